Background: an optimization exercise with open tools, aiming at small area, a short achievable clock period and few clock cycles per item. Do not read the settings as production practice.
In this exercise RTL edits were held to simulation tests only and were not proved equivalent to the original.
Runs are listed by start time; runs that overlapped did not see each other's results, and the first one shown may already differ from the original design.
The series may have gaps, and a smaller design here may also do less where the tests do not look.

**config.mk**
```make
export PLATFORM = sky130hd
export DESIGN_NAME = aes_cmac256
export DESIGN_NICKNAME = aes_cmac256
export VERILOG_FILES = /design/flow/design.v
export SDC_FILE = /design/flow/constraint.sdc
export NUM_CORES = 4
export LEC_CHECK = 0
export CAP_MARGIN = 20
export CELL_PAD_IN_SITES_DETAIL_PLACEMENT = 1
export CELL_PAD_IN_SITES_GLOBAL_PLACEMENT = 2
export CORE_MARGIN = 2
export CORE_UTILIZATION = 30
export SLEW_MARGIN = 20
```
**constraint.sdc**
```tcl
create_clock -name core_clock -period 9.0 [get_ports {clk}]
set_input_delay 1.8000 -clock core_clock [delete_from_list [all_inputs] [get_ports {clk}]]
set_output_delay 1.8000 -clock core_clock [all_outputs]
set_load 0.01 [all_outputs]
```
**design.v**
```verilog
module aes_sbox (
  input  wire [7:0] a,
  output wire [7:0] y
);
  function automatic [3:0] gf4_mul(input [3:0] p, input [3:0] q);
    reg [6:0] r;
    begin
      r = ({3'b0, p} & {7{q[0]}}) ^ ({2'b0, p, 1'b0} & {7{q[1]}}) ^
          ({1'b0, p, 2'b0} & {7{q[2]}}) ^ ({p, 3'b0} & {7{q[3]}});
      if (r[6]) r = r ^ 7'b1001100;
      if (r[5]) r = r ^ 7'b0100110;
      if (r[4]) r = r ^ 7'b0010011;
      gf4_mul = r[3:0];
    end
  endfunction
  function automatic [3:0] gf4_sq(input [3:0] p);
    gf4_sq = gf4_mul(p, p);
  endfunction
  function automatic [3:0] gf4_mul8(input [3:0] p);    
    gf4_mul8 = gf4_mul(p, 4'h8);
  endfunction
  function automatic [3:0] gf4_inv(input [3:0] p);
    case (p)
      4'h0: gf4_inv = 4'h0;
      4'h1: gf4_inv = 4'h1;
      4'h2: gf4_inv = 4'h9;
      4'h3: gf4_inv = 4'he;
      4'h4: gf4_inv = 4'hd;
      4'h5: gf4_inv = 4'hb;
      4'h6: gf4_inv = 4'h7;
      4'h7: gf4_inv = 4'h6;
      4'h8: gf4_inv = 4'hf;
      4'h9: gf4_inv = 4'h2;
      4'ha: gf4_inv = 4'hc;
      4'hb: gf4_inv = 4'h5;
      4'hc: gf4_inv = 4'ha;
      4'hd: gf4_inv = 4'h4;
      4'he: gf4_inv = 4'h3;
      4'hf: gf4_inv = 4'h8;
      default: gf4_inv = 4'h0;
    endcase
  endfunction
  reg [7:0] t, u, o;
  reg [3:0] ah, al, d, di;
  always @(*) begin
    t[0] = a[0] ^ a[5] ^ a[7];
    t[1] = a[2];
    t[2] = a[2] ^ a[3] ^ a[4] ^ a[5] ^ a[6] ^ a[7];
    t[3] = a[3] ^ a[4];
    t[4] = a[4] ^ a[5] ^ a[6];
    t[5] = a[1] ^ a[4] ^ a[6] ^ a[7];
    t[6] = a[2] ^ a[3] ^ a[5] ^ a[7];
    t[7] = a[5] ^ a[7];
    ah = t[7:4];
    al = t[3:0];
    d  = gf4_mul8(gf4_sq(ah)) ^ gf4_mul(ah, al) ^ gf4_sq(al);
    di = gf4_inv(d);
    u  = {gf4_mul(ah, di), gf4_mul(ah ^ al, di)};
    o[0] = u[0] ^ u[2] ^ u[6];
    o[1] = u[0] ^ u[1] ^ u[2] ^ u[3] ^ u[4] ^ u[5];
    o[2] = u[0] ^ u[3] ^ u[5] ^ u[6];
    o[3] = u[0] ^ u[2] ^ u[5];
    o[4] = u[0] ^ u[1] ^ u[3] ^ u[4] ^ u[5];
    o[5] = u[1] ^ u[2] ^ u[3] ^ u[5] ^ u[6] ^ u[7];
    o[6] = u[4] ^ u[6] ^ u[7];
    o[7] = u[1] ^ u[2];
  end
  assign y = o ^ 8'h63;
endmodule
module aes_cmac256 (
  input  wire         clk,
  input  wire         rst,         
  output wire         in_ready,    
  input  wire         key_valid,
  input  wire [255:0] key,
  input  wire         blk_valid,
  input  wire [127:0] blk_data,
  input  wire         blk_last,
  input  wire [4:0]   blk_len,     
  output reg          tag_valid,
  output reg  [127:0] tag
);
  reg [255:0] key_r;      
  reg [127:0] k1;         
  reg [127:0] chain;      
  reg [127:0] st;         
  reg [255:0] kw;         
  reg [3:0]   rnd;        
  reg         busy;
  reg         is_sub;     
  reg         is_last;    
  assign in_ready = !busy;
  function automatic [127:0] dbl(input [127:0] x);
    dbl = {x[126:0], 1'b0} ^ (x[127] ? 128'h87 : 128'h0);
  endfunction
  function automatic [7:0] xtime(input [7:0] b);
    xtime = {b[6:0], 1'b0} ^ (b[7] ? 8'h1b : 8'h00);
  endfunction
  function automatic [31:0] mix_col(input [31:0] c);
    reg [7:0] a0, a1, a2, a3;
    begin
      a0 = c[31:24]; a1 = c[23:16]; a2 = c[15:8]; a3 = c[7:0];
      mix_col[31:24] = xtime(a0) ^ xtime(a1) ^ a1 ^ a2 ^ a3;
      mix_col[23:16] = a0 ^ xtime(a1) ^ xtime(a2) ^ a2 ^ a3;
      mix_col[15:8]  = a0 ^ a1 ^ xtime(a2) ^ xtime(a3) ^ a3;
      mix_col[7:0]   = xtime(a0) ^ a0 ^ a1 ^ a2 ^ xtime(a3);
    end
  endfunction
  function automatic [127:0] pad_block(input [127:0] d, input [4:0] len);
    integer i;
    begin
      for (i = 0; i < 16; i = i + 1) begin
        if (i < len)
          pad_block[127-8*i -: 8] = d[127-8*i -: 8];
        else if (i == len)
          pad_block[127-8*i -: 8] = 8'h80;
        else
          pad_block[127-8*i -: 8] = 8'h00;
      end
    end
  endfunction
  wire [127:0] sb;
  genvar g;
  generate
    for (g = 0; g < 16; g = g + 1) begin : g_sbox
      aes_sbox u_sbox (.a(st[127-8*g -: 8]), .y(sb[127-8*g -: 8]));
    end
  endgenerate
  wire [127:0] sr;
  generate
    for (g = 0; g < 16; g = g + 1) begin : g_shift
      localparam integer R = g % 4;
      localparam integer C = g / 4;
      localparam integer SRC = R + 4 * ((C + R) % 4);
      assign sr[127-8*g -: 8] = sb[127-8*SRC -: 8];
    end
  endgenerate
  wire [127:0] mc = {mix_col(sr[127:96]), mix_col(sr[95:64]),
                     mix_col(sr[63:32]),  mix_col(sr[31:0])};
  wire         final_rnd = (rnd == 4'd14);
  wire [127:0] rnd_out   = (final_rnd ? sr : mc) ^ kw[127:0];
  wire [31:0] last_w = kw[31:0];
  wire        rot    = rnd[0];     
  wire [31:0] sub_in = rot ? {last_w[23:0], last_w[31:24]} : last_w;
  wire [31:0] sub_out;
  generate
    for (g = 0; g < 4; g = g + 1) begin : g_ksbox
      aes_sbox u_sbox (.a(sub_in[31-8*g -: 8]), .y(sub_out[31-8*g -: 8]));
    end
  endgenerate
  reg [7:0] rcon;
  always @(*) begin
    case (rnd)
      4'd1:  rcon = 8'h01;
      4'd3:  rcon = 8'h02;
      4'd5:  rcon = 8'h04;
      4'd7:  rcon = 8'h08;
      4'd9:  rcon = 8'h10;
      4'd11: rcon = 8'h20;
      4'd13: rcon = 8'h40;
      default: rcon = 8'h00;
    endcase
  end
  wire [31:0] t  = sub_out ^ {rot ? rcon : 8'h00, 24'h0};
  wire [31:0] n0 = kw[255:224] ^ t;
  wire [31:0] n1 = kw[223:192] ^ n0;
  wire [31:0] n2 = kw[191:160] ^ n1;
  wire [31:0] n3 = kw[159:128] ^ n2;
  wire [127:0] k2       = dbl(k1);
  wire         full_blk = (blk_len == 5'd16);
  wire [127:0] msg_blk  = !blk_last ? blk_data :
                          full_blk  ? blk_data ^ k1 :
                                      pad_block(blk_data, blk_len) ^ k2;
  always @(posedge clk) begin
    tag_valid <= 1'b0;
    if (rst) begin
      busy  <= 1'b0;
      chain <= 128'h0;
    end else if (!busy) begin
      if (key_valid) begin
        key_r  <= key;
        st     <= key[255:128];           
        kw     <= key;
        rnd    <= 4'd1;
        busy   <= 1'b1;
        is_sub <= 1'b1;
        chain  <= 128'h0;
      end else if (blk_valid) begin
        st      <= chain ^ msg_blk ^ key_r[255:128];
        kw      <= key_r;
        rnd     <= 4'd1;
        busy    <= 1'b1;
        is_sub  <= 1'b0;
        is_last <= blk_last;
      end
    end else begin
      st  <= rnd_out;
      kw  <= {kw[127:0], n0, n1, n2, n3};
      rnd <= rnd + 4'd1;
      if (final_rnd) begin
        busy <= 1'b0;
        if (is_sub) begin
          k1 <= dbl(rnd_out);
        end else if (is_last) begin
          tag       <= rnd_out;
          tag_valid <= 1'b1;
          chain     <= 128'h0;
        end else begin
          chain <= rnd_out;
        end
      end
    end
  end
endmodule
```
**run.sh**
```bash
#!/bin/bash
# synth_recipe.tcl (not shown) runs the flow's synth.tcl, then flattens the netlist and writes it again
# the make line also repeats each setting of config.mk as NAME=value (left out here)
make -C /OpenROAD-flow-scripts/flow DESIGN_CONFIG=/design/flow/config.mk WORK_HOME=/design/flow/orfs CLKGATE_MAP_FILE= SYNTH_SCRIPT=/design/flow/synth_recipe.tcl finish
```
==> impl_metrics.py, run 1 <==
metrics = {
    "run_status": {
        "status": "no timing/DRC/antenna violations",
    },
    "critical_path": {
        "cp.required_ps": 9710,
        "rr_startpoint": "st[116]$_DFFE_PP_",
        "start_kind": "flop",
        "cp-end-kind": "flop",
        "worstSetupPathType": "flop to flop",
        "crit_start": "st[116]$_DFFE_PP_",
        "path_max_fanout": 13,
        "cp.arrival_ps": 9250,
    },
    "timing": {
        "hold_violations": 0,
        "maxSlewHeadroom": 0.0947,
        "layout_worst_path_cycle_share": 0.949,
        "setup_violations": 0,
        "fmax_mhz": 117,
        "layout_min_cycle_time_ps": 8540,
        "rsz0062_at_grt": "false",
        "fin_skew_ps": 71.8,
        "slew_viol_final": 0,
        "worst_pin_slew_ps": 1340,
    },
    "logic_synthesis": {
        "synthArstFlopShare": 0,
        "synth_edf_count": 902,
        "netlist_instances": 9457,
        "syn_area_per_cell_sq_um": 9.71,
        "ys.warnings.count": 2,
        "synth-main-ff-cell": "edfxtp_1",
        "seq_area_frac_synth": 0.323,
        "synthDistinctLibCells": 116,
        "ys_ff_latch": 1032,
        "synth_area_sq_um": 91800,
    },
    "place": {
        "globalplace.congestion": 0.928,
        "portBuffers": 523,
        "dpl.hpwl_um": 344000,
        "dp.cells": 13900,
    },
    "clock_tree": {
        "cts_hold_buf": 0,
        "clkSinkCount": 1032,
        "cts_buffer_depth": 4,
        "cts.htree.levels": 4,
        "tritoncts": "done",
        "cts_root_buf": "clkbuf_16",
        "clk_pin_slew_ps": 60,
        "cts_made_buffers": 145,
        "clock_latency_ps": 860,
    },
    "floorplanning": {
        "die_area_sq_um": 311000,
        "fp.dieW_um": 557,
        "rows": 203,
        "io_pins": 524,
        "core_sq_um": 305000,
        "die_h_um": 557,
        "initial_core_util": 0.301,
    },
    "routing": {
        "routed_wl_um": 438000,
        "num_vias": 75800,
        "wl_per_cell_um": 31.0,
        "drtIter0Drc": 6550,
        "drc_errors": 0,
        "ant_nets": 0,
        "avgViaCountPerCell": 5.36,
        "firstDrtPassIters": 5,
    },
    "layout": {
        "instances_no_fill": 14100,
        "area_growth_syn_to_layout_pct": 17.0,
        "final_util": 0.352,
        "drive_above_1_share": 0.0850,
        "fin_nets": 10500,
        "n_fill_cell": 34300,
    },
    "grt": {
        "grt_pass1_vias": 75800,
        "grt_overflow": 0,
        "grtUsageTotal": 0.274,
        "antenna_found_initial": 57,
        "grt_max_degree": 138,
        "grt_pass1_wl_um": 605000,
    },
    "min_path": {
        "hp-class": "flop to flop",
        "hold_path_startpoint": "chain[27]$_SDFFE_PP0P_",
    },
    "job": {
        "drv_cap": 0,
    },
}
==> logic make-up after synthesis <==
logic type	Yosys count	share of synthesized area
mux	555	0.0631
xor+xnor	2403	0.290
fa+ha+maj	241	0.0322
simple gates	2412	0.117
compound gates	2097	0.143
buf+inv	717	0.0320
flops	1032	0.323
==> final timing paths <==
| path | endpoint | slack, ps | cells past startpoint |
|---|---|---|---|
| worst max register to register | st[9]$_DFFE_PP_ | 460 | 21 |
| worst min register to register | chain[27]$_SDFFE_PP0P_ | 450 | 2 |
| worst min-delay path | chain[27]$_SDFFE_PP0P_ | 450 | 2 |
| worst max-delay path | st[9]$_DFFE_PP_ | 460 | 21 |
==> worst max-delay path: stages (launching register included) <==
cell,delay (ps)
edfxtp_1,660
xor3_1,750
xnor2_1,420
ha_1,230
xor2_1,200
xnor2_1,200
xor2_1,150
xnor2_1,500
inv_1,200
ha_1,260
mux2_2,270
mux2i_2,590
nor2_1,70
mux2_2,300
a221oi_2,570
xnor3_1,550
xnor2_2,280
xnor2_1,730
xnor3_1,600
mux2i_1,190
xor2_1,480
o21a_1,170
==> cell type report <==
class	instances	area (sq um)	area share
antenna	24	60.1	0.000559
clock buffer	194	4030	0.0375
clock inverter	65	701	0.00652
inverter	205	777	0.00723
multi-input combinational	7708	59400	0.553
sequential	1032	29700	0.276
tap	4100	5130	0.0478
timing repair buffer	809	7650	0.0712
==> metal layers <==
metal,vias to the layer above,part of all wire,GRT usage
met5,-,0.00030,0
met4,20,0.031,0.0759
met3,413,0.052,0.0318
met2,2079,0.45,0.429
met1,39000,0.47,0.395
li1,34300,-,-
==> cells in the mapped netlist (23+ instances only) <==
| cell type | count | area share |
|---|---|---|
| a22o_1 | 139 | 0.013 |
| xor2_1 | 612 | 0.058 |
| buf_2 | 102 | 0.0056 |
| nor3_1 | 101 | 0.0055 |
| nand3b_1 | 29 | 0.0024 |
| o21ai_1 | 34 | 0.0019 |
| o31ai_1 | 24 | 0.0020 |
| nand3_1 | 151 | 0.0082 |
| inv_2 | 32 | 0.0013 |
| inv_1 | 171 | 0.0070 |
| o221ai_1 | 32 | 0.0031 |
| or3_1 | 48 | 0.0033 |
| xnor2_2 | 72 | 0.013 |
| a22oi_1 | 84 | 0.0069 |
| o22ai_1 | 30 | 0.0020 |
| nand2_1 | 1040 | 0.043 |
| a211oi_1 | 98 | 0.0080 |
| nand2b_1 | 66 | 0.0045 |
| or2_2 | 23 | 0.0016 |
| a21o_1 | 36 | 0.0029 |
| o21a_1 | 106 | 0.0087 |
| ha_1 | 217 | 0.030 |
| nor2_1 | 660 | 0.027 |
| a31oi_1 | 23 | 0.0016 |
| nand4_1 | 30 | 0.0020 |
| a21oi_1 | 331 | 0.018 |
| mux2i_1 | 457 | 0.050 |
| and3_1 | 47 | 0.0032 |
| xnor3_1 | 248 | 0.061 |
| and2_1 | 52 | 0.0035 |
| xor3_1 | 67 | 0.017 |
| nor3b_1 | 23 | 0.0019 |
| o21ai_0 | 879 | 0.048 |
| xnor2_1 | 1355 | 0.13 |
| clkbuf_1 | 338 | 0.014 |
| edfxtp_1 | 902 | 0.29 |
| maj3_1 | 23 | 0.0025 |
| o211ai_1 | 79 | 0.0065 |
| buf_1 | 44 | 0.0018 |
| mux2_2 | 80 | 0.0098 |
| dfxtp_1 | 130 | 0.028 |
| nor2b_1 | 59 | 0.0040 |
==> sequential cells by signal, summed over array words and instances, names as in the netlist <==
register   cells
key_r        256
kw           256
chain        128
k1           128
st           128
tag          128
rnd            4
busy           1
is_last        1
is_sub         1
tag_valid      1
==> cells in the final DEF (no fill, tap or decap), types with 129 or more instances in the layout <==
cell type and n:
nand2_1 1040, o21ai_0 866, nor2_1 656, xnor2_1 1354
edfxtp_1 902, xor2_1 612, clkdlybuf4s50_1 520, a22o_1 139
clkbuf_16 147, buf_4 265, a21oi_1 328, nand3_1 150
ha_1 217, xnor3_1 248, dfxtp_1 129, mux2i_1 453
inv_1 171
==> repair_timing <==
item,CTS,global route
setup endpoints to repair,0,18
gates resized for setup,0,3
setup buffers,0,4
==> per-stage QoR <==
stage	hold slack [ps]	worst slack (ps)	TNS [ps]	instance area, sq um
floorplan	431	-440	-189370	92000
global placement	438	288	0	103000
detailed placement	450	245	0	103000
CTS	457	159	0	107000
global route	477	9.55	0	107000
finish	455	458	0	107000
Testbench counts, summed over its fixed seeds: cycles 10,553, blocks 637.
Power of run 1 is left out: the tool's default activity adds up to more than one toggle a clock period on the data nets, which glitch-free logic cannot reach.
==> run 2, diff against run 1 <==
==> design.v (replaced) <==
module aes_sbox (
  input  wire [7:0] a,
  output wire [7:0] y
);
  wire U0, U1, U2, U3, U4, U5, U6, U7;
  assign U0 = a[7];
  assign U1 = a[6];
  assign U2 = a[5];
  assign U3 = a[4];
  assign U4 = a[3];
  assign U5 = a[2];
  assign U6 = a[1];
  assign U7 = a[0];
  wire T1, T2, T3, T4, T5, T6, T7, T8, T9, T10, T11, T12, T13, T14, T15, T16, T17, T18, T19, T20, T21, T22, T23, T24, T25, T26, T27, M1, M2, M3, M4, M5, M6, M7, M8, M9, M10, M11, M12, M13, M14, M15, M16, M17, M18, M19, M20, M21, M22, M23, M24, M25, M26, M27, M28, M29, M30, M31, M32, M33, M34, M35, M36, M37, M38, M39, M40, M41, M42, M43, M44, M45, M46, M47, M48, M49, M50, M51, M52, M53, M54, M55, M56, M57, M58, M59, M60, M61, M62, M63, L0, L1, L2, L3, L4, L5, L6, L7, L8, L9, L10, L11, L12, L13, L14, L15, L16, L17, L18, L19, L20, L21, L22, L23, L24, L25, L26, L27, L28, L29, S0, S1, S2, S3, S4, S5, S6, S7;
  assign T1 = U0 ^ U3;
  assign T2 = U0 ^ U5;
  assign T3 = U0 ^ U6;
  assign T4 = U3 ^ U5;
  assign T5 = U4 ^ U6;
  assign T6 = T1 ^ T5;
  assign T7 = U1 ^ U2;
  assign T8 = U7 ^ T6;
  assign T9 = U7 ^ T7;
  assign T10 = T6 ^ T7;
  assign T11 = U1 ^ U5;
  assign T12 = U2 ^ U5;
  assign T13 = T3 ^ T4;
  assign T14 = T6 ^ T11;
  assign T15 = T5 ^ T11;
  assign T16 = T5 ^ T12;
  assign T17 = T9 ^ T16;
  assign T18 = U3 ^ U7;
  assign T19 = T7 ^ T18;
  assign T20 = T1 ^ T19;
  assign T21 = U6 ^ U7;
  assign T22 = T7 ^ T21;
  assign T23 = T2 ^ T22;
  assign T24 = T2 ^ T10;
  assign T25 = T20 ^ T17;
  assign T26 = T3 ^ T16;
  assign T27 = T1 ^ T12;
  assign M1 = T13 & T6;
  assign M2 = T23 & T8;
  assign M3 = T14 ^ M1;
  assign M4 = T19 & U7;
  assign M5 = M4 ^ M1;
  assign M6 = T3 & T16;
  assign M7 = T22 & T9;
  assign M8 = T26 ^ M6;
  assign M9 = T20 & T17;
  assign M10 = M9 ^ M6;
  assign M11 = T1 & T15;
  assign M12 = T4 & T27;
  assign M13 = M12 ^ M11;
  assign M14 = T2 & T10;
  assign M15 = M14 ^ M11;
  assign M16 = M3 ^ M2;
  assign M17 = M5 ^ T24;
  assign M18 = M8 ^ M7;
  assign M19 = M10 ^ M15;
  assign M20 = M16 ^ M13;
  assign M21 = M17 ^ M15;
  assign M22 = M18 ^ M13;
  assign M23 = M19 ^ T25;
  assign M24 = M22 ^ M23;
  assign M25 = M22 & M20;
  assign M26 = M21 ^ M25;
  assign M27 = M20 ^ M21;
  assign M28 = M23 ^ M25;
  assign M29 = M28 & M27;
  assign M30 = M26 & M24;
  assign M31 = M20 & M23;
  assign M32 = M27 & M31;
  assign M33 = M27 ^ M25;
  assign M34 = M21 & M22;
  assign M35 = M24 & M34;
  assign M36 = M24 ^ M25;
  assign M37 = M21 ^ M29;
  assign M38 = M32 ^ M33;
  assign M39 = M23 ^ M30;
  assign M40 = M35 ^ M36;
  assign M41 = M38 ^ M40;
  assign M42 = M37 ^ M39;
  assign M43 = M37 ^ M38;
  assign M44 = M39 ^ M40;
  assign M45 = M42 ^ M41;
  assign M46 = M44 & T6;
  assign M47 = M40 & T8;
  assign M48 = M39 & U7;
  assign M49 = M43 & T16;
  assign M50 = M38 & T9;
  assign M51 = M37 & T17;
  assign M52 = M42 & T15;
  assign M53 = M45 & T27;
  assign M54 = M41 & T10;
  assign M55 = M44 & T13;
  assign M56 = M40 & T23;
  assign M57 = M39 & T19;
  assign M58 = M43 & T3;
  assign M59 = M38 & T22;
  assign M60 = M37 & T20;
  assign M61 = M42 & T1;
  assign M62 = M45 & T4;
  assign M63 = M41 & T2;
  assign L0 = M61 ^ M62;
  assign L1 = M50 ^ M56;
  assign L2 = M46 ^ M48;
  assign L3 = M47 ^ M55;
  assign L4 = M54 ^ M58;
  assign L5 = M49 ^ M61;
  assign L6 = M62 ^ L5;
  assign L7 = M46 ^ L3;
  assign L8 = M51 ^ M59;
  assign L9 = M52 ^ M53;
  assign L10 = M53 ^ L4;
  assign L11 = M60 ^ L2;
  assign L12 = M48 ^ M51;
  assign L13 = M50 ^ L0;
  assign L14 = M52 ^ M61;
  assign L15 = M55 ^ L1;
  assign L16 = M56 ^ L0;
  assign L17 = M57 ^ L1;
  assign L18 = M58 ^ L8;
  assign L19 = M63 ^ L4;
  assign L20 = L0 ^ L1;
  assign L21 = L1 ^ L7;
  assign L22 = L3 ^ L12;
  assign L23 = L18 ^ L2;
  assign L24 = L15 ^ L9;
  assign L25 = L6 ^ L10;
  assign L26 = L7 ^ L9;
  assign L27 = L8 ^ L10;
  assign L28 = L11 ^ L14;
  assign L29 = L11 ^ L17;
  assign S0 = L6 ^ L24;
  assign S1 = ~(L16 ^ L26);
  assign S2 = ~(L19 ^ L28);
  assign S3 = L6 ^ L21;
  assign S4 = L20 ^ L22;
  assign S5 = L25 ^ L29;
  assign S6 = ~(L13 ^ L27);
  assign S7 = ~(L6 ^ L23);
  assign y = {S0, S1, S2, S3, S4, S5, S6, S7};
endmodule
module aes_cmac256 (
  input  wire         clk,
  input  wire         rst,         
  output wire         in_ready,    
  input  wire         key_valid,
  input  wire [255:0] key,
  input  wire         blk_valid,
  input  wire [127:0] blk_data,
  input  wire         blk_last,
  input  wire [4:0]   blk_len,     
  output reg          tag_valid,
  output wire [127:0] tag
);
  reg [255:0] key_r;      
  reg [127:0] k1;         
  reg [127:0] st;         
  reg [255:0] kw;         
  reg [3:0]   rnd;        
  reg         busy;       
  reg         kstart;     
  reg         is_sub;     
  reg         is_last;    
  wire fin = busy && (rnd == 4'd14);
  assign in_ready = (!busy && !kstart) || (fin && !is_last);
  wire hs_key = key_valid && in_ready;
  wire hs_blk = blk_valid && in_ready;
  assign tag = st;
  function automatic [127:0] dbl(input [127:0] x);
    dbl = {x[126:0], 1'b0} ^ (x[127] ? 128'h87 : 128'h0);
  endfunction
  function automatic [7:0] xtime(input [7:0] b);
    xtime = {b[6:0], 1'b0} ^ (b[7] ? 8'h1b : 8'h00);
  endfunction
  function automatic [31:0] mix_col(input [31:0] c);
    reg [7:0] a0, a1, a2, a3, s;
    begin
      a0 = c[31:24]; a1 = c[23:16]; a2 = c[15:8]; a3 = c[7:0];
      s = a0 ^ a1 ^ a2 ^ a3;
      mix_col[31:24] = a0 ^ s ^ xtime(a0 ^ a1);
      mix_col[23:16] = a1 ^ s ^ xtime(a1 ^ a2);
      mix_col[15:8]  = a2 ^ s ^ xtime(a2 ^ a3);
      mix_col[7:0]   = a3 ^ s ^ xtime(a3 ^ a0);
    end
  endfunction
  function automatic [127:0] pad_block(input [127:0] d, input [4:0] len);
    integer i;
    begin
      for (i = 0; i < 16; i = i + 1) begin
        if (i < len)
          pad_block[127-8*i -: 8] = d[127-8*i -: 8];
        else if (i == len)
          pad_block[127-8*i -: 8] = 8'h80;
        else
          pad_block[127-8*i -: 8] = 8'h00;
      end
    end
  endfunction
  wire [127:0] sb;
  genvar g;
  generate
    for (g = 0; g < 16; g = g + 1) begin : g_sbox
      aes_sbox u_sbox (.a(st[127-8*g -: 8]), .y(sb[127-8*g -: 8]));
    end
  endgenerate
  wire [127:0] sr;
  generate
    for (g = 0; g < 16; g = g + 1) begin : g_shift
      localparam integer R = g % 4;
      localparam integer C = g / 4;
      localparam integer SRC = R + 4 * ((C + R) % 4);
      assign sr[127-8*g -: 8] = sb[127-8*SRC -: 8];
    end
  endgenerate
  wire [127:0] mc = {mix_col(sr[127:96]), mix_col(sr[95:64]),
                     mix_col(sr[63:32]),  mix_col(sr[31:0])};
  wire [127:0] rk     = kw[127:0];
  wire [127:0] mid_out = mc ^ rk;    
  wire [127:0] fin_out = sr ^ rk;    
  wire [31:0] last_w = kw[31:0];
  wire        rot    = rnd[0];     
  wire [31:0] sub_in = rot ? {last_w[23:0], last_w[31:24]} : last_w;
  wire [31:0] sub_out;
  generate
    for (g = 0; g < 4; g = g + 1) begin : g_ksbox
      aes_sbox u_sbox (.a(sub_in[31-8*g -: 8]), .y(sub_out[31-8*g -: 8]));
    end
  endgenerate
  reg [7:0] rcon;
  always @(*) begin
    case (rnd)
      4'd1:  rcon = 8'h01;
      4'd3:  rcon = 8'h02;
      4'd5:  rcon = 8'h04;
      4'd7:  rcon = 8'h08;
      4'd9:  rcon = 8'h10;
      4'd11: rcon = 8'h20;
      4'd13: rcon = 8'h40;
      default: rcon = 8'h00;
    endcase
  end
  wire [31:0] t  = sub_out ^ {rcon, 24'h0};
  wire [31:0] n0 = kw[255:224] ^ t;
  wire [31:0] n1 = kw[223:192] ^ n0;
  wire [31:0] n2 = kw[191:160] ^ n1;
  wire [31:0] n3 = kw[159:128] ^ n2;
  wire         full_blk = (blk_len == 5'd16);
  wire         use_k1   = blk_last && full_blk;
  wire         use_k2   = blk_last && !full_blk;
  wire [127:0] p_blk    = blk_last ? pad_block(blk_data, blk_len) : blk_data;
  wire [127:0] k2       = dbl(k1);
  wire [127:0] mask_r   = (use_k1 ? k1 : 128'h0) ^ (use_k2 ? k2 : 128'h0);
  wire [127:0] in_base  = p_blk ^ key_r[255:128];
  wire [127:0] l1       = dbl(fin_out);
  wire [127:0] l2       = dbl(l1);
  wire [127:0] fin_term = is_sub ? ((use_k1 ? l1 : 128'h0) ^ (use_k2 ? l2 : 128'h0))
                                 : (fin_out ^ mask_r);
  wire         chain_ok  = !is_sub && !is_last;
  wire [127:0] idle_term = (chain_ok ? st : 128'h0) ^ mask_r;
  always @(posedge clk) begin
    tag_valid <= 1'b0;
    if (rst) begin
      busy    <= 1'b0;
      kstart  <= 1'b0;
      is_last <= 1'b1;
    end else begin
      kstart <= hs_key;
      if (hs_key)
        key_r <= key;
      if (fin && is_sub)
        k1 <= dbl(fin_out);
      if (busy && !fin) begin
        st  <= mid_out;
        kw  <= {kw[127:0], n0, n1, n2, n3};
        rnd <= rnd + 4'd1;
      end else begin
        kw  <= key_r;
        rnd <= 4'd1;
        if (fin) begin
          tag_valid <= is_last && !is_sub;
          if (hs_blk)
            st <= fin_term ^ in_base;
          else
            st <= fin_out;
        end else if (kstart) begin
          st <= key_r[255:128];         
        end else if (hs_blk) begin
          st <= idle_term ^ in_base;
        end
        busy <= kstart || hs_blk;
        if (kstart) begin
          is_sub  <= 1'b1;
          is_last <= 1'b0;
        end else if (hs_blk) begin
          is_sub  <= 1'b0;
          is_last <= blk_last;
        end
      end
    end
  end
endmodule
==> run 2 against run 1 <==
Compared with the run above:
- still clean on timing, DRC and antenna
- fmax up 2.0%
- via count up 14%
- area after synthesis down 1.4%
- sequential share of layout area down 5.3 points
- core utilization down 0.35 points
- setup slack better by 170 ps
- cell area down 2.7%
- flip-flop and latch count down 255
- global-route usage up 4.4 points
- critical path type unchanged
==> impl_metrics.py, run 2 <==
metrics = {
    "place": {
        "globalplace.congestion": 0.974,
        "portBuffers": 523,
        "dpl.hpwl_um": 394000,
        "place_ws_ps": 820,
    },
    "critical_path": {
        "path_max_fanout": 20,
        "rr_worst_depth": 19,
        "worstSetupPathType": "flop to flop",
        "crit_chain": "xnor2_1 > xnor2_1 > xor2_1 > inv_1 > ha_1 > a21boi_0 > nor3_1 > o211ai_1 > and2_1 > o211ai_1 > and4_1 > a221oi_2 > xnor3_2 > xor2_2 > xnor2_1 > xor2_1 > o21ai_0 > xnor2_1 > a211oi_1",
        "cp-end-kind": "flop",
        "cp.required_ps": 9490,
        "start_kind": "flop",
        "cpLargestDelayFamily": "XOR/XNOR gates",
        "r2r-end": "st[36]$_DFFE_PP_",
        "slowest_stage": "xor2_2",
        "critPathBufInv": 1,
        "rrSetupSlack_ps": 630,
        "cp.arrival_ps": 8870,
        "rr_startpoint": "st[68]$_DFFE_PP_",
        "slowest_delay_ps": 880,
        "cpMostUsedCell": "xnor2_1",
    },
    "layout": {
        "fin_nets": 11000,
        "drive_above_1_share": 0.0913,
        "multi_input_area_sq_um": 64000,
        "regArea_sq_um": 23300,
        "n_fill_cell": 34400,
        "layout_common_cells": "1,601 x xnor2_1, 1,356 x nand2_1, 818 x xor2_1",
        "area_growth_syn_to_layout_pct": 15.5,
        "final_common_cell": "xnor2_1",
        "top_regs": "key_r: 256 flops, kw: 256 flops",
    },
    "floorplanning": {
        "die_area_sq_um": 306000,
        "rows": 201,
        "initial_core_util": 0.302,
        "fp.dieW_um": 553,
        "core_sq_um": 300000,
        "io_pins": 524,
        "die_h_um": 553,
    },
    "min_path": {
        "holdPathEnd": "kw[56]$_DFFE_PN_",
        "hp-class": "flop to flop",
        "hold_path_startpoint": "key_r[56]$_DFFE_PP_",
        "whs_path_depth": 2,
    },
    "clock_tree": {
        "clock_latency_ps": 790,
        "tritoncts": "done",
        "cts-resized-gates": 0,
        "clk_pin_slew_ps": 60,
        "cts_hold_buf": 0,
        "cts_root_buf": "clkbuf_16",
        "cts_made_buffers": 104,
        "clkSinkCount": 777,
        "cts.htree.levels": 3,
        "cts_buffer_depth": 3,
        "cts_setup_buffers": 0,
    },
    "logic_synthesis": {
        "yosys-top-cells-area": "edfxtp_1 26%, xnor2_1 16%, xor2_1 8.0%",
        "synth_edf_count": 773,
        "synth_top_area_frac": 0.256,
        "yosys.area.top_type": "edfxtp_1",
        "ys.warnings.count": 1,
        "seq_area_frac_synth": 0.257,
        "yosysMostFrequentCell": "xnor2_1",
        "syn_area_per_cell_sq_um": 8.86,
        "synthArstFlopShare": 0,
        "synth_area_sq_um": 90500,
        "synth-main-ff-cell": "edfxtp_1",
        "netlist_instances": 10200,
        "ys_ff_latch": 777,
        "synthDistinctLibCells": 133,
        "synth_common_cells": "1,617 x xnor2_1, 1,361 x nand2_1, 822 x xor2_1",
    },
    "run_status": {
        "status": "no timing/DRC/antenna violations",
    },
    "grt": {
        "grt_pass1_vias": 84700,
        "grt_max_degree": 151,
        "antenna_found_initial": 33,
        "grt_pass1_wl_um": 695000,
        "grtUsageTotal": 0.318,
        "grt_overflow": 0,
    },
    "timing": {
        "hold_violations": 0,
        "layout_worst_path_cycle_share": 0.930,
        "finalWorstSetupSlack_ps": 627,
        "rsz0062_at_grt": "false",
        "tns_ps": 0,
        "worst_pin_slew_ps": 1230,
        "slew_viol_final": 0,
        "layout_min_cycle_time_ps": 8370,
        "setup_violations": 0,
        "fin_skew_ps": 84.2,
        "maxSlewHeadroom": 0.177,
        "fmax_mhz": 119,
    },
    "routing": {
        "avgViaCountPerCell": 5.92,
        "routed_wl_um": 508000,
        "num_vias": 86400,
        "wl_per_cell_um": 34.8,
        "drc_errors": 0,
        "ant_nets": 0,
        "drtIter0Drc": 10200,
        "firstDrtPassIters": 6,
    },
    "job": {
        "drv_cap": 0,
    },
}
## run 2: layer usage
| metal | part of all wire | vias up | global-route usage | wire (um) |
|---|---|---|---|---|
| met5 | 0.000045 | - | 0 | 23 |
| met4 | 0.049 | 4 | 0.135 | 24800 |
| met3 | 0.077 | 729 | 0.0471 | 39000 |
| met2 | 0.43 | 4110 | 0.483 | 219000 |
| met1 | 0.44 | 44300 | 0.446 | 224000 |
| li1 | - | 37200 | - | - |
## run 2: per-stage QoR
stage	util	cells	hold slack (ps)	instance area [sq um]
after floorplan	-	10200	429	90500
after global placement	0.336	14400	509	101000
after detailed placement	0.336	14400	506	101000
after CTS	0.348	14600	522	104000
after global routing	0.348	14600	548	105000
final	0.348	14600	520	105000
## run 2: cell families after synthesis
| kind of cell | Yosys count | synth area share |
|---|---|---|
| AND/OR/NAND/NOR | 2903 | 0.143 |
| buffers and inverters | 816 | 0.0392 |
| adder cells (fa/ha/maj) | 56 | 0.00741 |
| multiplexers | 201 | 0.0235 |
| AO/OA/AOI/OAI | 2572 | 0.189 |
| flip-flops | 777 | 0.257 |
| XOR/XNOR | 2891 | 0.341 |
## run 2: final cells by class
type,count,share of cell area
timing repair buffer,895,0.0784
clock inverter,75,0.00859
antenna,13,0.000311
tap,3958,0.0474
multi-input combinational,8623,0.612
inverter,125,0.00454
sequential,777,0.223
clock buffer,119,0.0256
## run 2: worst max path at each step
stage | endpoint | cells after the start | from
2_1_floorplan | key_r[0]$_DFFE_PP_ | 2 | rst
3_3_place_gp | st[111]$_DFFE_PP_ | 17 | st[85]$_DFFE_PP_
3_5_place_dp | st[36]$_DFFE_PP_ | 19 | st[68]$_DFFE_PP_
4_1_cts | st[36]$_DFFE_PP_ | 19 | st[68]$_DFFE_PP_
5_1_grt | st[36]$_DFFE_PP_ | 19 | st[68]$_DFFE_PP_
6_report | st[36]$_DFFE_PP_ | 19 | st[68]$_DFFE_PP_
## run 2: worst min-delay path: stages (launching register included)
cell and delay (ps):
edfxtp_1 320, nand2_1 50, nand2_1 50
Testbench counts for the RTL of run 2, summed over its fixed seeds: cycles 10,108, blocks 637.
Power of run 2 is left out for the same reason.
==> run 3, diff against run 2 <==
==> flow/run.sh (new file) <==
#!/bin/bash
set -euo pipefail
W=$PWD
F=$W/flow
mkdir -p $W/mysynth

# ORFS's synth.tcl with only the ABC script swapped.
python3 - "$FLOW_HOME/scripts/synth.tcl" "$W/mysynth/synth.tcl" "$F/abc_map.script" <<'PY'
import sys
src, dst, script = sys.argv[1:]
s = open(src).read()
old = "  log_cmd abc {*}$abc_args\n"
assert s.count(old) == 1, "synth.tcl changed"
s = s.replace(old, "  set abc_args [lreplace $abc_args 1 1 %s]\n%s" % (script, old))
open(dst, "w").write(s)
PY
grep -q 'source $::env(SCRIPTS_DIR)/synth.tcl' synth_recipe.tcl
sed "s#source \$::env(SCRIPTS_DIR)/synth.tcl#source $W/mysynth/synth.tcl#" synth_recipe.tcl > $W/mysynth/synth_recipe.tcl

# standard.sh's make command, with that script, for the synth target only.
line=$(grep '^make ' standard.sh)
line=${line/SYNTH_SCRIPT=$W\/synth_recipe.tcl/SYNTH_SCRIPT=$W/mysynth/synth_recipe.tcl}
line=${line/\"\$\{@:-finish\}\"/synth}
grep -q "SYNTH_SCRIPT=$W/mysynth/synth_recipe.tcl" <<< "$line"
echo "$line" > $W/mysynth/make_synth.sh
bash $W/mysynth/make_synth.sh > $W/synth.log 2>&1

bash standard.sh > $W/layout.log 2>&1
test -f out/final.def
==> flow/abc_map.script (new file) <==
strash
&get -n
&fraig -x
&put
scorr
dc2
strash
&get -n
&dch -f
&nf
&put
buffer -c
topo
stime -c
upsize -c
dnsize -c
==> standard.sh (new file) <==
#!/bin/bash
# synth_recipe.tcl (not shown) runs the flow's synth.tcl, then flattens the netlist and writes it again
# the make line also repeats each setting of config.mk as NAME=value (left out here)
make -C /OpenROAD-flow-scripts/flow DESIGN_CONFIG=/design/flow/config.mk WORK_HOME=/design/flow/orfs CLKGATE_MAP_FILE= SYNTH_SCRIPT=/design/flow/synth_recipe.tcl "${@:-finish}"
removed: run.sh
==> run 3 against run 2 <==
Compared with the run above:
- clock skew fell by 25 ps
- register-to-register slack improved by 610 ps
- sequential share of layout area rose by 5.5 points
- die area fell by 21%
- still clean on timing, DRC and antenna
- via count fell by 29%
- non-clock buffer count fell by 215
- area after synthesis fell by 21%
- synthesized cell count fell by 26%
- global-route usage fell by 1.4 points
- critical path type unchanged
==> impl_metrics.py, run 3 <==
metrics = {
    "logic_synthesis": {
        "ys.warnings.count": 1,
        "synth_common_cells": "1,475 x xnor2_1, 1,016 x nand2_1, 890 x xor2_1",
        "yosysMostFrequentCell": "xnor2_1",
        "syn_area_per_cell_sq_um": 9.48,
        "netlist_instances": 7527,
        "seq_area_frac_synth": 0.327,
        "synth_edf_count": 773,
        "yosys-top-cells-area": "edfxtp_1 33%, xnor2_1 18%, xor2_1 11%",
        "synth-main-ff-cell": "edfxtp_1",
        "ys_ff_latch": 777,
        "yosys.area.top_type": "edfxtp_1",
        "synth_top_area_frac": 0.325,
        "synthDistinctLibCells": 107,
        "synthArstFlopShare": 0,
        "synth_area_sq_um": 71300,
    },
    "clock_tree": {
        "cts.htree.levels": 3,
        "cts_made_buffers": 100,
        "cts_hold_buf": 0,
        "clkSinkCount": 777,
        "tritoncts": "done",
        "cts_buffer_depth": 3,
        "clk_pin_slew_ps": 60,
        "cts-resized-gates": 0,
        "cts_root_buf": "clkbuf_16",
        "clock_latency_ps": 790,
        "cts_setup_buffers": 0,
    },
    "floorplanning": {
        "initial_core_util": 0.301,
        "die_h_um": 492,
        "core_sq_um": 237000,
        "rows": 179,
        "fp.dieW_um": 492,
        "die_area_sq_um": 242000,
        "io_pins": 524,
    },
    "layout": {
        "n_fill_cell": 26800,
        "stdcell_area_sq_um": 83900,
        "drive_above_1_share": 0.0649,
        "multi_input_area_sq_um": 46100,
        "regArea_sq_um": 23300,
        "final_common_cell": "xnor2_1",
        "fin_nets": 8390,
        "top_regs": "key_r: 256 flops, kw: 256 flops",
        "area_growth_syn_to_layout_pct": 17.6,
        "layout_common_cells": "1,473 x xnor2_1, 1,013 x nand2_1, 889 x xor2_1",
    },
    "timing": {
        "fmax_mhz": 129,
        "layout_worst_path_cycle_share": 0.863,
        "maxSlewHeadroom": 0.203,
        "finalWorstSetupSlack_ps": 1240,
        "hold_violations": 0,
        "setup_violations": 0,
        "fin_skew_ps": 58.8,
        "tns_ps": 0,
        "layout_min_cycle_time_ps": 7760,
        "worst_pin_slew_ps": 1190,
        "slew_viol_final": 0,
        "rsz0062_at_grt": "false",
    },
    "grt": {
        "grt_overflow": 0,
        "grtUsageTotal": 0.304,
        "grt_max_degree": 167,
        "grt_pass1_vias": 61000,
        "grt_pass1_wl_um": 515000,
        "antenna_found_initial": 32,
    },
    "job": {
        "drv_cap": 0,
    },
    "place": {
        "portBuffers": 523,
        "globalplace.congestion": 0.980,
        "place_ws_ps": 1200,
        "placed_area_sq_um": 80500,
        "dpl.hpwl_um": 305000,
    },
    "routing": {
        "num_vias": 61000,
        "wl_per_cell_um": 33.9,
        "avgViaCountPerCell": 5.44,
        "drc_errors": 0,
        "routed_wl_um": 380000,
        "firstDrtPassIters": 6,
        "drtIter0Drc": 6349,
        "ant_nets": 0,
    },
    "critical_path": {
        "cp.arrival_ps": 8240,
        "cp-end-kind": "flop",
        "crit_chain": "buf_12 > mux2i_1 > xnor2_1 > xnor2_1 > xor2_1 > ha_1 > xor2_1 > xnor2_1 > xnor2_1 > o21bai_1 > a21oi_1 > a31o_2 > nand2_2 > xor2_2 > xnor2_2 > xnor2_1 > xor2_1 > xor2_1 > xor2_1 > a21oi_1",
        "slowest_stage": "edfxtp_1",
        "worstSetupPathType": "flop to flop",
        "critPathBufInv": 1,
        "path_max_fanout": 24,
        "slowest_delay_ps": 840,
        "cpLargestDelayFamily": "XOR/XNOR gates",
        "start_kind": "flop",
        "cp.required_ps": 9470,
    },
    "run_status": {
        "status": "no timing/DRC/antenna violations",
    },
    "min_path": {
        "hp-class": "flop to flop",
    },
}
## run 3: cell count changes in the layout (fill, tap and decap cells not counted), moves of 80 or more
cell and change:
a21oi_1 -124, a211oi_1 -80, buf_4 -215, xnor2_1 -128
nand3_1 -125, nor2_1 -236, o22ai_1 -130, nor3_1 -185
mux2i_1 -107, xnor3_1 -81, nand2_1 -343
## run 3: cell families (layout without fill, tap and decap cells)
kind of cell | count (synthesis) | after routing | synth area share
compound gates | 1774 | 1774 | 0.155
xor+xnor | 2645 | 2645 | 0.371
fa+ha+maj | 43 | 43 | 0.00754
buf+inv | 498 | 1008 | 0.0289
flops | 777 | 777 | 0.327
mux | 56 | 56 | 0.00819
other cells | 0 | 8 | 0
simple gates | 1734 | 1734 | 0.103
## run 3: worst min-delay path, stage by stage (launching register included)
cell      delay (ps)
edfxtp_1         320
nand2_1           50
nand2_1           40
## run 3: final timing paths
check	startpoint	endpoint	slack, ps	depth (start not counted)
max	rnd[0]$_SDFFCE_PN1N_	kw[4]$_DFFE_PN_	1240	20
min reg2reg	key_r[106]$_DFFE_PP_	kw[106]$_DFFE_PN_	500	2
max reg2reg	rnd[0]$_SDFFCE_PN1N_	kw[4]$_DFFE_PN_	1240	20
min	key_r[106]$_DFFE_PP_	kw[106]$_DFFE_PN_	500	2
## run 3: area by class of cell
class                   count  share of cell area
diodes                      8            0.000239
clock buffers             125              0.0316
clock inverters            61             0.00877
inverters                 142             0.00647
multi-input cells        6252               0.549
flip-flops and latches    777               0.278
well taps                3167              0.0472
repair buffers            680              0.0788
## run 3: metal layers
layer	GRT usage	share of wire
met2	0.469	0.44
met4	0.105	0.038
met1	0.435	0.46
met3	0.0409	0.066
met5	0	0
## run 3: metrics by stage
| stage | cells | hold WS, ps | util |
|---|---|---|---|
| 6_report | 11200 | 503 | 0.354 |
| 5_1_grt | 11200 | 544 | 0.354 |
| 4_1_cts | 11200 | 507 | 0.354 |
| 3_5_place_dp | 11000 | 497 | 0.339 |
| 3_3_place_gp | 11000 | 498 | 0.339 |
| 2_1_floorplan | 7527 | 449 | - |
Power of run 3 is left out for the same reason.
==> run 4, diff against run 3 <==
--- a/design.v
+++ b/design.v
@@ -167,3 +167,3 @@
   wire fin = busy && (rnd == 4'd14);
-  assign in_ready = (!busy && !kstart) || (fin && !is_last);
+  assign in_ready = (!busy && !kstart) || (fin && !is_last && !is_sub);
   wire hs_key = key_valid && in_ready;
@@ -256,8 +256,6 @@
   wire [127:0] in_base  = p_blk ^ key_r[255:128];
-  wire [127:0] l1       = dbl(fin_out);
-  wire [127:0] l2       = dbl(l1);
-  wire [127:0] fin_term = is_sub ? ((use_k1 ? l1 : 128'h0) ^ (use_k2 ? l2 : 128'h0))
-                                 : (fin_out ^ mask_r);
-  wire         chain_ok  = !is_sub && !is_last;
-  wire [127:0] idle_term = (chain_ok ? st : 128'h0) ^ mask_r;
+  wire         chain_ok = !is_sub && !is_last;
+  wire [127:0] chain_v  = fin ? fin_out : (chain_ok ? st : 128'h0);
+  wire [127:0] blk_in   = chain_v ^ mask_r ^ in_base;
+  wire run = busy && !fin;    
   always @(posedge clk) begin
@@ -269,33 +267,11 @@
     end else begin
-      kstart <= hs_key;
-      if (hs_key)
-        key_r <= key;
-      if (fin && is_sub)
-        k1 <= dbl(fin_out);
-      if (busy && !fin) begin
-        st  <= mid_out;
-        kw  <= {kw[127:0], n0, n1, n2, n3};
-        rnd <= rnd + 4'd1;
-      end else begin
-        kw  <= key_r;
-        rnd <= 4'd1;
-        if (fin) begin
-          tag_valid <= is_last && !is_sub;
-          if (hs_blk)
-            st <= fin_term ^ in_base;
-          else
-            st <= fin_out;
-        end else if (kstart) begin
-          st <= key_r[255:128];         
-        end else if (hs_blk) begin
-          st <= idle_term ^ in_base;
-        end
-        busy <= kstart || hs_blk;
-        if (kstart) begin
-          is_sub  <= 1'b1;
-          is_last <= 1'b0;
-        end else if (hs_blk) begin
-          is_sub  <= 1'b0;
-          is_last <= blk_last;
-        end
+      kstart    <= hs_key;
+      busy      <= run || kstart || hs_blk;
+      tag_valid <= fin && is_last && !is_sub;
+      if (kstart) begin
+        is_sub  <= 1'b1;
+        is_last <= 1'b0;
+      end else if (hs_blk) begin
+        is_sub  <= 1'b0;
+        is_last <= blk_last;
       end
@@ -303,2 +279,23 @@
   end
+  always @(posedge clk) begin
+    if (hs_key)
+      key_r <= key;
+    if (fin && is_sub)
+      k1 <= dbl(fin_out);
+    if (run) begin
+      kw  <= {kw[127:0], n0, n1, n2, n3};
+      rnd <= rnd + 4'd1;
+    end else begin
+      kw  <= key_r;
+      rnd <= 4'd1;
+    end
+    if (run)
+      st <= mid_out;
+    else if (hs_blk)
+      st <= blk_in;
+    else if (kstart)
+      st <= key_r[255:128];           
+    else if (fin)
+      st <= fin_out;
+  end
 endmodule
--- a/config.mk
+++ b/config.mk
@@ -11,3 +11,4 @@
 export CORE_MARGIN = 2
-export CORE_UTILIZATION = 30
+export CORE_UTILIZATION = 60
+export PLACE_DENSITY = 0.72
 export SLEW_MARGIN = 20
==> run 4 against run 3 <==
Compared with the run above:
- the run now fails in 3_3_place_gp
- synthesized cell count is 12% lower
- area after synthesis is 9.8% lower
==> impl_metrics.py, run 4 <==
metrics = {
    "logic_synthesis": {
        "ys_ff_latch": 777,
        "synth_area_sq_um": 64300,
        "synthSimpleGateAreaFrac": 0.0928,
        "synth_adder_area_share": 0.00837,
        "yosys-top-cells-area": "edfxtp_1 24%, xnor2_1 21%, xor2_1 8.6%",
        "synth_top_area_frac": 0.240,
        "yosys.area.top_type": "edfxtp_1",
        "syn_area_per_cell_sq_um": 9.71,
        "synthXorXnorAreaFrac": 0.398,
        "synthArstFlopShare": 0,
        "netlist_instances": 6622,
        "ys.warnings.count": 1,
        "synth_compound_area_frac": 0.141,
        "synth-main-ff-cell": "edfxtp_1",
        "synth_common_cells": "1,508 x xnor2_1, 727 x nand2_1, 634 x xor2_1",
        "synth_comb_area_leader": "XOR/XNOR gates",
        "yosysMostFrequentCell": "xnor2_1",
        "synthDistinctLibCells": 107,
        "synth_edf_count": 513,
        "synth.mux.area_fraction": 0.0118,
        "seq_area_frac_synth": 0.322,
    },
    "run_status": {
        "firstError": "[ERROR GPL-0301] Utilization 105.907 % exceeds 100%.",
        "failing_step": "3_3_place_gp",
        "status": "did not finish",
    },
    "floorplanning": {
        "fp.dieW_um": 331,
        "rows": 120,
        "die_h_um": 331,
        "initial_core_util": 0.602,
        "io_pins": 524,
    },
    "place": {
        "portBuffers": 523,
    },
}
==> run 4: kinds of logic after synthesis <==
kind of cell / after synthesis
xor gates and xnor gates: 2465
AOI/OAI and AO/OA: 1468
and+or+nand+nor: 1384
DFF: 777
buffers and inverters: 426
muxes: 59
adders and majority gates: 43
Testbench counts for the RTL of run 4, summed over its fixed seeds: cycles 10,174, blocks 637.
==> run 5, diff against run 4 <==
--- a/flow/run.sh
+++ b/flow/run.sh
@@ -27,2 +27,3 @@
 
+export BUFFER_PORTS_ARGS="-buffer_cell sky130_fd_sc_hd__buf_1"
 bash standard.sh > $W/layout.log 2>&1
--- a/config.mk
+++ b/config.mk
@@ -13,2 +13,3 @@
 export PLACE_DENSITY = 0.72
+export SETUP_SLACK_MARGIN = 3
 export SLEW_MARGIN = 20
==> run 5 against run 4 <==
Compared with the run above:
- the flow again stops in 3_3_place_gp
- area after synthesis unchanged
- synthesized cell count unchanged
==> impl_metrics.py, run 5 <==
metrics = {
    "run_status": {
        "status": "did not finish",
        "failing_step": "3_3_place_gp",
        "firstError": "[ERROR GPL-0301] Utilization 101.734 % exceeds 100%.",
    },
    "logic_synthesis": {
        "ys.warnings.count": 1,
        "synthDistinctLibCells": 107,
        "netlist_instances": 6622,
        "yosysMostFrequentCell": "xnor2_1",
        "ys_ff_latch": 777,
        "synth-main-ff-cell": "edfxtp_1",
        "synthArstFlopShare": 0,
        "seq_area_frac_synth": 0.322,
        "synth_edf_count": 513,
        "synth_top_area_frac": 0.240,
        "syn_area_per_cell_sq_um": 9.71,
        "synth_common_cells": "1,508 x xnor2_1, 727 x nand2_1, 634 x xor2_1",
        "yosys.area.top_type": "edfxtp_1",
        "synth_area_sq_um": 64300,
        "yosys-top-cells-area": "edfxtp_1 24%, xnor2_1 21%, xor2_1 8.6%",
    },
    "floorplanning": {
        "io_pins": 524,
        "rows": 120,
        "initial_core_util": 0.602,
        "die_h_um": 331,
        "fp.dieW_um": 331,
    },
    "place": {
        "portBuffers": 523,
    },
}
[run 5: cell counts after synthesis]
Identical to the previous run, type by type.
[run 5: kinds of logic after synthesis]
logic type               after synthesis  share of synthesized area
AO/OA/AOI/OAI                       1468                      0.141
XOR/XNOR                            2465                      0.398
adder cells (fa/ha/maj)               43                    0.00837
buffers and inverters                426                     0.0264
flip-flops                           777                      0.322
multiplexers                          59                     0.0118
AND/OR/NAND/NOR                     1384                     0.0928
==> run 6, diff against run 5 <==
--- a/design.v
+++ b/design.v
@@ -167,3 +167,5 @@
   wire fin = busy && (rnd == 4'd14);
-  assign in_ready = (!busy && !kstart) || (fin && !is_last && !is_sub);
+  wire can_blk = !kstart && (!busy || (fin && !is_last && !is_sub));
+  wire can_key = !kstart && (!busy || is_last);
+  assign in_ready = key_valid ? can_key : can_blk;
   wire hs_key = key_valid && in_ready;
@@ -267,6 +269,9 @@
     end else begin
-      kstart    <= hs_key;
-      busy      <= run || kstart || hs_blk;
+      if (hs_key)
+        kstart <= 1'b1;
+      else if (!busy)
+        kstart <= 1'b0;
+      busy      <= run || (kstart && !busy) || hs_blk;
       tag_valid <= fin && is_last && !is_sub;
-      if (kstart) begin
+      if (kstart && !busy) begin
         is_sub  <= 1'b1;
@@ -295,3 +300,3 @@
       st <= blk_in;
-    else if (kstart)
+    else if (kstart && !busy)
       st <= key_r[255:128];           
==> config.mk (replaced) <==
export PLATFORM = sky130hd
export DESIGN_NAME = aes_cmac256
export DESIGN_NICKNAME = aes_cmac256
export VERILOG_FILES = /design/flow/design.v
export SDC_FILE = /design/flow/constraint.sdc
export NUM_CORES = 4
export LEC_CHECK = 0
export CAP_MARGIN = 20
export CORE_MARGIN = 2
export CORE_UTILIZATION = 55
export PLACE_DENSITY = 0.65
export SLEW_MARGIN = 20
==> run 6 against run 5 <==
Compared with the run above:
- now clean on timing, DRC and antenna
- synthesized cell count up 0.63%
- area after synthesis shrank 0.87%
==> impl_metrics.py, run 6 <==
metrics = {
    "run_status": {
        "status": "no timing/DRC/antenna violations",
    },
    "clock_tree": {
        "cts_made_buffers": 91,
        "cts_root_buf": "clkbuf_16",
        "cts-resized-gates": 0,
        "clock_latency_ps": 730,
        "clkSinkCount": 777,
        "cts_buffer_depth": 3,
        "cts_hold_buf": 0,
        "cts.htree.levels": 3,
        "clk_pin_slew_ps": 70,
        "tritoncts": "done",
        "cts_setup_buffers": 0,
    },
    "timing": {
        "rsz0062_at_grt": "false",
        "layout_worst_path_cycle_share": 0.837,
        "tns_ps": 0,
        "fin_skew_ps": 35.3,
        "fmax_mhz": 133,
        "maxSlewHeadroom": 0.147,
        "slew_viol_final": 0,
        "setup_violations": 0,
        "hold_violations": 0,
        "layout_min_cycle_time_ps": 7540,
        "worst_pin_slew_ps": 1280,
    },
    "logic_synthesis": {
        "synthDistinctLibCells": 103,
        "synth-main-ff-cell": "edfxtp_1",
        "synth_top_area_frac": 0.242,
        "synth_area_sq_um": 63800,
        "synth_common_cells": "1,527 x xnor2_1, 907 x nand2_1, 654 x xor2_1",
        "synth_edf_count": 513,
        "syn_area_per_cell_sq_um": 9.57,
        "synthArstFlopShare": 0,
        "yosysMostFrequentCell": "xnor2_1",
        "ys.warnings.count": 1,
        "seq_area_frac_synth": 0.325,
        "yosys.area.top_type": "edfxtp_1",
        "netlist_instances": 6664,
        "ys_ff_latch": 777,
        "yosys-top-cells-area": "edfxtp_1 24%, xnor2_1 21%, xor2_1 9.0%",
    },
    "floorplanning": {
        "io_pins": 524,
        "die_area_sq_um": 119000,
        "rows": 124,
        "initial_core_util": 0.556,
        "die_h_um": 344,
        "fp.dieW_um": 344,
        "core_sq_um": 115000,
    },
    "routing": {
        "num_vias": 53200,
        "routed_wl_um": 251000,
        "wl_per_cell_um": 29.0,
        "avgViaCountPerCell": 6.14,
        "ant_nets": 0,
        "drc_errors": 0,
        "drtIter0Drc": 7570,
        "firstDrtPassIters": 6,
    },
    "grt": {
        "grt_pass1_vias": 49400,
        "grt_overflow": 0,
        "grtUsageTotal": 0.413,
        "grt_max_degree": 151,
        "antenna_found_initial": 17,
        "grt_pass1_wl_um": 351000,
    },
    "critical_path": {
        "path_max_fanout": 37,
        "cp.depth": 20,
        "r2r-end": "kw[26]$_DFF_P_",
        "rr_startpoint": "rnd[0]$_SDFF_PN1_",
        "cp.arrival_ps": 8100,
        "slowest_delay_ps": 1050,
        "worstSetupPathType": "flop to flop",
        "rrSetupSlack_ps": 1460,
        "slowest_stage": "dfxtp_2",
        "crit_start": "rnd[0]$_SDFF_PN1_",
        "start_kind": "flop",
        "cpMostUsedCell": "xnor2_1",
        "critPathBufInv": 1,
        "cp.required_ps": 9560,
        "crit_end": "kw[26]$_DFF_P_",
        "rr_worst_depth": 20,
        "crit_chain": "mux2i_1 > xnor2_1 > xnor2_1 > xnor2_1 > inv_1 > ha_1 > or3_1 > and2_1 > xor2_1 > nor2_1 > o32ai_2 > mux2_2 > nand2_1 > xnor2_2 > xor2_2 > xnor3_1 > xor2_1 > xnor2_1 > xor2_1 > a21oi_1",
        "cpLargestDelayFamily": "XOR/XNOR gates",
        "cp-end-kind": "flop",
    },
    "place": {
        "portBuffers": 523,
        "globalplace.congestion": 1.04,
        "dpl.hpwl_um": 196000,
    },
    "job": {
        "drv_cap": 0,
    },
    "layout": {
        "top_regs": "key_r: 256 flops, kw: 256 flops",
        "drive_above_1_share": 0.0557,
        "n_fill_cell": 9956,
        "area_growth_syn_to_layout_pct": 10.1,
        "fin_nets": 7509,
        "layout_common_cells": "1,527 x xnor2_1, 904 x nand2_1, 654 x xor2_1",
        "final_common_cell": "xnor2_1",
    },
    "min_path": {
        "hp-class": "flop to flop",
    },
}
[run 6: cell count changes after synthesis, moves of 18 or more]
cell / change
a21oi_1: -50
a22o_1: -30
a31oi_1: -32
inv_1: -69
nand2_1: +180
nor2_1: +58
o21ai_1: -31
xnor2_1: +19
xnor2_2: -25
xnor3_1: +18
xor2_1: +20
[run 6: worst min path at each step]
stage / from / to / slack (ps) / cells after the start
after floorplan: key_r[100]$_DFFE_PP_ / kw[100]$_DFF_P_ / 410 / 2
after global placement: key_r[33]$_DFFE_PP_ / kw[33]$_DFF_P_ / 430 / 2
after detailed placement: key_r[33]$_DFFE_PP_ / kw[33]$_DFF_P_ / 440 / 2
after CTS: key_r[59]$_DFFE_PP_ / kw[59]$_DFF_P_ / 450 / 2
after global routing: key_r[33]$_DFFE_PP_ / kw[33]$_DFF_P_ / 470 / 2
final: key_r[59]$_DFFE_PP_ / kw[59]$_DFF_P_ / 440 / 2
[run 6: logic make-up after synthesis]
logic type | after synthesis | synth area share
compound gates | 1318 | 0.129
xor+xnor | 2468 | 0.396
fa+ha+maj | 43 | 0.00844
buf+inv | 352 | 0.0222
flops | 777 | 0.325
mux | 62 | 0.0105
simple gates | 1644 | 0.109
[run 6: area by class of cell]
cell class | count | area, sq um | area share
well taps | 1512 | 1890 | 0.0270
repair buffers | 586 | 2490 | 0.0354
inverters | 81 | 309 | 0.00440
clock buffers | 115 | 2490 | 0.0355
clock inverters | 56 | 567 | 0.00808
diodes | 4 | 10.0 | 0.000143
flip-flops and latches | 777 | 20700 | 0.295
multi-input cells | 5535 | 41700 | 0.595
[run 6: metrics by stage]
stage / worst slack, ps / util / instances / hold slack, ps / area (sq um)
6_report: 1460 / 0.612 / 8666 / 438 / 70200
3_3_place_gp: 1700 / 0.585 / 8491 / 432 / 67100
4_1_cts: 1580 / 0.612 / 8662 / 448 / 70200
5_1_grt: 1100 / 0.612 / 8663 / 472 / 70200
2_1_floorplan: 64.9 / - / 6664 / 408 / 63800
3_5_place_dp: 1660 / 0.585 / 8491 / 440 / 67100
[run 6: worst min-delay path, delay by kind of cell, from the launching register on]
kind / cells / cell delay, ps
flops: 1 / 330
compound gates: 1 / 50
simple gates: 1 / 40
[run 6: layer usage]
metal  GRT usage  wire (um)  up-vias
li1            -          -    23600
met1       0.586     102000    25400
met2       0.583     102000     3660
met3       0.116      34200      575
met4       0.182      13400       14
met5           0         93        -
Testbench counts for the RTL of run 6, summed over its fixed seeds: cycles 10,116, blocks 637.
Power of run 6 is left out for the same reason.
==> run 7, diff against run 6 <==
--- a/config.mk
+++ b/config.mk
@@ -11,2 +11,3 @@
 export PLACE_DENSITY = 0.65
+export SETUP_SLACK_MARGIN = 3
 export SLEW_MARGIN = 20
==> run 7 against run 6 <==
Compared with the run above:
- hold slack improved by 11 ps
- non-clock buffer count rose by 314
- critical path depth fell by 1
- register-to-register slack improved by 1500 ps
- wire length rose by 4.3%
- setup slack improved by 1500 ps
- critical path type unchanged
- highest routed layer unchanged
==> impl_metrics.py, run 7 <==
metrics = {
    "run_status": {
        "status": "no timing/DRC/antenna violations",
    },
    "floorplanning": {
        "fp.dieW_um": 344,
        "rows": 124,
        "core_sq_um": 115000,
        "io_pins": 524,
        "die_h_um": 344,
        "die_area_sq_um": 119000,
        "initial_core_util": 0.556,
    },
    "layout": {
        "fin_nets": 7823,
        "stdcell_area_sq_um": 77000,
        "regArea_sq_um": 20700,
        "n_fill_cell": 9127,
        "drive_above_1_share": 0.161,
        "area_growth_syn_to_layout_pct": 20.8,
        "final_common_cell": "xnor2_1",
        "multi_input_area_sq_um": 46100,
        "top_regs": "key_r: 256 flops, kw: 256 flops",
        "layout_common_cells": "1,320 x xnor2_1, 904 x nand2_1, 526 x xor2_1",
    },
    "grt": {
        "grt_pass1_wl_um": 360000,
        "grt_overflow": 0,
        "grtUsageTotal": 0.424,
        "grt_max_degree": 172,
        "antenna_found_initial": 12,
        "grt_pass1_vias": 50700,
    },
    "clock_tree": {
        "cts.htree.levels": 3,
        "cts_buffer_depth": 3,
        "clk_pin_slew_ps": 60,
        "cts_made_buffers": 90,
        "clkSinkCount": 777,
        "clock_latency_ps": 720,
        "tritoncts": "done",
        "cts_root_buf": "clkbuf_16",
    },
    "logic_synthesis": {
        "yosysMostFrequentCell": "xnor2_1",
        "synth_area_sq_um": 63800,
        "netlist_instances": 6664,
        "ys.warnings.count": 1,
        "synthSimpleGateAreaFrac": 0.109,
        "synthArstFlopShare": 0,
        "synth_adder_area_share": 0.00844,
        "synthXorXnorAreaFrac": 0.396,
        "synth.mux.area_fraction": 0.0105,
        "ys_ff_latch": 777,
        "yosys.area.top_type": "edfxtp_1",
        "syn_area_per_cell_sq_um": 9.57,
        "synth_top_area_frac": 0.242,
        "yosys-top-cells-area": "edfxtp_1 24%, xnor2_1 21%, xor2_1 9.0%",
        "synth_common_cells": "1,527 x xnor2_1, 907 x nand2_1, 654 x xor2_1",
        "synth-main-ff-cell": "edfxtp_1",
        "seq_area_frac_synth": 0.325,
        "synth_comb_area_leader": "XOR/XNOR gates",
        "synth_compound_area_frac": 0.129,
        "synth_edf_count": 513,
        "synthDistinctLibCells": 103,
    },
    "place": {
        "portBuffers": 523,
        "globalplace.congestion": 1.02,
        "placed_area_sq_um": 67200,
        "dpl.hpwl_um": 195000,
    },
    "timing": {
        "hold_violations": 0,
        "layout_worst_path_cycle_share": 0.667,
        "layout_min_cycle_time_ps": 6000,
        "fin_skew_ps": 29.4,
        "rsz0062_at_grt": "true",
        "worst_pin_slew_ps": 1170,
        "fmax_mhz": 167,
        "setup_violations": 0,
        "maxSlewHeadroom": 0.216,
        "slew_viol_final": 0,
        "tns_ps": 0,
    },
    "critical_path": {
        "worstSetupPathType": "flop to flop",
        "path_max_fanout": 7,
        "cp-end-kind": "flop",
        "cp.required_ps": 9410,
        "start_kind": "flop",
        "cp.arrival_ps": 6410,
        "crit_start": "st[67]$_DFFE_PP_",
        "rr_startpoint": "st[67]$_DFFE_PP_",
    },
    "routing": {
        "num_vias": 55000,
        "drtIter0Drc": 7748,
        "avgViaCountPerCell": 6.13,
        "firstDrtPassIters": 8,
        "wl_per_cell_um": 29.2,
        "routed_wl_um": 262000,
        "drc_errors": 0,
        "ant_nets": 0,
    },
    "min_path": {
        "hp-class": "flop to flop",
        "hold_path_startpoint": "key_r[127]$_DFFE_PP_",
    },
    "job": {
        "drv_cap": 0,
    },
}
==> run 7: changes by cell type in the layout (fill, tap and decap cells not counted), sizes merged <==
cell / delta
buf: +312
bufinv: -2
clkbuf: +11
clkinv: -8
clkinvlp: -1
diode: -1
xnor2: +1
==> run 7: worst max-delay path, stage by stage, from the launching register on <==
cell and delay, ps:
edfxtp_1 550, xnor2_4 380, xnor2_2 160, xnor2_2 180
ha_1 330, xnor2_1 230, nand3_1 190, o211a_1 200
or2_2 340, a211o_4 360, a22o_1 240, xnor2_2 250
nand2_1 110, xnor2_1 390, xnor3_1 410, xor3_2 380
xor2_2 330, xnor2_1 140, xnor2_1 370, a21oi_1 160
==> run 7: cells by family (layout without fill, tap and decap cells) <==
kind of cell	Yosys count	count (layout)
adder cells (fa/ha/maj)	43	43
XOR/XNOR	2468	2469
AND/OR/NAND/NOR	1644	1644
buffers and inverters	352	1150
AO/OA/AOI/OAI	1318	1318
flip-flops	777	777
multiplexers	62	62
other	0	3
==> run 7: path summary, 6_finish.rpt <==
check | endpoint | slack [ps] | cells after the start
worst max-delay path | st[57]$_DFFE_PP_ | 3000 | 19
worst min-delay path | kw[127]$_DFF_P_ | 450 | 2
worst max register to register | st[57]$_DFFE_PP_ | 3000 | 19
worst min register to register | kw[127]$_DFF_P_ | 450 | 2
==> run 7: routing by layer <==
layer | vias to the layer above | global-route usage | wire, um
li1 | 24100 | - | -
met1 | 26500 | 0.597 | 103000
met2 | 3829 | 0.602 | 107000
met3 | 650 | 0.114 | 35300
met4 | 2 | 0.200 | 16000
met5 | - | 0 | 13
==> run 7: what timing repair did <==
| item | 4_1_cts | 5_1_grt |
|---|---|---|
| setup buffers | 73 | 237 |
| endpoints found under the setup margin | 243 | 195 |
| hold buffers | 0 | 0 |
| gates cloned | 0 | 3 |
| resized for setup | 271 | 376 |
| pin swaps | 23 | 120 |
==> run 7: cell type report <==
class	instances	share of cell area
clock buffers	124	0.0338
multi-input cells	5536	0.598
inverters	81	0.00401
diodes	3	0.0000974
clock inverters	45	0.00482
repair buffers	900	0.0657
well taps	1512	0.0246
flip-flops and latches	777	0.269
==> run 7: metrics by stage <==
| stage | instances | hold slack (ps) | util | worst slack [ps] |
|---|---|---|---|---|
| after global routing | 8976 | 476 | 0.672 | 2790 |
| after CTS | 8734 | 444 | 0.633 | 2860 |
| after detailed placement | 8492 | 427 | 0.586 | 1930 |
| after global placement | 8491 | 424 | 0.586 | 2020 |
| final | 8978 | 449 | 0.672 | 3000 |
| after floorplan | 6664 | 408 | - | 3270 |
Power of run 7 is left out for the same reason.
==> run 8, diff against run 7 <==
--- a/design.v
+++ b/design.v
@@ -247,6 +247,10 @@
   wire [31:0] t  = sub_out ^ {rcon, 24'h0};
-  wire [31:0] n0 = kw[255:224] ^ t;
-  wire [31:0] n1 = kw[223:192] ^ n0;
-  wire [31:0] n2 = kw[191:160] ^ n1;
-  wire [31:0] n3 = kw[159:128] ^ n2;
+  wire [31:0] p0 = kw[255:224];
+  wire [31:0] p1 = p0 ^ kw[223:192];
+  wire [31:0] p2 = p1 ^ kw[191:160];
+  wire [31:0] p3 = p2 ^ kw[159:128];
+  wire [31:0] n0 = p0 ^ t;
+  wire [31:0] n1 = p1 ^ t;
+  wire [31:0] n2 = p2 ^ t;
+  wire [31:0] n3 = p3 ^ t;
   wire         full_blk = (blk_len == 5'd16);
==> flow/abc_map.script (replaced) <==
strash
dch
map -a
topo
buffer -c
upsize -c
dnsize -c
--- a/config.mk
+++ b/config.mk
@@ -9,5 +9,6 @@
 export CORE_MARGIN = 2
-export CORE_UTILIZATION = 55
-export PLACE_DENSITY = 0.65
-export SETUP_SLACK_MARGIN = 3
+export CORE_UTILIZATION = 62
+export CTS_BUF_LIST = sky130_fd_sc_hd__clkbuf_8
+export PLACE_DENSITY = 0.7
+export SETUP_SLACK_MARGIN = 2.5
 export SLEW_MARGIN = 20
==> run 8 against run 7 <==
Compared with the run above:
- register-to-register slack worse by 410 ps
- die area down 12%
- non-clock buffer count fell by 179
- core utilization grew 4.7 points
- area after synthesis decreased by 0.64%
==> impl_metrics.py, run 8 <==
metrics = {
    "run_status": {
        "status": "no timing/DRC/antenna violations",
    },
    "logic_synthesis": {
        "synth-main-ff-cell": "edfxtp_1",
        "yosys-top-cells-area": "edfxtp_1 24%, xor2_1 21%, xnor2_1 10%",
        "synthDistinctLibCells": 53,
        "syn_area_per_cell_sq_um": 7.98,
        "synth_common_cells": "1,610 x nand2_1, 1,505 x xor2_1, 880 x inv_1",
        "synth_edf_count": 513,
        "yosys.area.top_type": "edfxtp_1",
        "ys_ff_latch": 777,
        "synth_top_area_frac": 0.243,
        "yosysMostFrequentCell": "nand2_1",
        "seq_area_frac_synth": 0.327,
        "synthArstFlopShare": 0,
        "synth_area_sq_um": 63400,
        "ys.warnings.count": 1,
        "netlist_instances": 7934,
    },
    "min_path": {
        "whs_path_depth": 2,
        "hold_path_startpoint": "key_r[45]$_DFFE_PP_",
        "hp-class": "flop to flop",
    },
    "clock_tree": {
        "tritoncts": "done",
        "clkSinkCount": 777,
        "cts_root_buf": "clkbuf_8",
        "cts_hold_buf": 0,
        "cts.htree.levels": 4,
        "cts_buffer_depth": 3,
        "cts_made_buffers": 137,
        "clk_pin_slew_ps": 60,
        "clock_latency_ps": 900,
    },
    "routing": {
        "drc_errors": 0,
        "drtIter0Drc": 10400,
        "routed_wl_um": 272000,
        "wl_per_cell_um": 27.0,
        "ant_nets": 0,
        "firstDrtPassIters": 10,
        "num_vias": 60800,
        "avgViaCountPerCell": 6.03,
    },
    "layout": {
        "top_regs": "key_r: 256 flops, kw: 256 flops",
        "layout_common_cells": "1,580 x nand2_1, 1,351 x xor2_1, 928 x inv_1",
        "fin_nets": 9015,
        "area_growth_syn_to_layout_pct": 15.3,
        "n_fill_cell": 8025,
        "drive_above_1_share": 0.105,
        "final_common_cell": "nand2_1",
    },
    "timing": {
        "rsz0062_at_grt": "true",
        "layout_min_cycle_time_ps": 6490,
        "setup_violations": 0,
        "fmax_mhz": 154,
        "tns_ps": 0,
        "finalWorstSetupSlack_ps": 2510,
        "layout_worst_path_cycle_share": 0.721,
        "slew_viol_final": 0,
        "hold_violations": 0,
        "fin_skew_ps": 87.5,
        "holdWs_ps": 442,
        "maxSlewHeadroom": 0.184,
        "worst_pin_slew_ps": 1220,
    },
    "critical_path": {
        "cp.arrival_ps": 7040,
        "path_max_fanout": 17,
        "start_kind": "input port",
        "rr_startpoint": "st[45]$_DFFE_PP_",
        "cp-end-kind": "flop",
        "worstSetupPathType": "input port to flop",
        "rr_worst_depth": 26,
        "cp.required_ps": 9560,
        "crit_start": "blk_last",
    },
    "grt": {
        "grt_max_degree": 215,
        "grt_pass1_wl_um": 372000,
        "grt_pass1_vias": 55700,
        "grtUsageTotal": 0.495,
        "antenna_found_initial": 26,
        "grt_overflow": 0,
    },
    "place": {
        "dpl.hpwl_um": 211000,
        "globalplace.congestion": 1.10,
        "place_ws_ps": 1360,
        "portBuffers": 523,
    },
    "floorplanning": {
        "initial_core_util": 0.624,
        "core_sq_um": 102000,
        "die_area_sq_um": 105000,
        "fp.dieW_um": 324,
        "rows": 117,
        "io_pins": 524,
        "die_h_um": 324,
    },
    "job": {
        "drv_cap": 0,
    },
}
## run 8: critical path, cell delays in order
cell        delay (ps)
buf_1              350
inv_1              240
nor2_1             320
clkinv_1           440
nor2_1             720
clkinvlp_4         770
a21oi_1            360
clkinv_1           630
o21ai_2            660
xor2_1             220
xor2_1             200
a21oi_1             90
o21ai_0            110
a31oi_1            110
## run 8: repair_timing
item / 4_1_cts / 5_1_grt
gates resized for setup: 50 / 281
setup buffers: 4 / 148
endpoints found under the setup margin: 73 / 170
pin swaps: 3 / 62
## run 8: final timing paths
path	slack (ps)	end
worst min-delay path	440	kw[45]$_DFF_P_
worst max register to register	2590	st[116]$_DFFE_PP_
worst max-delay path	2510	st[79]$_DFFE_PP_
worst min register to register	440	kw[45]$_DFF_P_
## run 8: logic make-up after synthesis
kind of cell	count (synthesis)	share of synthesized area
adders and majority gates	43	0.00849
buffers and inverters	1142	0.0687
xor gates and xnor gates	2328	0.332
AOI/OAI and AO/OA	1243	0.111
muxes	4	0.000632
DFF	777	0.327
and+or+nand+nor	2397	0.152
## run 8: layer usage
metal / share of wire / vias up / global-route usage / routed length, um
met1: 0.35 / 28000 / 0.617 / 95400
li1: - / 26400 / - / -
met2: 0.40 / 5091 / 0.695 / 108000
met5: 0.0013 / - / 0.00694 / 350
met4: 0.082 / 24 / 0.312 / 22300
met3: 0.17 / 1198 / 0.221 / 46300
## run 8: final cells by class
cell class	instances	area [sq um]	share of cell area
Antenna cell	20	50.0	0.000685
Clock buffer	151	2080	0.0285
Clock inverter	101	657	0.00899
Inverter	926	3500	0.0479
Multi-Input combinational cell	6015	40700	0.558
Sequential cell	777	20700	0.284
Tap cell	1368	1710	0.0234
Timing Repair Buffer	721	3600	0.0493
## run 8: through the flow
step	utilization	area [sq um]	instances
after detailed placement	0.656	66700	9655
final	0.719	73000	10100
after global routing	0.718	73000	10100
after global placement	0.656	66700	9655
after floorplan	-	63400	7934
after CTS	0.687	69800	9911
Testbench counts for the RTL of run 8, summed over its fixed seeds: cycles 10,116, blocks 637.
Power of run 8 is left out for the same reason.
==> run 9, diff against run 8 <==
--- a/design.v
+++ b/design.v
@@ -247,10 +247,6 @@
   wire [31:0] t  = sub_out ^ {rcon, 24'h0};
-  wire [31:0] p0 = kw[255:224];
-  wire [31:0] p1 = p0 ^ kw[223:192];
-  wire [31:0] p2 = p1 ^ kw[191:160];
-  wire [31:0] p3 = p2 ^ kw[159:128];
-  wire [31:0] n0 = p0 ^ t;
-  wire [31:0] n1 = p1 ^ t;
-  wire [31:0] n2 = p2 ^ t;
-  wire [31:0] n3 = p3 ^ t;
+  wire [31:0] n0 = kw[255:224] ^ t;
+  wire [31:0] n1 = kw[223:192] ^ n0;
+  wire [31:0] n2 = kw[191:160] ^ n1;
+  wire [31:0] n3 = kw[159:128] ^ n2;
   wire         full_blk = (blk_len == 5'd16);
==> flow/abc_map.script (replaced) <==
strash
&get -n
&fraig -x
&put
scorr
dc2
strash
&get -n
&dch -f
&nf
&put
buffer -c
topo
stime -c
upsize -c
dnsize -c
--- a/config.mk
+++ b/config.mk
@@ -9,6 +9,6 @@
 export CORE_MARGIN = 2
-export CORE_UTILIZATION = 62
+export CORE_UTILIZATION = 55
 export CTS_BUF_LIST = sky130_fd_sc_hd__clkbuf_8
-export PLACE_DENSITY = 0.7
-export SETUP_SLACK_MARGIN = 2.5
+export PLACE_DENSITY = 0.65
+export SETUP_SLACK_MARGIN = 3
 export SLEW_MARGIN = 20
==> run 9 against run 8 <==
Compared with the run above:
- count of clock-buffer cells in the layout is 7 higher
- highest routed layer unchanged
- final cell count decreased by 10%
- non-clock buffer count is 166 higher
- synthesized cell count is 16% lower
- wire length decreased by 3.4%
- global-route usage is 6.9 points lower
- critical path type is now flop to flop
==> impl_metrics.py, run 9 <==
metrics = {
    "grt": {
        "grt_pass1_vias": 51400,
        "grt_max_degree": 172,
        "antenna_found_initial": 11,
        "grt_pass1_wl_um": 362000,
        "grt_overflow": 0,
        "grtUsageTotal": 0.426,
    },
    "critical_path": {
        "cpMostUsedCell": "xnor2_2",
        "slowest_stage": "edfxtp_1",
        "path_max_fanout": 7,
        "cp-end-kind": "flop",
        "cp.required_ps": 9570,
        "slowest_delay_ps": 550,
        "cp.arrival_ps": 6560,
        "worstSetupPathType": "flop to flop",
        "crit_chain": "xnor2_4 > xnor2_2 > xnor2_2 > ha_1 > xnor2_1 > nand3_1 > o211a_1 > or2_2 > a211o_4 > a22o_1 > xnor2_2 > buf_4 > nand2_1 > xnor2_2 > xnor3_1 > xor3_2 > xor2_2 > xnor2_1 > xnor2_1 > a21oi_1",
        "start_kind": "flop",
    },
    "routing": {
        "num_vias": 55200,
        "avgViaCountPerCell": 6.09,
        "firstDrtPassIters": 8,
        "wl_per_cell_um": 28.9,
        "drtIter0Drc": 7764,
        "routed_wl_um": 262000,
        "ant_nets": 0,
        "drc_errors": 0,
    },
    "place": {
        "dpl.hpwl_um": 195000,
        "portBuffers": 523,
        "globalplace.congestion": 1.02,
    },
    "layout": {
        "layout_common_cells": "1,323 x xnor2_1, 903 x nand2_1, 523 x buf_1",
        "final_common_cell": "xnor2_1",
        "top_regs": "key_r: 256 flops, kw: 256 flops",
        "drive_above_1_share": 0.165,
        "fin_nets": 7862,
        "area_growth_syn_to_layout_pct": 20.6,
    },
    "floorplanning": {
        "rows": 124,
        "die_area_sq_um": 119000,
        "io_pins": 524,
        "fp.dieW_um": 344,
        "initial_core_util": 0.556,
        "die_h_um": 344,
        "core_sq_um": 115000,
    },
    "logic_synthesis": {
        "synth-main-ff-cell": "edfxtp_1",
        "ys.warnings.count": 1,
        "netlist_instances": 6664,
        "synthArstFlopShare": 0,
        "yosys-top-cells-area": "edfxtp_1 24%, xnor2_1 21%, xor2_1 9.0%",
        "synth_top_area_frac": 0.242,
        "synth_edf_count": 513,
        "synth_common_cells": "1,527 x xnor2_1, 907 x nand2_1, 654 x xor2_1",
        "yosysMostFrequentCell": "xnor2_1",
        "synthDistinctLibCells": 103,
        "seq_area_frac_synth": 0.325,
        "syn_area_per_cell_sq_um": 9.57,
        "synth_area_sq_um": 63800,
        "ys_ff_latch": 777,
        "yosys.area.top_type": "edfxtp_1",
    },
    "clock_tree": {
        "cts.htree.levels": 4,
        "clkSinkCount": 777,
        "clock_latency_ps": 930,
        "cts_root_buf": "clkbuf_8",
        "tritoncts": "done",
        "cts_made_buffers": 142,
        "cts_buffer_depth": 3,
        "clk_pin_slew_ps": 70,
    },
    "timing": {
        "layout_worst_path_cycle_share": 0.666,
        "maxSlewHeadroom": 0.197,
        "hold_violations": 0,
        "layout_min_cycle_time_ps": 6000,
        "holdWs_ps": 436,
        "rsz0062_at_grt": "true",
        "tns_ps": 0,
        "slew_viol_final": 0,
        "worst_pin_slew_ps": 1200,
        "setup_violations": 0,
        "fin_skew_ps": 71.2,
        "fmax_mhz": 167,
    },
    "run_status": {
        "status": "no timing/DRC/antenna violations",
    },
    "job": {
        "drv_cap": 0,
    },
    "min_path": {
        "hp-class": "flop to flop",
    },
}
==> run 9: cell families after synthesis <==
kind of cell / after synthesis / share of synthesized area
buffers and inverters: 352 / 0.0222
AND/OR/NAND/NOR: 1644 / 0.109
multiplexers: 62 / 0.0105
adder cells (fa/ha/maj): 43 / 0.00844
flip-flops: 777 / 0.325
XOR/XNOR: 2468 / 0.396
AO/OA/AOI/OAI: 1318 / 0.129
==> run 9: repair_timing <==
| item | in CTS | in global routing |
|---|---|---|
| endpoints found under the setup margin | 242 | 210 |
| pin swaps | 24 | 102 |
| resized for setup | 276 | 366 |
| cloned | 0 | 3 |
| hold buffers | 0 | 0 |
| setup buffers | 81 | 216 |
==> run 9: routing by layer <==
layer  vias to the layer above  wire (um)  global-route usage
li1                      24200          -                   -
met1                     26500     103000               0.595
met2                      3861     108000               0.601
met3                       684      36000               0.123
met4                         4      15600               0.213
met5                         -         23                   0
==> run 9: area by class of cell <==
class,instances,area (sq um)
multi-input combinational,5536,46100
fill,9258,37700
sequential,777,20700
timing repair buffer,887,4940
clock buffer,158,2170
tap,1512,1890
clock inverter,107,792
inverter,81,309
antenna,10,25.0
==> run 9: critical path: cells and delay by family, from the launching register on <==
family,cells,cell delay [ps]
flip-flops,1,550
adder cells (fa/ha/maj),1,320
AO/OA/AOI/OAI,4,970
AND/OR/NAND/NOR,3,600
buffers and inverters,1,160
XOR/XNOR,11,3010
==> run 9: per-stage QoR <==
stage	instances	utilization	worst slack [ps]	cell area (sq um)
floorplan	6664	-	3270	63800
global placement	8491	0.586	2020	67100
detailed placement	8492	0.586	1930	67200
CTS	8838	0.633	2790	72600
global route	9062	0.671	2850	76900
finish	9068	0.671	3000	76900
==> run 9: worst paths after layout <==
kind	startpoint	end	slack, ps	cells past startpoint
worst max-delay path	st[67]$_DFFE_PP_	st[57]$_DFFE_PP_	3000	20
worst min-delay path	key_r[127]$_DFFE_PP_	kw[127]$_DFF_P_	440	2
worst max register to register	st[67]$_DFFE_PP_	st[57]$_DFFE_PP_	3000	20
worst min register to register	key_r[127]$_DFFE_PP_	kw[127]$_DFF_P_	440	2
Testbench counts for the RTL of run 9, summed over its fixed seeds: cycles 10,116, blocks 637.
Power of run 9 is left out for the same reason.
==> run 10, diff against run 9 <==
--- a/design.v
+++ b/design.v
@@ -221,6 +221,17 @@
                      mix_col(sr[63:32]),  mix_col(sr[31:0])};
-  wire [127:0] rk     = kw[127:0];
+  function automatic [127:0] pfx(input [127:0] g);
+    begin
+      pfx[127:96] = g[127:96];
+      pfx[95:64]  = g[127:96] ^ g[95:64];
+      pfx[63:32]  = g[127:96] ^ g[95:64] ^ g[63:32];
+      pfx[31:0]   = g[127:96] ^ g[95:64] ^ g[63:32] ^ g[31:0];
+    end
+  endfunction
+  function automatic [127:0] unpfx(input [127:0] p);
+    unpfx = {p[127:96], p[127:96] ^ p[95:64], p[95:64] ^ p[63:32], p[63:32] ^ p[31:0]};
+  endfunction
+  wire [127:0] rk      = unpfx(kw[127:0]);
   wire [127:0] mid_out = mc ^ rk;    
   wire [127:0] fin_out = sr ^ rk;    
-  wire [31:0] last_w = kw[31:0];
+  wire [31:0] last_w = rk[31:0];
   wire        rot    = rnd[0];     
@@ -247,6 +258,9 @@
   wire [31:0] t  = sub_out ^ {rcon, 24'h0};
-  wire [31:0] n0 = kw[255:224] ^ t;
-  wire [31:0] n1 = kw[223:192] ^ n0;
-  wire [31:0] n2 = kw[191:160] ^ n1;
-  wire [31:0] n3 = kw[159:128] ^ n2;
+  wire [31:0] q0 = kw[255:224];
+  wire [31:0] q1 = kw[223:192];
+  wire [31:0] q2 = kw[191:160];
+  wire [31:0] q3 = kw[159:128];
+  wire [31:0] a01  = q0 ^ q1;
+  wire [31:0] a012 = a01 ^ q2;
+  wire [127:0] kp_next = {q0 ^ t, a01, a012 ^ t, a012 ^ q3};
   wire         full_blk = (blk_len == 5'd16);
@@ -290,6 +304,6 @@
     if (run) begin
-      kw  <= {kw[127:0], n0, n1, n2, n3};
+      kw  <= {kw[127:0], kp_next};
       rnd <= rnd + 4'd1;
     end else begin
-      kw  <= key_r;
+      kw  <= {pfx(key_r[255:128]), pfx(key_r[127:0])};
       rnd <= 4'd1;
==> run 10 against run 9 <==
Compared with the run above:
- final cell count rose by 3.4%
- die area rose by 4.7%
- first-iteration DRC count fell by 3.6%
- via count rose by 2.9%
- cell area rose by 1.9%
- wire length rose by 3.6%
- flip-flop and latch count did not move
- core utilization fell by 1.8 points
- register-to-register slack got worse by 20 ps
- hold slack improved by 59 ps
- sequential share of layout area fell by 0.52 points
==> impl_metrics.py, run 10 <==
metrics = {
    "layout": {
        "drive_above_1_share": 0.147,
        "fin_nets": 8066,
        "top_regs": "key_r: 256 flops, kw: 256 flops",
        "layout_common_cells": "1,424 x xnor2_1, 701 x xor2_1, 574 x nand2_1",
        "final_common_cell": "xnor2_1",
        "area_growth_syn_to_layout_pct": 17.4,
    },
    "grt": {
        "grt_pass1_vias": 53200,
        "grtUsageTotal": 0.421,
        "grt_max_degree": 175,
        "grt_pass1_wl_um": 379000,
        "grt_overflow": 0,
        "antenna_found_initial": 17,
    },
    "floorplanning": {
        "die_h_um": 352,
        "io_pins": 524,
        "die_area_sq_um": 124000,
        "fp.dieW_um": 352,
        "core_sq_um": 120000,
        "rows": 127,
        "initial_core_util": 0.556,
    },
    "logic_synthesis": {
        "ys.warnings.count": 1,
        "synth.mux.area_fraction": 0.0109,
        "syn_area_per_cell_sq_um": 9.66,
        "netlist_instances": 6909,
        "synth_top_area_frac": 0.231,
        "yosysMostFrequentCell": "xnor2_1",
        "synth_edf_count": 513,
        "synthSimpleGateAreaFrac": 0.0956,
        "synthDistinctLibCells": 105,
        "synthXorXnorAreaFrac": 0.412,
        "synth_comb_area_leader": "XOR/XNOR gates",
        "yosys.area.top_type": "edfxtp_1",
        "ys_ff_latch": 777,
        "synth_area_sq_um": 66800,
        "yosys-top-cells-area": "edfxtp_1 23%, xnor2_1 21%, xor2_1 10%",
        "synth_adder_area_share": 0.00806,
        "synth_common_cells": "1,568 x xnor2_1, 790 x xor2_1, 578 x nand2_1",
        "synthArstFlopShare": 0,
        "synth_compound_area_frac": 0.141,
        "seq_area_frac_synth": 0.310,
        "synth-main-ff-cell": "edfxtp_1",
    },
    "place": {
        "globalplace.congestion": 1.10,
        "portBuffers": 523,
        "dpl.hpwl_um": 211000,
    },
    "clock_tree": {
        "cts_root_buf": "clkbuf_8",
        "cts_buffer_depth": 3,
        "cts_made_buffers": 143,
        "cts.htree.levels": 4,
        "tritoncts": "done",
        "clkSinkCount": 777,
        "clock_latency_ps": 910,
        "clk_pin_slew_ps": 80,
    },
    "routing": {
        "avgViaCountPerCell": 6.07,
        "wl_per_cell_um": 29.0,
        "ant_nets": 0,
        "num_vias": 56900,
        "routed_wl_um": 272000,
        "drc_errors": 0,
        "drtIter0Drc": 7485,
        "firstDrtPassIters": 8,
    },
    "min_path": {
        "hp-class": "flop to flop",
        "whs_path_depth": 2,
    },
    "critical_path": {
        "worstSetupPathType": "flop to flop",
        "cp.required_ps": 9580,
        "start_kind": "flop",
        "rr_startpoint": "st[59]$_DFFE_PP_",
        "crit_start": "st[59]$_DFFE_PP_",
        "cp-end-kind": "flop",
        "cp.arrival_ps": 6600,
        "crit_end": "st[57]$_DFFE_PP_",
        "rrSetupSlack_ps": 2980,
        "path_max_fanout": 6,
        "r2r-end": "st[57]$_DFFE_PP_",
        "rr_worst_depth": 22,
    },
    "timing": {
        "fin_skew_ps": 80.0,
        "layout_worst_path_cycle_share": 0.669,
        "worst_pin_slew_ps": 1250,
        "layout_min_cycle_time_ps": 6020,
        "setup_violations": 0,
        "slew_viol_final": 0,
        "rsz0062_at_grt": "true",
        "maxSlewHeadroom": 0.162,
        "tns_ps": 0,
        "hold_violations": 0,
        "holdWs_ps": 495,
        "fmax_mhz": 166,
    },
    "run_status": {
        "status": "no timing/DRC/antenna violations",
    },
    "job": {
        "drv_cap": 0,
    },
}
-- run 10: cells by family (layout without fill, tap and decap cells) --
| logic type | count (synthesis) | after routing |
|---|---|---|
| multiplexers | 63 | 63 |
| flip-flops | 777 | 777 |
| buffers and inverters | 387 | 1227 |
| other | 0 | 13 |
| adder cells (fa/ha/maj) | 43 | 43 |
| AND/OR/NAND/NOR | 1420 | 1420 |
| XOR/XNOR | 2690 | 2690 |
| AO/OA/AOI/OAI | 1529 | 1529 |
-- run 10: worst min path at each step --
stage / start / to / slack, ps
final: kw[139]$_DFF_P_ / kw[11]$_DFF_P_ / 490
after global placement: kw[149]$_DFF_P_ / kw[21]$_DFF_P_ / 470
after CTS: kw[137]$_DFF_P_ / kw[9]$_DFF_P_ / 490
after global routing: kw[139]$_DFF_P_ / kw[11]$_DFF_P_ / 510
after floorplan: kw[122]$_DFF_P_ / kw[250]$_DFF_P_ / 440
after detailed placement: kw[134]$_DFF_P_ / kw[6]$_DFF_P_ / 470
-- run 10: critical path: stages (launching register included) --
cell	delay (ps)
edfxtp_1	560
xnor2_4	220
buf_4	170
xnor2_4	230
xnor2_2	150
ha_1	280
xnor2_2	220
nand3_2	140
a211oi_4	390
nor2_4	120
o211ai_4	150
a21boi_4	270
mux2_4	370
xor2_4	180
nand2b_4	180
xnor3_1	420
xor3_2	530
buf_12	190
xnor2_4	300
xnor2_1	140
a21oi_1	150
o21ai_0	140
and2_1	180
-- run 10: stage by stage --
stage / cell area (sq um) / setup slack [ps] / std cells / utilization
final: 78400 / 2980 / 9374 / 0.652
after global routing: 78400 / 2840 / 9366 / 0.652
after CTS: 74500 / 2820 / 9151 / 0.620
after detailed placement: 70400 / 2370 / 8850 / 0.586
after global placement: 70400 / 2420 / 8850 / 0.586
after floorplan: 66800 / 3460 / 6909 / -
-- run 10: repair_timing --
action | CTS | global route
cloned | 0 | 0
gates resized for setup | 128 | 294
setup buffers | 36 | 210
pin swaps | 13 | 84
hold buffers | 0 | 0
endpoints found under the setup margin | 168 | 184
-- run 10: area by class of cell --
cell class,count,area [sq um]
Timing Repair Buffer,850,4620
Clock inverter,107,717
Sequential cell,777,20700
Fill cell,10100,41700
Tap cell,1612,2020
Inverter,112,429
Multi-Input combinational cell,5745,47700
Antenna cell,13,32.5
Clock buffer,158,2170
-- run 10: per-layer routing --
metal / up-vias / share of wire / GRT usage
li1: 25100 / - / -
met3: 796 / 0.13 / 0.142
met1: 27400 / 0.38 / 0.542
met4: 16 / 0.072 / 0.250
met2: 3561 / 0.42 / 0.614
met5: - / 0.00074 / 0
Testbench counts for the RTL of run 10, summed over its fixed seeds: cycles 10,116, blocks 637.
Power of run 10 is left out for the same reason.
==> run 11, diff against run 10 <==
--- a/design.v
+++ b/design.v
@@ -221,17 +221,6 @@
                      mix_col(sr[63:32]),  mix_col(sr[31:0])};
-  function automatic [127:0] pfx(input [127:0] g);
-    begin
-      pfx[127:96] = g[127:96];
-      pfx[95:64]  = g[127:96] ^ g[95:64];
-      pfx[63:32]  = g[127:96] ^ g[95:64] ^ g[63:32];
-      pfx[31:0]   = g[127:96] ^ g[95:64] ^ g[63:32] ^ g[31:0];
-    end
-  endfunction
-  function automatic [127:0] unpfx(input [127:0] p);
-    unpfx = {p[127:96], p[127:96] ^ p[95:64], p[95:64] ^ p[63:32], p[63:32] ^ p[31:0]};
-  endfunction
-  wire [127:0] rk      = unpfx(kw[127:0]);
+  wire [127:0] rk     = kw[127:0];
   wire [127:0] mid_out = mc ^ rk;    
   wire [127:0] fin_out = sr ^ rk;    
-  wire [31:0] last_w = rk[31:0];
+  wire [31:0] last_w = kw[31:0];
   wire        rot    = rnd[0];     
@@ -258,9 +247,6 @@
   wire [31:0] t  = sub_out ^ {rcon, 24'h0};
-  wire [31:0] q0 = kw[255:224];
-  wire [31:0] q1 = kw[223:192];
-  wire [31:0] q2 = kw[191:160];
-  wire [31:0] q3 = kw[159:128];
-  wire [31:0] a01  = q0 ^ q1;
-  wire [31:0] a012 = a01 ^ q2;
-  wire [127:0] kp_next = {q0 ^ t, a01, a012 ^ t, a012 ^ q3};
+  wire [31:0] n0 = kw[255:224] ^ t;
+  wire [31:0] n1 = kw[223:192] ^ n0;
+  wire [31:0] n2 = kw[191:160] ^ n1;
+  wire [31:0] n3 = kw[159:128] ^ n2;
   wire         full_blk = (blk_len == 5'd16);
@@ -304,6 +290,6 @@
     if (run) begin
-      kw  <= {kw[127:0], kp_next};
+      kw  <= {kw[127:0], n0, n1, n2, n3};
       rnd <= rnd + 4'd1;
     end else begin
-      kw  <= {pfx(key_r[255:128]), pfx(key_r[127:0])};
+      kw  <= key_r;
       rnd <= 4'd1;
==> flow/abc_map.script (replaced) <==
strash
&get -n
&fraig -x
&put
scorr
dc2
strash
&get -n
&dch -f
&nf
&put
--- a/config.mk
+++ b/config.mk
@@ -10,3 +10,2 @@
 export CORE_UTILIZATION = 55
-export CTS_BUF_LIST = sky130_fd_sc_hd__clkbuf_8
 export PLACE_DENSITY = 0.65
==> run 11 against run 10 <==
Compared with the run above:
- largest cell class unchanged
- still clean on timing, DRC and antenna
- via count fell by 3.5%
- flip-flop and latch count is the same
- count of clock-buffer cells in the layout decreased by 36
- critical endpoint is now kw[6]$_DFF_P_
==> impl_metrics.py, run 11 <==
metrics = {
    "layout": {
        "instances_no_fill": 8984,
        "drive_above_1_share": 0.158,
        "fin_nets": 7842,
        "final_common_cell": "xnor2_1",
        "area_growth_syn_to_layout_pct": 25.3,
        "top_regs": "key_r: 256 flops, kw: 256 flops",
        "layout_common_cells": "1,302 x xnor2_1, 904 x nand2_1, 523 x buf_1",
    },
    "logic_synthesis": {
        "synth_common_cells": "1,582 x xnor2_1, 907 x nand2_1, 668 x xor2_1",
        "synthArstFlopShare": 0,
        "syn_area_per_cell_sq_um": 9.68,
        "synthDistinctLibCells": 65,
        "synth_top_area_frac": 0.249,
        "ys.warnings.count": 1,
        "synth_area_sq_um": 61900,
        "seq_area_frac_synth": 0.334,
        "yosys-top-cells-area": "edfxtp_1 25%, xnor2_1 22%, xor2_1 9.5%",
        "yosys.area.top_type": "edfxtp_1",
        "synth_edf_count": 513,
        "netlist_instances": 6393,
        "ys_ff_latch": 777,
        "synth-main-ff-cell": "edfxtp_1",
        "yosysMostFrequentCell": "xnor2_1",
    },
    "grt": {
        "grt_pass1_wl_um": 351000,
        "grt_overflow": 0,
        "grtUsageTotal": 0.416,
        "antenna_found_initial": 6,
        "grt_max_degree": 133,
        "grt_pass1_vias": 51400,
    },
    "place": {
        "dpl.hpwl_um": 184000,
        "portBuffers": 523,
        "dp.cells": 8473,
        "globalplace.congestion": 1.00,
        "place_ws_ps": 1060,
    },
    "critical_path": {
        "cp.arrival_ps": 6640,
        "start_kind": "flop",
        "worstSetupPathType": "flop to flop",
        "rr_worst_depth": 21,
        "r2r-end": "kw[6]$_DFF_P_",
        "cp.required_ps": 9560,
        "rrSetupSlack_ps": 2930,
        "rr_startpoint": "rnd[0]$_SDFF_PN1_",
        "cp-end-kind": "flop",
        "path_max_fanout": 15,
    },
    "timing": {
        "rsz0062_at_grt": "true",
        "maxSlewHeadroom": 0.192,
        "fmax_mhz": 165,
        "fin_skew_ps": 47.9,
        "finalWorstSetupSlack_ps": 2930,
        "layout_worst_path_cycle_share": 0.675,
        "layout_min_cycle_time_ps": 6070,
        "slew_viol_final": 0,
        "setup_violations": 0,
        "worst_pin_slew_ps": 1200,
        "hold_violations": 0,
        "holdWs_ps": 445,
    },
    "routing": {
        "wl_met3_um": 32700,
        "drc_errors": 0,
        "routed_wl_um": 251000,
        "num_vias": 54900,
        "avgViaCountPerCell": 6.11,
        "dr_wl_met2_um": 108000,
        "maxUsedRoutingLayer": "met5",
        "drtIter0Drc": 7283,
        "wl_per_cell_um": 28.0,
        "met1_length_um": 94100,
        "ant_nets": 0,
        "firstDrtPassIters": 6,
    },
    "clock_tree": {
        "tritoncts": "done",
        "cts_root_buf": "clkbuf_16",
        "cts.htree.levels": 3,
        "cts_buffer_depth": 3,
        "cts_made_buffers": 91,
        "clkSinkCount": 777,
        "clock_latency_ps": 750,
        "clk_pin_slew_ps": 70,
        "cts_hold_buf": 0,
    },
    "min_path": {
        "holdPathEnd": "kw[100]$_DFF_P_",
        "hold_path_startpoint": "key_r[100]$_DFFE_PP_",
        "hp-class": "flop to flop",
        "whs_path_depth": 2,
    },
    "floorplanning": {
        "rows": 123,
        "io_pins": 524,
        "core_sq_um": 112000,
        "fp.dieW_um": 339,
        "die_h_um": 339,
        "initial_core_util": 0.552,
        "die_area_sq_um": 115000,
    },
    "run_status": {
        "status": "no timing/DRC/antenna violations",
    },
    "job": {
        "drv_cap": 0,
    },
}
-- run 11: critical path, cell delays in order, from the launching register on --
cell,delay [ps]
dfxtp_4,450
buf_12,130
buf_16,170
mux2i_2,340
xnor2_2,140
xnor2_2,330
xor2_1,250
ha_1,280
xnor2_1,240
xnor2_1,200
xor2_1,340
nand3_2,210
mux2i_4,240
a21o_1,230
and3_1,200
or3_1,450
xor2_2,320
xor2_2,300
xor3_2,540
xor2_4,300
xor2_1,170
a21oi_1,80
-- run 11: cell families (layout without fill, tap and decap cells) --
group | count (synthesis) | after routing | share of synthesized area
xor gates and xnor gates | 2468 | 2468 | 0.399
and+or+nand+nor | 1644 | 1644 | 0.112
AOI/OAI and AO/OA | 1318 | 1318 | 0.131
DFF | 777 | 777 | 0.334
buffers and inverters | 81 | 1170 | 0.00491
muxes | 62 | 62 | 0.0103
adders and majority gates | 43 | 43 | 0.00869
other | 0 | 2 | 0
-- run 11: repair_timing --
item                       CTS  global route
resized for setup          407           398
setup endpoints to repair  270           203
pin swaps                   41           122
setup buffers              105           234
-- run 11: area by class of cell --
type | count | area, sq um
antenna | 2 | 5.00
clock buffer | 122 | 2600
clock inverter | 48 | 500
fill | 8803 | 34500
inverter | 81 | 314
multi-input combinational | 5535 | 46300
sequential | 777 | 20700
tap | 1500 | 1880
timing repair buffer | 919 | 5190
-- run 11: per-stage QoR --
stage / area (sq um) / TNS, ps / util
2_1_floorplan: 62000 / -37030 / -
4_1_cts: 73100 / 0 / 0.653
5_1_grt: 77500 / 0 / 0.692
3_3_place_gp: 66400 / 0 / 0.592
6_report: 77500 / 0 / 0.692
3_5_place_dp: 66400 / 0 / 0.592
-- run 11: layer usage --
layer  up-vias  track usage
met5         -            0
met4         4        0.224
met3       707        0.117
met2      3614        0.616
met1     26400        0.551
li1      24100            -
-- run 11: worst max path at each step --
stage                       from               end  slack (ps)
2_1_floorplan  rnd[0]$_SDFF_PN1_  st[83]$_DFFE_PP_        -610
3_3_place_gp   rnd[0]$_SDFF_PN1_    kw[29]$_DFF_P_         970
3_5_place_dp   rnd[0]$_SDFF_PN1_    kw[29]$_DFF_P_        1060
4_1_cts        st[111]$_DFFE_PP_  st[43]$_DFFE_PP_        2960
5_1_grt        rnd[0]$_SDFF_PN1_    kw[10]$_DFF_P_        2770
6_report       rnd[0]$_SDFF_PN1_     kw[6]$_DFF_P_        2930
Testbench counts for the RTL of run 11, summed over its fixed seeds: cycles 10,116, blocks 637.
Power of run 11 is left out for the same reason.
==> run 12, diff against run 11 <==
--- a/design.v
+++ b/design.v
@@ -176,16 +176,2 @@
   endfunction
-  function automatic [7:0] xtime(input [7:0] b);
-    xtime = {b[6:0], 1'b0} ^ (b[7] ? 8'h1b : 8'h00);
-  endfunction
-  function automatic [31:0] mix_col(input [31:0] c);
-    reg [7:0] a0, a1, a2, a3, s;
-    begin
-      a0 = c[31:24]; a1 = c[23:16]; a2 = c[15:8]; a3 = c[7:0];
-      s = a0 ^ a1 ^ a2 ^ a3;
-      mix_col[31:24] = a0 ^ s ^ xtime(a0 ^ a1);
-      mix_col[23:16] = a1 ^ s ^ xtime(a1 ^ a2);
-      mix_col[15:8]  = a2 ^ s ^ xtime(a2 ^ a3);
-      mix_col[7:0]   = a3 ^ s ^ xtime(a3 ^ a0);
-    end
-  endfunction
   function automatic [127:0] pad_block(input [127:0] d, input [4:0] len);
@@ -219,6 +205,10 @@
   endgenerate
-  wire [127:0] mc = {mix_col(sr[127:96]), mix_col(sr[95:64]),
-                     mix_col(sr[63:32]),  mix_col(sr[31:0])};
-  wire [127:0] rk     = kw[127:0];
-  wire [127:0] mid_out = mc ^ rk;    
+  wire [127:0] rk      = kw[127:0];
+  wire [127:0] mid_out;              
+  generate
+    for (g = 0; g < 4; g = g + 1) begin : g_mix
+      aes_mixark u_mix (.c(sr[127-32*g -: 32]), .k(rk[127-32*g -: 32]),
+                        .y(mid_out[127-32*g -: 32]));
+    end
+  endgenerate
   wire [127:0] fin_out = sr ^ rk;    
@@ -306 +296,15 @@
 endmodule
+module aes_mixark (
+  input  wire [31:0] c,    
+  input  wire [31:0] k,    
+  output wire [31:0] y
+);
+  function automatic [7:0] xtime(input [7:0] b);
+    xtime = {b[6:0], 1'b0} ^ (b[7] ? 8'h1b : 8'h00);
+  endfunction
+  wire [7:0] a0 = c[31:24], a1 = c[23:16], a2 = c[15:8], a3 = c[7:0];
+  assign y[31:24] = xtime(a0) ^ xtime(a1) ^ a1 ^ a2 ^ a3 ^ k[31:24];
+  assign y[23:16] = a0 ^ xtime(a1) ^ xtime(a2) ^ a2 ^ a3 ^ k[23:16];
+  assign y[15:8]  = a0 ^ a1 ^ xtime(a2) ^ xtime(a3) ^ a3 ^ k[15:8];
+  assign y[7:0]   = xtime(a0) ^ a0 ^ a1 ^ a2 ^ xtime(a3) ^ k[7:0];
+endmodule
--- a/flow/run.sh
+++ b/flow/run.sh
@@ -14,2 +14,4 @@
 s = s.replace(old, "  set abc_args [lreplace $abc_args 1 1 %s]\n%s" % (script, old))
+# With SYNTH_HIERARCHICAL 1 every module is kept through ABC, so the S-boxes
+# and aes_mixark are mapped on their own; synth_recipe.tcl flattens after.
 open(dst, "w").write(s)
@@ -23,2 +25,3 @@
 line=${line/\"\$\{@:-finish\}\"/synth}
+line="$line SYNTH_HIERARCHICAL=1"
 grep -q "SYNTH_SCRIPT=$W/mysynth/synth_recipe.tcl" <<< "$line"
==> flow/abc_map.script (replaced) <==
strash
&get -n
&fraig -x
&put
scorr
dc2
strash
&get -n
&dch -f
&nf
&put
buffer -c
topo
stime -c
upsize -c
dnsize -c
--- a/config.mk
+++ b/config.mk
@@ -10,2 +10,3 @@
 export CORE_UTILIZATION = 55
+export CTS_BUF_LIST = sky130_fd_sc_hd__clkbuf_8
 export PLACE_DENSITY = 0.65
==> run 12 against run 11 <==
Compared with the run above:
- still clean on timing, DRC and antenna
- synthesized cell count rose by 9.2%
- cell area fell by 2.6%
- area after synthesis is 6.7% higher
- first-iteration DRC count increased by 2.0%
- setup slack gained 140 ps
- sequential share of layout area up 0.71 points
- critical endpoint is now kw[26]$_DFF_P_
==> impl_metrics.py, run 12 <==
metrics = {
    "job": {
        "drv_cap": 0,
    },
    "routing": {
        "avgViaCountPerCell": 5.87,
        "met1_length_um": 104000,
        "num_vias": 54300,
        "routed_wl_um": 255000,
        "maxUsedRoutingLayer": "met5",
        "drc_errors": 0,
        "drtIter0Drc": 7431,
        "wl_met3_um": 31500,
        "wl_per_cell_um": 27.6,
        "firstDrtPassIters": 6,
        "dr_wl_met2_um": 105000,
        "ant_nets": 0,
    },
    "critical_path": {
        "rrSetupSlack_ps": 3060,
        "worstSetupPathType": "flop to flop",
        "slowest_stage": "dfxtp_1",
        "cpMostUsedCell": "xnor2_2",
        "cp.arrival_ps": 6740,
        "slowest_delay_ps": 690,
        "path_max_fanout": 7,
        "crit_chain": "mux2_2 > xnor3_2 > xnor2_2 > ha_1 > xnor2_1 > xnor2_1 > xnor2_2 > buf_4 > a21oi_2 > nand2b_2 > o211ai_2 > xor2_2 > xor2_2 > xnor3_1 > xor3_1 > xor2_2 > xnor2_2 > xnor2_2 > buf_4 > xnor2_1 > xor2_1 > o21ai_0",
        "cp-end-kind": "flop",
        "start_kind": "flop",
        "cp.required_ps": 9800,
    },
    "floorplanning": {
        "die_h_um": 351,
        "initial_core_util": 0.553,
        "fp.dieW_um": 351,
        "die_area_sq_um": 123000,
        "rows": 127,
        "io_pins": 524,
        "core_sq_um": 119000,
    },
    "clock_tree": {
        "clkSinkCount": 777,
        "clock_latency_ps": 970,
        "clk_pin_slew_ps": 60,
        "tritoncts": "done",
        "cts_root_buf": "clkbuf_8",
        "cts.htree.levels": 4,
        "cts_made_buffers": 145,
        "cts_buffer_depth": 3,
    },
    "logic_synthesis": {
        "synthDistinctLibCells": 70,
        "ys_ff_latch": 777,
        "synth_area_sq_um": 66000,
        "synth-main-ff-cell": "edfxtp_1",
        "syn_area_per_cell_sq_um": 9.46,
        "yosys-top-cells-area": "edfxtp_1 23%, xnor2_1 20%, xor2_1 10%",
        "synth_common_cells": "1,527 x xnor2_1, 928 x nand2_1, 760 x xor2_1",
        "synthArstFlopShare": 0,
        "seq_area_frac_synth": 0.313,
        "synth_edf_count": 513,
        "yosysMostFrequentCell": "xnor2_1",
        "netlist_instances": 6980,
        "synth_top_area_frac": 0.233,
        "yosys.area.top_type": "edfxtp_1",
        "ys.warnings.count": 8,
    },
    "grt": {
        "grtUsageTotal": 0.402,
        "grt_overflow": 0,
        "grt_pass1_vias": 50600,
        "antenna_found_initial": 14,
        "grt_max_degree": 173,
        "grt_pass1_wl_um": 355000,
    },
    "timing": {
        "tns_ps": 0,
        "maxSlewHeadroom": 0.218,
        "slew_viol_final": 0,
        "layout_worst_path_cycle_share": 0.660,
        "setup_violations": 0,
        "worst_pin_slew_ps": 1160,
        "fin_skew_ps": 68.7,
        "hold_violations": 0,
        "fmax_mhz": 168,
        "rsz0062_at_grt": "true",
        "layout_min_cycle_time_ps": 5940,
        "holdWs_ps": 447,
    },
    "layout": {
        "layout_common_cells": "1,365 x xnor2_1, 926 x nand2_1, 707 x xor2_1",
        "area_growth_syn_to_layout_pct": 14.4,
        "fin_nets": 7942,
        "final_common_cell": "xnor2_1",
        "drive_above_1_share": 0.166,
        "final_util": 0.632,
        "instances_no_fill": 9247,
        "top_regs": "key_r: 256 flops, kw: 256 flops",
    },
    "min_path": {
        "hp-class": "flop to flop",
    },
    "run_status": {
        "status": "no timing/DRC/antenna violations",
    },
    "place": {
        "globalplace.congestion": 1.01,
        "portBuffers": 523,
        "dp.cells": 8779,
        "dpl.hpwl_um": 195000,
    },
}
run 12: cell count changes after synthesis, moves of 110 or more:
cell / before / now
clkbuf_1: 0 / 176
a22oi_1: 213 / 102
buf_4: 0 / 171
xnor3_1: 181 / 52
o21ai_0: 470 / 360
inv_1: 0 / 191
run 12: metrics by stage:
stage	area, sq um	setup slack (ps)
final	75500	3060
after global placement	68400	2130
after global routing	75500	2920
after CTS	72600	2890
after floorplan	66000	3210
after detailed placement	68400	2040
run 12: cell families (layout without fill, tap and decap cells):
logic type | after synthesis | in the layout | share of synthesized area
mux | 52 | 52 | 0.00849
other cells | 0 | 10 | 0
simple gates | 1707 | 1707 | 0.115
flops | 777 | 777 | 0.313
xor+xnor | 2571 | 2571 | 0.391
buf+inv | 604 | 1249 | 0.0457
fa+ha+maj | 43 | 43 | 0.00815
compound gates | 1226 | 1226 | 0.119
run 12: critical path, delay by kind of cell (launching register included):
kind,cells,cell delay (ps)
AOI/OAI and AO/OA,3,390
xor gates and xnor gates,14,3470
adders and majority gates,1,310
buffers and inverters,2,340
DFF,1,690
muxes,1,370
and+or+nand+nor,1,190
run 12: final timing paths:
check | from | end | depth (start not counted)
hold / removal | kw[40]$_DFF_P_ | kw[168]$_DFF_P_ | 2
setup / recovery | kw[24]$_DFF_P_ | kw[26]$_DFF_P_ | 22
setup reg to reg | kw[24]$_DFF_P_ | kw[26]$_DFF_P_ | 22
hold reg to reg | kw[40]$_DFF_P_ | kw[168]$_DFF_P_ | 2
run 12: timing repair:
item                       CTS  global route
setup buffers               23           168
resized for setup          137           218
pin swaps                   14            73
hold buffers                 0             0
setup endpoints to repair  196           186
run 12: Yosys stat by module (local to each module, per instance):
module       times used  flip-flops and latches  cells inside  cell area, sq um
aes_cmac256           1                     777          3744             37300
aes_sbox             20                       0           132              1170
aes_mixark            4                       0           149              1360
run 12: area by class of cell:
class,instances,area [sq um]
Antenna cell,10,25.0
Clock buffer,166,2280
Clock inverter,101,676
Fill cell,10300,44000
Inverter,191,717
Multi-Input combinational cell,5599,44900
Sequential cell,777,20700
Tap cell,1612,2020
Timing Repair Buffer,791,4210
run 12: metal layers:
metal  vias to the layer above  global-route usage
met3                       615               0.102
met4                         6               0.200
met5                         -                   0
met2                      3401               0.571
met1                     26100               0.565
li1                      24200                   -
Testbench counts for the RTL of run 12, summed over its fixed seeds: cycles 10,116, blocks 637.
Power of run 12 is left out for the same reason.
==> run 13, diff against run 12 <==
--- a/design.v
+++ b/design.v
@@ -176,2 +176,16 @@
   endfunction
+  function automatic [7:0] xtime(input [7:0] b);
+    xtime = {b[6:0], 1'b0} ^ (b[7] ? 8'h1b : 8'h00);
+  endfunction
+  function automatic [31:0] mix_col(input [31:0] c);
+    reg [7:0] a0, a1, a2, a3, s;
+    begin
+      a0 = c[31:24]; a1 = c[23:16]; a2 = c[15:8]; a3 = c[7:0];
+      s = a0 ^ a1 ^ a2 ^ a3;
+      mix_col[31:24] = a0 ^ s ^ xtime(a0 ^ a1);
+      mix_col[23:16] = a1 ^ s ^ xtime(a1 ^ a2);
+      mix_col[15:8]  = a2 ^ s ^ xtime(a2 ^ a3);
+      mix_col[7:0]   = a3 ^ s ^ xtime(a3 ^ a0);
+    end
+  endfunction
   function automatic [127:0] pad_block(input [127:0] d, input [4:0] len);
@@ -205,10 +219,6 @@
   endgenerate
-  wire [127:0] rk      = kw[127:0];
-  wire [127:0] mid_out;              
-  generate
-    for (g = 0; g < 4; g = g + 1) begin : g_mix
-      aes_mixark u_mix (.c(sr[127-32*g -: 32]), .k(rk[127-32*g -: 32]),
-                        .y(mid_out[127-32*g -: 32]));
-    end
-  endgenerate
+  wire [127:0] mc = {mix_col(sr[127:96]), mix_col(sr[95:64]),
+                     mix_col(sr[63:32]),  mix_col(sr[31:0])};
+  wire [127:0] rk     = kw[127:0];
+  wire [127:0] mid_out = mc ^ rk;    
   wire [127:0] fin_out = sr ^ rk;    
@@ -296,15 +306 @@
 endmodule
-module aes_mixark (
-  input  wire [31:0] c,    
-  input  wire [31:0] k,    
-  output wire [31:0] y
-);
-  function automatic [7:0] xtime(input [7:0] b);
-    xtime = {b[6:0], 1'b0} ^ (b[7] ? 8'h1b : 8'h00);
-  endfunction
-  wire [7:0] a0 = c[31:24], a1 = c[23:16], a2 = c[15:8], a3 = c[7:0];
-  assign y[31:24] = xtime(a0) ^ xtime(a1) ^ a1 ^ a2 ^ a3 ^ k[31:24];
-  assign y[23:16] = a0 ^ xtime(a1) ^ xtime(a2) ^ a2 ^ a3 ^ k[23:16];
-  assign y[15:8]  = a0 ^ a1 ^ xtime(a2) ^ xtime(a3) ^ a3 ^ k[15:8];
-  assign y[7:0]   = xtime(a0) ^ a0 ^ a1 ^ a2 ^ xtime(a3) ^ k[7:0];
-endmodule
--- a/flow/run.sh
+++ b/flow/run.sh
@@ -14,4 +14,2 @@
 s = s.replace(old, "  set abc_args [lreplace $abc_args 1 1 %s]\n%s" % (script, old))
-# With SYNTH_HIERARCHICAL 1 every module is kept through ABC, so the S-boxes
-# and aes_mixark are mapped on their own; synth_recipe.tcl flattens after.
 open(dst, "w").write(s)
@@ -25,3 +23,2 @@
 line=${line/\"\$\{@:-finish\}\"/synth}
-line="$line SYNTH_HIERARCHICAL=1"
 grep -q "SYNTH_SCRIPT=$W/mysynth/synth_recipe.tcl" <<< "$line"
--- a/config.mk
+++ b/config.mk
@@ -9,5 +9,5 @@
 export CORE_MARGIN = 2
-export CORE_UTILIZATION = 55
+export CORE_UTILIZATION = 50
 export CTS_BUF_LIST = sky130_fd_sc_hd__clkbuf_8
-export PLACE_DENSITY = 0.65
+export PLACE_DENSITY = 0.8
 export SETUP_SLACK_MARGIN = 3
==> run 13 against run 12 <==
Compared with the run above:
- core utilization fell by 2.9 points
- final cell count is 0.82% lower
- flip-flop and latch count did not move
- setup slack lost 73 ps
- critical endpoint is now st[98]$_DFFE_PP_
- count of clock-buffer cells in the layout is 9 lower
==> impl_metrics.py, run 13 <==
metrics = {
    "grt": {
        "antenna_found_initial": 18,
        "grt_pass1_wl_um": 364000,
        "grtUsageTotal": 0.385,
        "grt_max_degree": 210,
        "grt_overflow": 0,
        "grt_pass1_vias": 52300,
    },
    "floorplanning": {
        "die_h_um": 361,
        "fp.dieW_um": 361,
        "initial_core_util": 0.502,
        "rows": 131,
        "die_area_sq_um": 130000,
        "core_sq_um": 127000,
        "io_pins": 524,
    },
    "timing": {
        "layout_worst_path_cycle_share": 0.668,
        "hold_violations": 0,
        "finalWorstSetupSlack_ps": 2990,
        "rsz0062_at_grt": "true",
        "tns_ps": 0,
        "slew_viol_final": 0,
        "fmax_mhz": 166,
        "holdWs_ps": 432,
        "fin_skew_ps": 76.6,
        "worst_pin_slew_ps": 1210,
        "maxSlewHeadroom": 0.184,
        "layout_min_cycle_time_ps": 6010,
        "setup_violations": 0,
    },
    "logic_synthesis": {
        "synth_edf_count": 513,
        "synth_compound_area_frac": 0.129,
        "netlist_instances": 6664,
        "synth_adder_area_share": 0.00844,
        "seq_area_frac_synth": 0.325,
        "synth_top_area_frac": 0.242,
        "synthDistinctLibCells": 103,
        "synthArstFlopShare": 0,
        "synthXorXnorAreaFrac": 0.396,
        "yosysMostFrequentCell": "xnor2_1",
        "syn_area_per_cell_sq_um": 9.57,
        "synth_comb_area_leader": "XOR/XNOR gates",
        "ys_ff_latch": 777,
        "yosys.area.top_type": "edfxtp_1",
        "synth_common_cells": "1,527 x xnor2_1, 907 x nand2_1, 654 x xor2_1",
        "synth.mux.area_fraction": 0.0105,
        "synth-main-ff-cell": "edfxtp_1",
        "yosys-top-cells-area": "edfxtp_1 24%, xnor2_1 21%, xor2_1 9.0%",
        "synthSimpleGateAreaFrac": 0.109,
        "ys.warnings.count": 1,
        "synth_area_sq_um": 63800,
    },
    "critical_path": {
        "cp.arrival_ps": 6610,
        "cp-end-kind": "flop",
        "cp.required_ps": 9600,
        "worstSetupPathType": "flop to flop",
        "path_max_fanout": 4,
        "rr_startpoint": "st[1]$_DFFE_PP_",
        "start_kind": "flop",
        "crit_start": "st[1]$_DFFE_PP_",
    },
    "clock_tree": {
        "tritoncts": "done",
        "cts_made_buffers": 140,
        "clock_latency_ps": 930,
        "cts.htree.levels": 4,
        "cts_buffer_depth": 3,
        "clk_pin_slew_ps": 60,
        "clkSinkCount": 777,
        "cts_root_buf": "clkbuf_8",
    },
    "layout": {
        "regArea_sq_um": 20700,
        "final_util": 0.603,
        "multi_input_area_sq_um": 45800,
        "fin_nets": 7818,
        "final_common_cell": "xnor2_1",
        "drive_above_1_share": 0.158,
        "top_regs": "key_r: 256 flops, kw: 256 flops",
        "layout_common_cells": "1,330 x xnor2_1, 904 x nand2_1, 535 x xor2_1",
        "area_growth_syn_to_layout_pct": 20.1,
        "n_fill_cell": 10300,
    },
    "min_path": {
        "hold_path_startpoint": "key_r[94]$_DFFE_PP_",
        "hp-class": "flop to flop",
    },
    "run_status": {
        "status": "no timing/DRC/antenna violations",
    },
    "routing": {
        "ant_nets": 0,
        "wl_per_cell_um": 28.8,
        "firstDrtPassIters": 9,
        "drc_errors": 0,
        "avgViaCountPerCell": 6.16,
        "routed_wl_um": 265000,
        "num_vias": 56500,
        "drtIter0Drc": 8566,
    },
    "place": {
        "dpl.hpwl_um": 198000,
        "portBuffers": 523,
        "globalplace.congestion": 1.10,
        "place_ws_ps": 1960,
    },
    "job": {
        "drv_cap": 0,
    },
}
-- run 13: routing by layer --
metal | share of wire | up-vias | global-route usage
li1 | - | 24100 | -
met4 | 0.082 | 14 | 0.251
met1 | 0.36 | 26900 | 0.493
met3 | 0.16 | 1056 | 0.151
met2 | 0.40 | 4462 | 0.536
met5 | 0.0013 | - | 0.0126
-- run 13: worst paths after layout --
check,to,slack [ps],cells after the start
min,kw[94]$_DFF_P_,430,2
min reg2reg,kw[94]$_DFF_P_,430,2
max reg2reg,st[98]$_DFFE_PP_,2990,21
max,st[98]$_DFFE_PP_,2990,21
-- run 13: worst max-delay path: stages, from the launching register on --
cell	delay (ps)
edfxtp_1	560
xor2_4	280
buf_12	170
xnor2_4	200
xor2_2	200
ha_1	290
xor2_2	200
xnor2_2	270
buf_4	170
xor2_1	220
nor2_1	120
o21a_1	210
o211ai_1	260
xnor3_1	490
xnor3_1	410
xnor3_1	230
xor3_2	560
xnor2_4	250
a22oi_1	120
xnor2_1	200
a21oi_1	190
o21ai_0	100
-- run 13: cells by family after synthesis --
family                   Yosys count
AND/OR/NAND/NOR                 1644
adder cells (fa/ha/maj)           43
XOR/XNOR                        2468
multiplexers                      62
flip-flops                       777
buffers and inverters            352
AO/OA/AOI/OAI                   1318
-- run 13: final cells by class --
cell class,count,area share
inverter,81,0.00399
sequential,777,0.270
antenna,10,0.000327
tap,1662,0.0272
multi-input combinational,5535,0.599
clock inverter,103,0.0107
timing repair buffer,846,0.0606
clock buffer,157,0.0282
-- run 13: timing repair --
item | CTS | global route
cloned | 0 | 1
setup buffers | 78 | 198
endpoints found under the setup margin | 239 | 184
gates resized for setup | 234 | 383
pin swaps | 24 | 87
hold buffers | 0 | 0
-- run 13: metrics by stage --
| step | area [sq um] | cells |
|---|---|---|
| after floorplan | 63800 | 6664 |
| after global routing | 76600 | 9166 |
| final | 76600 | 9171 |
| after global placement | 67200 | 8624 |
| after CTS | 72400 | 8962 |
| after detailed placement | 67200 | 8624 |
Testbench counts for the RTL of run 13, summed over its fixed seeds: cycles 10,116, blocks 637.
Power of run 13 is left out for the same reason.
==> run 14, diff against run 13 <==
--- a/design.v
+++ b/design.v
@@ -176,16 +176,2 @@
   endfunction
-  function automatic [7:0] xtime(input [7:0] b);
-    xtime = {b[6:0], 1'b0} ^ (b[7] ? 8'h1b : 8'h00);
-  endfunction
-  function automatic [31:0] mix_col(input [31:0] c);
-    reg [7:0] a0, a1, a2, a3, s;
-    begin
-      a0 = c[31:24]; a1 = c[23:16]; a2 = c[15:8]; a3 = c[7:0];
-      s = a0 ^ a1 ^ a2 ^ a3;
-      mix_col[31:24] = a0 ^ s ^ xtime(a0 ^ a1);
-      mix_col[23:16] = a1 ^ s ^ xtime(a1 ^ a2);
-      mix_col[15:8]  = a2 ^ s ^ xtime(a2 ^ a3);
-      mix_col[7:0]   = a3 ^ s ^ xtime(a3 ^ a0);
-    end
-  endfunction
   function automatic [127:0] pad_block(input [127:0] d, input [4:0] len);
@@ -219,6 +205,10 @@
   endgenerate
-  wire [127:0] mc = {mix_col(sr[127:96]), mix_col(sr[95:64]),
-                     mix_col(sr[63:32]),  mix_col(sr[31:0])};
-  wire [127:0] rk     = kw[127:0];
-  wire [127:0] mid_out = mc ^ rk;    
+  wire [127:0] rk      = kw[127:0];
+  wire [127:0] mid_out;              
+  generate
+    for (g = 0; g < 4; g = g + 1) begin : g_mix
+      aes_mixark u_mix (.c(sr[127-32*g -: 32]), .k(rk[127-32*g -: 32]),
+                        .y(mid_out[127-32*g -: 32]));
+    end
+  endgenerate
   wire [127:0] fin_out = sr ^ rk;    
@@ -246,7 +236,9 @@
   end
-  wire [31:0] t  = sub_out ^ {rcon, 24'h0};
-  wire [31:0] n0 = kw[255:224] ^ t;
-  wire [31:0] n1 = kw[223:192] ^ n0;
-  wire [31:0] n2 = kw[191:160] ^ n1;
-  wire [31:0] n3 = kw[159:128] ^ n2;
+  wire [31:0] p0 = kw[255:224];
+  wire [31:0] p1 = p0 ^ kw[223:192];
+  wire [31:0] p2 = p1 ^ kw[191:160];
+  wire [31:0] p3 = p2 ^ kw[159:128];
+  wire [31:0] n0, n1, n2, n3;
+  aes_ks_tail u_ks_tail (.s(sub_out), .rcon(rcon), .p({p0, p1, p2, p3}),
+                         .n({n0, n1, n2, n3}));
   wire         full_blk = (blk_len == 5'd16);
@@ -306 +298,24 @@
 endmodule
+module aes_mixark (
+  input  wire [31:0] c,    
+  input  wire [31:0] k,    
+  output wire [31:0] y
+);
+  function automatic [7:0] xtime(input [7:0] b);
+    xtime = {b[6:0], 1'b0} ^ (b[7] ? 8'h1b : 8'h00);
+  endfunction
+  wire [7:0] a0 = c[31:24], a1 = c[23:16], a2 = c[15:8], a3 = c[7:0];
+  assign y[31:24] = xtime(a0) ^ xtime(a1) ^ a1 ^ a2 ^ a3 ^ k[31:24];
+  assign y[23:16] = a0 ^ xtime(a1) ^ xtime(a2) ^ a2 ^ a3 ^ k[23:16];
+  assign y[15:8]  = a0 ^ a1 ^ xtime(a2) ^ xtime(a3) ^ a3 ^ k[15:8];
+  assign y[7:0]   = xtime(a0) ^ a0 ^ a1 ^ a2 ^ xtime(a3) ^ k[7:0];
+endmodule
+module aes_ks_tail (
+  input  wire [31:0]  s,       
+  input  wire [7:0]   rcon,
+  input  wire [127:0] p,       
+  output wire [127:0] n
+);
+  wire [31:0] t = s ^ {rcon, 24'h0};
+  assign n = p ^ {t, t, t, t};
+endmodule
--- a/flow/run.sh
+++ b/flow/run.sh
@@ -14,6 +14,31 @@
 s = s.replace(old, "  set abc_args [lreplace $abc_args 1 1 %s]\n%s" % (script, old))
+# With SYNTH_HIERARCHICAL 1 every module is kept through ABC, so the S-boxes
+# and aes_mixark are mapped on their own; synth_recipe.tcl flattens after.
 open(dst, "w").write(s)
 PY
+# The standard synthesis, in a folder of its own, for its register names.
+line=$(grep '^make ' standard.sh)
+ref=${line/WORK_HOME=$W\/orfs/WORK_HOME=$W/refsynth}
+ref=${ref/\"\$\{@:-finish\}\"/synth}
+grep -q "WORK_HOME=$W/refsynth" <<< "$ref"
+echo "$ref" > $W/mysynth/make_refsynth.sh
+bash $W/mysynth/make_refsynth.sh > $W/refsynth.log 2>&1
+python3 - $W/refsynth/results/*/aes_cmac256/base/1_2_yosys.v $W/mysynth/regnames.txt <<'PY'
+import re, sys
+# register instances: name ends in $_<cell type>_
+names = re.findall(r"^\s*sky130_fd_sc_hd__\w+\s+(\\?\S+\$_[A-Z0-9_]+_)\s", open(sys.argv[1]).read(), re.M)
+open(sys.argv[2], "w").write("\n".join(names) + "\n")
+PY
+
 grep -q 'source $::env(SCRIPTS_DIR)/synth.tcl' synth_recipe.tcl
 sed "s#source \$::env(SCRIPTS_DIR)/synth.tcl#source $W/mysynth/synth.tcl#" synth_recipe.tcl > $W/mysynth/synth_recipe.tcl
+python3 - $W/mysynth/synth_recipe.tcl $F/match_names.tcl <<'PY'
+import sys
+p, add = sys.argv[1:]
+s = open(p).read()
+old = "write_verilog -noattr"
+assert s.count(old) == 1
+s = s.replace(old, "source %s\n%s" % (add, old))
+open(p, "w").write(s)
+PY
 
@@ -23,2 +48,3 @@
 line=${line/\"\$\{@:-finish\}\"/synth}
+line="$line SYNTH_HIERARCHICAL=1"
 grep -q "SYNTH_SCRIPT=$W/mysynth/synth_recipe.tcl" <<< "$line"
==> flow/match_names.tcl (new file) <==
# Give each register the name the standard synthesis gives it, where the two
# differ only in the $_<cell type>_ suffix Yosys appends (the enable
# polarity it happened to pick). Reads mysynth/regnames.txt.
set f [open [file join [file dirname [info script]] .. mysynth regnames.txt]]
set ref [split [string trim [read $f]] "\n"]
close $f
set by_base [dict create]
foreach n $ref {
  set n [string trimleft $n "\\"]
  regexp {^(.*)\$_[A-Z0-9_]+_$} $n -> base
  dict set by_base $base $n
}
foreach c [split [string trim [tee -q -s result.string select -list t:sky130_fd_sc_hd__*df*]] "\n"] {
  set c [lindex [split $c "/"] end]
  if {![regexp {^(.*)\$_[A-Z0-9_]+_$} $c -> base]} continue
  if {![dict exists $by_base $base]} continue
  set want [dict get $by_base $base]
  if {$want ne $c} {
    puts "register $c takes the standard name $want"
    yosys cd $::env(DESIGN_NAME)
    yosys rename "$c" "$want"
    yosys cd ..
  }
}
--- a/config.mk
+++ b/config.mk
@@ -9,5 +9,5 @@
 export CORE_MARGIN = 2
-export CORE_UTILIZATION = 50
+export CORE_UTILIZATION = 55
 export CTS_BUF_LIST = sky130_fd_sc_hd__clkbuf_8
-export PLACE_DENSITY = 0.8
+export PLACE_DENSITY = 0.65
 export SETUP_SLACK_MARGIN = 3
==> run 14 against run 13 <==
Compared with the run above:
- setup slack better by 110 ps
- still clean on timing, DRC and antenna
- hold slack worse by 13 ps
- core utilization rose by 2.2 points
- count of clock-buffer cells in the layout up 5
- largest cell class unchanged
- critical path type unchanged
- first-iteration DRC count down 22%
==> impl_metrics.py, run 14 <==
metrics = {
    "run_status": {
        "status": "no timing/DRC/antenna violations",
    },
    "timing": {
        "layout_worst_path_cycle_share": 0.656,
        "layout_min_cycle_time_ps": 5910,
        "fin_skew_ps": 49.8,
        "worst_pin_slew_ps": 1140,
        "hold_violations": 0,
        "setup_violations": 0,
        "maxSlewHeadroom": 0.238,
        "tns_ps": 0,
        "fmax_mhz": 169,
        "rsz0062_at_grt": "true",
        "slew_viol_final": 0,
    },
    "min_path": {
        "hp-class": "flop to flop",
        "hold_path_startpoint": "key_r[112]$_DFFE_PP_",
        "holdPathEnd": "kw[112]$_DFF_P_",
        "whs_path_depth": 2,
    },
    "layout": {
        "fin_nets": 8091,
        "top_regs": "key_r: 256 flops, kw: 256 flops",
        "layout_common_cells": "1,351 x xnor2_1, 1,117 x nand2_1, 834 x xor2_1",
        "final_common_cell": "xnor2_1",
        "drive_above_1_share": 0.150,
        "area_growth_syn_to_layout_pct": 12.5,
        "stdcell_area_sq_um": 76200,
        "final_util": 0.624,
    },
    "clock_tree": {
        "cts_root_buf": "clkbuf_8",
        "clock_latency_ps": 940,
        "cts_buffer_depth": 3,
        "clk_pin_slew_ps": 60,
        "cts_made_buffers": 145,
        "cts_hold_buf": 0,
        "clkSinkCount": 777,
        "tritoncts": "done",
        "cts.htree.levels": 4,
    },
    "grt": {
        "grt_max_degree": 191,
        "grt_pass1_vias": 51900,
        "grtUsageTotal": 0.400,
        "grt_pass1_wl_um": 364000,
        "antenna_found_initial": 8,
        "grt_overflow": 0,
    },
    "floorplanning": {
        "io_pins": 524,
        "rows": 128,
        "core_sq_um": 122000,
        "die_h_um": 355,
        "initial_core_util": 0.555,
        "fp.dieW_um": 355,
        "die_area_sq_um": 126000,
    },
    "critical_path": {
        "crit_chain": "xor2_4 > xor2_4 > xnor2_1 > ha_1 > xor2_1 > xnor3_2 > nand2_2 > a2bb2oi_1 > mux2i_1 > nand2_2 > xnor2_4 > xnor2_1 > xnor2_2 > xor2_1 > xnor2_1 > xnor3_1 > nor2_1 > nor2_1",
        "slowest_stage": "xnor2_2",
        "cpMostUsedCell": "xnor2_1",
        "r2r-end": "st[4]$_DFFE_PP_",
        "cp-end-kind": "flop",
        "cp.arrival_ps": 6560,
        "cp.required_ps": 9650,
        "start_kind": "flop",
        "rr_startpoint": "st[39]$_DFFE_PP_",
        "slowest_delay_ps": 580,
        "path_max_fanout": 6,
        "rrSetupSlack_ps": 3090,
        "worstSetupPathType": "flop to flop",
        "rr_worst_depth": 18,
    },
    "routing": {
        "avgViaCountPerCell": 5.87,
        "wl_per_cell_um": 27.6,
        "drc_errors": 0,
        "num_vias": 55100,
        "drtIter0Drc": 6680,
        "ant_nets": 0,
        "firstDrtPassIters": 6,
        "routed_wl_um": 259000,
    },
    "logic_synthesis": {
        "synth_common_cells": "1,487 x xnor2_1, 1,119 x nand2_1, 856 x xor2_1",
        "synth-main-ff-cell": "edfxtp_1",
        "syn_area_per_cell_sq_um": 9.44,
        "synthDistinctLibCells": 70,
        "synth_top_area_frac": 0.227,
        "synthArstFlopShare": 0,
        "yosys.area.top_type": "edfxtp_1",
        "yosysMostFrequentCell": "xnor2_1",
        "seq_area_frac_synth": 0.305,
        "ys.warnings.count": 8,
        "netlist_instances": 7174,
        "synth_edf_count": 513,
        "yosys-top-cells-area": "edfxtp_1 23%, xnor2_1 19%, xor2_1 11%",
        "synth_area_sq_um": 67700,
        "ys_ff_latch": 777,
    },
    "job": {
        "drv_cap": 0,
    },
    "place": {
        "placed_area_sq_um": 70300,
        "dpl.hpwl_um": 199000,
        "portBuffers": 523,
        "globalplace.congestion": 1.04,
    },
}
-- run 14: critical path, delay by kind of cell, from the launching register on --
family,cells,cell delay (ps)
AOI/OAI and AO/OA,1,320
xor gates and xnor gates,11,3590
adders and majority gates,1,190
DFF,1,530
muxes,1,380
and+or+nand+nor,4,620
-- run 14: per-layer routing --
metal | global-route usage | routed length [um] | vias to the layer above
met4 | 0.206 | 15700 | 6
li1 | - | - | 24600
met3 | 0.0936 | 30300 | 597
met1 | 0.549 | 104000 | 26500
met2 | 0.587 | 109000 | 3388
met5 | 0 | 42 | -
-- run 14: modules after synthesis (local to each module, per instance) --
| module | cell area, sq um | cells |
|---|---|---|
| aes_cmac256 | 37300 | 3802 |
| aes_ks_tail | 1690 | 136 |
| aes_mixark | 1360 | 149 |
| aes_sbox | 1170 | 132 |
-- run 14: cell families (layout without fill, tap and decap cells) --
| kind of cell | after synthesis | count (layout) | synth area share |
|---|---|---|---|
| compound gates | 1124 | 1124 | 0.109 |
| xor+xnor | 2659 | 2659 | 0.400 |
| mux | 52 | 52 | 0.00827 |
| buf+inv | 612 | 1207 | 0.0459 |
| other cells | 1 | 8 | 0.0000554 |
| fa+ha+maj | 43 | 43 | 0.00794 |
| simple gates | 1906 | 1906 | 0.123 |
| flops | 777 | 777 | 0.305 |
-- run 14: worst max path at each step --
| stage | endpoint | from | cells past startpoint |
|---|---|---|---|
| after CTS | kw[122]$_DFF_P_ | rnd[0]$_SDFF_PN1_ | 18 |
| after global routing | st[74]$_DFFE_PP_ | st[13]$_DFFE_PP_ | 18 |
| after floorplan | kw[122]$_DFF_P_ | rnd[0]$_SDFF_PN1_ | 22 |
| final | st[4]$_DFFE_PP_ | st[39]$_DFFE_PP_ | 18 |
| after detailed placement | st[111]$_DFFE_PP_ | st[41]$_DFFE_PP_ | 20 |
| after global placement | st[111]$_DFFE_PP_ | st[41]$_DFFE_PP_ | 20 |
-- run 14: timing repair --
action / 4_1_cts / 5_1_grt
endpoints found under the setup margin: 115 / 235
gates resized for setup: 81 / 173
setup buffers: 25 / 113
pin swaps: 3 / 33
-- run 14: final cells by class --
cell class / instances / area [sq um]
multi-input combinational: 5788 / 45900
clock buffer: 162 / 2230
antenna: 4 / 10.0
inverter: 190 / 713
fill: 10600 / 45800
tap: 1625 / 2030
clock inverter: 103 / 698
timing repair buffer: 752 / 3880
sequential: 777 / 20700
-- run 14: per-stage QoR --
stage	setup WS, ps	hold WS (ps)	std cells
finish	3090	419	9401
global route	2920	434	9401
CTS	2940	400	9284
detailed placement	2560	421	8994
global placement	2480	429	8994
floorplan	3560	415	7177
Testbench counts for the RTL of run 14, summed over its fixed seeds: cycles 10,116, blocks 637.
Power of run 14 is left out for the same reason.
==> run 15, diff against run 14 <==
--- a/config.mk
+++ b/config.mk
@@ -12,3 +12,3 @@
 export PLACE_DENSITY = 0.65
-export SETUP_SLACK_MARGIN = 3
+export SETUP_SLACK_MARGIN = 3.25
 export SLEW_MARGIN = 20
==> run 15 against run 14 <==
Compared with the run above:
- clock skew down 3.6 ps
- register-to-register slack better by 210 ps
- hold slack gained 5.0 ps
- wire length increased by 1.7%
- synthesized cell count stayed put
- cell area rose by 4.0%
- global-route usage up 0.34 points
- first-iteration DRC count is 7.2% higher
- final cell count increased by 1.8%
- non-clock buffer count grew 165
- critical endpoint is now st[2]$_DFFE_PP_
- highest routed layer unchanged
==> impl_metrics.py, run 15 <==
metrics = {
    "logic_synthesis": {
        "synthDistinctLibCells": 70,
        "synth_compound_area_frac": 0.109,
        "synthArstFlopShare": 0,
        "synth.mux.area_fraction": 0.00827,
        "synthXorXnorAreaFrac": 0.400,
        "ys.warnings.count": 8,
        "syn_area_per_cell_sq_um": 9.44,
        "synth_edf_count": 513,
        "ys_ff_latch": 777,
        "synth_common_cells": "1,487 x xnor2_1, 1,119 x nand2_1, 856 x xor2_1",
        "netlist_instances": 7174,
        "synth_comb_area_leader": "XOR/XNOR gates",
        "yosys.area.top_type": "edfxtp_1",
        "synthSimpleGateAreaFrac": 0.123,
        "yosys-top-cells-area": "edfxtp_1 23%, xnor2_1 19%, xor2_1 11%",
        "synth_area_sq_um": 67700,
        "seq_area_frac_synth": 0.305,
        "synth_adder_area_share": 0.00794,
        "synth_top_area_frac": 0.227,
        "synth-main-ff-cell": "edfxtp_1",
        "yosysMostFrequentCell": "xnor2_1",
    },
    "routing": {
        "ant_nets": 0,
        "drc_errors": 0,
        "num_vias": 56100,
        "firstDrtPassIters": 6,
        "wl_per_cell_um": 27.6,
        "drtIter0Drc": 7160,
        "avgViaCountPerCell": 5.87,
        "routed_wl_um": 264000,
    },
    "layout": {
        "n_fill_cell": 10200,
        "area_growth_syn_to_layout_pct": 16.9,
        "drive_above_1_share": 0.189,
        "regArea_sq_um": 20700,
        "fin_nets": 8256,
        "multi_input_area_sq_um": 47600,
        "layout_common_cells": "1,266 x xnor2_1, 1,117 x nand2_1, 792 x xor2_1",
        "top_regs": "key_r: 256 flops, kw: 256 flops",
        "final_common_cell": "xnor2_1",
    },
    "critical_path": {
        "cp-end-kind": "flop",
        "rrSetupSlack_ps": 3310,
        "cp.arrival_ps": 6320,
        "cp.required_ps": 9630,
        "path_max_fanout": 5,
        "worstSetupPathType": "flop to flop",
        "start_kind": "flop",
    },
    "timing": {
        "rsz0062_at_grt": "true",
        "maxSlewHeadroom": 0.208,
        "setup_violations": 0,
        "layout_worst_path_cycle_share": 0.633,
        "worst_pin_slew_ps": 1190,
        "fmax_mhz": 176,
        "fin_skew_ps": 46.2,
        "tns_ps": 0,
        "hold_violations": 0,
        "layout_min_cycle_time_ps": 5690,
        "slew_viol_final": 0,
    },
    "grt": {
        "use_met2": 0.590,
        "grtUsageMet1": 0.549,
        "grt_max_degree": 191,
        "antenna_found_initial": 12,
        "grtUsageTotal": 0.403,
        "grt_pass1_vias": 52400,
        "grt.busiest_layer": "met2",
        "grt_use_met3": 0.0998,
        "grt_overflow": 0,
        "grt_pass1_wl_um": 367000,
    },
    "place": {
        "dpl.hpwl_um": 199000,
        "globalplace.congestion": 1.04,
        "portBuffers": 523,
    },
    "floorplanning": {
        "io_pins": 524,
        "initial_core_util": 0.555,
        "die_area_sq_um": 126000,
        "die_h_um": 355,
        "core_sq_um": 122000,
        "rows": 128,
        "fp.dieW_um": 355,
    },
    "clock_tree": {
        "cts_made_buffers": 145,
        "cts_root_buf": "clkbuf_8",
        "cts.htree.levels": 4,
        "cts_hold_buf": 0,
        "clk_pin_slew_ps": 60,
        "tritoncts": "done",
        "clock_latency_ps": 930,
        "cts_buffer_depth": 3,
        "clkSinkCount": 777,
    },
    "run_status": {
        "status": "no timing/DRC/antenna violations",
    },
    "min_path": {
        "hp-class": "flop to flop",
    },
    "job": {
        "drv_cap": 0,
    },
}
==> run 15: final cells by class <==
class / instances / share of cell area
multi-input cells: 5788 / 0.600
flip-flops and latches: 777 / 0.261
repair buffers: 917 / 0.0665
clock buffers: 162 / 0.0281
well taps: 1625 / 0.0257
inverters: 190 / 0.00900
clock inverters: 103 / 0.00881
diodes: 7 / 0.000221
==> run 15: worst max-delay path, stage by stage, from the launching register on <==
cell and delay [ps]:
edfxtp_1 540, xor2_4 360, xor2_4 250, xnor2_1 110
ha_1 340, xor2_2 200, xnor3_2 490, buf_4 160
nand2_2 160, a2bb2oi_4 200, mux2i_2 320, nand2_2 150
xnor2_4 200, buf_12 160, xor2_4 260, xor3_2 560
xnor2_2 310, xnor2_2 180, xnor2_1 130, nor2_2 230
a31oi_1 70
==> run 15: kinds of logic after synthesis <==
family                     after synthesis
adders and majority gates               43
muxes                                   52
other                                    1
DFF                                    777
AOI/OAI and AO/OA                     1124
buffers and inverters                  612
and+or+nand+nor                       1906
xor gates and xnor gates              2659
==> run 15: layer usage <==
metal / vias to the layer above / share of wire
met3: 695 / 0.12
li1: 24900 / -
met2: 3496 / 0.42
met1: 27000 / 0.39
met5: - / 0.00023
met4: 10 / 0.065
==> run 15: worst paths after layout <==
kind / start / to / depth (start not counted)
max: st[75]$_DFFE_PP_ / st[2]$_DFFE_PP_ / 20
min: key_r[112]$_DFFE_PP_ / kw[112]$_DFF_P_ / 2
max reg2reg: st[75]$_DFFE_PP_ / st[2]$_DFFE_PP_ / 20
min reg2reg: key_r[112]$_DFFE_PP_ / kw[112]$_DFF_P_ / 2
==> run 15: what timing repair did <==
| action | 4_1_cts | 5_1_grt |
|---|---|---|
| setup buffers | 82 | 220 |
| pin swaps | 26 | 128 |
| gates cloned | 0 | 0 |
| gates resized for setup | 203 | 267 |
| endpoints found under the setup margin | 233 | 253 |
==> run 15: per-stage QoR <==
step                hold slack (ps)  instance area (sq um)  utilization  setup WS [ps]  std cells
floorplan                       415                  67800            -           3560       7177
global placement                429                  70300        0.576           2480       8994
detailed placement              421                  70300        0.576           2560       8994
CTS                             400                  75400        0.618           3160       9341
global route                    434                  79200        0.649           3130       9565
finish                          424                  79200        0.649           3310       9569
==> run 15: Yosys stat by module (local to each module, per instance) <==
module	cell area [sq um]	times used	flip-flops and latches
aes_cmac256	37300	1	777
aes_ks_tail	1690	1	0
aes_mixark	1360	4	0
aes_sbox	1170	20	0
Power of run 15 is left out for the same reason.
==> run 16, diff against run 15 <==
--- a/config.mk
+++ b/config.mk
@@ -9,6 +9,6 @@
 export CORE_MARGIN = 2
-export CORE_UTILIZATION = 55
+export CORE_UTILIZATION = 50
 export CTS_BUF_LIST = sky130_fd_sc_hd__clkbuf_8
-export PLACE_DENSITY = 0.65
-export SETUP_SLACK_MARGIN = 3.25
+export PLACE_DENSITY = 0.8
+export SETUP_SLACK_MARGIN = 3
 export SLEW_MARGIN = 20
==> run 16 against run 15 <==
Compared with the run above:
- sequential share of layout area up 0.95 points
- fmax down 4.0%
- via count down 0.57%
- flip-flop and latch count unchanged
- final cell count about the same
- wire length down 0.55%
- critical endpoint is now st[100]$_DFFE_PP_
- largest cell class unchanged
==> impl_metrics.py, run 16 <==
metrics = {
    "critical_path": {
        "cp.required_ps": 9620,
        "slowest_stage": "xnor2_2",
        "worstSetupPathType": "flop to flop",
        "start_kind": "flop",
        "cp-end-kind": "flop",
        "slowest_delay_ps": 570,
        "path_max_fanout": 6,
        "crit_chain": "xor2_4 > xor2_2 > xnor2_1 > ha_1 > xor2_2 > xnor3_2 > nand2_2 > a2bb2oi_1 > mux2i_1 > nand2_2 > xnor2_4 > xnor2_1 > xnor2_2 > xor2_1 > xnor2_1 > xnor3_1 > nor2_1 > a21oi_1",
        "cp.arrival_ps": 6550,
        "cpMostUsedCell": "xnor2_1",
    },
    "floorplanning": {
        "core_sq_um": 135000,
        "io_pins": 524,
        "rows": 135,
        "fp.dieW_um": 372,
        "initial_core_util": 0.502,
        "die_area_sq_um": 138000,
        "die_h_um": 372,
    },
    "timing": {
        "layout_worst_path_cycle_share": 0.659,
        "fin_skew_ps": 74.0,
        "tns_ps": 0,
        "slew_viol_final": 0,
        "hold_violations": 0,
        "fmax_mhz": 169,
        "maxSlewHeadroom": 0.207,
        "layout_min_cycle_time_ps": 5930,
        "setup_violations": 0,
        "rsz0062_at_grt": "true",
        "worst_pin_slew_ps": 1180,
    },
    "clock_tree": {
        "clk_pin_slew_ps": 60,
        "cts.htree.levels": 4,
        "clock_latency_ps": 930,
        "cts_root_buf": "clkbuf_8",
        "cts_buffer_depth": 3,
        "cts_made_buffers": 145,
        "clkSinkCount": 777,
        "tritoncts": "done",
    },
    "routing": {
        "avgViaCountPerCell": 5.83,
        "num_vias": 55800,
        "wl_per_cell_um": 27.4,
        "drc_errors": 0,
        "ant_nets": 0,
        "firstDrtPassIters": 8,
        "drtIter0Drc": 7869,
        "routed_wl_um": 262000,
    },
    "grt": {
        "antenna_found_initial": 16,
        "grt_max_degree": 160,
        "grt_pass1_wl_um": 365000,
        "grt_pass1_vias": 52600,
        "grtUsageTotal": 0.366,
        "grt_overflow": 0,
    },
    "logic_synthesis": {
        "syn_area_per_cell_sq_um": 9.44,
        "synth_common_cells": "1,487 x xnor2_1, 1,119 x nand2_1, 856 x xor2_1",
        "yosysMostFrequentCell": "xnor2_1",
        "seq_area_frac_synth": 0.305,
        "synth-main-ff-cell": "edfxtp_1",
        "synthDistinctLibCells": 70,
        "synth_edf_count": 513,
        "netlist_instances": 7174,
        "ys.warnings.count": 8,
        "synthArstFlopShare": 0,
        "synth_area_sq_um": 67700,
        "yosys.area.top_type": "edfxtp_1",
        "synth_top_area_frac": 0.227,
        "ys_ff_latch": 777,
        "yosys-top-cells-area": "edfxtp_1 23%, xnor2_1 19%, xor2_1 11%",
    },
    "place": {
        "dpl.hpwl_um": 203000,
        "globalplace.congestion": 1.02,
        "dp.cells": 9152,
        "portBuffers": 523,
    },
    "layout": {
        "instances_no_fill": 9570,
        "final_common_cell": "xnor2_1",
        "layout_common_cells": "1,352 x xnor2_1, 1,117 x nand2_1, 837 x xor2_1",
        "area_growth_syn_to_layout_pct": 12.8,
        "top_regs": "key_r: 256 flops, kw: 256 flops",
        "final_util": 0.566,
        "drive_above_1_share": 0.149,
        "fin_nets": 8094,
    },
    "run_status": {
        "status": "no timing/DRC/antenna violations",
    },
    "job": {
        "drv_cap": 0,
    },
    "min_path": {
        "hp-class": "flop to flop",
    },
}
-- run 16: changes by cell type in the layout (fill, tap and decap cells not counted), sizes merged --
cell	previous run	this run
buf	917	755
bufinv	5	8
diode	7	10
clkbuf	162	167
clkinv	43	30
clkinvlp	6	5
inv	239	249
-- run 16: area by class of cell --
type	count	area, sq um
antenna	10	25.0
clock buffer	167	2300
clock inverter	102	762
fill	11700	58500
inverter	190	713
multi-input combinational	5788	45900
sequential	777	20700
tap	1781	2230
timing repair buffer	755	3840
-- run 16: kinds of logic (layout without fill, tap and decap cells) --
logic type | after synthesis | in the layout | share of synthesized area
xor+xnor | 2659 | 2659 | 0.400
simple gates | 1906 | 1906 | 0.123
compound gates | 1124 | 1124 | 0.109
flops | 777 | 777 | 0.305
buf+inv | 612 | 1214 | 0.0459
mux | 52 | 52 | 0.00827
fa+ha+maj | 43 | 43 | 0.00794
other cells | 1 | 14 | 0.0000554
-- run 16: critical path: cells and delay by family (launching register included) --
family | cells | cell delay (ps)
adder cells (fa/ha/maj) | 1 | 210
AO/OA/AOI/OAI | 2 | 420
multiplexers | 1 | 400
AND/OR/NAND/NOR | 3 | 460
XOR/XNOR | 11 | 3580
flip-flops | 1 | 520
-- run 16: per-stage QoR --
step,instance area [sq um],hold WS (ps),setup WS [ps]
2_1_floorplan,67800,415,3560
3_3_place_gp,70400,431,2250
3_5_place_dp,70400,436,2520
4_1_cts,74400,415,2850
5_1_grt,76400,455,2940
6_report,76400,418,3070
-- run 16: worst paths after layout --
check                 endpoint  slack [ps]                start  depth (start not counted)
max          st[100]$_DFFE_PP_        3070      st[7]$_DFFE_PP_                         18
min             kw[48]$_DFF_P_         420  key_r[48]$_DFFE_PP_                          2
max reg2reg  st[100]$_DFFE_PP_        3070      st[7]$_DFFE_PP_                         18
min reg2reg     kw[48]$_DFF_P_         420  key_r[48]$_DFFE_PP_                          2
-- run 16: Yosys stat by module (local to each module, per instance) --
module | cells | times used
aes_sbox | 132 | 20
aes_cmac256 | 3802 | 1
aes_mixark | 149 | 4
aes_ks_tail | 136 | 1
-- run 16: repair_timing --
action,4_1_cts,5_1_grt
gates resized for setup,92,146
setup buffers,21,118
hold buffers,0,0
pin swaps,2,34
setup endpoints to repair,111,242
-- run 16: metal layers --
layer	global-route usage	wire (um)
met1	0.483	100000
met2	0.524	108000
met3	0.113	35500
met4	0.220	18400
met5	0	92
Power of run 16 is left out for the same reason.
==> run 17, diff against run 16 <==
==> flow/abc_map.script (replaced) <==
strash
&get -n
&fraig -x
&put
scorr
dc2
strash
&get -n
&dch -f
&nf -R 1000
&put
buffer -c
topo
upsize -c
dnsize -c
--- a/config.mk
+++ b/config.mk
@@ -9,5 +9,5 @@
 export CORE_MARGIN = 2
-export CORE_UTILIZATION = 50
+export CORE_UTILIZATION = 55
 export CTS_BUF_LIST = sky130_fd_sc_hd__clkbuf_8
-export PLACE_DENSITY = 0.8
+export PLACE_DENSITY = 0.65
 export SETUP_SLACK_MARGIN = 3
==> run 17 against run 16 <==
Compared with the run above:
- via count shrank 3.4%
- critical endpoint is now kw[21]$_DFF_P_
- global-route usage rose by 2.9 points
- non-clock buffer count fell by 10
- die area down 12%
- core utilization grew 6.1 points
- wire length is 5.2% lower
- first-iteration DRC count shrank 18%
- cell area shrank 2.9%
==> impl_metrics.py, run 17 <==
metrics = {
    "layout": {
        "fin_nets": 8198,
        "layout_common_cells": "1,511 x xnor2_1, 1,244 x nand2_1, 758 x xor2_1",
        "top_regs": "key_r: 256 flops, kw: 256 flops",
        "drive_above_1_share": 0.141,
        "final_common_cell": "xnor2_1",
        "n_fill_cell": 10300,
        "area_growth_syn_to_layout_pct": 12.9,
    },
    "logic_synthesis": {
        "yosysMostFrequentCell": "xnor2_1",
        "synth_top_area_frac": 0.234,
        "synthDistinctLibCells": 53,
        "yosys-top-cells-area": "edfxtp_1 23%, xnor2_1 22%, xor2_1 10%",
        "synth_edf_count": 513,
        "synthArstFlopShare": 0,
        "syn_area_per_cell_sq_um": 9.03,
        "yosys.area.top_type": "edfxtp_1",
        "ys_ff_latch": 777,
        "synth_common_cells": "1,663 x xnor2_1, 1,248 x nand2_1, 768 x xor2_1",
        "netlist_instances": 7279,
        "synth_area_sq_um": 65700,
        "seq_area_frac_synth": 0.315,
        "ys.warnings.count": 8,
        "synth-main-ff-cell": "edfxtp_1",
    },
    "clock_tree": {
        "cts.htree.levels": 4,
        "tritoncts": "done",
        "cts_made_buffers": 144,
        "cts_hold_buf": 0,
        "cts_root_buf": "clkbuf_8",
        "clk_pin_slew_ps": 60,
        "cts_buffer_depth": 3,
        "clkSinkCount": 777,
        "clock_latency_ps": 920,
    },
    "timing": {
        "slew_viol_final": 0,
        "fmax_mhz": 170,
        "maxSlewHeadroom": 0.184,
        "worst_pin_slew_ps": 1220,
        "fin_skew_ps": 49.1,
        "layout_worst_path_cycle_share": 0.653,
        "layout_min_cycle_time_ps": 5870,
        "rsz0062_at_grt": "true",
        "setup_violations": 0,
        "hold_violations": 0,
        "tns_ps": 0,
    },
    "floorplanning": {
        "fp.dieW_um": 350,
        "initial_core_util": 0.556,
        "rows": 126,
        "core_sq_um": 118000,
        "die_area_sq_um": 122000,
        "die_h_um": 350,
        "io_pins": 524,
    },
    "place": {
        "portBuffers": 523,
        "dpl.hpwl_um": 191000,
        "globalplace.congestion": 1.03,
    },
    "min_path": {
        "hold_path_startpoint": "key_r[125]$_DFFE_PP_",
        "hp-class": "flop to flop",
    },
    "routing": {
        "num_vias": 53900,
        "avgViaCountPerCell": 5.72,
        "routed_wl_um": 249000,
        "wl_per_cell_um": 26.4,
        "ant_nets": 0,
        "drc_errors": 0,
        "firstDrtPassIters": 6,
        "drtIter0Drc": 6480,
    },
    "critical_path": {
        "cp-end-kind": "flop",
        "rrSetupSlack_ps": 3130,
        "start_kind": "flop",
        "crit_chain": "buf_6 > mux2_2 > xor2_2 > xor2_2 > xnor2_1 > inv_1 > ha_1 > xor2_2 > xnor2_1 > nand2_1 > a21oi_2 > nor2_1 > nand2_1 > xor2_2 > xor2_1 > xnor2_1 > xnor2_2 > xor2_1 > nand2_1 > nand2_1",
        "slowest_delay_ps": 790,
        "rr_startpoint": "rnd[0]$_SDFF_PN1_",
        "rr_worst_depth": 20,
        "cp.arrival_ps": 6720,
        "r2r-end": "kw[21]$_DFF_P_",
        "slowest_stage": "xnor2_2",
        "worstSetupPathType": "flop to flop",
        "crit_end": "kw[21]$_DFF_P_",
        "cp.required_ps": 9840,
        "crit_start": "rnd[0]$_SDFF_PN1_",
        "path_max_fanout": 37,
    },
    "grt": {
        "grt_pass1_wl_um": 350000,
        "grt_pass1_vias": 51200,
        "antenna_found_initial": 11,
        "grt_max_degree": 183,
        "grt_overflow": 0,
        "grtUsageTotal": 0.395,
    },
    "run_status": {
        "status": "no timing/DRC/antenna violations",
    },
    "job": {
        "drv_cap": 0,
    },
}
[run 17: how the worst min path moves through the flow]
stage | endpoint | slack, ps | cells past startpoint
floorplan | kw[120]$_DFF_P_ | 420 | 2
global placement | kw[125]$_DFF_P_ | 430 | 2
detailed placement | kw[57]$_DFF_P_ | 430 | 2
CTS | kw[127]$_DFF_P_ | 450 | 2
global route | kw[125]$_DFF_P_ | 470 | 2
finish | kw[125]$_DFF_P_ | 440 | 2
[run 17: cell families (layout without fill, tap and decap cells)]
| family | count (synthesis) | in the layout | synth area share |
|---|---|---|---|
| muxes | 52 | 52 | 0.0100 |
| xor gates and xnor gates | 2742 | 2742 | 0.404 |
| buffers and inverters | 639 | 1241 | 0.0478 |
| other | 1 | 6 | 0.0000570 |
| and+or+nand+nor | 2088 | 2088 | 0.132 |
| adders and majority gates | 43 | 43 | 0.00818 |
| DFF | 777 | 777 | 0.315 |
| AOI/OAI and AO/OA | 937 | 937 | 0.0833 |
[run 17: layout make-up]
| cell class | instances | area (sq um) | share of cell area |
|---|---|---|---|
| well taps | 1536 | 1920 | 0.0259 |
| diodes | 5 | 12.5 | 0.000169 |
| inverters | 230 | 863 | 0.0116 |
| clock inverters | 101 | 632 | 0.00852 |
| clock buffers | 165 | 2270 | 0.0306 |
| multi-input cells | 5863 | 43900 | 0.592 |
| flip-flops and latches | 777 | 20700 | 0.279 |
| repair buffers | 745 | 3910 | 0.0527 |
[run 17: modules after synthesis (local to each module, per instance)]
module,area [sq um],cells inside,flops+latches,copies in the design
aes_cmac256,37100,3811,777,1
aes_mixark,1360,153,0,4
aes_sbox,1100,136,0,20
aes_ks_tail,1250,136,0,1
[run 17: what timing repair did]
action                     in CTS  in global routing
resized for setup              42                166
setup buffers                  12                122
pin swaps                       4                 44
cloned                          0                  0
setup endpoints to repair      55                175
[run 17: metrics by stage]
stage	instances	hold slack, ps	setup slack, ps	instance area [sq um]	utilization
2_1_floorplan	7279	415	3630	65700	-
3_3_place_gp	9014	428	2260	68200	0.577
3_5_place_dp	9017	428	2400	68300	0.578
4_1_cts	9295	446	2950	71700	0.607
5_1_grt	9419	471	2790	74200	0.627
6_report	9422	441	3130	74200	0.628
[run 17: critical path: cells and delay by family, from the launching register on]
| kind | cells | cell delay [ps] |
|---|---|---|
| xor+xnor | 10 | 3360 |
| simple gates | 5 | 740 |
| mux | 1 | 460 |
| buf+inv | 2 | 390 |
| flops | 1 | 320 |
| compound gates | 1 | 270 |
| fa+ha+maj | 1 | 240 |
[run 17: metal layers]
layer / wire, um / part of all wire / global-route usage / vias up
met3: 28900 / 0.12 / 0.101 / 628
met1: 98700 / 0.40 / 0.532 / 25700
met5: 68 / 0.00027 / 0 / -
met4: 17100 / 0.069 / 0.231 / 10
li1: - / - / - / 24300
met2: 104000 / 0.42 / 0.574 / 3240
Power of run 17 is left out for the same reason.
==> run 18, diff against run 17 <==
--- a/config.mk
+++ b/config.mk
@@ -9,5 +9,5 @@
 export CORE_MARGIN = 2
-export CORE_UTILIZATION = 55
+export CORE_UTILIZATION = 50
 export CTS_BUF_LIST = sky130_fd_sc_hd__clkbuf_8
-export PLACE_DENSITY = 0.65
+export PLACE_DENSITY = 0.8
 export SETUP_SLACK_MARGIN = 3
==> run 18 against run 17 <==
Compared with the run above:
- still clean
- sequential share of layout area rose by 0.075 points
- core utilization fell by 6.2 points
- area after synthesis did not move
- cell area fell by 0.27%
- count of clock-buffer cells in the layout rose by 1
- largest cell class unchanged
==> impl_metrics.py, run 18 <==
metrics = {
    "run_status": {
        "status": "no timing/DRC/antenna violations",
    },
    "layout": {
        "final_common_cell": "xnor2_1",
        "n_fill_cell": 11600,
        "top_regs": "key_r: 256 flops, kw: 256 flops",
        "fin_nets": 8158,
        "stdcell_area_sq_um": 74000,
        "area_growth_syn_to_layout_pct": 12.6,
        "layout_common_cells": "1,518 x xnor2_1, 1,245 x nand2_1, 761 x xor2_1",
        "drive_above_1_share": 0.137,
        "multi_input_area_sq_um": 43700,
        "regArea_sq_um": 20700,
    },
    "logic_synthesis": {
        "yosys.area.top_type": "edfxtp_1",
        "synth_edf_count": 513,
        "synth-main-ff-cell": "edfxtp_1",
        "synthArstFlopShare": 0,
        "ys.warnings.count": 8,
        "synth_common_cells": "1,663 x xnor2_1, 1,248 x nand2_1, 768 x xor2_1",
        "synth_top_area_frac": 0.234,
        "seq_area_frac_synth": 0.315,
        "yosysMostFrequentCell": "xnor2_1",
        "ys_ff_latch": 777,
        "yosys-top-cells-area": "edfxtp_1 23%, xnor2_1 22%, xor2_1 10%",
        "syn_area_per_cell_sq_um": 9.03,
        "synth_area_sq_um": 65700,
        "synthDistinctLibCells": 53,
        "netlist_instances": 7279,
    },
    "timing": {
        "layout_min_cycle_time_ps": 5950,
        "layout_worst_path_cycle_share": 0.661,
        "fin_skew_ps": 59.3,
        "maxSlewHeadroom": 0.220,
        "hold_violations": 0,
        "tns_ps": 0,
        "slew_viol_final": 0,
        "worst_pin_slew_ps": 1160,
        "rsz0062_at_grt": "true",
        "setup_violations": 0,
        "fmax_mhz": 168,
    },
    "grt": {
        "grtUsageTotal": 0.356,
        "grt_pass1_vias": 52300,
        "grt_max_degree": 162,
        "grt_pass1_wl_um": 353000,
        "grt_overflow": 0,
        "antenna_found_initial": 15,
    },
    "clock_tree": {
        "tritoncts": "done",
        "clkSinkCount": 777,
        "cts_buffer_depth": 3,
        "cts_root_buf": "clkbuf_8",
        "clk_pin_slew_ps": 60,
        "clock_latency_ps": 940,
        "cts.htree.levels": 4,
        "cts_made_buffers": 143,
    },
    "floorplanning": {
        "die_h_um": 367,
        "die_area_sq_um": 134000,
        "io_pins": 524,
        "core_sq_um": 131000,
        "rows": 133,
        "fp.dieW_um": 367,
        "initial_core_util": 0.502,
    },
    "routing": {
        "drtIter0Drc": 7800,
        "avgViaCountPerCell": 5.68,
        "drc_errors": 0,
        "firstDrtPassIters": 6,
        "num_vias": 54600,
        "wl_per_cell_um": 25.8,
        "ant_nets": 0,
        "routed_wl_um": 248000,
    },
    "min_path": {
        "hp-class": "flop to flop",
    },
    "critical_path": {
        "cp-end-kind": "flop",
        "cp.arrival_ps": 6640,
        "worstSetupPathType": "flop to flop",
        "cp.required_ps": 9690,
        "start_kind": "flop",
        "path_max_fanout": 7,
    },
    "job": {
        "drv_cap": 0,
    },
    "place": {
        "portBuffers": 523,
        "globalplace.congestion": 1.03,
        "placed_area_sq_um": 68400,
        "dpl.hpwl_um": 192000,
    },
}
-- run 18: logic make-up after synthesis --
kind of cell               after synthesis  share of synthesized area
AOI/OAI and AO/OA                      937                     0.0833
xor gates and xnor gates              2742                      0.404
adders and majority gates               43                    0.00818
buffers and inverters                  639                     0.0478
DFF                                    777                      0.315
muxes                                   52                     0.0100
other                                    1                  0.0000570
and+or+nand+nor                       2088                      0.132
-- run 18: layer usage --
layer | GRT usage | routed length [um] | share of wire
met1 | 0.464 | 94600 | 0.38
met2 | 0.513 | 102000 | 0.41
met3 | 0.107 | 31500 | 0.13
met4 | 0.228 | 19600 | 0.079
met5 | 0 | 58 | 0.00023
-- run 18: what timing repair did --
action	CTS	global route
gates cloned	0	0
gates resized for setup	36	159
setup endpoints to repair	68	209
setup buffers	6	102
pin swaps	2	38
hold buffers	0	0
-- run 18: final cells by class --
| class | instances | area share |
|---|---|---|
| Antenna cell | 7 | 0.000237 |
| Clock buffer | 166 | 0.0309 |
| Clock inverter | 102 | 0.0103 |
| Inverter | 230 | 0.0117 |
| Multi-Input combinational cell | 5863 | 0.591 |
| Sequential cell | 777 | 0.280 |
| Tap cell | 1755 | 0.0297 |
| Timing Repair Buffer | 706 | 0.0467 |
-- run 18: final timing paths --
path	slack, ps	depth (start not counted)	endpoint	from
min	440	2	kw[26]$_DFF_P_	key_r[26]$_DFFE_PP_
min reg2reg	440	2	kw[26]$_DFF_P_	key_r[26]$_DFFE_PP_
max reg2reg	3050	24	st[19]$_DFFE_PP_	st[73]$_DFFE_PP_
max	3050	24	st[19]$_DFFE_PP_	st[73]$_DFFE_PP_
-- run 18: per-stage QoR --
step                setup slack (ps)  hold slack, ps   util  instances
floorplan                       3630             415      -       7279
global placement                2550             422  0.522       9223
detailed placement              2570             428  0.522       9223
CTS                             2900             442  0.548       9497
global route                    2890             456  0.565       9602
finish                          3050             439  0.565       9606
-- run 18: critical path, cell delays in order (launching register included) --
cell and delay, ps:
edfxtp_1 670, xor2_2 320, xor2_2 350, xnor2_1 220
inv_1 80, ha_1 240, xor2_2 210, xnor2_1 280
xnor2_2 150, buf_4 170, nand2_1 100, a21oi_2 250
nor2_1 120, mux2_4 290, nand2_2 130, xnor2_4 190
xor2_4 310, xnor2_1 210, xnor2_2 140, buf_4 170
xor2_1 270, xnor2_1 130, xnor2_1 250, nor2_1 130
a21oi_1 360
-- run 18: per-module statistics from Yosys, one instance, submodules excluded --
module	cells inside	times used
aes_mixark	153	4
aes_ks_tail	136	1
aes_sbox	136	20
aes_cmac256	3811	1
Power of run 18 is left out for the same reason.
==> run 19, diff against run 18 <==
--- a/config.mk
+++ b/config.mk
@@ -9,6 +9,6 @@
 export CORE_MARGIN = 2
-export CORE_UTILIZATION = 50
+export CORE_UTILIZATION = 55
 export CTS_BUF_LIST = sky130_fd_sc_hd__clkbuf_8
-export PLACE_DENSITY = 0.8
-export SETUP_SLACK_MARGIN = 3
+export PLACE_DENSITY = 0.65
+export SETUP_SLACK_MARGIN = 3.25
 export SLEW_MARGIN = 20
==> run 19 against run 18 <==
Compared with the run above:
- core utilization up 8.6 points
- register-to-register slack better by 290 ps
- hold slack better by 2.6 ps
- count of clock-buffer cells in the layout down 1
- clock skew down 12 ps
- critical endpoint is now st[4]$_DFFE_PP_
==> impl_metrics.py, run 19 <==
metrics = {
    "place": {
        "dpl.hpwl_um": 191000,
        "globalplace.congestion": 1.03,
        "placed_area_sq_um": 68300,
        "portBuffers": 523,
        "place_ws_ps": 2400,
    },
    "critical_path": {
        "critPathBufInv": 2,
        "worstSetupPathType": "flop to flop",
        "cpLargestDelayFamily": "XOR/XNOR gates",
        "cp.arrival_ps": 6390,
        "rrSetupSlack_ps": 3350,
        "slowest_delay_ps": 570,
        "rr_startpoint": "st[116]$_DFFE_PP_",
        "rr_worst_depth": 22,
        "cpMostUsedCell": "xnor2_1",
        "r2r-end": "st[4]$_DFFE_PP_",
        "slowest_stage": "edfxtp_1",
        "cp-end-kind": "flop",
        "start_kind": "flop",
        "path_max_fanout": 5,
        "cp.required_ps": 9740,
        "crit_chain": "xor2_4 > xor2_4 > xnor2_1 > inv_1 > ha_1 > xor2_2 > xnor2_1 > xnor2_2 > buf_4 > nor2_1 > o22a_1 > nand2_1 > xnor2_1 > xor2_1 > xor2_1 > xnor2_2 > xor2_2 > xnor2_1 > xnor2_1 > xnor2_1 > nor2_1 > nor2_1",
    },
    "timing": {
        "maxSlewHeadroom": 0.186,
        "finalWorstSetupSlack_ps": 3350,
        "hold_violations": 0,
        "layout_min_cycle_time_ps": 5650,
        "layout_worst_path_cycle_share": 0.628,
        "setup_violations": 0,
        "slew_viol_final": 0,
        "fmax_mhz": 177,
        "worst_pin_slew_ps": 1220,
        "rsz0062_at_grt": "true",
        "fin_skew_ps": 47.6,
        "tns_ps": 0,
    },
    "logic_synthesis": {
        "ys.warnings.count": 8,
        "synth_area_sq_um": 65700,
        "synthArstFlopShare": 0,
        "ys_ff_latch": 777,
        "syn_area_per_cell_sq_um": 9.03,
        "synth_top_area_frac": 0.234,
        "synthDistinctLibCells": 53,
        "synth_edf_count": 513,
        "seq_area_frac_synth": 0.315,
        "yosys.area.top_type": "edfxtp_1",
        "synth_common_cells": "1,663 x xnor2_1, 1,248 x nand2_1, 768 x xor2_1",
        "yosysMostFrequentCell": "xnor2_1",
        "netlist_instances": 7279,
        "yosys-top-cells-area": "edfxtp_1 23%, xnor2_1 22%, xor2_1 10%",
        "synth-main-ff-cell": "edfxtp_1",
    },
    "floorplanning": {
        "io_pins": 524,
        "core_sq_um": 118000,
        "fp.dieW_um": 350,
        "die_h_um": 350,
        "rows": 126,
        "die_area_sq_um": 122000,
        "initial_core_util": 0.556,
    },
    "layout": {
        "fin_nets": 8346,
        "layout_common_cells": "1,431 x xnor2_1, 1,244 x nand2_1, 715 x xor2_1",
        "drive_above_1_share": 0.174,
        "stdcell_area_sq_um": 77000,
        "top_regs": "key_r: 256 flops, kw: 256 flops",
        "final_common_cell": "xnor2_1",
        "area_growth_syn_to_layout_pct": 17.1,
    },
    "grt": {
        "grt_pass1_wl_um": 352000,
        "grt_overflow": 0,
        "antenna_found_initial": 10,
        "grt_pass1_vias": 51500,
        "grt_max_degree": 183,
        "grtUsageTotal": 0.397,
    },
    "clock_tree": {
        "cts_buffer_depth": 3,
        "cts_hold_buf": 0,
        "cts_root_buf": "clkbuf_8",
        "clock_latency_ps": 920,
        "clk_pin_slew_ps": 70,
        "cts_made_buffers": 144,
        "clkSinkCount": 777,
        "tritoncts": "done",
        "cts.htree.levels": 4,
    },
    "routing": {
        "drc_errors": 0,
        "firstDrtPassIters": 8,
        "num_vias": 55000,
        "wl_per_cell_um": 26.4,
        "drtIter0Drc": 6997,
        "ant_nets": 0,
        "avgViaCountPerCell": 5.75,
        "routed_wl_um": 253000,
    },
    "min_path": {
        "whs_path_depth": 2,
        "holdPathEnd": "kw[127]$_DFF_P_",
        "hp-class": "flop to flop",
        "hold_path_startpoint": "key_r[127]$_DFFE_PP_",
    },
    "run_status": {
        "status": "no timing/DRC/antenna violations",
    },
    "job": {
        "drv_cap": 0,
    },
}
## run 19: cell counts after synthesis
No cell type changed its count.
## run 19: logic make-up (layout without fill, tap and decap cells)
group,Yosys count,in the layout,share of synthesized area
XOR/XNOR,2742,2742,0.404
flip-flops,777,777,0.315
multiplexers,52,52,0.0100
buffers and inverters,639,1389,0.0478
AO/OA/AOI/OAI,937,937,0.0833
other,1,6,0.0000570
adder cells (fa/ha/maj),43,43,0.00818
AND/OR/NAND/NOR,2088,2088,0.132
## run 19: per-module statistics from Yosys, one instance, submodules excluded
module | flip-flops and latches | times used | cell area [sq um] | cells
aes_sbox | 0 | 20 | 1100 | 136
aes_ks_tail | 0 | 1 | 1250 | 136
aes_mixark | 0 | 4 | 1360 | 153
aes_cmac256 | 777 | 1 | 37100 | 3811
## run 19: per-stage QoR
step / utilization / std cells / hold slack, ps
after global routing: 0.651 / 9567 / 471
final: 0.651 / 9570 / 442
after detailed placement: 0.578 / 9017 / 428
after floorplan: - / 7279 / 415
after CTS: 0.614 / 9327 / 446
after global placement: 0.577 / 9014 / 428
## run 19: how the worst max path moves through the flow
stage,cells past startpoint,slack [ps],to,start
2_1_floorplan,7,3630,st[0]$_DFFE_PP_,key_valid
6_report,22,3350,st[4]$_DFFE_PP_,st[116]$_DFFE_PP_
4_1_cts,21,3100,kw[20]$_DFF_P_,rnd[0]$_SDFF_PN1_
3_3_place_gp,21,2260,st[107]$_DFFE_PP_,st[41]$_DFFE_PP_
5_1_grt,22,3110,st[4]$_DFFE_PP_,st[116]$_DFFE_PP_
3_5_place_dp,20,2400,st[76]$_DFFE_PP_,st[9]$_DFFE_PP_
## run 19: worst register-to-register path, stage by stage, from the launching register on
cell and delay, ps:
edfxtp_1 570, xor2_4 280, xor2_4 230, xnor2_1 280
inv_1 80, ha_1 240, xor2_2 210, xnor2_1 280
xnor2_2 150, buf_4 160, nor2_1 200, o22a_1 230
nand2_1 120, xnor2_1 300, xor2_1 280, xor2_1 140
xnor2_2 500, xor2_2 270, xnor2_1 360, xnor2_1 130
xnor2_1 280, nor2_1 90, nor2_1 120
## run 19: timing repair
action                                  CTS  global route
gates resized for setup                 119           282
setup buffers                            44           238
endpoints found under the setup margin  147           236
pin swaps                                29           127
## run 19: layout make-up
cell class | instances | area, sq um
Antenna cell | 5 | 12.5
Clock buffer | 165 | 2270
Clock inverter | 101 | 632
Fill cell | 9952 | 41300
Inverter | 230 | 863
Multi-Input combinational cell | 5863 | 45500
Sequential cell | 777 | 20700
Tap cell | 1536 | 1920
Timing Repair Buffer | 893 | 5110
## run 19: routing by layer
layer / GRT usage / vias up / part of all wire
met4: 0.222 / 10 / 0.066
met1: 0.536 / 26300 / 0.39
met3: 0.0978 / 669 / 0.12
met2: 0.583 / 3481 / 0.42
met5: 0 / - / 0.00025
li1: - / 24600 / -
Power of run 19 is left out for the same reason.

==> re-timing with driven ports <==
No port has a modelled driver above. Below, the same layouts with a new extraction and two added sets of constraints. Step 1, drivers: a clkbuf_16 drives clk and a buf_2 each remaining input, both assumed. Step 2 times the ports against the registers' clock, not the clock port: input delays grow and output delays shrink by t, the midpoint of the rising clock arrivals with the driver on. Three values: ideal, step 1, step 2; two values: the first two.
run	t, ns	slack for setup (ns)	hold WS [ns]	worst setup path at the end	worst slew at a driven data input, ns
run 1	0.939	0.458 / 0.458 / 0.458	0.455 / 0.455 / 0.455	register to register	0.28
run 2	0.873	0.627 / 0.627 / 0.627	0.520 / 0.520 / 0.520	register to register	0.17
run 3	0.853	1.236 / 1.236 / 1.236	0.503 / 0.503 / 0.503	register to register	0.09
run 6	0.788	1.463 / 1.463 / 1.463	0.438 / 0.438 / 0.438	register to register	0.19
run 7	0.780	2.998 / 2.998 / 2.831	0.449 / 0.449 / 0.449	input to register	0.11
run 8	0.945	2.513 / 2.507 / 1.562	0.442 / 0.442 / 0.442	input to register	0.26
run 9	0.976	3.002 / 3.002 / 2.758	0.436 / 0.436 / 0.436	input to register	0.12
run 10	0.949	2.983 / 2.983 / 2.943	0.495 / 0.495 / 0.495	input to register	0.22
run 11	0.798	2.926 / 2.926 / 2.887	0.445 / 0.445 / 0.445	input to register	0.10
run 12	1.014	3.061 / 3.061 / 3.061	0.447 / 0.447 / 0.447	register to register	0.17
run 13	0.968	2.988 / 2.988 / 2.960	0.432 / 0.432 / 0.432	input to register	0.21
run 14	0.997	3.095 / 3.095 / 3.095	0.419 / 0.419 / 0.419	register to register	0.09
run 15	0.980	3.307 / 3.307 / 3.307	0.424 / 0.424 / 0.424	register to register	0.09
run 16	0.976	3.071 / 3.071 / 3.071	0.418 / 0.418 / 0.418	register to register	0.28
run 17	0.973	3.126 / 3.126 / 3.126	0.441 / 0.441 / 0.441	register to register	0.16
run 18	0.979	3.054 / 3.054 / 3.054	0.439 / 0.439 / 0.439	register to register	0.20
run 19	0.969	3.347 / 3.347 / 3.279	0.442 / 0.442 / 0.442	input to register	0.16
After both steps setup and hold are still met in every run listed. For run 8, which loses most, drivers alone change the setup slack by -0.006 ns; drivers and shift together by -0.951 ns.
